From an optimization exercise on the open Yosys and OpenROAD flow, aimed at small area, a short achievable clock period and few clock cycles per item; shortcuts taken in it are not production practice. Where RTL was checked, it was by simulation tests only, not by an equivalence proof against the original. Order is by start time. A run may have started before the one above it ended, and the first run may already hold edits. Some runs may be left out. An edit can pass the tests and still lose a function that they never use. Only the layout flow was run in run 10; the RTL was not checked for function there. No activity file was given, so power comes from the tool's default toggle rates.

## flow/constraint.sdc

```tcl
create_clock -name core_clock -period 11.0 [get_ports {clk}]
set_input_delay 2.2000 -clock core_clock [delete_from_list [all_inputs] [get_ports {clk}]]
set_output_delay 2.2000 -clock core_clock [all_outputs]
set_load 0.01 [all_outputs]
```

## flow/run.sh

```bash
#!/bin/bash
# synth_recipe.tcl (not shown) runs the flow's synth.tcl, then flattens the netlist and writes it again
# the make line also repeats each setting of config.mk as NAME=value (left out here)
make -C /OpenROAD-flow-scripts/flow DESIGN_CONFIG=/design/flow/config.mk WORK_HOME=/design/flow/orfs CLKGATE_MAP_FILE= SYNTH_SCRIPT=/design/flow/synth_recipe.tcl finish
```

## flow/config.mk

```make
export PLATFORM = sky130hd
export DESIGN_NAME = gkl_flit_rx
export DESIGN_NICKNAME = gkl_flit_rx
export VERILOG_FILES = /design/flow/design.v
export SDC_FILE = /design/flow/constraint.sdc
export NUM_CORES = 4
export LEC_CHECK = 0
export CAP_MARGIN = 20
export CORE_MARGIN = 2
export CORE_UTILIZATION = 40
export SLEW_MARGIN = 20
```

## flow/design.v

```verilog
module gkl_flit_rx (
  input  wire        clk,
  input  wire        rst,
  input  wire        in_valid,
  output wire        in_ready,
  input  wire [63:0] in_data,
  input  wire        in_mode_p,
  output wire        out_valid,
  input  wire        out_ready,
  output wire [63:0] out_data,
  output wire        out_last,
  output wire        st_crc_ok,
  output wire [1:0]  st_corr,
  output wire [1:0]  st_unc,
  output wire [7:0]  st_pos0,
  output wire [7:0]  st_pos1
);
  localparam integer N   = 35;
  localparam [5:0]   NM1 = N - 1;
  function automatic [7:0] gf_mul(input [7:0] a, input [7:0] b);
    integer i;
    reg [7:0] p, x;
    begin
      p = 8'd0;
      x = a;
      for (i = 0; i < 8; i = i + 1) begin
        if (b[i]) p = p ^ x;
        x = {x[6:0], 1'b0} ^ (x[7] ? 8'h1D : 8'h00);
      end
      gf_mul = p;
    end
  endfunction
  function automatic [7:0] gf_log(input [7:0] a);
    case (a)
      8'h01: gf_log = 8'd0;
      8'h02: gf_log = 8'd1;
      8'h03: gf_log = 8'd25;
      8'h04: gf_log = 8'd2;
      8'h05: gf_log = 8'd50;
      8'h06: gf_log = 8'd26;
      8'h07: gf_log = 8'd198;
      8'h08: gf_log = 8'd3;
      8'h09: gf_log = 8'd223;
      8'h0A: gf_log = 8'd51;
      8'h0B: gf_log = 8'd238;
      8'h0C: gf_log = 8'd27;
      8'h0D: gf_log = 8'd104;
      8'h0E: gf_log = 8'd199;
      8'h0F: gf_log = 8'd75;
      8'h10: gf_log = 8'd4;
      8'h11: gf_log = 8'd100;
      8'h12: gf_log = 8'd224;
      8'h13: gf_log = 8'd14;
      8'h14: gf_log = 8'd52;
      8'h15: gf_log = 8'd141;
      8'h16: gf_log = 8'd239;
      8'h17: gf_log = 8'd129;
      8'h18: gf_log = 8'd28;
      8'h19: gf_log = 8'd193;
      8'h1A: gf_log = 8'd105;
      8'h1B: gf_log = 8'd248;
      8'h1C: gf_log = 8'd200;
      8'h1D: gf_log = 8'd8;
      8'h1E: gf_log = 8'd76;
      8'h1F: gf_log = 8'd113;
      8'h20: gf_log = 8'd5;
      8'h21: gf_log = 8'd138;
      8'h22: gf_log = 8'd101;
      8'h23: gf_log = 8'd47;
      8'h24: gf_log = 8'd225;
      8'h25: gf_log = 8'd36;
      8'h26: gf_log = 8'd15;
      8'h27: gf_log = 8'd33;
      8'h28: gf_log = 8'd53;
      8'h29: gf_log = 8'd147;
      8'h2A: gf_log = 8'd142;
      8'h2B: gf_log = 8'd218;
      8'h2C: gf_log = 8'd240;
      8'h2D: gf_log = 8'd18;
      8'h2E: gf_log = 8'd130;
      8'h2F: gf_log = 8'd69;
      8'h30: gf_log = 8'd29;
      8'h31: gf_log = 8'd181;
      8'h32: gf_log = 8'd194;
      8'h33: gf_log = 8'd125;
      8'h34: gf_log = 8'd106;
      8'h35: gf_log = 8'd39;
      8'h36: gf_log = 8'd249;
      8'h37: gf_log = 8'd185;
      8'h38: gf_log = 8'd201;
      8'h39: gf_log = 8'd154;
      8'h3A: gf_log = 8'd9;
      8'h3B: gf_log = 8'd120;
      8'h3C: gf_log = 8'd77;
      8'h3D: gf_log = 8'd228;
      8'h3E: gf_log = 8'd114;
      8'h3F: gf_log = 8'd166;
      8'h40: gf_log = 8'd6;
      8'h41: gf_log = 8'd191;
      8'h42: gf_log = 8'd139;
      8'h43: gf_log = 8'd98;
      8'h44: gf_log = 8'd102;
      8'h45: gf_log = 8'd221;
      8'h46: gf_log = 8'd48;
      8'h47: gf_log = 8'd253;
      8'h48: gf_log = 8'd226;
      8'h49: gf_log = 8'd152;
      8'h4A: gf_log = 8'd37;
      8'h4B: gf_log = 8'd179;
      8'h4C: gf_log = 8'd16;
      8'h4D: gf_log = 8'd145;
      8'h4E: gf_log = 8'd34;
      8'h4F: gf_log = 8'd136;
      8'h50: gf_log = 8'd54;
      8'h51: gf_log = 8'd208;
      8'h52: gf_log = 8'd148;
      8'h53: gf_log = 8'd206;
      8'h54: gf_log = 8'd143;
      8'h55: gf_log = 8'd150;
      8'h56: gf_log = 8'd219;
      8'h57: gf_log = 8'd189;
      8'h58: gf_log = 8'd241;
      8'h59: gf_log = 8'd210;
      8'h5A: gf_log = 8'd19;
      8'h5B: gf_log = 8'd92;
      8'h5C: gf_log = 8'd131;
      8'h5D: gf_log = 8'd56;
      8'h5E: gf_log = 8'd70;
      8'h5F: gf_log = 8'd64;
      8'h60: gf_log = 8'd30;
      8'h61: gf_log = 8'd66;
      8'h62: gf_log = 8'd182;
      8'h63: gf_log = 8'd163;
      8'h64: gf_log = 8'd195;
      8'h65: gf_log = 8'd72;
      8'h66: gf_log = 8'd126;
      8'h67: gf_log = 8'd110;
      8'h68: gf_log = 8'd107;
      8'h69: gf_log = 8'd58;
      8'h6A: gf_log = 8'd40;
      8'h6B: gf_log = 8'd84;
      8'h6C: gf_log = 8'd250;
      8'h6D: gf_log = 8'd133;
      8'h6E: gf_log = 8'd186;
      8'h6F: gf_log = 8'd61;
      8'h70: gf_log = 8'd202;
      8'h71: gf_log = 8'd94;
      8'h72: gf_log = 8'd155;
      8'h73: gf_log = 8'd159;
      8'h74: gf_log = 8'd10;
      8'h75: gf_log = 8'd21;
      8'h76: gf_log = 8'd121;
      8'h77: gf_log = 8'd43;
      8'h78: gf_log = 8'd78;
      8'h79: gf_log = 8'd212;
      8'h7A: gf_log = 8'd229;
      8'h7B: gf_log = 8'd172;
      8'h7C: gf_log = 8'd115;
      8'h7D: gf_log = 8'd243;
      8'h7E: gf_log = 8'd167;
      8'h7F: gf_log = 8'd87;
      8'h80: gf_log = 8'd7;
      8'h81: gf_log = 8'd112;
      8'h82: gf_log = 8'd192;
      8'h83: gf_log = 8'd247;
      8'h84: gf_log = 8'd140;
      8'h85: gf_log = 8'd128;
      8'h86: gf_log = 8'd99;
      8'h87: gf_log = 8'd13;
      8'h88: gf_log = 8'd103;
      8'h89: gf_log = 8'd74;
      8'h8A: gf_log = 8'd222;
      8'h8B: gf_log = 8'd237;
      8'h8C: gf_log = 8'd49;
      8'h8D: gf_log = 8'd197;
      8'h8E: gf_log = 8'd254;
      8'h8F: gf_log = 8'd24;
      8'h90: gf_log = 8'd227;
      8'h91: gf_log = 8'd165;
      8'h92: gf_log = 8'd153;
      8'h93: gf_log = 8'd119;
      8'h94: gf_log = 8'd38;
      8'h95: gf_log = 8'd184;
      8'h96: gf_log = 8'd180;
      8'h97: gf_log = 8'd124;
      8'h98: gf_log = 8'd17;
      8'h99: gf_log = 8'd68;
      8'h9A: gf_log = 8'd146;
      8'h9B: gf_log = 8'd217;
      8'h9C: gf_log = 8'd35;
      8'h9D: gf_log = 8'd32;
      8'h9E: gf_log = 8'd137;
      8'h9F: gf_log = 8'd46;
      8'hA0: gf_log = 8'd55;
      8'hA1: gf_log = 8'd63;
      8'hA2: gf_log = 8'd209;
      8'hA3: gf_log = 8'd91;
      8'hA4: gf_log = 8'd149;
      8'hA5: gf_log = 8'd188;
      8'hA6: gf_log = 8'd207;
      8'hA7: gf_log = 8'd205;
      8'hA8: gf_log = 8'd144;
      8'hA9: gf_log = 8'd135;
      8'hAA: gf_log = 8'd151;
      8'hAB: gf_log = 8'd178;
      8'hAC: gf_log = 8'd220;
      8'hAD: gf_log = 8'd252;
      8'hAE: gf_log = 8'd190;
      8'hAF: gf_log = 8'd97;
      8'hB0: gf_log = 8'd242;
      8'hB1: gf_log = 8'd86;
      8'hB2: gf_log = 8'd211;
      8'hB3: gf_log = 8'd171;
      8'hB4: gf_log = 8'd20;
      8'hB5: gf_log = 8'd42;
      8'hB6: gf_log = 8'd93;
      8'hB7: gf_log = 8'd158;
      8'hB8: gf_log = 8'd132;
      8'hB9: gf_log = 8'd60;
      8'hBA: gf_log = 8'd57;
      8'hBB: gf_log = 8'd83;
      8'hBC: gf_log = 8'd71;
      8'hBD: gf_log = 8'd109;
      8'hBE: gf_log = 8'd65;
      8'hBF: gf_log = 8'd162;
      8'hC0: gf_log = 8'd31;
      8'hC1: gf_log = 8'd45;
      8'hC2: gf_log = 8'd67;
      8'hC3: gf_log = 8'd216;
      8'hC4: gf_log = 8'd183;
      8'hC5: gf_log = 8'd123;
      8'hC6: gf_log = 8'd164;
      8'hC7: gf_log = 8'd118;
      8'hC8: gf_log = 8'd196;
      8'hC9: gf_log = 8'd23;
      8'hCA: gf_log = 8'd73;
      8'hCB: gf_log = 8'd236;
      8'hCC: gf_log = 8'd127;
      8'hCD: gf_log = 8'd12;
      8'hCE: gf_log = 8'd111;
      8'hCF: gf_log = 8'd246;
      8'hD0: gf_log = 8'd108;
      8'hD1: gf_log = 8'd161;
      8'hD2: gf_log = 8'd59;
      8'hD3: gf_log = 8'd82;
      8'hD4: gf_log = 8'd41;
      8'hD5: gf_log = 8'd157;
      8'hD6: gf_log = 8'd85;
      8'hD7: gf_log = 8'd170;
      8'hD8: gf_log = 8'd251;
      8'hD9: gf_log = 8'd96;
      8'hDA: gf_log = 8'd134;
      8'hDB: gf_log = 8'd177;
      8'hDC: gf_log = 8'd187;
      8'hDD: gf_log = 8'd204;
      8'hDE: gf_log = 8'd62;
      8'hDF: gf_log = 8'd90;
      8'hE0: gf_log = 8'd203;
      8'hE1: gf_log = 8'd89;
      8'hE2: gf_log = 8'd95;
      8'hE3: gf_log = 8'd176;
      8'hE4: gf_log = 8'd156;
      8'hE5: gf_log = 8'd169;
      8'hE6: gf_log = 8'd160;
      8'hE7: gf_log = 8'd81;
      8'hE8: gf_log = 8'd11;
      8'hE9: gf_log = 8'd245;
      8'hEA: gf_log = 8'd22;
      8'hEB: gf_log = 8'd235;
      8'hEC: gf_log = 8'd122;
      8'hED: gf_log = 8'd117;
      8'hEE: gf_log = 8'd44;
      8'hEF: gf_log = 8'd215;
      8'hF0: gf_log = 8'd79;
      8'hF1: gf_log = 8'd174;
      8'hF2: gf_log = 8'd213;
      8'hF3: gf_log = 8'd233;
      8'hF4: gf_log = 8'd230;
      8'hF5: gf_log = 8'd231;
      8'hF6: gf_log = 8'd173;
      8'hF7: gf_log = 8'd232;
      8'hF8: gf_log = 8'd116;
      8'hF9: gf_log = 8'd214;
      8'hFA: gf_log = 8'd244;
      8'hFB: gf_log = 8'd234;
      8'hFC: gf_log = 8'd168;
      8'hFD: gf_log = 8'd80;
      8'hFE: gf_log = 8'd88;
      8'hFF: gf_log = 8'd175;
      default: gf_log = 8'd0;
    endcase
  endfunction
  function automatic [7:0] apow(input integer k);
    case (k)
      0: apow = 8'h01; 1: apow = 8'h02; 2: apow = 8'h04; 3: apow = 8'h08;
      4: apow = 8'h10; 5: apow = 8'h20; 6: apow = 8'h40; 7: apow = 8'h80;
      default: apow = 8'h1D;
    endcase
  endfunction
  function automatic [31:0] crc_step64(input [31:0] c, input [63:0] d);
    integer i;
    reg [31:0] r;
    begin
      r = c;
      for (i = 0; i < 64; i = i + 1)
        r = (r >> 1) ^ (((r[0] ^ d[i]) == 1'b1) ? 32'hEDB88320 : 32'h0);
      crc_step64 = r;
    end
  endfunction
  function automatic [7:0] dec_x(input [7:0] s0, input [7:0] s1);
    reg [8:0] s;
    begin
      s = {1'b0, gf_log(s0)} + {1'b0, ~gf_log(s1)};
      dec_x = s[7:0] + {7'd0, s[8]};
    end
  endfunction
  reg [64*N-1:0] ring;
  reg [5:0]  ph;           
  reg [5:0]  wp, rp;       
  reg [5:0]  cnt;          
  reg [4:0]  ibeat, obeat;
  reg        imode;
  reg        acc_en, acc_first, acc_last;
  reg [7:0]  acc_a, acc_b, acc_c, acc_d;
  reg        fs_valid, fs_mode;
  reg [7:0]  fs_a, fs_b, fs_c, fs_d;
  reg        dec_valid;
  reg [1:0]  corr, unc;
  reg [7:0]  pos0, pos1, val0, val1;
  reg [31:0] crc;
  reg        hv, h_last;
  reg [63:0] h_data;
  reg        s_ok;
  reg [1:0]  s_corr, s_unc;
  reg [7:0]  s_pos0, s_pos1;
  wire [63:0] r0    = ring[63:0];
  wire [63:0] rlast = ring[64*N-1 -: 64];
  wire [63:0] rw    = ring[64*(N-1)-1 -: 64];    
  wire [5:0] ph_m1 = (ph == 6'd0) ? NM1 : ph - 6'd1;
  wire waligned = (wp == ph_m1);
  wire raligned = (rp == ph);
  wire full  = (cnt == N[5:0]);
  wire empty = (cnt == 6'd0);
  assign in_ready = waligned && !full && !(ibeat == 5'd31 && fs_valid);
  wire wr = in_valid && in_ready;
  wire rd = raligned && !empty && dec_valid && (!hv || out_ready);
  wire rd_last = rd && (obeat == 5'd31);
  wire xfer = fs_valid && (!dec_valid || rd_last);
  always @(posedge clk) begin
    ring <= {r0, (wr ? in_data : rlast), ring[64*(N-1)-1:64]};
  end
  always @(posedge clk) begin
    if (rst) begin
      ph    <= 6'd0;
      wp    <= NM1;
      rp    <= NM1;
      cnt   <= 6'd0;
      ibeat <= 5'd0;
      obeat <= 5'd0;
      acc_en    <= 1'b0;
      fs_valid  <= 1'b0;
      dec_valid <= 1'b0;
      hv    <= 1'b0;
    end else begin
      ph  <= (ph == NM1) ? 6'd0 : ph + 6'd1;
      if (wr) wp <= (wp == NM1) ? 6'd0 : wp + 6'd1;
      if (rd) rp <= (rp == NM1) ? 6'd0 : rp + 6'd1;
      cnt <= cnt + {5'd0, wr} - {5'd0, rd};
      if (wr) ibeat <= ibeat + 5'd1;
      if (rd) obeat <= obeat + 5'd1;
      acc_en <= wr;
      if (acc_en && acc_last) fs_valid <= 1'b1;
      else if (xfer)          fs_valid <= 1'b0;
      if (xfer)         dec_valid <= 1'b1;
      else if (rd_last) dec_valid <= 1'b0;
      hv <= rd || (hv && !out_ready);
    end
  end
  always @(posedge clk) begin
    if (wr) begin
      acc_first <= (ibeat == 5'd0);
      acc_last  <= (ibeat == 5'd31);
      if (ibeat == 5'd0) imode <= in_mode_p;
    end
  end
  wire [63:0] dz = (acc_last && !imode) ? {16'h0, rw[47:0]} : rw;
  reg [7:0] na, nb, nc, nd;
  reg [7:0] ev, od, bd, bp, dp;
  integer t;
  always @* begin
    ev = 8'd0; od = 8'd0; bd = 8'd0; bp = 8'd0; dp = 8'd0;
    for (t = 0; t < 4; t = t + 1) begin
      ev = ev ^ dz[16*t +: 8];
      od = od ^ dz[16*t + 8 +: 8];
      bp = bp ^ gf_mul(dz[16*t +: 8], apow(3 - t));
      dp = dp ^ gf_mul(dz[16*t + 8 +: 8], apow(3 - t));
    end
    for (t = 0; t < 8; t = t + 1)
      bd = bd ^ gf_mul(dz[8*t +: 8], apow(7 - t));
    na = (acc_first ? 8'd0 : acc_a) ^ ev ^ (imode ? 8'd0 : od);
    nb = imode ? (gf_mul(acc_first ? 8'd0 : acc_b, apow(4)) ^ bp)
               : (gf_mul(acc_first ? 8'd0 : acc_b, apow(8)) ^ bd);
    nc = (acc_first ? 8'd0 : acc_c) ^ od;
    nd = gf_mul(acc_first ? 8'd0 : acc_d, apow(4)) ^ dp;
  end
  always @(posedge clk) begin
    if (acc_en) begin
      acc_a <= na; acc_b <= nb; acc_c <= nc; acc_d <= nd;
      if (acc_last) begin
        fs_a <= na; fs_b <= nb; fs_c <= nc; fs_d <= nd;
        fs_mode <= imode;
      end
    end
  end
  wire [7:0] x0 = dec_x(fs_a, fs_b);
  wire [7:0] x1 = dec_x(fs_c, fs_d);
  wire z0a = (fs_a == 8'd0), z0b = (fs_b == 8'd0);
  wire z1a = (fs_c == 8'd0), z1b = (fs_d == 8'd0);
  wire in0 = fs_mode ? x0[7] : (x0 != 8'd254);
  wire c0  = !z0a && !z0b && in0;
  wire u0  = (z0a != z0b) || (!z0a && !z0b && !in0);
  wire c1  = fs_mode && !z1a && !z1b && x1[7];
  wire u1  = fs_mode && ((z1a != z1b) || (!z1a && !z1b && !x1[7]));
  wire [7:0] p0 = !c0 ? 8'd0 : fs_mode ? {x0[6:0], 1'b0} : ((x0 == 8'd255) ? 8'd0 : x0);
  wire [7:0] p1 = !c1 ? 8'd0 : {x1[6:0], 1'b1};
  always @(posedge clk) begin
    if (xfer) begin
      corr <= {c1, c0};
      unc  <= {u1, u0};
      pos0 <= p0;
      pos1 <= p1;
      val0 <= fs_a;
      val1 <= fs_c;
    end
  end
  reg [63:0] fix;
  always @* begin
    fix = 64'd0;
    if (corr[0] && pos0[7:3] == obeat) fix[8*pos0[2:0] +: 8] = fix[8*pos0[2:0] +: 8] ^ val0;
    if (corr[1] && pos1[7:3] == obeat) fix[8*pos1[2:0] +: 8] = fix[8*pos1[2:0] +: 8] ^ val1;
  end
  wire [63:0] nbeat = r0 ^ fix;
  always @(posedge clk) begin
    if (rd) begin
      h_data <= nbeat;
      h_last <= (obeat == 5'd31);
      if (obeat != 5'd31)
        crc <= crc_step64((obeat == 5'd0) ? 32'hFFFFFFFF : crc, nbeat);
      else begin
        s_ok   <= (nbeat[31:0] == ~crc);
        s_corr <= corr;
        s_unc  <= unc;
        s_pos0 <= pos0;
        s_pos1 <= pos1;
      end
    end
  end
  assign out_valid = hv;
  assign out_data  = h_data;
  assign out_last  = h_last;
  assign st_crc_ok = s_ok;
  assign st_corr   = s_corr;
  assign st_unc    = s_unc;
  assign st_pos0   = s_pos0;
  assign st_pos1   = s_pos1;
endmodule
```

==> run summary, run 1 <==
Mapped Area ~83000 sq um; Yosys top cell by area dfxtp_1; CTS Buffer Depth 3; post-synthesis adder-cell area fraction 1.68%; largest family of logic cells by synthesized area XOR/XNOR gates; FF+latch area approximately 53000 sq um; via/cell ratio 5.18; worst r2r src pos0[0]$_SDFFCE_PP0P_; most frequent CP cell xnor3_1; crit share post-route 87.4%; total CTS buffers 232; Critical Path Sink Type flop; Avg Inst Size Synth 12.0 sq um; critical path class reg -> reg; RSZ-0062 raised after global routing false; area of the multi-input gates 28500 sq um; Fmax 104 MHz; Syn Inst Count 6911; number of flops mapped to enable cells by yosys 220; CTS H-tree depth 4; predominant post-synthesis flop cell dfxtp_1; DR iter-0 viols 6098; asr flop ratio synth 0%; Non-Filler Instances about 10000; largest net degree at the start of global routing 80; clock tree from TritonCTS done; Top Registers ring: 2240 flops, h_data: 64 flops, crc: 32 flops; DRT Pass-1 Iters 8; #FFs+latches synth 2530; Unique masters post-synth 100; mux cell area share after synthesis 0.603%; share of cells above drive strength 1 8.86%; crit path launch pos0[0]$_SDFFCE_PP0P_; class of the worst hold path reg -> reg; DP HPWL between 150000 and 200000 microns; clock-pin slew on the worst setup and hold paths 0.06 ns; Clock Sinks 2530; Final Hold Vio Count 0; clock latency on the worst-skew pair around 0.9 ns; Worst Tran Pin Value 1.07 ns; clk root buf clkbuf_16; max reg flops 2240; antenna violations before repair 25; Largest Register ring; grt met3 use 3.59%; Slew HR 28.7%; IO Count between 150 and 200; Die Wd roughly 460 microns; Worst setup SP type flop; share of the synthesized area in the top cell type 55.7%; Detail Route Antenna Nets 0; Total Nets Final roughly 7200; met2 usage 33.6%; IO Port Bufs 156; routability cong. 0.924; fin crit period ~9.6 ns; Syn Nets ~7100; global route hottest layer met2; hold_sp ring[1921]$_DFF_P_; Worst EP arrival 10.20 ns; top post-synthesis cells by area dfxtp_1, edfxtp_1, xnor2_1, xnor3_1, nand2_1; wire length per cell 23.4 microns; most frequent cells after synthesis dfxtp_1, nand2_1, xnor2_1, nor2_1, a21oi_1; M1 GR Usage 29.9%; worst path cell trace clkinv_1, ha_1, ha_1, and2_1, nand4_2, nor2_2, nand3_1, o211a_1, a211o_1, nor3_2, xnor3_1, xnor3_1, xor2_2, xor3_2, xor2_1, xnor3_1, xnor2_1, xor2_2, xnor2_1, xnor2_2, buf_4, xnor3_1; register area share after synthesis a little under two thirds; final worst slack 1.39 ns; drt drc 0; Hold WS 0.257 ns; complex-gate fraction of the synthesized area 9.91%; Setup TNS 0 ns; Post-CTS Setup Bufs 0; global-route wire length before repair ~340000 microns; pre-CTS setup slack 1.49 ns; max cap viols 0; gr ovfl total 0; vias in the first global route 48962; worst path required time between 10 and 15 ns; final WL 232000 microns; post-cts resize count 0; area grow syn2layout 15.4%; worst stage delay on the critical path 0.69 ns; GRT Resource Usage Total ~22%; Final Max Slew Viols 0; Die ar. 211000 sq um; XOR/XNOR share of the synthesized area 14.0%; most frequent cell after synthesis dfxtp_1; Crit Path Max Fanout 13; CTS Hold Buffers Added 0; initial core utilization ~40%; Die Span Y 459 microns; synth warn 1; Final setup viols 0; simple-gate share of the synthesized area between 7 and 8%; Worst Skew approximately 0.09 ns; FILL cells 18490; outcome finished clean; Core Region between 200000 and 250000 sq um; slowest CP cell nor3_2; vias between 50000 and 60000; Site Rows 167; placed cells 9508
## final timing paths
path	end	slack, ns	cells past startpoint
worst max-delay path	crc[15]$_DFFE_PP_	1.39	22
worst min-delay path	ring[1857]$_DFF_P_	0.26	0
worst max register to register	crc[15]$_DFFE_PP_	1.39	22
worst min register to register	ring[1857]$_DFF_P_	0.26	0
## cell families (layout without fill, tap and decap cells)
kind of cell | Yosys count | count (layout)
flops | 2530 | 2530
buf+inv | 484 | 807
mux | 45 | 45
compound gates | 1303 | 1303
simple gates | 1454 | 1454
fa+ha+maj | 110 | 110
xor+xnor | 985 | 985
other cells | 0 | 7
## routing by layer
| layer | up-vias | share of wire, % | wire length [microns] |
|---|---|---|---|
| li1 | 23946 | - | - |
| met1 | 24806 | 44 | 103000 |
| met2 | 2297 | 45 | 104000 |
| met3 | 437 | 6.9 | 16000 |
| met4 | 0 | 3.9 | 9110 |
| met5 | - | 0 | 0 |
## cell usage in the layout (no fill, tap or decap), types with 123 or more instances in the layout
cell / Yosys / routed
a21oi_1: 360 / 352
edfxtp_1: 220 / 220
clkbuf_16: 0 / 240
xor2_1: 156 / 156
o21ai_0: 350 / 350
xnor2_1: 609 / 609
dfxtp_1: 2310 / 2310
clkdlybuf4s50_1: 0 / 156
xnor3_1: 123 / 123
nor2_1: 385 / 385
nand2_1: 626 / 626
## critical path, delay by kind of cell, from the launching register on
family                     cells  cell delay (ns)
adders and majority gates      2             0.96
and+or+nand+nor                5             2.05
xor gates and xnor gates      11             4.84
buffers and inverters          2             0.62
DFF                            1             0.35
AOI/OAI and AO/OA              2             0.50
## through the flow
| stage | cell area (sq um) | utilization [%] |
|---|---|---|
| 4_1_cts | 95700 | 46.3 |
| 3_3_place_gp | 87500 | 42.4 |
| 6_report | 95800 | 46.3 |
| 5_1_grt | 95700 | 46.3 |
| 2_1_floorplan | 83000 | - |
| 3_5_place_dp | 87500 | 42.4 |
## cell type report
class | count | share of cell area, %
antenna | 7 | 0.0183
clock buffer | 333 | 7.17
clock inverter | 97 | 1.40
inverter | 120 | 0.470
multi-input combinational | 3897 | 29.8
sequential | 2530 | 55.2
tap | 2704 | 3.53
timing repair buffer | 257 | 2.42
Testbench counts, summed over its fixed seeds: cycles 16,664, flits 512.
Power of run 1 is not shown: default switching activity piles up to over one toggle a cycle in this logic, so the estimate is an artifact.
==> inputs of run 2 (changes only) <==
==> flow/design.v (replaced) <==
module gkl_flit_rx (
  input  wire        clk,
  input  wire        rst,
  input  wire        in_valid,
  output wire        in_ready,
  input  wire [63:0] in_data,
  input  wire        in_mode_p,
  output wire        out_valid,
  input  wire        out_ready,
  output wire [63:0] out_data,
  output wire        out_last,
  output wire        st_crc_ok,
  output wire [1:0]  st_corr,
  output wire [1:0]  st_unc,
  output wire [7:0]  st_pos0,
  output wire [7:0]  st_pos1
);
  localparam integer N   = 34;
  localparam [5:0]   NM1 = N - 1;
  function automatic [7:0] gf_mul(input [7:0] a, input [7:0] b);
    integer i;
    reg [7:0] p, x;
    begin
      p = 8'd0;
      x = a;
      for (i = 0; i < 8; i = i + 1) begin
        if (b[i]) p = p ^ x;
        x = {x[6:0], 1'b0} ^ (x[7] ? 8'h1D : 8'h00);
      end
      gf_mul = p;
    end
  endfunction
  function automatic [7:0] apow(input integer k);
    case (k)
      0: apow = 8'h01; 1: apow = 8'h02; 2: apow = 8'h04; 3: apow = 8'h08;
      4: apow = 8'h10; 5: apow = 8'h20; 6: apow = 8'h40; 7: apow = 8'h80;
      default: apow = 8'h1D;
    endcase
  endfunction
  function automatic [7:0] gf_sqrt(input [7:0] a);
    integer i;
    reg [63:0] cols;
    begin
      cols = 64'h5c082e0417028501;
      gf_sqrt = 8'd0;
      for (i = 0; i < 8; i = i + 1)
        if (a[i]) gf_sqrt = gf_sqrt ^ cols[8*i +: 8];
    end
  endfunction
  function automatic [7:0] lane_hits(input [7:0] b0, input [7:0] b1,
                                     input [7:0] t0, input [7:0] t1,
                                     input act0, input act1);
    begin
      lane_hits[0] = act0 && (b0 == t0);
      lane_hits[1] = act1 && (b1 == t1);
      lane_hits[2] = act0 && (b0 == gf_mul(t0, 8'h8e));
      lane_hits[3] = act1 && (b1 == gf_mul(t1, 8'h8e));
      lane_hits[4] = act0 && (b0 == gf_mul(t0, 8'h47));
      lane_hits[5] = act1 && (b1 == gf_mul(t1, 8'h47));
      lane_hits[6] = act0 && (b0 == gf_mul(t0, 8'had));
      lane_hits[7] = act1 && (b1 == gf_mul(t1, 8'had));
    end
  endfunction
  function automatic [2:0] enc8(input [7:0] h);
    enc8 = {h[4] | h[5] | h[6] | h[7], h[2] | h[3] | h[6] | h[7], h[1] | h[3] | h[5] | h[7]};
  endfunction
  reg [64*N-1:0] ring;
  reg [5:0]  ph;           
  reg [5:0]  wp, rp;       
  reg [5:0]  cnt;          
  reg [4:0]  ibeat, obeat;
  reg        imode;
  reg [7:0]  acc_a, acc_b, acc_c, acc_d;
  reg        fs_valid, fs_mode;
  reg [7:0]  fs_a, fs_b, fs_c, fs_d;
  reg        dec_valid;
  reg [31:0] crc;
  reg        hv, h_last;
  reg [63:0] h_data;
  reg        s_ok;
  reg [1:0]  s_corr, s_unc;
  reg [7:0]  s_pos0, s_pos1;
  wire [63:0] r0    = ring[63:0];
  wire [63:0] rlast = ring[64*N-1 -: 64];
  reg in_rdy, rd_ok, walign, ralign, ofirst, olast;
  assign in_ready = in_rdy;
  wire wr = in_valid && in_rdy;
  wire rd = rd_ok && (!hv || out_ready);
  wire rd_last = rd && olast;
  wire xfer = fs_valid && (!dec_valid || rd_last);
  wire ib30 = (ibeat == 5'd30), ib31 = (ibeat == 5'd31);
  wire [5:0] ph_p1 = (ph == NM1) ? 6'd0 : ph + 6'd1;
  wire c_full = (cnt == N[5:0]);
  wire c_nm1  = (cnt == NM1);
  wire c_zero = (cnt == 6'd0);
  wire c_one  = (cnt == 6'd1);
  wire full_n  = (c_full && !rd) || (c_nm1 && wr && !rd);
  wire empty_n = (c_zero && !wr) || (c_one && rd && !wr);
  wire walign_n = wr ? walign : (wp == ph);
  wire ralign_n = rd ? ralign : (rp == ph_p1);
  wire fs_valid_n  = (wr && ib31) || (fs_valid && !xfer);
  wire dec_valid_n = xfer || (dec_valid && !rd_last);
  wire ib31_n = wr ? ib30 : ib31;
  wire ob30 = (obeat == 5'd30);
  always @(posedge clk) begin
    ring <= {r0, (wr ? in_data : rlast), ring[64*(N-1)-1:64]};
  end
  always @(posedge clk) begin
    if (rst) begin
      ph    <= 6'd0;
      wp    <= NM1;
      rp    <= NM1;
      cnt   <= 6'd0;
      ibeat <= 5'd0;
      obeat <= 5'd0;
      fs_valid  <= 1'b0;
      dec_valid <= 1'b0;
      hv     <= 1'b0;
      in_rdy <= 1'b1;
      rd_ok  <= 1'b0;
      walign <= 1'b1;
      ralign <= 1'b0;
      ofirst <= 1'b1;
      olast  <= 1'b0;
    end else begin
      ph  <= ph_p1;
      if (wr) wp <= (wp == NM1) ? 6'd0 : wp + 6'd1;
      if (rd) rp <= (rp == NM1) ? 6'd0 : rp + 6'd1;
      cnt <= cnt + {5'd0, wr} - {5'd0, rd};
      if (wr) ibeat <= ibeat + 5'd1;
      if (rd) obeat <= obeat + 5'd1;
      fs_valid  <= fs_valid_n;
      dec_valid <= dec_valid_n;
      hv     <= rd || (hv && !out_ready);
      walign <= walign_n;
      ralign <= ralign_n;
      in_rdy <= walign_n && !full_n && !(ib31_n && fs_valid_n);
      rd_ok  <= ralign_n && !empty_n && dec_valid_n;
      if (rd) begin
        ofirst <= olast;
        olast  <= ob30;
      end
    end
  end
  wire ib0 = (ibeat == 5'd0);
  wire mode_in = ib0 ? in_mode_p : imode;
  always @(posedge clk) begin
    if (wr && ib0) imode <= in_mode_p;
  end
  wire [63:0] dz = (ib31 && !mode_in) ? {16'h0, in_data[47:0]} : in_data;
  reg [7:0] na, nb, nc, nd;
  reg [7:0] ev, od, bd, bp, dp;
  integer t;
  always @* begin
    ev = 8'd0; od = 8'd0; bd = 8'd0; bp = 8'd0; dp = 8'd0;
    for (t = 0; t < 4; t = t + 1) begin
      ev = ev ^ dz[16*t +: 8];
      od = od ^ dz[16*t + 8 +: 8];
      bp = bp ^ gf_mul(dz[16*t +: 8], apow(3 - t));
      dp = dp ^ gf_mul(dz[16*t + 8 +: 8], apow(3 - t));
    end
    for (t = 0; t < 8; t = t + 1)
      bd = bd ^ gf_mul(dz[8*t +: 8], apow(7 - t));
    na = (ib0 ? 8'd0 : acc_a) ^ ev ^ (mode_in ? 8'd0 : od);
    nb = mode_in ? (gf_mul(ib0 ? 8'd0 : acc_b, apow(4)) ^ bp)
                 : (gf_mul(ib0 ? 8'd0 : acc_b, apow(8)) ^ bd);
    nc = (ib0 ? 8'd0 : acc_c) ^ od;
    nd = gf_mul(ib0 ? 8'd0 : acc_d, apow(4)) ^ dp;
  end
  always @(posedge clk) begin
    if (wr) begin
      acc_a <= na; acc_b <= nb; acc_c <= nc; acc_d <= nd;
      if (ib31) begin
        fs_a <= na; fs_b <= nb; fs_c <= nc; fs_d <= nd;
        fs_mode <= mode_in;
      end
    end
  end
  wire [7:0] s1d   = gf_mul(fs_b, 8'h47);
  wire [7:0] sq_s0 = gf_sqrt(fs_a);
  wire [7:0] i_b0  = fs_mode ? fs_b : gf_sqrt(s1d);
  wire [7:0] i_b1  = fs_mode ? fs_d : i_b0;
  wire [7:0] i_t0  = fs_mode ? gf_mul(fs_a, 8'hcc) : gf_mul(sq_s0, 8'h8e);
  wire [7:0] i_t1  = fs_mode ? gf_mul(fs_c, 8'hcc) : gf_mul(sq_s0, 8'h66);
  wire [7:0] i_a1  = fs_mode ? fs_c : fs_a;
  wire i_za = (fs_a == 8'd0), i_zb = (fs_b == 8'd0);
  wire i_zc = (fs_c == 8'd0), i_zd = (fs_d == 8'd0);
  wire i_act0  = !i_za && !i_zb;
  wire i_act1  = fs_mode ? (!i_zc && !i_zd) : i_act0;
  wire i_ub0   = (i_za != i_zb);
  wire i_ub1   = fs_mode && (i_zc != i_zd);
  reg        dmode, act0, act1, ub0, ub1, fnd0, fnd1;
  reg [7:0]  a0, a1, b0, b1, t0, t1, hit;
  reg [7:0]  fpos0, fpos1;
  wire [7:0] t0n = gf_mul(t0, 8'hd8);
  wire [7:0] t1n = gf_mul(t1, 8'hd8);
  wire sel = fs_valid && (!dec_valid || olast);
  wire [7:0] n_hit = lane_hits(sel ? i_b0 : b0, sel ? i_b1 : b1,
                               sel ? i_t0 : t0n, sel ? i_t1 : t1n,
                               sel ? i_act0 : act0, sel ? i_act1 : act1) &
                     ((!sel && dmode && ob30) ? 8'h3F : 8'hFF);
  wire [7:0] m0 = dmode ? hit : (hit & 8'h55);
  wire [7:0] m1 = dmode ? 8'd0 : (hit & 8'hAA);
  wire h0 = |m0, h1 = |m1;
  wire [7:0] cpos0 = {obeat, enc8(m0)};
  wire [7:0] cpos1 = {obeat, enc8(m1)};
  always @(posedge clk) begin
    if (xfer) begin
      dmode <= !fs_mode;
      a0 <= fs_a;  a1 <= i_a1;
      b0 <= i_b0;  b1 <= i_b1;
      t0 <= i_t0;  t1 <= i_t1;
      act0 <= i_act0; act1 <= i_act1;
      ub0 <= i_ub0;   ub1 <= i_ub1;
      hit  <= n_hit;
      fnd0 <= 1'b0;   fnd1 <= 1'b0;
    end else if (rd) begin
      t0  <= t0n;
      t1  <= t1n;
      hit <= n_hit;
      if (h0) begin fnd0 <= 1'b1; fpos0 <= cpos0; end
      if (h1) begin fnd1 <= 1'b1; fpos1 <= cpos1; end
    end
  end
  reg [63:0] fix;
  integer l;
  always @* begin
    for (l = 0; l < 8; l = l + 1)
      fix[8*l +: 8] = hit[l] ? ((l % 2) ? a1 : a0) : 8'd0;
  end
  wire f0 = fnd0 || h0;
  wire f1 = fnd1 || h1;
  wire [63:0] nbeat = r0 ^ fix;
  wire [31:0] cb = ofirst ? 32'hFFFFFFFF : crc;
  wire [31:0] crc_nx;
  wire cx96 = cb[11] ^ nbeat[11];
  wire cx97 = cb[12] ^ nbeat[12];
  wire cx98 = cb[13] ^ nbeat[13];
  wire cx99 = cb[3] ^ nbeat[3];
  wire cx100 = cb[4] ^ nbeat[4];
  wire cx101 = cb[16] ^ nbeat[16];
  wire cx102 = cb[5] ^ nbeat[5];
  wire cx103 = cb[6] ^ nbeat[6];
  wire cx104 = cb[7] ^ nbeat[7];
  wire cx105 = cb[8] ^ nbeat[8];
  wire cx106 = cb[9] ^ nbeat[9];
  wire cx107 = cb[19] ^ nbeat[19];
  wire cx108 = cb[10] ^ nbeat[10];
  wire cx109 = cb[14] ^ nbeat[14];
  wire cx110 = cb[30] ^ nbeat[30];
  wire cx111 = cb[15] ^ nbeat[15];
  wire cx112 = cb[31] ^ nbeat[31];
  wire cx113 = cb[1] ^ nbeat[1];
  wire cx114 = cb[2] ^ nbeat[2];
  wire cx115 = cx98 ^ cx99;
  wire cx116 = cb[17] ^ nbeat[17];
  wire cx117 = cb[20] ^ nbeat[20];
  wire cx118 = nbeat[32] ^ cx96;
  wire cx119 = nbeat[39] ^ cx100;
  wire cx120 = cb[0] ^ nbeat[0];
  wire cx121 = cb[18] ^ nbeat[18];
  wire cx122 = cb[21] ^ nbeat[21];
  wire cx123 = cb[22] ^ nbeat[22];
  wire cx124 = cb[23] ^ nbeat[23];
  wire cx125 = cb[24] ^ nbeat[24];
  wire cx126 = cb[25] ^ nbeat[25];
  wire cx127 = cb[26] ^ nbeat[26];
  wire cx128 = cb[27] ^ nbeat[27];
  wire cx129 = cx101 ^ cx103;
  wire cx130 = cb[28] ^ nbeat[28];
  wire cx131 = nbeat[35] ^ cx97;
  wire cx132 = cb[29] ^ nbeat[29];
  wire cx133 = nbeat[36] ^ nbeat[54];
  wire cx134 = nbeat[34] ^ cx102;
  wire cx135 = nbeat[37] ^ cx105;
  wire cx136 = nbeat[38] ^ cx106;
  wire cx137 = nbeat[55] ^ cx110;
  wire cx138 = nbeat[56] ^ cx108;
  wire cx139 = nbeat[46] ^ cx104;
  wire cx140 = nbeat[47] ^ cx115;
  wire cx141 = cx107 ^ cx119;
  wire cx142 = cx109 ^ cx113;
  wire cx143 = cx111 ^ cx114;
  wire cx144 = nbeat[45] ^ cx118;
  wire cx145 = nbeat[61] ^ cx112;
  wire cx146 = nbeat[40] ^ cx117;
  wire cx147 = nbeat[41] ^ cx122;
  wire cx148 = nbeat[42] ^ cx123;
  wire cx149 = nbeat[50] ^ nbeat[57];
  wire cx150 = nbeat[43] ^ cx124;
  wire cx151 = nbeat[44] ^ cx125;
  wire cx152 = nbeat[48] ^ nbeat[60];
  wire cx153 = nbeat[52] ^ cx126;
  wire cx154 = nbeat[53] ^ cx127;
  wire cx155 = nbeat[63] ^ cx116;
  wire cx156 = nbeat[51] ^ nbeat[59];
  wire cx157 = nbeat[33] ^ nbeat[58];
  wire cx158 = cx120 ^ cx131;
  wire cx159 = nbeat[49] ^ nbeat[62];
  wire cx160 = cx128 ^ cx133;
  wire cx161 = cx134 ^ cx143;
  wire cx162 = cx121 ^ cx132;
  wire cx163 = nbeat[63] ^ cx135;
  wire cx164 = cx137 ^ cx152;
  wire cx165 = cx129 ^ cx136;
  wire cx166 = cx130 ^ cx139;
  wire cx167 = cx138 ^ cx145;
  wire cx168 = cx102 ^ cx159;
  wire cx169 = cx96 ^ cx104;
  wire cx170 = cx130 ^ cx146;
  wire cx171 = nbeat[36] ^ cx150;
  wire cx172 = nbeat[61] ^ cx148;
  wire cx173 = nbeat[39] ^ nbeat[58];
  wire cx174 = nbeat[62] ^ cx122;
  wire cx175 = nbeat[44] ^ cx107;
  wire cx176 = cx125 ^ cx128;
  wire cx177 = nbeat[34] ^ cx97;
  wire cx178 = cx144 ^ cx168;
  wire cx179 = nbeat[52] ^ cx146;
  wire cx180 = cx141 ^ cx165;
  wire cx181 = cx142 ^ cx157;
  wire cx182 = nbeat[59] ^ cx121;
  wire cx183 = cx147 ^ cx169;
  wire cx184 = nbeat[38] ^ nbeat[40];
  wire cx185 = nbeat[60] ^ cx113;
  wire cx186 = cx129 ^ cx149;
  wire cx187 = cx98 ^ cx114;
  wire cx188 = cx141 ^ cx158;
  wire cx189 = cx120 ^ cx151;
  wire cx190 = nbeat[35] ^ nbeat[57];
  wire cx191 = nbeat[43] ^ cx126;
  wire cx192 = cx99 ^ cx123;
  wire cx193 = nbeat[45] ^ cx105;
  wire cx194 = cx140 ^ cx166;
  wire cx195 = cx100 ^ cx106;
  wire cx196 = cx101 ^ cx132;
  wire cx197 = cx155 ^ cx174;
  wire cx198 = nbeat[33] ^ nbeat[54];
  wire cx199 = cx101 ^ cx136;
  wire cx200 = cx109 ^ cx119;
  wire cx201 = nbeat[32] ^ cx98;
  wire cx202 = cx151 ^ cx154;
  wire cx203 = cx111 ^ cx121;
  wire cx204 = cx134 ^ cx145;
  wire cx205 = cx153 ^ cx155;
  wire cx206 = cx154 ^ cx162;
  wire cx207 = nbeat[34] ^ nbeat[48];
  wire cx208 = nbeat[35] ^ cx118;
  wire cx209 = cx99 ^ cx160;
  wire cx210 = cx108 ^ cx116;
  wire cx211 = nbeat[37] ^ nbeat[49];
  wire cx212 = nbeat[55] ^ cx112;
  wire cx213 = cx116 ^ cx211;
  wire cx214 = cx138 ^ cx182;
  wire cx215 = cx158 ^ cx170;
  wire cx216 = cx161 ^ cx214;
  wire cx217 = nbeat[56] ^ cx115;
  wire cx218 = cx118 ^ cx147;
  wire cx219 = cx133 ^ cx162;
  wire cx220 = cx135 ^ cx148;
  wire cx221 = nbeat[37] ^ nbeat[41];
  wire cx222 = cx135 ^ cx142;
  wire cx223 = nbeat[40] ^ cx190;
  wire cx224 = nbeat[59] ^ nbeat[60];
  wire cx225 = cx142 ^ cx147;
  wire cx226 = cx144 ^ cx163;
  wire cx227 = cx151 ^ cx191;
  wire cx228 = nbeat[41] ^ cx153;
  wire cx229 = cx103 ^ cx124;
  wire cx230 = cx131 ^ cx139;
  wire cx231 = cx144 ^ cx172;
  wire cx232 = cx161 ^ cx164;
  wire cx233 = cx117 ^ cx159;
  wire cx234 = cx143 ^ cx176;
  wire cx235 = nbeat[39] ^ nbeat[51];
  wire cx236 = cx129 ^ cx175;
  wire cx237 = cx153 ^ cx192;
  wire cx238 = cx170 ^ cx237;
  wire cx239 = nbeat[50] ^ cx114;
  wire cx240 = cx108 ^ cx133;
  wire cx241 = cx166 ^ cx177;
  wire cx242 = cx173 ^ cx239;
  wire cx243 = nbeat[46] ^ cx156;
  wire cx244 = cx137 ^ cx243;
  wire cx245 = cx140 ^ cx198;
  wire cx246 = cx140 ^ cx164;
  wire cx247 = cx177 ^ cx199;
  wire cx248 = nbeat[42] ^ cx111;
  wire cx249 = cx167 ^ cx202;
  wire cx250 = cx160 ^ cx203;
  wire cx251 = cx156 ^ cx157;
  wire cx252 = cx106 ^ cx138;
  wire cx253 = cx156 ^ cx193;
  wire cx254 = cx96 ^ cx97;
  wire cx255 = nbeat[58] ^ cx105;
  wire cx256 = cx140 ^ cx165;
  wire cx257 = cx123 ^ cx156;
  wire cx258 = cx150 ^ cx201;
  wire cx259 = nbeat[54] ^ cx110;
  wire cx260 = cx100 ^ cx124;
  wire cx261 = cx127 ^ cx149;
  assign crc_nx[0] = (((cx179 ^ cx181) ^ (cx208 ^ cx209)) ^ ((cx210 ^ (cx207 ^ cx137)) ^ cx180));
  assign crc_nx[1] = ((cx183 ^ (((nbeat[53] ^ (nbeat[33] ^ nbeat[36])) ^ cx119) ^ (cx212 ^ cx213))) ^ (cx215 ^ cx216));
  assign crc_nx[2] = (((cx158 ^ cx186) ^ (cx185 ^ ((cx107 ^ cx184) ^ cx134))) ^ ((cx217 ^ cx218) ^ (cx219 ^ cx220)));
  assign crc_nx[3] = ((((((nbeat[51] ^ nbeat[57]) ^ cx103) ^ (cx104 ^ cx116)) ^ ((cx117 ^ cx221) ^ cx136)) ^ ((cx137 ^ cx187) ^ cx171)) ^ ((cx172 ^ cx181) ^ cx188));
  assign crc_nx[4] = ((((((nbeat[38] ^ nbeat[42]) ^ cx104) ^ (cx112 ^ cx173)) ^ (cx115 ^ cx174)) ^ (cx171 ^ cx179)) ^ ((cx189 ^ cx222) ^ cx216));
  assign crc_nx[5] = (((((nbeat[53] ^ cx224) ^ cx143) ^ (cx192 ^ cx223)) ^ (cx225 ^ cx227)) ^ (cx180 ^ cx226));
  assign crc_nx[6] = (((((cx127 ^ cx128) ^ cx142) ^ (cx175 ^ cx229)) ^ (cx228 ^ cx230)) ^ (cx231 ^ cx232));
  assign crc_nx[7] = (((((nbeat[56] ^ (nbeat[33] ^ nbeat[42])) ^ cx129) ^ (cx145 ^ cx154)) ^ ((cx193 ^ cx233) ^ cx158)) ^ ((cx171 ^ cx234) ^ cx194));
  assign crc_nx[8] = ((((cx207 ^ (nbeat[32] ^ cx149)) ^ cx197) ^ (cx196 ^ (cx160 ^ cx195))) ^ ((cx222 ^ cx227) ^ cx194));
  assign crc_nx[9] = ((((((nbeat[47] ^ nbeat[49]) ^ cx113) ^ (cx127 ^ cx235)) ^ (cx160 ^ cx162)) ^ (cx161 ^ cx236)) ^ (cx226 ^ cx238));
  assign crc_nx[10] = (((cx144 ^ cx225) ^ cx241) ^ (cx242 ^ ((cx132 ^ (nbeat[37] ^ cx124)) ^ (cx154 ^ cx240))));
  assign crc_nx[11] = (((cx220 ^ cx234) ^ cx245) ^ (cx244 ^ (cx131 ^ (cx96 ^ (cx132 ^ cx184)))));
  assign crc_nx[12] = ((((cx130 ^ (nbeat[56] ^ cx112)) ^ cx171) ^ (cx200 ^ cx228)) ^ (cx246 ^ cx247));
  assign crc_nx[13] = (cx249 ^ (((cx132 ^ (nbeat[48] ^ cx102)) ^ (cx201 ^ cx213)) ^ ((cx223 ^ cx248) ^ cx200)));
  assign crc_nx[14] = (cx178 ^ ((((nbeat[41] ^ cx109) ^ cx191) ^ (cx184 ^ (cx110 ^ cx157))) ^ (cx186 ^ cx250)));
  assign crc_nx[15] = (cx241 ^ (((cx155 ^ cx212) ^ (cx221 ^ ((nbeat[39] ^ nbeat[50]) ^ cx127))) ^ ((cx248 ^ cx251) ^ cx236)));
  assign crc_nx[16] = ((((((nbeat[42] ^ nbeat[43]) ^ cx103) ^ cx169) ^ cx141) ^ (cx181 ^ cx219)) ^ ((cx252 ^ cx253) ^ cx246));
  assign crc_nx[17] = ((((cx135 ^ cx139) ^ (cx175 ^ cx195)) ^ (cx167 ^ cx179)) ^ ((cx254 ^ (((nbeat[43] ^ nbeat[49]) ^ (nbeat[57] ^ nbeat[59])) ^ (cx109 ^ cx120))) ^ cx232));
  assign crc_nx[18] = ((((((nbeat[44] ^ nbeat[53]) ^ cx111) ^ (cx117 ^ cx149)) ^ (cx131 ^ cx147)) ^ ((cx185 ^ cx255) ^ cx167)) ^ (cx178 ^ cx256));
  assign crc_nx[19] = (((((cx120 ^ cx97) ^ (nbeat[48] ^ cx106)) ^ (cx139 ^ cx187)) ^ ((cx240 ^ cx251) ^ cx186)) ^ ((cx197 ^ cx200) ^ cx231));
  assign crc_nx[20] = (((((cx117 ^ cx152) ^ (nbeat[47] ^ cx110)) ^ (cx168 ^ cx257)) ^ (cx163 ^ cx230)) ^ ((cx250 ^ cx258) ^ cx180));
  assign crc_nx[21] = (((((cx104 ^ cx122) ^ (cx128 ^ cx130)) ^ ((nbeat[58] ^ (nbeat[49] ^ nbeat[50])) ^ cx185)) ^ ((cx259 ^ cx260) ^ cx140)) ^ ((cx163 ^ cx189) ^ (cx204 ^ cx208)));
  assign crc_nx[22] = (((((nbeat[62] ^ cx107) ^ cx176) ^ (cx196 ^ cx210)) ^ ((cx254 ^ cx259) ^ cx204)) ^ ((cx242 ^ cx253) ^ cx238));
  assign crc_nx[23] = ((((((nbeat[60] ^ nbeat[62]) ^ cx112) ^ cx115) ^ (cx195 ^ cx229)) ^ (cx205 ^ cx206)) ^ ((cx218 ^ cx244) ^ cx215));
  assign crc_nx[24] = ((((((nbeat[55] ^ nbeat[56]) ^ cx125) ^ (cx152 ^ cx173)) ^ (cx131 ^ cx146)) ^ ((cx148 ^ cx155) ^ cx183)) ^ ((cx204 ^ cx206) ^ cx256));
  assign crc_nx[25] = ((((((nbeat[55] ^ nbeat[57]) ^ cx105) ^ (cx113 ^ cx157)) ^ (cx150 ^ cx153)) ^ ((cx182 ^ cx233) ^ cx172)) ^ ((cx183 ^ cx217) ^ cx247));
  assign crc_nx[26] = (((((cx149 ^ cx224) ^ (nbeat[34] ^ cx109)) ^ (cx148 ^ cx150)) ^ ((cx187 ^ cx255) ^ cx197)) ^ ((cx202 ^ cx252) ^ cx188));
  assign crc_nx[27] = (((((nbeat[45] ^ nbeat[57]) ^ (nbeat[61] ^ (nbeat[33] ^ nbeat[38]))) ^ (cx129 ^ cx134)) ^ ((cx203 ^ cx257) ^ cx141)) ^ ((cx164 ^ cx189) ^ (cx205 ^ cx258)));
  assign crc_nx[28] = (((((cx121 ^ cx126) ^ cx136) ^ (cx139 ^ cx260)) ^ (cx164 ^ cx209)) ^ (cx178 ^ cx249));
  assign crc_nx[29] = (((((cx130 ^ cx198) ^ (nbeat[55] ^ (nbeat[46] ^ nbeat[47]))) ^ (cx176 ^ cx261)) ^ ((cx97 ^ (cx103 ^ cx126)) ^ cx141)) ^ ((cx163 ^ cx167) ^ cx178));
  assign crc_nx[30] = ((((((nbeat[51] ^ nbeat[62]) ^ cx102) ^ (cx110 ^ cx133)) ^ (cx138 ^ cx142)) ^ ((cx196 ^ cx261) ^ cx205)) ^ (cx188 ^ cx194));
  assign crc_nx[31] = (((((cx120 ^ cx190) ^ (nbeat[32] ^ cx107)) ^ (cx235 ^ (cx108 ^ cx112))) ^ (cx161 ^ cx163)) ^ ((cx199 ^ cx206) ^ cx245));
  always @(posedge clk) begin
    if (rd) begin
      h_data <= nbeat;
      h_last <= olast;
      if (!olast)
        crc <= crc_nx;
      else begin
        s_ok   <= (nbeat[31:0] == ~crc);
        s_corr <= {f1, f0};
        s_unc  <= {ub1 || (!dmode && act1 && !f1), ub0 || (act0 && !f0)};
        s_pos0 <= !f0 ? 8'd0 : h0 ? cpos0 : fpos0;
        s_pos1 <= !f1 ? 8'd0 : h1 ? cpos1 : fpos1;
      end
    end
  end
  assign out_valid = hv;
  assign out_data  = h_data;
  assign out_last  = h_last;
  assign st_crc_ok = s_ok;
  assign st_corr   = s_corr;
  assign st_unc    = s_unc;
  assign st_pos0   = s_pos0;
  assign st_pos1   = s_pos1;
endmodule
==> run 2 against run 1 <==
Final area down 17%; core utilization up 1.1 points; register-to-register slack better by 5.3 ns; highest routed layer is now met5; first-iteration DRC count down 70%; via count down 40%.
==> run summary, run 2 <==
Largest Register ring (unchanged); register area share after synthesis 77.4% (was 63.7%); synth warn 1 (unchanged); maximum vdd drop roughly 170 uV; commonest cells after routing, fill and taps aside dfxtp_1, xnor2_1, nand2_1 (was dfxtp_1, nand2_1, xnor2_1); global-route wire length before repair 210000 microns (was 337000 microns); NetSw between 4000 and 5000 uW; Syn Inst Count 4517 (was 6911); clock latency on the worst-skew pair 0.89 ns (about the same); Slew HR 26.0% (was 28.7%); critical path class in -> reg (was reg -> reg); worst path required time 11.60 ns (was 11.58 ns); crit share post-route 45.2% (was 87.4%); Unique masters post-synth 71 (was 100); Mapped Area 67600 sq um (was 83000 sq um); Syn Nets 4619 (was 7089); DP HPWL 105000 microns (was 162000 microns); Die Wd 415 microns (was 459 microns); class of the worst hold path reg -> reg (unchanged); Clock Sinks 2482 (was 2530); IO Count 157 (unchanged); predominant post-synthesis flop cell dfxtp_1 (unchanged); max cap viols 0 (unchanged); area grow syn2layout 17.6% (was 15.4%); worst r2r src hit[1]$_DFFE_PP_ (was pos0[0]$_SDFFCE_PP0P_); clock tree from TritonCTS done (unchanged); RSZ-0062 raised after global routing false (unchanged); vias in the first global route 30590 (was 48962); final WL 146000 microns (was 232000 microns); most frequent cell after synthesis dfxtp_1 (unchanged); GRT Resource Usage Total 16.8% (was 21.5%); Util after Layout 47.5% (was 46.3%); fin crit period 4.97 ns (was 9.61 ns); top post-synthesis cells by area dfxtp_1, edfxtp_1, xnor2_1, xor2_1, nand2_1 (was dfxtp_1, edfxtp_1, xnor2_1, xnor3_1, nand2_1); Final Max Slew Viols 0 (unchanged); CTS Hold Buffers Added 0 (unchanged); number of flops mapped to enable cells by yosys 261 (was 220); post-cts resize count 0 (unchanged); sequential power share between 50 and 60%; #FFs+latches synth 2482 (was 2530); switching share of power 23.0%; CTS H-tree depth 4 (unchanged); DR iter-0 viols 1819 (was 6098); initial core utilization 40.4% (was 40.2%); total CTS buffers 224 (was 232); share of the synthesized area in the top cell type 65.8% (was 55.7%); routability cong. 0.930 (was 0.924); Avg Inst Size Synth 15.0 sq um (was 12.0 sq um); vias 30722 (was 51486); Top Registers ring: 2176 flops, h_data: 64 flops, crc: 32 flops (was ring: 2240 flops, h_data: 64 flops, crc: 32 flops); Detail Route Antenna Nets 0 (unchanged); clock power share 39.6%; clock-pin slew on the worst setup and hold paths 0.06 ns (about the same); Die ar. 172000 sq um (was 211000 sq um); DRT Pass-1 Iters 5 (was 8); drt drc 0 (unchanged); Setup TNS 0 ns (unchanged); share of cells above drive strength 1 9.95% (was 8.86%); Worst Skew 0.104 ns (was 0.0911 ns); max reg flops 2176 (was 2240); gr ovfl total 0 (unchanged); hold_sp ring[563]$_DFF_P_ (was ring[1921]$_DFF_P_); Final Hold Vio Count 0 (unchanged); clk root buf clkbuf_16 (unchanged); commonest non-fill, non-tap cell in the layout dfxtp_1 (unchanged); Yosys top cell by area dfxtp_1 (unchanged); Fmax 201 MHz (was 104 MHz); combinational group share of total power 9.1%; Pwr per Cell Area ~250 nW/um^2; leakage 0.0313 uW; Post-CTS Setup Bufs 0 (unchanged); Die Span Y 415 microns (was 459 microns); asr flop ratio synth 0% (unchanged); outcome finished clean (unchanged); Crit Path Max Fanout 45 (was 13); via/cell ratio 4.25 (was 5.18); crit path launch out_ready (was pos0[0]$_SDFFCE_PP0P_); wire length per cell 20.1 microns (was 23.4 microns); Worst setup SP type input pin (was flop); largest net degree at the start of global routing 57 (was 80); Pint 15200 uW; IO Port Bufs 156 (unchanged); most frequent cells after synthesis dfxtp_1, xnor2_1, nand2_1, edfxtp_1, xor2_1 (was dfxtp_1, nand2_1, xnor2_1, nor2_1, a21oi_1); Core Region 167000 sq um (was 207000 sq um); Total Nets Final 4938 (was 7216); Critical Path Sink Type flop (unchanged); Final setup viols 0 (unchanged); Worst EP arrival 5.57 ns (was 10.20 ns); CTS Buffer Depth 3 (unchanged); Site Rows 150 (was 167); Worst Tran Pin Value 1.11 ns (was 1.07 ns); antenna violations before repair 24 (was 25)
## run 2: changes by cell type after synthesis, moves of 88 or more
cell      change
nor3_1       -88
nor2_1      -253
a21oi_1     -317
dfxtp_1      -89
xnor3_1      -96
o21ai_0     -314
o211ai_1     -88
clkbuf_1    -247
nand2_1     -222
## run 2: final timing paths
kind                       end  slack (ns)  cells past startpoint
max            t0[1]$_DFFE_PP_        6.03                     10
min          ring[499]$_DFF_P_        0.24                      0
max reg2reg  crc[30]$_DFFE_PP_        6.68                      7
min reg2reg  ring[499]$_DFF_P_        0.24                      0
## run 2: per-stage QoR
step	area, sq um	instances	hold slack, ns	power (uW)	setup WS, ns
after floorplan	67600	4517	0.310	11500	4.42
after global placement	71700	6813	0.310	12100	5.01
after detailed placement	71700	6813	0.312	12100	4.91
after CTS	79400	7230	0.217	19900	5.79
after global routing	79500	7234	0.240	20500	5.74
final	79500	7237	0.236	19700	6.03
## run 2: layer usage
layer	wire length [microns]	track usage, %	vias up
met5	138	0	-
met4	4290	5.78	22
met3	5960	3.42	227
met2	68800	27.6	577
met1	66500	22.2	14923
li1	-	-	14973
## run 2: final cells by class
type | count | area, sq um
inverter | 82 | 312
clock buffer | 326 | 6600
sequential | 2482 | 52300
tap | 2204 | 2760
clock inverter | 91 | 1140
multi-input combinational | 1864 | 14600
antenna | 6 | 15.0
fill | 14475 | 88000
timing repair buffer | 182 | 1760
## run 2: cells by family (layout without fill, tap and decap cells)
| logic type | count (synthesis) | count (layout) | synth area share (%) |
|---|---|---|---|
| AOI/OAI and AO/OA | 128 | 128 | 1.23 |
| xor gates and xnor gates | 1004 | 1004 | 14.8 |
| adders and majority gates | 33 | 33 | 0.622 |
| buffers and inverters | 171 | 681 | 1.05 |
| DFF | 2482 | 2482 | 77.4 |
| muxes | 54 | 54 | 0.891 |
| other | 0 | 6 | 0 |
| and+or+nand+nor | 645 | 645 | 4.00 |
## run 2: critical path, stage by stage
cell and delay [ns]:
clkdlybuf4s50_1 0.39, nand2b_1 0.19, nand2_1 0.34, clkinv_2 0.52, nand2_1 0.34, nand2_1 0.08
nand2_1 0.60, inv_2 0.63, nand2_1 0.17, o21ai_0 0.09
## run 2: power groups by stage
stage,combinational [uW],sequential (uW),clock (uW)
after floorplan,1310,10200,0
after global placement,1810,10300,0
after detailed placement,1790,10300,0
after CTS,1800,10100,8010
after global routing,1910,10200,8380
final,1790,10100,7790
Testbench counts for the RTL of run 2, summed over its fixed seeds: cycles 16,656, flits 512.
==> inputs of run 3 (changes only) <==
--- a/flow/design.v
+++ b/flow/design.v
@@ -149,23 +149,97 @@
   end
   wire [63:0] dz = (ib31 && !mode_in) ? {16'h0, in_data[47:0]} : in_data;
-  reg [7:0] na, nb, nc, nd;
-  reg [7:0] ev, od, bd, bp, dp;
-  integer t;
-  always @* begin
-    ev = 8'd0; od = 8'd0; bd = 8'd0; bp = 8'd0; dp = 8'd0;
-    for (t = 0; t < 4; t = t + 1) begin
-      ev = ev ^ dz[16*t +: 8];
-      od = od ^ dz[16*t + 8 +: 8];
-      bp = bp ^ gf_mul(dz[16*t +: 8], apow(3 - t));
-      dp = dp ^ gf_mul(dz[16*t + 8 +: 8], apow(3 - t));
-    end
-    for (t = 0; t < 8; t = t + 1)
-      bd = bd ^ gf_mul(dz[8*t +: 8], apow(7 - t));
-    na = (ib0 ? 8'd0 : acc_a) ^ ev ^ (mode_in ? 8'd0 : od);
-    nb = mode_in ? (gf_mul(ib0 ? 8'd0 : acc_b, apow(4)) ^ bp)
-                 : (gf_mul(ib0 ? 8'd0 : acc_b, apow(8)) ^ bd);
-    nc = (ib0 ? 8'd0 : acc_c) ^ od;
-    nd = gf_mul(ib0 ? 8'd0 : acc_d, apow(4)) ^ dp;
-  end
+  wire [7:0] bb  = ib0 ? 8'd0 : acc_b;
+  wire [7:0] bdd = ib0 ? 8'd0 : acc_d;
+  wire [7:0] s_ev, s_od, s_bp, s_bd, s_dp;
+  wire sx80 = dz[5] ^ bb[4];
+  wire sx81 = dz[6] ^ bb[5];
+  wire sx82 = dz[22] ^ sx80;
+  wire sx83 = dz[23] ^ sx81;
+  wire sx84 = dz[7] ^ bb[6];
+  wire sx85 = dz[14] ^ dz[31];
+  wire sx86 = dz[13] ^ dz[47];
+  wire sx87 = dz[39] ^ sx82;
+  wire sx88 = dz[1] ^ bb[0];
+  wire sx89 = dz[2] ^ bb[1];
+  wire sx90 = dz[3] ^ bb[2];
+  wire sx91 = dz[4] ^ bb[3];
+  wire sx92 = dz[30] ^ sx86;
+  wire sx93 = dz[10] ^ dz[19];
+  wire sx94 = dz[28] ^ dz[37];
+  wire sx95 = dz[46] ^ dz[55];
+  wire sx96 = sx88 ^ sx93;
+  wire sx97 = sx94 ^ sx95;
+  wire sx98 = sx96 ^ sx97;
+  wire sx99 = dz[11] ^ dz[20];
+  wire sx100 = dz[29] ^ dz[38];
+  wire sx101 = sx89 ^ sx99;
+  wire sx102 = sx100 ^ sx101;
+  wire sx103 = dz[12] ^ dz[21];
+  wire sx104 = sx90 ^ sx103;
+  wire sx105 = bdd[4] ^ sx92;
+  wire sx106 = bdd[5] ^ sx85;
+  wire sx107 = dz[15] ^ bdd[6];
+  wire sx108 = bb[7] ^ sx83;
+  wire sx109 = dz[30] ^ sx104;
+  wire sx110 = sx85 ^ sx91;
+  wire sx111 = dz[13] ^ dz[45];
+  wire sx112 = dz[15] ^ dz[47];
+  wire sx113 = dz[33] ^ sx84;
+  wire sx114 = dz[17] ^ sx87;
+  wire sx115 = dz[18] ^ sx83;
+  wire sx116 = bb[7] ^ sx84;
+  wire sx117 = bb[7] ^ sx91;
+  wire sx118 = dz[14] ^ dz[15];
+  wire sx119 = sx80 ^ sx98;
+  wire sx120 = sx118 ^ sx119;
+  wire sx121 = dz[39] ^ sx109;
+  wire sx122 = dz[23] ^ sx110;
+  wire sx123 = sx98 ^ sx102;
+  wire sx124 = sx105 ^ sx107;
+  wire sx125 = bdd[7] ^ sx106;
+  assign s_ev[0] = ((dz[0] ^ dz[16]) ^ (dz[32] ^ dz[48]));
+  assign s_ev[1] = ((dz[17] ^ dz[1]) ^ (dz[33] ^ dz[49]));
+  assign s_ev[2] = ((dz[18] ^ dz[2]) ^ (dz[34] ^ dz[50]));
+  assign s_ev[3] = ((dz[19] ^ dz[35]) ^ (dz[3] ^ dz[51]));
+  assign s_ev[4] = ((dz[20] ^ dz[36]) ^ (dz[4] ^ dz[52]));
+  assign s_ev[5] = ((dz[21] ^ dz[37]) ^ (dz[53] ^ dz[5]));
+  assign s_ev[6] = ((dz[22] ^ dz[38]) ^ (dz[54] ^ dz[6]));
+  assign s_ev[7] = ((dz[23] ^ dz[39]) ^ (dz[55] ^ dz[7]));
+  assign s_od[0] = ((dz[24] ^ dz[40]) ^ (dz[56] ^ dz[8]));
+  assign s_od[1] = ((dz[25] ^ dz[41]) ^ (dz[57] ^ dz[9]));
+  assign s_od[2] = ((dz[10] ^ dz[26]) ^ (dz[42] ^ dz[58]));
+  assign s_od[3] = ((dz[11] ^ dz[27]) ^ (dz[43] ^ dz[59]));
+  assign s_od[4] = ((dz[12] ^ dz[28]) ^ (dz[44] ^ dz[60]));
+  assign s_od[5] = ((dz[29] ^ dz[61]) ^ sx111);
+  assign s_od[6] = ((dz[14] ^ dz[30]) ^ (dz[46] ^ dz[62]));
+  assign s_od[7] = ((dz[31] ^ dz[63]) ^ sx112);
+  assign s_bp[0] = (dz[48] ^ sx87);
+  assign s_bp[1] = ((dz[32] ^ dz[49]) ^ sx83);
+  assign s_bp[2] = (((dz[16] ^ dz[50]) ^ sx113) ^ sx87);
+  assign s_bp[3] = (((dz[51] ^ (dz[0] ^ dz[34])) ^ sx108) ^ sx114);
+  assign s_bp[4] = (sx87 ^ ((sx88 ^ ((dz[35] ^ dz[52]) ^ sx84)) ^ sx115));
+  assign s_bp[5] = (((dz[53] ^ (dz[19] ^ dz[36])) ^ (sx84 ^ sx89)) ^ sx108);
+  assign s_bp[6] = (sx116 ^ (sx90 ^ (dz[54] ^ (dz[20] ^ dz[37]))));
+  assign s_bp[7] = ((dz[55] ^ (dz[21] ^ dz[38])) ^ sx117);
+  assign s_bd[0] = (((dz[56] ^ sx84) ^ sx83) ^ sx120);
+  assign s_bd[1] = (sx102 ^ (sx116 ^ (sx81 ^ ((dz[48] ^ dz[57]) ^ sx112))));
+  assign s_bd[2] = ((((dz[58] ^ (dz[40] ^ dz[49])) ^ sx108) ^ sx121) ^ sx120);
+  assign s_bd[3] = (sx123 ^ (sx122 ^ (sx82 ^ (sx86 ^ ((dz[32] ^ dz[41]) ^ (dz[50] ^ dz[59]))))));
+  assign s_bd[4] = (sx123 ^ ((sx113 ^ ((dz[47] ^ dz[51]) ^ (dz[60] ^ (dz[24] ^ dz[42])))) ^ sx121));
+  assign s_bd[5] = ((((dz[43] ^ dz[52]) ^ ((dz[25] ^ dz[31]) ^ (dz[34] ^ dz[39]))) ^ ((dz[61] ^ (dz[16] ^ dz[22])) ^ sx104)) ^ ((sx117 ^ sx92) ^ sx102));
+  assign s_bd[6] = (sx114 ^ (sx122 ^ ((((dz[35] ^ dz[44]) ^ (dz[53] ^ dz[62])) ^ (dz[8] ^ (dz[13] ^ dz[26]))) ^ sx109)));
+  assign s_bd[7] = (((sx111 ^ ((dz[27] ^ dz[36]) ^ (dz[54] ^ dz[63]))) ^ sx115) ^ (sx82 ^ ((dz[9] ^ (dz[0] ^ dz[15])) ^ sx110)));
+  assign s_dp[0] = (dz[56] ^ sx105);
+  assign s_dp[1] = ((dz[40] ^ dz[57]) ^ sx106);
+  assign s_dp[2] = ((dz[58] ^ (dz[24] ^ dz[41])) ^ sx124);
+  assign s_dp[3] = (sx125 ^ (((dz[25] ^ dz[42]) ^ (dz[59] ^ dz[8])) ^ sx105));
+  assign s_dp[4] = ((sx106 ^ ((dz[43] ^ dz[60]) ^ (dz[9] ^ (bdd[0] ^ dz[26])))) ^ sx124);
+  assign s_dp[5] = ((((dz[27] ^ dz[44]) ^ sx107) ^ (dz[61] ^ (bdd[1] ^ dz[10]))) ^ sx125);
+  assign s_dp[6] = (((bdd[2] ^ bdd[7]) ^ (dz[11] ^ dz[28])) ^ ((dz[45] ^ dz[62]) ^ sx107));
+  assign s_dp[7] = ((dz[46] ^ dz[63]) ^ ((bdd[3] ^ bdd[7]) ^ (dz[12] ^ dz[29])));
+  wire [7:0] na = (ib0 ? 8'd0 : acc_a) ^ s_ev ^ (mode_in ? 8'd0 : s_od);
+  wire [7:0] nb = mode_in ? s_bp : s_bd;
+  wire [7:0] nc = (ib0 ? 8'd0 : acc_c) ^ s_od;
+  wire [7:0] nd = s_dp;
   always @(posedge clk) begin
     if (wr) begin
--- a/flow/config.mk
+++ b/flow/config.mk
@@ -9,3 +9,5 @@
 export CORE_MARGIN = 2
 export CORE_UTILIZATION = 40
+export SETUP_SLACK_MARGIN = 5
 export SLEW_MARGIN = 20
+export TNS_END_PERCENT = 100
==> run 3 against run 2 <==
Final area shrank 0.79%; synthesized cell count shrank 2.3%; non-clock buffer count grew 12; hold slack gained 0.027 ns; critical path depth is the same; fmax grew 2.7%; clock skew shrank 0.0028 ns; clock-buffer cell count shrank 18; critical path type unchanged.
==> run summary, run 3 <==
outcome finished clean (unchanged); sequential power share 51.5% (was 51.3%); IO Port Bufs 156 (unchanged); mux cell area share after synthesis 1.03% (was 0.891%); DRT Pass-1 Iters 5 (unchanged); worst reg2reg path depth 7 (unchanged); register area share after synthesis 78.3% (was 77.4%); Setup TNS 0 ns (unchanged); drt drc 0 (unchanged); synth warn 1 (unchanged); FF+latch area 52300 sq um (about the same); combinational group share of total power 8.8% (was 9.1%); Site Rows 149 (was 150); largest family of logic cells by synthesized area XOR/XNOR gates (unchanged); Total Nets Final 4857 (was 4938); area grow syn2layout 18.0% (was 17.6%); share of cells above drive strength 1 9.41% (was 9.95%); worst r2r src hit[0]$_DFFE_PP_ (was hit[1]$_DFFE_PP_); initial core utilization 40.4% (about the same); clk root buf clkbuf_16 (unchanged); r2r setup slk 6.77 ns (was 6.68 ns); final worst slack 6.16 ns (was 6.03 ns); Critical Path Sink Type flop (unchanged); IO Count 157 (unchanged); Reg-to-Reg End crc[30]$_DFFE_PP_ (unchanged); Core Region 165000 sq um (was 167000 sq um); Worst Skew 0.101 ns (was 0.104 ns); RSZ-0062 raised after global routing false (unchanged); GRT Resource Usage Total 17.0% (was 16.8%); fin crit period 4.84 ns (was 4.97 ns); complex-gate fraction of the synthesized area 1.17% (was 1.23%); routability cong. 0.896 (was 0.930); Detail Route Antenna Nets 0 (unchanged); XOR/XNOR share of the synthesized area 14.1% (was 14.8%); Setup crit end t0[3]$_DFFE_PP_ (was t0[1]$_DFFE_PP_); Post-CTS Setup Bufs 0 (unchanged); maximum vdd drop 188 uV (was 172 uV); most frequent cell after synthesis dfxtp_1 (unchanged); asr flop ratio synth 0% (unchanged); #FFs+latches synth 2482 (unchanged); FILL cells 14109 (was 14475); clock power share 39.8% (was 39.6%); clock latency on the worst-skew pair 0.87 ns (was 0.89 ns); Die ar. 170000 sq um (was 172000 sq um); most frequent cells after synthesis dfxtp_1, xnor2_1, nand2_1, edfxtp_1, xor2_1 (unchanged); Die Wd 413 microns (was 415 microns); Worst Tran Pin Value 1.13 ns (was 1.11 ns); global-route wire length before repair 206000 microns (was 210000 microns); top post-synthesis cells by area dfxtp_1, edfxtp_1, xnor2_1, xor2_1, nand2_1 (unchanged); Pwr per Cell Area 249 nW/um^2 (was 248 nW/um^2); clock-pin slew on the worst setup and hold paths 0.07 ns (was 0.06 ns); Pint 15100 uW (was 15200 uW); Worst setup SP type input pin (unchanged); share of the synthesized area in the top cell type 66.6% (was 65.8%); antenna violations before repair 18 (was 24); Clock Sinks 2482 (unchanged); wire length per cell 20.3 microns (was 20.1 microns); Min-Delay Path Depth 0 (unchanged); max reg flops 2176 (unchanged); crit share post-route 44.0% (was 45.2%); DR iter-0 viols 2097 (was 1819); DP HPWL 104000 microns (was 105000 microns); Slew HR 24.7% (was 26.0%); Top Registers ring: 2176 flops, h_data: 64 flops, crc: 32 flops (unchanged); Syn Inst Count 4415 (was 4517); simple-gate share of the synthesized area 3.80% (was 4.00%); post-synthesis adder-cell area fraction 0.629% (was 0.622%); predominant post-synthesis flop cell dfxtp_1 (unchanged); Unique masters post-synth 68 (was 71); Final Hold Vio Count 0 (unchanged); pre-CTS setup slack 5.09 ns (was 4.91 ns); Die Span Y 413 microns (was 415 microns); crit path launch out_ready (unchanged); largest net degree at the start of global routing 59 (was 57); Yosys top cell by area dfxtp_1 (unchanged); via/cell ratio 4.27 (was 4.25); total CTS buffers 219 (was 224); clock tree from TritonCTS done (unchanged); switching share of power 22.9% (was 23.0%); vias 30500 (was 30722); vias in the first global route 29968 (was 30590); number of flops mapped to enable cells by yosys 261 (unchanged); critical path class in -> reg (unchanged); Final Max Slew Viols 0 (unchanged); worst path required time 11.54 ns (was 11.60 ns); class of the worst hold path reg -> reg (unchanged); area of the multi-input gates 13900 sq um (was 14600 sq um); Final setup viols 0 (unchanged); Fmax 207 MHz (was 201 MHz); CTS Buffer Depth 3 (unchanged); max cap viols 0 (unchanged); gr ovfl total 0 (unchanged); Crit Path Max Fanout 46 (was 45); Worst EP arrival 5.38 ns (was 5.57 ns); Avg Inst Size Synth 15.1 sq um (was 15.0 sq um); commonest cells after routing, fill and taps aside dfxtp_1, xnor2_1, nand2_1 (unchanged); commonest non-fill, non-tap cell in the layout dfxtp_1 (unchanged); CTS Hold Buffers Added 0 (unchanged); Largest Register ring (unchanged); post-cts resize count 0 (unchanged); final WL 145000 microns (was 146000 microns); NetSw 4480 uW (was 4530 uW); Syn Nets 4517 (was 4619); CTS H-tree depth 4 (unchanged); leakage 0.0313 uW (about the same); Mapped Area 66800 sq um (was 67600 sq um)
## run 3: cell count changes after synthesis, sizes merged, moves of 8 or more
cell    previous run  this run
clkbuf            52        41
nand2            407       385
a21oi             44        35
xor3              22        32
nor2             132       103
xnor2            717       643
o21ai             41        49
## run 3: kinds of logic after synthesis
| group | after synthesis |
|---|---|
| muxes | 64 |
| AOI/OAI and AO/OA | 126 |
| xor gates and xnor gates | 953 |
| adders and majority gates | 33 |
| buffers and inverters | 155 |
| and+or+nand+nor | 602 |
| DFF | 2482 |
## run 3: metal layers
layer	GRT usage [%]	vias up	routed length, microns
li1	-	14776	-
met1	24.7	14779	70200
met2	25.6	747	62500
met3	3.66	196	9000
met4	4.53	2	2970
met5	0	-	13
## run 3: worst max-delay path, cell delays in order
cell and delay [ns]:
clkdlybuf4s50_1 0.44, nand2b_1 0.17, nand2_1 0.31, inv_4 0.53, nand2_1 0.22, nand2_1 0.12, nand2_1 0.43, clkinv_1 0.18
buf_4 0.55, o21ai_0 0.19
## run 3: how the worst min path moves through the flow
stage                       startpoint            endpoint  slack [ns]
finish               ring[686]$_DFF_P_   ring[622]$_DFF_P_        0.26
global route         ring[366]$_DFF_P_   ring[302]$_DFF_P_        0.27
CTS                 ring[1680]$_DFF_P_  ring[1616]$_DFF_P_        0.25
detailed placement    ring[65]$_DFF_P_     ring[1]$_DFF_P_        0.31
global placement    ring[1319]$_DFF_P_  ring[1255]$_DFF_P_        0.31
floorplan             ring[64]$_DFF_P_     ring[0]$_DFF_P_        0.31
## run 3: metrics by stage
stage          instance area (sq um)  instances  hold WS (ns)  power [uW]  utilization [%]
3_5_place_dp                   71100       6722         0.312       12000             43.0
2_1_floorplan                  66800       4415         0.310       11400                -
6_report                       78800       7139         0.263       19600             47.7
5_1_grt                        78800       7133         0.267       20300             47.7
3_3_place_gp                   71100       6722         0.310       12000             43.0
4_1_cts                        78800       7132         0.248       19800             47.6
## run 3: layout make-up
class | count | area share (%)
multi-input cells | 1778 | 17.6
clock inverters | 102 | 1.72
repair buffers | 194 | 2.37
clock buffers | 308 | 8.07
flip-flops and latches | 2482 | 66.3
inverters | 80 | 0.387
well taps | 2189 | 3.47
diodes | 6 | 0.0190
## run 3: power by group through the flow
stage	clock network (uW)	logic (uW)	registers (uW)
3_3_place_gp	0	1720	10300
4_1_cts	8010	1720	10100
5_1_grt	8370	1830	10100
3_5_place_dp	0	1710	10300
2_1_floorplan	0	1220	10200
6_report	7800	1720	10100
Testbench counts for the RTL of run 3, summed over its fixed seeds: cycles 16,656, flits 512.
==> inputs of run 4 (changes only) <==
==> flow/flow/run.sh (new file) <==
#!/bin/bash
# Standard ORFS layout (standard.sh), with repair_timing aimed at a
# tighter setup target than the 11 ns clock (the SDC itself is unchanged).
set -euo pipefail
bash standard.sh SETUP_SLACK_MARGIN=7.3 finish > flow_make.log 2>&1
==> flow/standard.sh (new file) <==
#!/bin/bash
# synth_recipe.tcl (not shown) runs the flow's synth.tcl, then flattens the netlist and writes it again
# the make line also repeats each setting of config.mk as NAME=value (left out here)
make -C /OpenROAD-flow-scripts/flow DESIGN_CONFIG=/design/flow/config.mk WORK_HOME=/design/flow/orfs CLKGATE_MAP_FILE= SYNTH_SCRIPT=/design/flow/synth_recipe.tcl "${@:-finish}"
--- a/flow/config.mk
+++ b/flow/config.mk
@@ -9,5 +9,3 @@
 export CORE_MARGIN = 2
 export CORE_UTILIZATION = 40
-export SETUP_SLACK_MARGIN = 5
 export SLEW_MARGIN = 20
-export TNS_END_PERCENT = 100
removed: flow/run.sh
==> run 4 against run 3 <==
Global-route usage is 0.12 points higher; combinational power rose by 2%; register-to-register slack improved by 0.53 ns; final cell count grew 0.41%; critical path depth down 9; total power increased by 0.41%; hold slack worse by 0.017 ns; routed wire length rose by 0.55%; clock power is essentially flat; critical path type is now reg -> out.
==> run summary, run 4 <==
outcome finished clean (unchanged); Final setup viols 0 (unchanged); DP HPWL 103000 microns (was 104000 microns); Syn Nets 4517 (unchanged); largest net degree at the start of global routing 60 (was 59); Worst Skew 0.105 ns (was 0.101 ns); Die Span Y 413 microns (unchanged); #FFs+latches synth 2482 (unchanged); Pwr per Cell Area 248 nW/um^2 (was 249 nW/um^2); switching share of power 22.8% (was 22.9%); class of the worst hold path reg -> reg (unchanged); worst path cell trace buf_2 (was clkdlybuf4s50_1, nand2b_1, nand2_1, inv_4, nand2_1, nand2_1, nand2_1, clkinv_1, buf_4, o21ai_0); share of the synthesized area in the top cell type 66.6% (unchanged); commonest non-fill, non-tap cell in the layout dfxtp_1 (unchanged); Site Rows 149 (unchanged); Reg-to-Reg End crc[17]$_DFFE_PP_ (was crc[30]$_DFFE_PP_); PnR Total Power 19700 uW (was 19600 uW); Fmax 258 MHz (was 207 MHz); CP Depth 1 (was 10); gr ovfl total 0 (unchanged); sequential power share 51.3% (was 51.5%); Critical Path Sink Type output pin (was flop); share of cells above drive strength 1 13.0% (was 9.41%); met3 wire length 7330 microns (was 9000 microns); GRT Resource Usage Total 17.1% (was 17.0%); CTS H-tree depth 4 (unchanged); worst stage delay on the critical path 0.58 ns (was 0.55 ns); via/cell ratio 4.30 (was 4.27); clock-pin slew on the worst setup and hold paths 0.07 ns (about the same); Hold EP ring[2040]$_DFF_P_ (was ring[622]$_DFF_P_); clock power share 39.8% (about the same); Final Hold Vio Count 0 (unchanged); IO Port Bufs 156 (unchanged); global-route wire length before repair 209000 microns (was 206000 microns); r2r setup slk 7.30 ns (was 6.77 ns); Pint 15200 uW (was 15100 uW); Core Region 165000 sq um (unchanged); DR WL met2 64700 microns (was 62500 microns); Buf/Inv on CP 1 (was 4); Slew HR 34.2% (was 24.7%); top post-synthesis cells by area dfxtp_1, edfxtp_1, xnor2_1, xor2_1, nand2_1 (unchanged); Syn Inst Count 4415 (unchanged); most frequent cells after synthesis dfxtp_1, xnor2_1, nand2_1, edfxtp_1, xor2_1 (unchanged); Top Metal Used met5 (unchanged); Crit Path Max Fanout 1 (was 46); crit share post-route 35.2% (was 44.0%); family with the most delay on the worst path flip-flops (was buffers and inverters); commonest cells after routing, fill and taps aside dfxtp_1, xnor2_1, nand2_1 (unchanged); worst r2r src a1[6]$_DFFE_PP_ (was hit[0]$_DFFE_PP_); Yosys top cell by area dfxtp_1 (unchanged); fin crit period 3.87 ns (was 4.84 ns); drt drc 0 (unchanged); critical path class reg -> out (was in -> reg); clock tree from TritonCTS done (unchanged); synth warn 1 (unchanged); final WL 145000 microns (about the same); clk root buf clkbuf_16 (unchanged); Detail Route Antenna Nets 0 (unchanged); CTS Buffer Depth 3 (unchanged); vias 30836 (was 30500); leakage 0.0319 uW (was 0.0313 uW); area grow syn2layout 19.0% (was 18.0%); Final Max Slew Viols 0 (unchanged); Die Wd 413 microns (unchanged); clock latency on the worst-skew pair 0.88 ns (was 0.87 ns); initial core utilization 40.4% (unchanged); max reg flops 2176 (unchanged); maximum vdd drop 182 uV (was 188 uV); max cap viols 0 (unchanged); Largest Register ring (unchanged); IO Count 157 (unchanged); antenna violations before repair 9 (was 18); DR iter-0 viols 2260 (was 2097); DRT Pass-1 Iters 5 (unchanged); Min-Delay Path Depth 0 (unchanged); Total Nets Final 4890 (was 4857); Worst setup SP type flop (was input pin); Worst Tran Pin Value 0.984 ns (was 1.13 ns); Die ar. 170000 sq um (unchanged); Setup TNS 0 ns (unchanged); NetSw 4500 uW (was 4480 uW); RSZ-0062 raised after global routing true (was false); wire length per cell 20.3 microns (about the same); Clock Sinks 2482 (unchanged); number of flops mapped to enable cells by yosys 261 (unchanged); most frequent cell after synthesis dfxtp_1 (unchanged); Avg Inst Size Synth 15.1 sq um (unchanged); M1 WL 70300 microns (was 70200 microns); final worst slack 7.13 ns (was 6.16 ns); total CTS buffers 219 (unchanged); hold_sp ring[2104]$_DFF_P_ (was ring[686]$_DFF_P_); Worst EP arrival 1.67 ns (was 5.38 ns); worst path required time 8.80 ns (was 11.54 ns); pre-CTS setup slack 5.97 ns (was 5.09 ns); slowest CP cell edfxtp_1 (was buf_4); Mapped Area 66800 sq um (unchanged); Unique masters post-synth 68 (unchanged); vias in the first global route 30466 (was 29968); register area share after synthesis 78.3% (unchanged); worst reg2reg path depth 7 (unchanged); combinational group share of total power 9.0% (was 8.8%); crit path launch h_data[38]$_DFFE_PP_ (was out_ready); asr flop ratio synth 0% (unchanged); routability cong. 0.944 (was 0.896); Top Registers ring: 2176 flops, h_data: 64 flops, crc: 32 flops (unchanged); predominant post-synthesis flop cell dfxtp_1 (unchanged)
## run 4: what timing repair did
| item | in CTS | in global routing |
|---|---|---|
| pin swaps | 2 | 3 |
| cloned | 2 | 2 |
| hold buffers | 0 | 0 |
| gates resized for setup | 389 | 41 |
| endpoints found under the setup margin | 340 | 125 |
| setup buffers | 25 | 14 |
## run 4: power by group through the flow
stage               Sequential (uW)  Clock [uW]  Combinational, uW
floorplan                     10200           0               1230
global placement              10300           0               1730
detailed placement            10300           0               1720
CTS                           10100        8020               1750
global route                  10200        8410               1870
finish                        10100        7820               1760
## run 4: stage by stage
step | hold WS, ns | std cells | area (sq um) | util (%)
after global routing | 0.246 | 7165 | 79500 | 48.1
after CTS | 0.237 | 7149 | 79100 | 47.8
final | 0.246 | 7168 | 79500 | 48.1
after global placement | 0.310 | 6713 | 71200 | 43.0
after detailed placement | 0.312 | 6713 | 71200 | 43.0
after floorplan | 0.310 | 4415 | 67000 | -
## run 4: per-layer routing
metal	up-vias	track usage [%]
met1	15108	24.8
met3	195	3.16
met2	713	26.1
li1	14818	-
met5	-	0
met4	2	4.96
## run 4: layout make-up
class                      instances  area, sq um
antenna                            3         7.51
clock buffer                     313         6520
clock inverter                    96         1220
fill                           14143        85900
inverter                          80          338
multi-input combinational       1778        14500
sequential                      2482        52300
tap                             2189         2740
timing repair buffer             223         1830
timing repair inverter             4         46.3
## run 4: worst max path at each step
stage,to
finish,out_data[38]
floorplan,cnt[4]$_SDFF_PP0_
global placement,t0[3]$_DFFE_PP_
global route,out_data[43]
detailed placement,t0[3]$_DFFE_PP_
CTS,out_data[43]
## run 4: worst register-to-register path, stage by stage, from the launching register on
cell      delay, ns
edfxtp_1       0.70
nand2_1        0.25
xor3_1         0.85
xor2_1         0.18
xnor2_1        0.29
xnor3_1        0.46
xnor2_1        0.46
xnor2_1        0.19
## run 4: logic make-up (layout without fill, tap and decap cells)
| kind of cell | after synthesis | after routing | synth area share (%) |
|---|---|---|---|
| xor gates and xnor gates | 953 | 953 | 14.1 |
| AOI/OAI and AO/OA | 126 | 126 | 1.17 |
| adders and majority gates | 33 | 33 | 0.629 |
| muxes | 64 | 64 | 1.03 |
| buffers and inverters | 155 | 716 | 0.935 |
| other | 0 | 3 | 0 |
| and+or+nand+nor | 602 | 602 | 3.80 |
| DFF | 2482 | 2482 | 78.3 |
==> inputs of run 5 (changes only) <==
--- a/flow/config.mk
+++ b/flow/config.mk
@@ -8,4 +8,6 @@
 export CAP_MARGIN = 20
 export CORE_MARGIN = 2
-export CORE_UTILIZATION = 40
+export CORE_UTILIZATION = 60
+export CTS_BUF_LIST = sky130_fd_sc_hd__clkbuf_4 sky130_fd_sc_hd__clkbuf_8
+export PLACE_DENSITY_LB_ADDON = 0.1
 export SLEW_MARGIN = 20
==> run 5 against run 4 <==
Non-clock buffer count is 12 lower; clock-buffer cell count is 263 higher; combinational power hardly changed; sequential share of layout area is 1.0 points higher; clock power is 3.3% lower; routed wire length is 1.7% lower; final cell count is 6.6% lower; via count is 2.7% higher; highest routed layer unchanged; worst setup slack worse by 0.099 ns; critical path depth stayed put.
==> run summary, run 5 <==
Final setup viols 0 (unchanged); Setup TNS 0 ns (unchanged); final worst slack 7.03 ns (was 7.13 ns); share of cells above drive strength 1 17.6% (was 13.0%); outcome finished clean (unchanged); commonest cells after routing, fill and taps aside dfxtp_1, xnor2_1, clkbuf_8 (was dfxtp_1, xnor2_1, nand2_1); FILL cells 7209 (was 14143); IO Count 157 (unchanged); IO Port Bufs 156 (unchanged); NetSw 4440 uW (was 4500 uW); final WL 143000 microns (was 145000 microns); initial core utilization 60.4% (was 40.4%); sequential power share 52.1% (was 51.3%); Core Region 111000 sq um (was 165000 sq um); Worst Tran Pin Value 0.997 ns (was 0.984 ns); clock tree from TritonCTS done (unchanged); critical path class reg -> out (unchanged); Detail Route Antenna Nets 0 (unchanged); crit share post-route 36.1% (was 35.2%); class of the worst hold path reg -> reg (unchanged); Pint 15000 uW (was 15200 uW); Die Wd 338 microns (was 413 microns); wire length per cell 21.4 microns (was 20.3 microns); leakage 0.0321 uW (was 0.0319 uW); Site Rows 122 (was 149); worst r2r src hit[5]$_DFFE_PP_ (was a1[6]$_DFFE_PP_); synth warn 1 (unchanged); fin crit period 3.97 ns (was 3.87 ns); clock power share 39.0% (was 39.8%); #FFs+latches synth 2482 (unchanged); Finished Cell Area 78300 sq um (was 79500 sq um); Critical Path Sink Type output pin (unchanged); family with the most delay on the worst path flip-flops (unchanged); DR iter-0 viols 2307 (was 2260); Mapped Area 66800 sq um (unchanged); Hold WS 0.261 ns (was 0.246 ns); largest net degree at the start of global routing 65 (was 60); Largest Register ring (unchanged); Util after Layout 70.8% (was 48.1%); RSZ-0062 raised after global routing true (unchanged); GRT Resource Usage Total 25.4% (was 17.1%); CTS Hold Buffers Added 0 (unchanged); CTS H-tree depth 5 (was 4); total CTS buffers 365 (was 219); area of the multi-input gates 14300 sq um (was 14500 sq um); combinational group share of total power 8.9% (was 9.0%); Die ar. 114000 sq um (was 170000 sq um); Syn Nets 4517 (unchanged); most frequent cells after synthesis dfxtp_1, xnor2_1, nand2_1, edfxtp_1, xor2_1 (unchanged); Worst setup SP type flop (unchanged); switching share of power 22.9% (was 22.8%); most frequent cell after synthesis dfxtp_1 (unchanged); worst path required time 8.80 ns (about the same); CTS Buffer Depth 4 (was 3); DRT Pass-1 Iters 5 (unchanged); routability cong. 0.968 (was 0.944); Final Hold Vio Count 0 (unchanged); Yosys top cell by area dfxtp_1 (unchanged); worst path cell trace buf_2 (unchanged); top post-synthesis cells by area dfxtp_1, edfxtp_1, xnor2_1, xor2_1, nand2_1 (unchanged); global-route wire length before repair 206000 microns (was 209000 microns); Pwr per Cell Area 248 nW/um^2 (about the same); Total Nets Final 5023 (was 4890); antenna violations before repair 14 (was 9); Avg Inst Size Synth 15.1 sq um (unchanged); Unique masters post-synth 68 (unchanged); Worst EP arrival 1.77 ns (was 1.67 ns); max cap viols 0 (unchanged); Syn Inst Count 4415 (unchanged); area grow syn2layout 17.2% (was 19.0%); Fmax 252 MHz (was 258 MHz); Slew HR 33.0% (was 34.2%); clock-pin slew on the worst setup and hold paths 0.07 ns (about the same); Worst Skew 0.127 ns (was 0.105 ns); placed cell area 70300 sq um (was 71200 sq um); max reg flops 2176 (unchanged); share of the synthesized area in the top cell type 66.6% (unchanged); crit path launch h_data[54]$_DFFE_PP_ (was h_data[38]$_DFFE_PP_); asr flop ratio synth 0% (unchanged); via/cell ratio 4.73 (was 4.30); gr ovfl total 0 (unchanged); DP HPWL 97700 microns (was 103000 microns); predominant post-synthesis flop cell dfxtp_1 (unchanged); pre-CTS setup slack 5.62 ns (was 5.97 ns); Final Max Slew Viols 0 (unchanged); commonest non-fill, non-tap cell in the layout dfxtp_1 (unchanged); worst stage delay on the critical path 0.56 ns (was 0.58 ns); number of flops mapped to enable cells by yosys 261 (unchanged); vias 31654 (was 30836); Buf/Inv on CP 1 (unchanged); clk root buf clkbuf_8 (was clkbuf_16); maximum vdd drop 200 uV (was 182 uV); Clock Sinks 2482 (unchanged); drt drc 0 (unchanged); vias in the first global route 31960 (was 30466); Top Registers ring: 2176 flops, h_data: 64 flops, crc: 32 flops (unchanged); clock latency on the worst-skew pair 1.00 ns (was 0.88 ns); Die Span Y 338 microns (was 413 microns); FF+latch area 52300 sq um (about the same); Crit Path Max Fanout 1 (unchanged); register area share after synthesis 78.3% (unchanged); slowest CP cell edfxtp_1 (unchanged); hold_sp ring[183]$_DFF_P_ (was ring[2104]$_DFF_P_)
-- run 5: cell counts after synthesis --
Identical to the previous run, type by type.
-- run 5: cells by family after synthesis --
| kind of cell | share of synthesized area [%] |
|---|---|
| AO/OA/AOI/OAI | 1.17 |
| XOR/XNOR | 14.1 |
| adder cells (fa/ha/maj) | 0.629 |
| buffers and inverters | 0.935 |
| flip-flops | 78.3 |
| multiplexers | 1.03 |
| AND/OR/NAND/NOR | 3.80 |
-- run 5: what timing repair did --
item	4_1_cts	5_1_grt
setup endpoints to repair	215	131
gates resized for setup	387	29
gates cloned	2	1
setup buffers	12	12
pin swaps	1	2
-- run 5: cell type report --
type | count | share of cell area [%]
multi-input combinational | 1778 | 18.3
inverter | 80 | 0.430
timing repair inverter | 3 | 0.0448
timing repair buffer | 211 | 2.06
sequential | 2482 | 66.8
antenna | 5 | 0.0160
clock buffer | 576 | 9.18
clock inverter | 70 | 0.772
tap | 1488 | 2.38
-- run 5: path summary, 6_finish.rpt --
kind / end / slack [ns] / depth (start not counted)
max: out_data[54] / 7.03 / 1
min: ring[119]$_DFF_P_ / 0.26 / 0
max reg2reg: crc[4]$_DFFE_PP_ / 7.29 / 8
min reg2reg: ring[119]$_DFF_P_ / 0.26 / 0
-- run 5: power by group through the flow --
stage / combinational [uW] / sequential, uW / clock, uW
after floorplan: 1230 / 10200 / 0
after global placement: 1710 / 10300 / 0
after detailed placement: 1700 / 10300 / 0
after CTS: 1710 / 10100 / 7750
after global routing: 1830 / 10200 / 8150
final: 1730 / 10100 / 7560
-- run 5: per-stage QoR --
stage,power (uW),std cells
final,19400,6693
after global routing,20200,6693
after CTS,19600,6675
after detailed placement,12000,6015
after global placement,12000,6015
after floorplan,11400,4415
-- run 5: routing by layer --
metal / part of all wire (%) / vias up / global-route usage [%] / wire (microns)
li1: - / 15162 / - / -
met1: 45 / 15264 / 35.7 / 64900
met2: 45 / 992 / 38.3 / 63800
met3: 7.4 / 234 / 6.81 / 10500
met4: 2.6 / 2 / 8.43 / 3650
met5: 0.0091 / - / 0 / 13
==> inputs of run 6 (changes only) <==
--- a/flow/config.mk
+++ b/flow/config.mk
@@ -9,5 +9,6 @@
 export CORE_MARGIN = 2
 export CORE_UTILIZATION = 60
-export CTS_BUF_LIST = sky130_fd_sc_hd__clkbuf_4 sky130_fd_sc_hd__clkbuf_8
+export CTS_CLUSTER_DIAMETER = 80
+export CTS_CLUSTER_SIZE = 30
 export PLACE_DENSITY_LB_ADDON = 0.1
 export SLEW_MARGIN = 20
==> run 6 against run 5 <==
Worst setup slack gained 0.21 ns; global-route usage shrank 1.4 points; clock power shrank 43%; first-iteration DRC count shrank 0.61%; via count shrank 6.2%; clock skew shrank 0.075 ns; register-to-register slack lost 0.05 ns; routed wire length shrank 4.4%; core utilization shrank 4.0 points; synthesized cell count is the same; total power shrank 17%; fmax grew 5.5%; critical path type is now reg -> reg; critical endpoint is now crc[19]$_DFFE_PP_.
==> run summary, run 6 <==
synth warn 1 (unchanged); asr flop ratio synth 0% (unchanged); Final setup viols 0 (unchanged); Die ar. 114000 sq um (unchanged); fin crit period 3.76 ns (was 3.97 ns); most frequent cell after synthesis dfxtp_1 (unchanged); clock tree from TritonCTS done (unchanged); number of flops mapped to enable cells by yosys 261 (unchanged); maximum vdd drop 200 uV (about the same); class of the worst hold path reg -> reg (unchanged); share of cells above drive strength 1 6.97% (was 17.6%); antenna violations before repair 9 (was 14); vias in the first global route 28680 (was 31960); Unique masters post-synth 68 (unchanged); global-route wire length before repair 195000 microns (was 206000 microns); routability cong. 0.968 (unchanged); max cap viols 0 (unchanged); CTS H-tree depth 3 (was 5); Core Region 111000 sq um (unchanged); DP HPWL 97700 microns (unchanged); initial core utilization 60.4% (unchanged); worst path required time 11.48 ns (was 8.80 ns); Finished Cell Area 73900 sq um (was 78300 sq um); largest net degree at the start of global routing 65 (unchanged); slowest CP cell xor2_1 (was edfxtp_1); Total Nets Final 4768 (was 5023); most frequent cells after synthesis dfxtp_1, xnor2_1, nand2_1, edfxtp_1, xor2_1 (unchanged); Slew HR 24.6% (was 33.0%); wire length per cell 22.0 microns (was 21.4 microns); Largest Register ring (unchanged); PnR Total Power 16200 uW (was 19400 uW); worst stage delay on the critical path 0.88 ns (was 0.56 ns); Site Rows 122 (unchanged); clk root buf clkbuf_16 (was clkbuf_8); top post-synthesis cells by area dfxtp_1, edfxtp_1, xnor2_1, xor2_1, nand2_1 (unchanged); Final Hold Vio Count 0 (unchanged); Top Registers ring: 2176 flops, h_data: 64 flops, crc: 32 flops (unchanged); Avg Inst Size Synth 15.1 sq um (unchanged); Worst setup SP type flop (unchanged); via/cell ratio 4.79 (was 4.73); GRT Resource Usage Total 24.0% (was 25.4%); drt drc 0 (unchanged); area grow syn2layout 10.6% (was 17.2%); Syn Inst Count 4415 (unchanged); leakage 0.0296 uW (was 0.0321 uW); Detail Route Antenna Nets 0 (unchanged); worst path cell trace nand2_1, xor2_1, buf_4, xor2_1, xnor2_1, xor2_1, xnor2_1, xnor2_1, xnor2_1 (was buf_2); share of the synthesized area in the top cell type 66.6% (unchanged); critical path class reg -> reg (was reg -> out); Worst Skew 0.0517 ns (was 0.127 ns); Die Wd 338 microns (unchanged); Syn Nets 4517 (unchanged); DR iter-0 viols 2293 (was 2307); final WL 137000 microns (was 143000 microns); IO Port Bufs 156 (unchanged); most frequent CP cell xnor2_1; crit share post-route 34.2% (was 36.1%); Mapped Area 66800 sq um (unchanged); Pwr per Cell Area 219 nW/um^2 (was 248 nW/um^2); gr ovfl total 0 (unchanged); Setup TNS 0 ns (unchanged); Fmax 266 MHz (was 252 MHz); Crit Path Max Fanout 11 (was 1); IO Count 157 (unchanged); CTS Buffer Depth 3 (was 4); clock latency on the worst-skew pair 0.73 ns (was 1.00 ns); outcome finished clean (unchanged); commonest cells after routing, fill and taps aside dfxtp_1, xnor2_1, nand2_1 (was dfxtp_1, xnor2_1, clkbuf_8); CTS Hold Buffers Added 0 (unchanged); Worst EP arrival 4.24 ns (was 1.77 ns); Die Span Y 338 microns (unchanged); predominant post-synthesis flop cell dfxtp_1 (unchanged); Worst Tran Pin Value 1.12 ns (was 0.997 ns); DRT Pass-1 Iters 5 (unchanged); clock-pin slew on the worst setup and hold paths 0.11 ns (was 0.07 ns); #FFs+latches synth 2482 (unchanged); placed cell area 70300 sq um (unchanged); Clock Sinks 2482 (unchanged); Yosys top cell by area dfxtp_1 (unchanged); commonest non-fill, non-tap cell in the layout dfxtp_1 (unchanged); Critical Path Sink Type flop (was output pin); total CTS buffers 97 (was 365); register area share after synthesis 78.3% (unchanged); RSZ-0062 raised after global routing true (unchanged); max reg flops 2176 (unchanged); vias 29698 (was 31654); Final Max Slew Viols 0 (unchanged)
## run 6: cell counts after synthesis
No cell type changed its count.
## run 6: metal layers
layer	up-vias	share of wire, %	track usage (%)
li1	14421	-	-
met2	702	44	36.3
met5	-	0.029	0
met1	14385	48	36.0
met3	184	6.0	4.54
met4	6	2.4	5.63
## run 6: path summary, 6_finish.rpt
check	startpoint	end	slack [ns]	cells past startpoint
setup / recovery	hit[5]$_DFFE_PP_	crc[19]$_DFFE_PP_	7.24	9
hold / removal	ring[1938]$_DFF_P_	ring[1874]$_DFF_P_	0.32	0
setup reg to reg	hit[5]$_DFFE_PP_	crc[19]$_DFFE_PP_	7.24	9
hold reg to reg	ring[1938]$_DFF_P_	ring[1874]$_DFF_P_	0.32	0
## run 6: worst max-delay path, delay by kind of cell (launching register included)
family,cells,cell delay [ns]
xor gates and xnor gates,7,2.33
DFF,1,0.81
buffers and inverters,1,0.24
and+or+nand+nor,1,0.14
## run 6: cell families (layout without fill, tap and decap cells)
group | Yosys count | in the layout | share of synthesized area [%]
buffers and inverters | 155 | 449 | 0.935
flip-flops | 2482 | 2482 | 78.3
other | 0 | 1 | 0
XOR/XNOR | 953 | 953 | 14.1
AND/OR/NAND/NOR | 602 | 602 | 3.80
adder cells (fa/ha/maj) | 33 | 33 | 0.629
multiplexers | 64 | 64 | 1.03
AO/OA/AOI/OAI | 126 | 126 | 1.17
## run 6: area by class of cell
type                       count  area [sq um]
antenna                        1          2.50
clock inverter                15           304
timing repair inverter         4          51.3
sequential                  2482         52300
timing repair buffer         223          2000
tap                         1488          1860
multi-input combinational   1778         14400
clock buffer                 127          2590
inverter                      80           339
fill                        7827         36700
## run 6: through the flow
stage / setup WS [ns] / util, % / hold WS (ns) / cells
6_report: 7.24 / 66.8 / 0.315 / 6198
2_1_floorplan: 6.90 / - / 0.310 / 4415
3_5_place_dp: 5.62 / 63.6 / 0.312 / 6015
5_1_grt: 7.23 / 66.8 / 0.307 / 6197
3_3_place_gp: 5.74 / 63.6 / 0.309 / 6015
4_1_cts: 7.26 / 66.5 / 0.309 / 6182
## run 6: repair_timing
| item | 4_1_cts | 5_1_grt |
|---|---|---|
| cloned | 3 | 2 |
| setup buffers | 22 | 13 |
| pin swaps | 6 | 6 |
| resized for setup | 189 | 59 |
| setup endpoints to repair | 336 | 71 |
## run 6: power breakdown
part	internal, uW	switching (uW)
sequential	9890	207
combinational	779	966
clock	1720	2590
==> inputs of run 7 (changes only) <==
==> flow/flow/run.sh (replaced) <==
#!/bin/bash
# Standard ORFS layout (standard.sh), with repair_timing aimed at a
# tighter setup target than the 11 ns clock (the SDC itself is unchanged).
set -euo pipefail
bash standard.sh SETUP_SLACK_MARGIN=7.6 finish > flow_make.log 2>&1
==> run 7 against run 6 <==
Still clean; total power rose by 0.79%; critical path depth down 8; sequential cell count is the same; clock skew up 0.018 ns; worst setup slack improved by 0.017 ns; routed wire length is 3.1% higher; largest power group unchanged.
==> run summary, run 7 <==
total CTS buffers 97 (unchanged); Die ar. 114000 sq um (unchanged); Worst setup SP type flop (unchanged); Avg Inst Size Synth 15.1 sq um (unchanged); commonest non-fill, non-tap cell in the layout dfxtp_1 (unchanged); NetSw 3840 uW (was 3760 uW); class of the worst hold path reg -> reg (unchanged); most frequent cell after synthesis dfxtp_1 (unchanged); Slew HR 31.7% (was 24.6%); Die Wd 338 microns (unchanged); Total Nets Final 4796 (was 4768); Pint 12400 uW (about the same); Yosys top cell by area dfxtp_1 (unchanged); Finished Cell Area 74800 sq um (was 73900 sq um); IO Count 157 (unchanged); share of cells above drive strength 1 11.9% (was 6.97%); Largest Register ring (unchanged); predominant post-synthesis flop cell dfxtp_1 (unchanged); maximum vdd drop 194 uV (was 200 uV); IO Port Bufs 156 (unchanged); Clock Sinks 2482 (unchanged); Final Max Slew Viols 0 (unchanged); Setup TNS 0 ns (unchanged); Top Registers ring: 2176 flops, h_data: 64 flops, crc: 32 flops (unchanged); Fmax 267 MHz (was 266 MHz); initial core utilization 60.4% (unchanged); number of diodes 0 (was 1); vias 30328 (was 29698); commonest cells after routing, fill and taps aside dfxtp_1, xnor2_1, nand2_1 (unchanged); clock power share 26.6% (was 26.7%); Mapped Area 66800 sq um (unchanged); DR iter-0 viols 2295 (was 2293); Detail Route Antenna Nets 0 (unchanged); Die Span Y 338 microns (unchanged); register area share after synthesis 78.3% (unchanged); antenna violations before repair 15 (was 9); #FFs+latches synth 2482 (unchanged); final WL 141000 microns (was 137000 microns); clock-pin slew on the worst setup and hold paths 0.11 ns (about the same); top post-synthesis cells by area dfxtp_1, edfxtp_1, xnor2_1, xor2_1, nand2_1 (unchanged); slowest CP cell edfxtp_1 (was xor2_1); Worst Tran Pin Value 1.01 ns (was 1.12 ns); placed cell area 70500 sq um (was 70300 sq um); clk root buf clkbuf_16 (unchanged); share of the synthesized area in the top cell type 66.6% (unchanged); leakage 0.0300 uW (was 0.0296 uW); clock latency on the worst-skew pair 0.74 ns (was 0.73 ns); worst path cell trace buf_2 (was nand2_1, xor2_1, buf_4, xor2_1, xnor2_1, xor2_1, xnor2_1, xnor2_1, xnor2_1); CTS Buffer Depth 3 (unchanged); Buf/Inv on CP 1 (unchanged); Core Region 111000 sq um (unchanged); fin crit period 3.74 ns (was 3.76 ns); largest net degree at the start of global routing 81 (was 65); global-route wire length before repair 201000 microns (was 195000 microns); Final Hold Vio Count 0 (unchanged); RSZ-0062 raised after global routing true (unchanged); crit share post-route 34.0% (was 34.2%); clock tree from TritonCTS done (unchanged); Final setup viols 0 (unchanged); GRT Resource Usage Total 24.9% (was 24.0%); number of flops mapped to enable cells by yosys 261 (unchanged); gr ovfl total 0 (unchanged); drt drc 0 (unchanged); switching share of power 23.6% (was 23.3%); Worst Skew 0.0699 ns (was 0.0517 ns); vias in the first global route 29374 (was 28680); Syn Inst Count 4415 (unchanged); DRT Pass-1 Iters 5 (unchanged); CTS H-tree depth 3 (unchanged); Syn Nets 4517 (unchanged); r2r setup slk 7.60 ns (was 7.24 ns); routability cong. 0.942 (was 0.968); Unique masters post-synth 68 (unchanged); area grow syn2layout 12.0% (was 10.6%); worst path required time 8.80 ns (was 11.48 ns); worst stage delay on the critical path 0.58 ns (was 0.88 ns); wire length per cell 22.6 microns (was 22.0 microns); outcome finished clean (unchanged); Util after Layout 67.7% (was 66.8%); most frequent cells after synthesis dfxtp_1, xnor2_1, nand2_1, edfxtp_1, xor2_1 (unchanged); combinational group share of total power 11.4% (was 10.8%); Hold WS 0.295 ns (was 0.315 ns); asr flop ratio synth 0% (unchanged); Worst EP arrival 1.54 ns (was 4.24 ns); DP HPWL 98900 microns (was 97700 microns); sequential power share 62.0% (was 62.5%); via/cell ratio 4.87 (was 4.79); max cap viols 0 (unchanged); synth warn 1 (unchanged); Pwr per Cell Area 218 nW/um^2 (was 219 nW/um^2); critical path class reg -> out (was reg -> reg); Critical Path Sink Type output pin (was flop); Crit Path Max Fanout 1 (was 11); max reg flops 2176 (unchanged); Site Rows 122 (unchanged); family with the most delay on the worst path flip-flops (was XOR/XNOR gates)
## run 7: cell types whose count changed in the layout (fill, tap and decap cells not counted), moves of 8 or more
cell / delta
xor2_4: +15
clkdlybuf4s50_1: -26
buf_6: +18
buf_4: +27
xor3_2: +11
buf_2: +73
xor2_1: -22
nand2_1: -10
dlygate4sd2_1: -52
xor3_1: -11
xnor2_4: +8
xnor2_2: +36
xnor2_1: -44
clkdlybuf4s15_1: -23
## run 7: layer usage
layer / GRT usage (%) / wire length [microns]
met5: 0 / 7
met4: 5.80 / 3430
met3: 3.54 / 7320
met2: 38.5 / 62700
met1: 37.4 / 67400
## run 7: kinds of logic (layout without fill, tap and decap cells)
| kind of cell | Yosys count | in the layout | share of synthesized area (%) |
|---|---|---|---|
| multiplexers | 64 | 64 | 1.03 |
| adder cells (fa/ha/maj) | 33 | 33 | 0.629 |
| flip-flops | 2482 | 2482 | 78.3 |
| buffers and inverters | 155 | 477 | 0.935 |
| AO/OA/AOI/OAI | 126 | 126 | 1.17 |
| XOR/XNOR | 953 | 953 | 14.1 |
| AND/OR/NAND/NOR | 602 | 603 | 3.80 |
## run 7: timing repair
item	CTS	global route
setup endpoints to repair	407	133
cloned	7	0
setup buffers	46	19
hold buffers	0	0
resized for setup	616	99
pin swaps	35	25
## run 7: area by class of cell
| type | instances | area (sq um) |
|---|---|---|
| timing repair buffer | 249 | 1940 |
| sequential | 2482 | 52300 |
| tap | 1488 | 1860 |
| clock inverter | 19 | 364 |
| timing repair inverter | 5 | 65.1 |
| clock buffer | 124 | 2540 |
| fill | 7732 | 35700 |
| inverter | 80 | 358 |
| multi-input combinational | 1779 | 15400 |
## run 7: final timing paths
| check | startpoint | endpoint | cells past startpoint |
|---|---|---|---|
| setup reg to reg | a0[5]$_DFFE_PP_ | crc[24]$_DFFE_PP_ | 8 |
| setup / recovery | h_data[59]$_DFFE_PP_ | out_data[59] | 1 |
| hold reg to reg | ring[1303]$_DFF_P_ | ring[1239]$_DFF_P_ | 0 |
| hold / removal | ring[1303]$_DFF_P_ | ring[1239]$_DFF_P_ | 0 |
## run 7: power by group through the flow
| stage | combinational, uW | sequential (uW) | clock, uW |
|---|---|---|---|
| global placement | 1720 | 10300 | 0 |
| global route | 1960 | 10200 | 4740 |
| floorplan | 1250 | 10200 | 0 |
| finish | 1850 | 10100 | 4330 |
| detailed placement | 1710 | 10300 | 0 |
| CTS | 1810 | 10100 | 4440 |
## run 7: through the flow
stage / total power [uW] / instances / worst slack, ns
floorplan: 11400 / 4415 / 6.86
global placement: 12000 / 6011 / 6.15
detailed placement: 12000 / 6011 / 6.08
CTS: 16400 / 6207 / 7.24
global route: 16900 / 6226 / 7.23
finish: 16300 / 6226 / 7.26
==> inputs of run 8 (changes only) <==
==> flow/flow/run.sh (replaced) <==
#!/bin/bash
# Standard ORFS layout (standard.sh), with repair_timing aimed at a
# tighter setup target than the 11 ns clock (the SDC itself is unchanged).
set -euo pipefail
bash standard.sh SETUP_SLACK_MARGIN=7.3 "BUFFER_PORTS_ARGS=-buffer_cell sky130_fd_sc_hd__buf_1" finish > flow_make.log 2>&1
==> run 8 against run 7 <==
Still clean; clock-buffer cell count is 2 higher; critical path depth grew 8; total power fell by 1.0%; synthesized cell count is the same; routed wire length fell by 4.9%; sequential power about the same; critical endpoint is now crc[18]$_DFFE_PP_.
==> run summary, run 8 <==
CTS Hold Buffers Added 0 (unchanged); clock tree from TritonCTS done (unchanged); vias 29382 (was 30328); IO Port Bufs 156 (unchanged); worst r2r src hit[7]$_DFFE_PP_ (was a0[5]$_DFFE_PP_); Die Wd 338 microns (unchanged); Die ar. 114000 sq um (unchanged); top post-synthesis cells by area dfxtp_1, edfxtp_1, xnor2_1, xor2_1, nand2_1 (unchanged); leakage 0.0288 uW (was 0.0300 uW); drt drc 0 (unchanged); maximum vdd drop 234 uV (was 194 uV); Worst EP arrival 4.27 ns (was 1.54 ns); Crit Path Max Fanout 11 (was 1); Final Max Slew Viols 0 (unchanged); Core Region 111000 sq um (unchanged); max reg flops 2176 (unchanged); Mapped Area 66800 sq um (unchanged); hold_sp ring[1881]$_DFF_P_ (was ring[1303]$_DFF_P_); share of the synthesized area in the top cell type 66.6% (unchanged); CTS H-tree depth 3 (unchanged); total CTS buffers 97 (unchanged); outcome finished clean (unchanged); number of flops mapped to enable cells by yosys 261 (unchanged); CTS Buffer Depth 3 (unchanged); wire length per cell 21.7 microns (was 22.6 microns); vias in the first global route 28326 (was 29374); Slew HR 19.9% (was 31.7%); worst path cell trace nand2_1, xor2_1, buf_4, xnor2_1, xor2_1, xnor2_2, xnor3_1, xnor2_1, xnor2_1 (was buf_2); Critical Path Sink Type flop (was output pin); Largest Register ring (unchanged); Clock Sinks 2482 (unchanged); synth warn 1 (unchanged); final WL 134000 microns (was 141000 microns); worst path required time 11.52 ns (was 8.80 ns); crit share post-route 34.2% (was 34.0%); gr ovfl total 0 (unchanged); pre-CTS setup slack 5.99 ns (was 6.08 ns); fin crit period 3.76 ns (was 3.74 ns); largest net degree at the start of global routing 85 (was 81); commonest non-fill, non-tap cell in the layout dfxtp_1 (unchanged); Worst Tran Pin Value 1.19 ns (was 1.01 ns); crit path launch hit[7]$_DFFE_PP_ (was h_data[59]$_DFFE_PP_); PnR Total Power 16100 uW (was 16300 uW); Unique masters post-synth 68 (unchanged); Yosys top cell by area dfxtp_1 (unchanged); IO Count 157 (unchanged); Fmax 266 MHz (was 267 MHz); DR iter-0 viols 2252 (was 2295); Final setup viols 0 (unchanged); slowest CP cell edfxtp_1 (unchanged); antenna violations before repair 11 (was 15); Worst Skew 0.0465 ns (was 0.0699 ns); area grow syn2layout 8.71% (was 12.0%); Detail Route Antenna Nets 0 (unchanged); clock-pin slew on the worst setup and hold paths 0.11 ns (about the same); DP HPWL 96300 microns (was 98900 microns); Final Hold Vio Count 0 (unchanged); register area share after synthesis 78.3% (unchanged); initial core utilization 60.4% (unchanged); RSZ-0062 raised after global routing true (unchanged); Pwr per Cell Area 222 nW/um^2 (was 218 nW/um^2); final worst slack 7.24 ns (was 7.26 ns); max cap viols 0 (unchanged); class of the worst hold path reg -> reg (unchanged); global-route wire length before repair 190000 microns (was 201000 microns); via/cell ratio 4.76 (was 4.87); clock latency on the worst-skew pair 0.73 ns (was 0.74 ns); DRT Pass-1 Iters 5 (unchanged); commonest cells after routing, fill and taps aside dfxtp_1, xnor2_1, nand2_1 (unchanged); Die Span Y 338 microns (unchanged); Avg Inst Size Synth 15.1 sq um (unchanged); most frequent CP cell xnor2_1; Setup TNS 0 ns (unchanged); predominant post-synthesis flop cell dfxtp_1 (unchanged); Syn Inst Count 4415 (unchanged); routability cong. 0.992 (was 0.942); Site Rows 122 (unchanged); worst stage delay on the critical path 0.79 ns (was 0.58 ns); most frequent cells after synthesis dfxtp_1, xnor2_1, nand2_1, edfxtp_1, xor2_1 (unchanged); Total Nets Final 4746 (was 4796); critical path class reg -> reg (was reg -> out); share of cells above drive strength 1 5.93% (was 11.9%); clk root buf clkbuf_16 (unchanged); #FFs+latches synth 2482 (unchanged); asr flop ratio synth 0% (unchanged); Worst setup SP type flop (unchanged); most frequent cell after synthesis dfxtp_1 (unchanged); Top Registers ring: 2176 flops, h_data: 64 flops, crc: 32 flops (unchanged); GRT Resource Usage Total 23.5% (was 24.9%); Syn Nets 4517 (unchanged)
-- run 8: cell families (layout without fill, tap and decap cells) --
group | count (synthesis) | count (layout) | share of synthesized area [%]
AND/OR/NAND/NOR | 602 | 602 | 3.80
buffers and inverters | 155 | 428 | 0.935
adder cells (fa/ha/maj) | 33 | 33 | 0.629
XOR/XNOR | 953 | 953 | 14.1
multiplexers | 64 | 64 | 1.03
flip-flops | 2482 | 2482 | 78.3
other | 0 | 2 | 0
AO/OA/AOI/OAI | 126 | 126 | 1.17
-- run 8: per-stage QoR --
step | util [%] | hold WS (ns) | cells | instance area, sq um
floorplan | - | 0.310 | 4415 | 67000
global placement | 62.8 | 0.309 | 6015 | 69400
detailed placement | 62.8 | 0.312 | 6015 | 69400
CTS | 65.5 | 0.290 | 6167 | 72400
global route | 65.7 | 0.293 | 6176 | 72600
finish | 65.7 | 0.299 | 6178 | 72600
-- run 8: what timing repair did --
item | in CTS | in global routing
setup buffers | 9 | 9
gates resized for setup | 13 | 22
endpoints found under the setup margin | 131 | 50
hold endpoints to repair | 0 | 0
-- run 8: final timing paths --
kind	endpoint	slack (ns)	depth (start not counted)
hold / removal	ring[1817]$_DFF_P_	0.30	0
hold reg to reg	ring[1817]$_DFF_P_	0.30	0
setup / recovery	crc[18]$_DFFE_PP_	7.24	9
setup reg to reg	crc[18]$_DFFE_PP_	7.24	9
-- run 8: where the power goes --
group          internal, uW  leakage, uW  switching, uW  total, uW
Combinational           744      0.00656            954       1700
Sequential             9890       0.0208            198      10100
Clock                  1720      0.00140           2610       4330
Total                 12400       0.0288           3760      16100
-- run 8: routing by layer --
layer	vias up	track usage, %	share of wire (%)
met5	-	0	0
met4	0	6.35	2.8
met3	177	4.27	6.1
met2	694	35.3	43
met1	14135	35.1	48
li1	14376	-	-
-- run 8: area by class of cell --
class                      instances  area, sq um
sequential                      2482        52300
multi-input combinational       1778        14200
clock buffer                     126         2590
antenna                            2         5.00
timing repair buffer             205         1030
inverter                          80          334
tap                             1488         1860
fill                            8018        37900
clock inverter                    17          328
-- run 8: critical path: cells and delay by family, from the launching register on --
| family | cells | cell delay [ns] |
|---|---|---|
| xor gates and xnor gates | 7 | 2.32 |
| and+or+nand+nor | 1 | 0.24 |
| DFF | 1 | 0.79 |
| buffers and inverters | 1 | 0.20 |
==> inputs of run 9 (changes only) <==
--- a/flow/design.v
+++ b/flow/design.v
@@ -66,6 +66,6 @@
   endfunction
   reg [64*N-1:0] ring;
-  reg [5:0]  ph;           
-  reg [5:0]  wp, rp;       
+  reg [5:0]  dw;           
+  reg [5:0]  dr;           
   reg [5:0]  cnt;          
   reg [4:0]  ibeat, obeat;
@@ -83,5 +83,5 @@
   wire [63:0] r0    = ring[63:0];
   wire [63:0] rlast = ring[64*N-1 -: 64];
-  reg in_rdy, rd_ok, walign, ralign, ofirst, olast;
+  reg in_rdy, rd_ok, ofirst, olast;
   assign in_ready = in_rdy;
   wire wr = in_valid && in_rdy;
@@ -90,5 +90,4 @@
   wire xfer = fs_valid && (!dec_valid || rd_last);
   wire ib30 = (ibeat == 5'd30), ib31 = (ibeat == 5'd31);
-  wire [5:0] ph_p1 = (ph == NM1) ? 6'd0 : ph + 6'd1;
   wire c_full = (cnt == N[5:0]);
   wire c_nm1  = (cnt == NM1);
@@ -97,6 +96,6 @@
   wire full_n  = (c_full && !rd) || (c_nm1 && wr && !rd);
   wire empty_n = (c_zero && !wr) || (c_one && rd && !wr);
-  wire walign_n = wr ? walign : (wp == ph);
-  wire ralign_n = rd ? ralign : (rp == ph_p1);
+  wire walign_n = wr || (dw == NM1);
+  wire ralign_n = rd || (dr == NM1);
   wire fs_valid_n  = (wr && ib31) || (fs_valid && !xfer);
   wire dec_valid_n = xfer || (dec_valid && !rd_last);
@@ -108,7 +107,6 @@
   always @(posedge clk) begin
     if (rst) begin
-      ph    <= 6'd0;
-      wp    <= NM1;
-      rp    <= NM1;
+      dw    <= 6'd0;
+      dr    <= 6'd1;
       cnt   <= 6'd0;
       ibeat <= 5'd0;
@@ -119,12 +117,9 @@
       in_rdy <= 1'b1;
       rd_ok  <= 1'b0;
-      walign <= 1'b1;
-      ralign <= 1'b0;
       ofirst <= 1'b1;
       olast  <= 1'b0;
     end else begin
-      ph  <= ph_p1;
-      if (wr) wp <= (wp == NM1) ? 6'd0 : wp + 6'd1;
-      if (rd) rp <= (rp == NM1) ? 6'd0 : rp + 6'd1;
+      dw  <= walign_n ? 6'd0 : dw + 6'd1;
+      dr  <= ralign_n ? 6'd0 : dr + 6'd1;
       cnt <= cnt + {5'd0, wr} - {5'd0, rd};
       if (wr) ibeat <= ibeat + 5'd1;
@@ -133,6 +128,4 @@
       dec_valid <= dec_valid_n;
       hv     <= rd || (hv && !out_ready);
-      walign <= walign_n;
-      ralign <= ralign_n;
       in_rdy <= walign_n && !full_n && !(ib31_n && fs_valid_n);
       rd_ok  <= ralign_n && !empty_n && dec_valid_n;
==> run 9 against run 8 <==
Critical endpoint is now crc[20]$_DFFE_PP_; critical path type unchanged; critical path depth decreased by 1; highest routed layer unchanged; global-route usage increased by 0.54 points; synthesized cell count decreased by 1.6%; clock skew increased by 0.014 ns.
==> run summary, run 9 <==
outcome finished clean (unchanged); critical path class reg -> reg (unchanged); most frequent CP cell xnor2_1 (unchanged); GRT Resource Usage Total 24.0% (was 23.5%); IO Port Bufs 156 (unchanged); class of the worst hold path reg -> reg (unchanged); drt drc 0 (unchanged); DR iter-0 viols 2401 (was 2252); area grow syn2layout 8.88% (was 8.71%); Yosys top cell by area dfxtp_1 (unchanged); worst path required time 11.45 ns (was 11.52 ns); Avg Inst Size Synth 15.2 sq um (was 15.1 sq um); number of flops mapped to enable cells by yosys 261 (unchanged); Core Region 109000 sq um (was 111000 sq um); Detail Route Antenna Nets 0 (unchanged); family with the most delay on the worst path XOR/XNOR gates (unchanged); Buf/Inv on CP 0 (was 1); asr flop ratio synth 0% (unchanged); DP HPWL 95900 microns (was 96300 microns); Final Max Slew Viols 0 (unchanged); gr ovfl total 0 (unchanged); largest net degree at the start of global routing 78 (was 85); global-route wire length before repair 193000 microns (was 190000 microns); Finished Cell Area 72000 sq um (was 72600 sq um); clock tree from TritonCTS done (unchanged); crit share post-route 34.3% (was 34.2%); Worst EP arrival 4.22 ns (was 4.27 ns); Final setup viols 0 (unchanged); leakage 0.0285 uW (was 0.0288 uW); maximum vdd drop 234 uV (about the same); max reg flops 2176 (unchanged); vias 29281 (was 29382); DRT Pass-1 Iters 8 (was 5); Die Wd 336 microns (was 338 microns); worst stage delay on the critical path 0.81 ns (was 0.79 ns); Syn Inst Count 4343 (was 4415); register area share after synthesis 78.9% (was 78.3%); Crit Path Max Fanout 11 (unchanged); CTS Hold Buffers Added 0 (unchanged); Mapped Area 66100 sq um (was 66800 sq um); FILL cells 7710 (was 8018); Pwr per Cell Area 220 nW/um^2 (was 222 nW/um^2); slowest CP cell xnor2_1 (was edfxtp_1); Largest Register ring (unchanged); Syn Nets 4443 (was 4517); wire length per cell 22.5 microns (was 21.7 microns); Slew HR 24.5% (was 19.9%); Clock Sinks 2474 (was 2482); commonest non-fill, non-tap cell in the layout dfxtp_1 (unchanged); clock-pin slew on the worst setup and hold paths 0.11 ns (about the same); synth warn 1 (unchanged); Total Nets Final 4672 (was 4746); Worst Skew 0.0609 ns (was 0.0465 ns); Critical Path Sink Type flop (unchanged); vias in the first global route 28433 (was 28326); fin crit period 3.77 ns (was 3.76 ns); share of cells above drive strength 1 6.18% (was 5.93%); most frequent cells after synthesis dfxtp_1, xnor2_1, nand2_1, edfxtp_1, xor2_1 (unchanged); RSZ-0062 raised after global routing true (unchanged); total CTS buffers 96 (was 97); IO Count 157 (unchanged); initial core utilization 60.6% (was 60.4%); share of the synthesized area in the top cell type 67.0% (was 66.6%); max cap viols 0 (unchanged); Worst setup SP type flop (unchanged); Die Span Y 336 microns (was 338 microns); top post-synthesis cells by area dfxtp_1, edfxtp_1, xnor2_1, xor2_1, nand2_1 (unchanged); clk root buf clkbuf_16 (unchanged); most frequent cell after synthesis dfxtp_1 (unchanged); predominant post-synthesis flop cell dfxtp_1 (unchanged); CTS H-tree depth 3 (unchanged); placed cell area 68500 sq um (was 69400 sq um); Setup TNS 0 ns (unchanged); commonest cells after routing, fill and taps aside dfxtp_1, xnor2_1, nand2_1 (unchanged); clock latency on the worst-skew pair 0.74 ns (was 0.73 ns); CTS Buffer Depth 3 (unchanged); Fmax 265 MHz (was 266 MHz); Top Registers ring: 2176 flops, h_data: 64 flops, crc: 32 flops (unchanged); Final Hold Vio Count 0 (unchanged); routability cong. 0.968 (was 0.992); final WL 136000 microns (was 134000 microns); Worst Tran Pin Value 1.12 ns (was 1.19 ns); Die ar. 113000 sq um (was 114000 sq um); antenna violations before repair 11 (unchanged); via/cell ratio 4.85 (was 4.76); Site Rows 121 (was 122); Unique masters post-synth 64 (was 68); #FFs+latches synth 2474 (was 2482); worst path cell trace nand2_1, xor2_2, xnor2_1, xnor2_1, xnor2_1, xnor2_1, xnor2_1, xnor2_1 (was nand2_1, xor2_1, buf_4, xnor2_1, xor2_1, xnor2_2, xnor3_1, xnor2_1, xnor2_1)
==> run 9: changes by cell type after synthesis, moves of 6 or more <==
cell     before   now
dfxtp_1    2221  2213
o21ai_1      18     9
nor3_1       11     4
xor2_1      233   213
o21ai_0      29    35
mux2i_1      40    34
==> run 9: stage by stage <==
stage	util [%]	hold slack [ns]	instances	total power, uW	setup slack [ns]
global placement	62.8	0.310	5875	11700	5.62
CTS	65.7	0.307	6022	16000	7.26
global route	66.0	0.308	6031	16400	7.21
floorplan	-	0.310	4343	11300	6.87
detailed placement	62.8	0.312	5875	11700	5.59
finish	66.0	0.303	6032	15900	7.23
==> run 9: worst register-to-register path: cells and delay by family, from the launching register on <==
family,cells,cell delay (ns)
simple gates,1,0.18
flops,1,0.70
xor+xnor,7,2.62
==> run 9: what timing repair did <==
action	in CTS	in global routing
setup buffers	6	5
gates cloned	0	2
gates resized for setup	32	38
endpoints found under the hold margin	0	0
setup endpoints to repair	141	65
==> run 9: layout make-up <==
| class | count | area (sq um) | share of cell area, % |
|---|---|---|---|
| multi-input combinational | 1718 | 13800 | 19.2 |
| inverter | 81 | 323 | 0.448 |
| sequential | 2474 | 52100 | 72.4 |
| clock buffer | 123 | 2530 | 3.52 |
| tap | 1414 | 1770 | 2.46 |
| antenna | 3 | 7.51 | 0.0104 |
| clock inverter | 18 | 352 | 0.488 |
| timing repair buffer | 201 | 1060 | 1.48 |
==> run 9: worst paths after layout <==
path | from | end | slack (ns) | depth (start not counted)
hold reg to reg | ring[527]$_DFF_P_ | ring[463]$_DFF_P_ | 0.30 | 0
hold / removal | ring[527]$_DFF_P_ | ring[463]$_DFF_P_ | 0.30 | 0
setup reg to reg | hit[6]$_DFFE_PP_ | crc[20]$_DFFE_PP_ | 7.23 | 8
setup / recovery | hit[6]$_DFFE_PP_ | crc[20]$_DFFE_PP_ | 7.23 | 8
==> run 9: metal layers <==
metal,part of all wire [%],vias up,track usage (%)
li1,-,14120,-
met1,49,14321,36.3
met2,44,701,36.9
met3,5.5,139,3.78
met4,1.7,0,4.86
met5,0,-,0
==> run 9: cells by family after synthesis <==
kind of cell | share of synthesized area [%]
AOI/OAI and AO/OA | 1.02
xor gates and xnor gates | 13.9
adders and majority gates | 0.598
buffers and inverters | 0.922
DFF | 78.9
muxes | 0.982
and+or+nand+nor | 3.67
==> run 9: power by group <==
| part | internal (uW) | total [uW] | switching [uW] | leakage, uW |
|---|---|---|---|---|
| Sequential | 9800 | 9990 | 187 | 0.0207 |
| Combinational | 708 | 1580 | 872 | 0.00640 |
| Clock | 1710 | 4290 | 2590 | 0.00139 |
Testbench counts for the RTL of run 9, summed over its fixed seeds: cycles 16,656, flits 512.
==> inputs of run 10 (changes only) <==
--- a/flow/design.v
+++ b/flow/design.v
@@ -16,5 +16,5 @@
   output wire [7:0]  st_pos1
 );
-  localparam integer N   = 34;
+  localparam integer N   = 33;
   localparam [5:0]   NM1 = N - 1;
   function automatic [7:0] gf_mul(input [7:0] a, input [7:0] b);
@@ -74,5 +74,4 @@
   reg        fs_valid, fs_mode;
   reg [7:0]  fs_a, fs_b, fs_c, fs_d;
-  reg        dec_valid;
   reg [31:0] crc;
   reg        hv, h_last;
@@ -87,6 +86,5 @@
   wire wr = in_valid && in_rdy;
   wire rd = rd_ok && (!hv || out_ready);
-  wire rd_last = rd && olast;
-  wire xfer = fs_valid && (!dec_valid || rd_last);
+  wire rd_first = rd && ofirst;
   wire ib30 = (ibeat == 5'd30), ib31 = (ibeat == 5'd31);
   wire c_full = (cnt == N[5:0]);
@@ -98,6 +96,6 @@
   wire walign_n = wr || (dw == NM1);
   wire ralign_n = rd || (dr == NM1);
-  wire fs_valid_n  = (wr && ib31) || (fs_valid && !xfer);
-  wire dec_valid_n = xfer || (dec_valid && !rd_last);
+  wire fs_valid_n  = (wr && ib31) || (fs_valid && !rd_first);
+  wire ofirst_n = rd ? olast : ofirst;
   wire ib31_n = wr ? ib30 : ib31;
   wire ob30 = (obeat == 5'd30);
@@ -113,5 +111,4 @@
       obeat <= 5'd0;
       fs_valid  <= 1'b0;
-      dec_valid <= 1'b0;
       hv     <= 1'b0;
       in_rdy <= 1'b1;
@@ -126,8 +123,7 @@
       if (rd) obeat <= obeat + 5'd1;
       fs_valid  <= fs_valid_n;
-      dec_valid <= dec_valid_n;
       hv     <= rd || (hv && !out_ready);
       in_rdy <= walign_n && !full_n && !(ib31_n && fs_valid_n);
-      rd_ok  <= ralign_n && !empty_n && dec_valid_n;
+      rd_ok  <= ralign_n && !empty_n && (fs_valid_n || !ofirst_n);
       if (rd) begin
         ofirst <= olast;
@@ -258,34 +254,37 @@
   wire i_ub1   = fs_mode && (i_zc != i_zd);
   reg        dmode, act0, act1, ub0, ub1, fnd0, fnd1;
-  reg [7:0]  a0, a1, b0, b1, t0, t1, hit;
+  reg [7:0]  a0, a1, b0, b1, t0, t1;
   reg [7:0]  fpos0, fpos1;
-  wire [7:0] t0n = gf_mul(t0, 8'hd8);
-  wire [7:0] t1n = gf_mul(t1, 8'hd8);
-  wire sel = fs_valid && (!dec_valid || olast);
-  wire [7:0] n_hit = lane_hits(sel ? i_b0 : b0, sel ? i_b1 : b1,
-                               sel ? i_t0 : t0n, sel ? i_t1 : t1n,
-                               sel ? i_act0 : act0, sel ? i_act1 : act1) &
-                     ((!sel && dmode && ob30) ? 8'h3F : 8'hFF);
-  wire [7:0] m0 = dmode ? hit : (hit & 8'h55);
-  wire [7:0] m1 = dmode ? 8'd0 : (hit & 8'hAA);
+  wire       sel  = ofirst;
+  wire [7:0] cb0  = sel ? i_b0 : b0;
+  wire [7:0] cb1  = sel ? i_b1 : b1;
+  wire [7:0] ct0  = sel ? i_t0 : t0;
+  wire [7:0] ct1  = sel ? i_t1 : t1;
+  wire [7:0] ca0  = sel ? fs_a : a0;
+  wire [7:0] ca1  = sel ? i_a1 : a1;
+  wire       cdm  = sel ? !fs_mode : dmode;
+  wire [7:0] hit = lane_hits(cb0, cb1, ct0, ct1,
+                             sel ? i_act0 : act0, sel ? i_act1 : act1) &
+                   ((!sel && dmode && olast) ? 8'h3F : 8'hFF);
+  wire [7:0] m0 = cdm ? hit : (hit & 8'h55);
+  wire [7:0] m1 = cdm ? 8'd0 : (hit & 8'hAA);
   wire h0 = |m0, h1 = |m1;
   wire [7:0] cpos0 = {obeat, enc8(m0)};
   wire [7:0] cpos1 = {obeat, enc8(m1)};
   always @(posedge clk) begin
-    if (xfer) begin
-      dmode <= !fs_mode;
-      a0 <= fs_a;  a1 <= i_a1;
-      b0 <= i_b0;  b1 <= i_b1;
-      t0 <= i_t0;  t1 <= i_t1;
-      act0 <= i_act0; act1 <= i_act1;
-      ub0 <= i_ub0;   ub1 <= i_ub1;
-      hit  <= n_hit;
-      fnd0 <= 1'b0;   fnd1 <= 1'b0;
-    end else if (rd) begin
-      t0  <= t0n;
-      t1  <= t1n;
-      hit <= n_hit;
-      if (h0) begin fnd0 <= 1'b1; fpos0 <= cpos0; end
-      if (h1) begin fnd1 <= 1'b1; fpos1 <= cpos1; end
+    if (rd) begin
+      t0 <= gf_mul(ct0, 8'hd8);
+      t1 <= gf_mul(ct1, 8'hd8);
+      if (ofirst) begin
+        dmode <= !fs_mode;
+        a0 <= fs_a;  a1 <= i_a1;
+        b0 <= i_b0;  b1 <= i_b1;
+        act0 <= i_act0; act1 <= i_act1;
+        ub0 <= i_ub0;   ub1 <= i_ub1;
+      end
+      if (h0 || ofirst) fnd0 <= h0;
+      if (h1 || ofirst) fnd1 <= h1;
+      if (h0) fpos0 <= cpos0;
+      if (h1) fpos1 <= cpos1;
     end
   end
@@ -294,79 +293,80 @@
   always @* begin
     for (l = 0; l < 8; l = l + 1)
-      fix[8*l +: 8] = hit[l] ? ((l % 2) ? a1 : a0) : 8'd0;
+      fix[8*l +: 8] = hit[l] ? ((l % 2) ? ca1 : ca0) : 8'd0;
   end
   wire f0 = fnd0 || h0;
   wire f1 = fnd1 || h1;
   wire [63:0] nbeat = r0 ^ fix;
-  wire [31:0] cb = ofirst ? 32'hFFFFFFFF : crc;
+  reg h_new, h_first;
+  wire [31:0] cb = h_first ? 32'hFFFFFFFF : crc;
   wire [31:0] crc_nx;
-  wire cx96 = cb[11] ^ nbeat[11];
-  wire cx97 = cb[12] ^ nbeat[12];
-  wire cx98 = cb[13] ^ nbeat[13];
-  wire cx99 = cb[3] ^ nbeat[3];
-  wire cx100 = cb[4] ^ nbeat[4];
-  wire cx101 = cb[16] ^ nbeat[16];
-  wire cx102 = cb[5] ^ nbeat[5];
-  wire cx103 = cb[6] ^ nbeat[6];
-  wire cx104 = cb[7] ^ nbeat[7];
-  wire cx105 = cb[8] ^ nbeat[8];
-  wire cx106 = cb[9] ^ nbeat[9];
-  wire cx107 = cb[19] ^ nbeat[19];
-  wire cx108 = cb[10] ^ nbeat[10];
-  wire cx109 = cb[14] ^ nbeat[14];
-  wire cx110 = cb[30] ^ nbeat[30];
-  wire cx111 = cb[15] ^ nbeat[15];
-  wire cx112 = cb[31] ^ nbeat[31];
-  wire cx113 = cb[1] ^ nbeat[1];
-  wire cx114 = cb[2] ^ nbeat[2];
+  wire cx96 = cb[11] ^ h_data[11];
+  wire cx97 = cb[12] ^ h_data[12];
+  wire cx98 = cb[13] ^ h_data[13];
+  wire cx99 = cb[3] ^ h_data[3];
+  wire cx100 = cb[4] ^ h_data[4];
+  wire cx101 = cb[16] ^ h_data[16];
+  wire cx102 = cb[5] ^ h_data[5];
+  wire cx103 = cb[6] ^ h_data[6];
+  wire cx104 = cb[7] ^ h_data[7];
+  wire cx105 = cb[8] ^ h_data[8];
+  wire cx106 = cb[9] ^ h_data[9];
+  wire cx107 = cb[19] ^ h_data[19];
+  wire cx108 = cb[10] ^ h_data[10];
+  wire cx109 = cb[14] ^ h_data[14];
+  wire cx110 = cb[30] ^ h_data[30];
+  wire cx111 = cb[15] ^ h_data[15];
+  wire cx112 = cb[31] ^ h_data[31];
+  wire cx113 = cb[1] ^ h_data[1];
+  wire cx114 = cb[2] ^ h_data[2];
   wire cx115 = cx98 ^ cx99;
-  wire cx116 = cb[17] ^ nbeat[17];
-  wire cx117 = cb[20] ^ nbeat[20];
-  wire cx118 = nbeat[32] ^ cx96;
-  wire cx119 = nbeat[39] ^ cx100;
-  wire cx120 = cb[0] ^ nbeat[0];
-  wire cx121 = cb[18] ^ nbeat[18];
-  wire cx122 = cb[21] ^ nbeat[21];
-  wire cx123 = cb[22] ^ nbeat[22];
-  wire cx124 = cb[23] ^ nbeat[23];
-  wire cx125 = cb[24] ^ nbeat[24];
-  wire cx126 = cb[25] ^ nbeat[25];
-  wire cx127 = cb[26] ^ nbeat[26];
-  wire cx128 = cb[27] ^ nbeat[27];
+  wire cx116 = cb[17] ^ h_data[17];
+  wire cx117 = cb[20] ^ h_data[20];
+  wire cx118 = h_data[32] ^ cx96;
+  wire cx119 = h_data[39] ^ cx100;
+  wire cx120 = cb[0] ^ h_data[0];
+  wire cx121 = cb[18] ^ h_data[18];
+  wire cx122 = cb[21] ^ h_data[21];
+  wire cx123 = cb[22] ^ h_data[22];
+  wire cx124 = cb[23] ^ h_data[23];
+  wire cx125 = cb[24] ^ h_data[24];
+  wire cx126 = cb[25] ^ h_data[25];
+  wire cx127 = cb[26] ^ h_data[26];
+  wire cx128 = cb[27] ^ h_data[27];
   wire cx129 = cx101 ^ cx103;
-  wire cx130 = cb[28] ^ nbeat[28];
-  wire cx131 = nbeat[35] ^ cx97;
-  wire cx132 = cb[29] ^ nbeat[29];
-  wire cx133 = nbeat[36] ^ nbeat[54];
-  wire cx134 = nbeat[34] ^ cx102;
-  wire cx135 = nbeat[37] ^ cx105;
-  wire cx136 = nbeat[38] ^ cx106;
-  wire cx137 = nbeat[55] ^ cx110;
-  wire cx138 = nbeat[56] ^ cx108;
-  wire cx139 = nbeat[46] ^ cx104;
-  wire cx140 = nbeat[47] ^ cx115;
+  wire cx130 = cb[28] ^ h_data[28];
+  wire cx131 = h_data[35] ^ cx97;
+  wire cx132 = cb[29] ^ h_data[29];
+  wire cx133 = h_data[36] ^ h_data[54];
+  wire cx134 = h_data[34] ^ cx102;
+  wire cx135 = h_data[37] ^ cx105;
+  wire cx136 = h_data[38] ^ cx106;
+  wire cx137 = h_data[55] ^ cx110;
+  wire cx138 = h_data[56] ^ cx108;
+  wire cx139 = h_data[46] ^ cx104;
+  wire cx140 = h_data[47] ^ cx115;
   wire cx141 = cx107 ^ cx119;
   wire cx142 = cx109 ^ cx113;
   wire cx143 = cx111 ^ cx114;
-  wire cx144 = nbeat[45] ^ cx118;
-  wire cx145 = nbeat[61] ^ cx112;
-  wire cx146 = nbeat[40] ^ cx117;
-  wire cx147 = nbeat[41] ^ cx122;
-  wire cx148 = nbeat[42] ^ cx123;
-  wire cx149 = nbeat[50] ^ nbeat[57];
-  wire cx150 = nbeat[43] ^ cx124;
-  wire cx151 = nbeat[44] ^ cx125;
-  wire cx152 = nbeat[48] ^ nbeat[60];
-  wire cx153 = nbeat[52] ^ cx126;
-  wire cx154 = nbeat[53] ^ cx127;
-  wire cx155 = nbeat[63] ^ cx116;
-  wire cx156 = nbeat[51] ^ nbeat[59];
-  wire cx157 = nbeat[33] ^ nbeat[58];
+  wire cx144 = h_data[45] ^ cx118;
+  wire cx145 = h_data[61] ^ cx112;
+  wire cx146 = h_data[40] ^ cx117;
+  wire cx147 = h_data[41] ^ cx122;
+  wire cx148 = h_data[42] ^ cx123;
+  wire cx149 = h_data[50] ^ h_data[57];
+  wire cx150 = h_data[43] ^ cx124;
+  wire cx151 = h_data[44] ^ cx125;
+  wire cx152 = h_data[48] ^ h_data[60];
+  wire cx153 = h_data[52] ^ cx126;
+  wire cx154 = h_data[53] ^ cx127;
+  wire cx155 = h_data[63] ^ cx116;
+  wire cx156 = h_data[51] ^ h_data[59];
+  wire cx157 = h_data[33] ^ h_data[58];
   wire cx158 = cx120 ^ cx131;
-  wire cx159 = nbeat[49] ^ nbeat[62];
+  wire cx159 = h_data[49] ^ h_data[62];
   wire cx160 = cx128 ^ cx133;
   wire cx161 = cx134 ^ cx143;
   wire cx162 = cx121 ^ cx132;
-  wire cx163 = nbeat[63] ^ cx135;
+  wire cx163 = h_data[63] ^ cx135;
   wire cx164 = cx137 ^ cx152;
   wire cx165 = cx129 ^ cx136;
@@ -376,35 +376,35 @@
   wire cx169 = cx96 ^ cx104;
   wire cx170 = cx130 ^ cx146;
-  wire cx171 = nbeat[36] ^ cx150;
-  wire cx172 = nbeat[61] ^ cx148;
-  wire cx173 = nbeat[39] ^ nbeat[58];
-  wire cx174 = nbeat[62] ^ cx122;
-  wire cx175 = nbeat[44] ^ cx107;
+  wire cx171 = h_data[36] ^ cx150;
+  wire cx172 = h_data[61] ^ cx148;
+  wire cx173 = h_data[39] ^ h_data[58];
+  wire cx174 = h_data[62] ^ cx122;
+  wire cx175 = h_data[44] ^ cx107;
   wire cx176 = cx125 ^ cx128;
-  wire cx177 = nbeat[34] ^ cx97;
+  wire cx177 = h_data[34] ^ cx97;
   wire cx178 = cx144 ^ cx168;
-  wire cx179 = nbeat[52] ^ cx146;
+  wire cx179 = h_data[52] ^ cx146;
   wire cx180 = cx141 ^ cx165;
   wire cx181 = cx142 ^ cx157;
-  wire cx182 = nbeat[59] ^ cx121;
+  wire cx182 = h_data[59] ^ cx121;
   wire cx183 = cx147 ^ cx169;
-  wire cx184 = nbeat[38] ^ nbeat[40];
-  wire cx185 = nbeat[60] ^ cx113;
+  wire cx184 = h_data[38] ^ h_data[40];
+  wire cx185 = h_data[60] ^ cx113;
   wire cx186 = cx129 ^ cx149;
   wire cx187 = cx98 ^ cx114;
   wire cx188 = cx141 ^ cx158;
   wire cx189 = cx120 ^ cx151;
-  wire cx190 = nbeat[35] ^ nbeat[57];
-  wire cx191 = nbeat[43] ^ cx126;
+  wire cx190 = h_data[35] ^ h_data[57];
+  wire cx191 = h_data[43] ^ cx126;
   wire cx192 = cx99 ^ cx123;
-  wire cx193 = nbeat[45] ^ cx105;
+  wire cx193 = h_data[45] ^ cx105;
   wire cx194 = cx140 ^ cx166;
   wire cx195 = cx100 ^ cx106;
   wire cx196 = cx101 ^ cx132;
   wire cx197 = cx155 ^ cx174;
-  wire cx198 = nbeat[33] ^ nbeat[54];
+  wire cx198 = h_data[33] ^ h_data[54];
   wire cx199 = cx101 ^ cx136;
   wire cx200 = cx109 ^ cx119;
-  wire cx201 = nbeat[32] ^ cx98;
+  wire cx201 = h_data[32] ^ cx98;
   wire cx202 = cx151 ^ cx154;
   wire cx203 = cx111 ^ cx121;
@@ -412,26 +412,26 @@
   wire cx205 = cx153 ^ cx155;
   wire cx206 = cx154 ^ cx162;
-  wire cx207 = nbeat[34] ^ nbeat[48];
-  wire cx208 = nbeat[35] ^ cx118;
+  wire cx207 = h_data[34] ^ h_data[48];
+  wire cx208 = h_data[35] ^ cx118;
   wire cx209 = cx99 ^ cx160;
   wire cx210 = cx108 ^ cx116;
-  wire cx211 = nbeat[37] ^ nbeat[49];
-  wire cx212 = nbeat[55] ^ cx112;
+  wire cx211 = h_data[37] ^ h_data[49];
+  wire cx212 = h_data[55] ^ cx112;
   wire cx213 = cx116 ^ cx211;
   wire cx214 = cx138 ^ cx182;
   wire cx215 = cx158 ^ cx170;
   wire cx216 = cx161 ^ cx214;
-  wire cx217 = nbeat[56] ^ cx115;
+  wire cx217 = h_data[56] ^ cx115;
   wire cx218 = cx118 ^ cx147;
   wire cx219 = cx133 ^ cx162;
   wire cx220 = cx135 ^ cx148;
-  wire cx221 = nbeat[37] ^ nbeat[41];
+  wire cx221 = h_data[37] ^ h_data[41];
   wire cx222 = cx135 ^ cx142;
-  wire cx223 = nbeat[40] ^ cx190;
-  wire cx224 = nbeat[59] ^ nbeat[60];
+  wire cx223 = h_data[40] ^ cx190;
+  wire cx224 = h_data[59] ^ h_data[60];
   wire cx225 = cx142 ^ cx147;
   wire cx226 = cx144 ^ cx163;
   wire cx227 = cx151 ^ cx191;
-  wire cx228 = nbeat[41] ^ cx153;
+  wire cx228 = h_data[41] ^ cx153;
   wire cx229 = cx103 ^ cx124;
   wire cx230 = cx131 ^ cx139;
@@ -440,18 +440,18 @@
   wire cx233 = cx117 ^ cx159;
   wire cx234 = cx143 ^ cx176;
-  wire cx235 = nbeat[39] ^ nbeat[51];
+  wire cx235 = h_data[39] ^ h_data[51];
   wire cx236 = cx129 ^ cx175;
   wire cx237 = cx153 ^ cx192;
   wire cx238 = cx170 ^ cx237;
-  wire cx239 = nbeat[50] ^ cx114;
+  wire cx239 = h_data[50] ^ cx114;
   wire cx240 = cx108 ^ cx133;
   wire cx241 = cx166 ^ cx177;
   wire cx242 = cx173 ^ cx239;
-  wire cx243 = nbeat[46] ^ cx156;
+  wire cx243 = h_data[46] ^ cx156;
   wire cx244 = cx137 ^ cx243;
   wire cx245 = cx140 ^ cx198;
   wire cx246 = cx140 ^ cx164;
   wire cx247 = cx177 ^ cx199;
-  wire cx248 = nbeat[42] ^ cx111;
+  wire cx248 = h_data[42] ^ cx111;
   wire cx249 = cx167 ^ cx202;
   wire cx250 = cx160 ^ cx203;
@@ -460,51 +460,50 @@
   wire cx253 = cx156 ^ cx193;
   wire cx254 = cx96 ^ cx97;
-  wire cx255 = nbeat[58] ^ cx105;
+  wire cx255 = h_data[58] ^ cx105;
   wire cx256 = cx140 ^ cx165;
   wire cx257 = cx123 ^ cx156;
   wire cx258 = cx150 ^ cx201;
-  wire cx259 = nbeat[54] ^ cx110;
+  wire cx259 = h_data[54] ^ cx110;
   wire cx260 = cx100 ^ cx124;
   wire cx261 = cx127 ^ cx149;
   assign crc_nx[0] = (((cx179 ^ cx181) ^ (cx208 ^ cx209)) ^ ((cx210 ^ (cx207 ^ cx137)) ^ cx180));
-  assign crc_nx[1] = ((cx183 ^ (((nbeat[53] ^ (nbeat[33] ^ nbeat[36])) ^ cx119) ^ (cx212 ^ cx213))) ^ (cx215 ^ cx216));
+  assign crc_nx[1] = ((cx183 ^ (((h_data[53] ^ (h_data[33] ^ h_data[36])) ^ cx119) ^ (cx212 ^ cx213))) ^ (cx215 ^ cx216));
   assign crc_nx[2] = (((cx158 ^ cx186) ^ (cx185 ^ ((cx107 ^ cx184) ^ cx134))) ^ ((cx217 ^ cx218) ^ (cx219 ^ cx220)));
-  assign crc_nx[3] = ((((((nbeat[51] ^ nbeat[57]) ^ cx103) ^ (cx104 ^ cx116)) ^ ((cx117 ^ cx221) ^ cx136)) ^ ((cx137 ^ cx187) ^ cx171)) ^ ((cx172 ^ cx181) ^ cx188));
-  assign crc_nx[4] = ((((((nbeat[38] ^ nbeat[42]) ^ cx104) ^ (cx112 ^ cx173)) ^ (cx115 ^ cx174)) ^ (cx171 ^ cx179)) ^ ((cx189 ^ cx222) ^ cx216));
-  assign crc_nx[5] = (((((nbeat[53] ^ cx224) ^ cx143) ^ (cx192 ^ cx223)) ^ (cx225 ^ cx227)) ^ (cx180 ^ cx226));
+  assign crc_nx[3] = ((((((h_data[51] ^ h_data[57]) ^ cx103) ^ (cx104 ^ cx116)) ^ ((cx117 ^ cx221) ^ cx136)) ^ ((cx137 ^ cx187) ^ cx171)) ^ ((cx172 ^ cx181) ^ cx188));
+  assign crc_nx[4] = ((((((h_data[38] ^ h_data[42]) ^ cx104) ^ (cx112 ^ cx173)) ^ (cx115 ^ cx174)) ^ (cx171 ^ cx179)) ^ ((cx189 ^ cx222) ^ cx216));
+  assign crc_nx[5] = (((((h_data[53] ^ cx224) ^ cx143) ^ (cx192 ^ cx223)) ^ (cx225 ^ cx227)) ^ (cx180 ^ cx226));
   assign crc_nx[6] = (((((cx127 ^ cx128) ^ cx142) ^ (cx175 ^ cx229)) ^ (cx228 ^ cx230)) ^ (cx231 ^ cx232));
-  assign crc_nx[7] = (((((nbeat[56] ^ (nbeat[33] ^ nbeat[42])) ^ cx129) ^ (cx145 ^ cx154)) ^ ((cx193 ^ cx233) ^ cx158)) ^ ((cx171 ^ cx234) ^ cx194));
-  assign crc_nx[8] = ((((cx207 ^ (nbeat[32] ^ cx149)) ^ cx197) ^ (cx196 ^ (cx160 ^ cx195))) ^ ((cx222 ^ cx227) ^ cx194));
-  assign crc_nx[9] = ((((((nbeat[47] ^ nbeat[49]) ^ cx113) ^ (cx127 ^ cx235)) ^ (cx160 ^ cx162)) ^ (cx161 ^ cx236)) ^ (cx226 ^ cx238));
-  assign crc_nx[10] = (((cx144 ^ cx225) ^ cx241) ^ (cx242 ^ ((cx132 ^ (nbeat[37] ^ cx124)) ^ (cx154 ^ cx240))));
+  assign crc_nx[7] = (((((h_data[56] ^ (h_data[33] ^ h_data[42])) ^ cx129) ^ (cx145 ^ cx154)) ^ ((cx193 ^ cx233) ^ cx158)) ^ ((cx171 ^ cx234) ^ cx194));
+  assign crc_nx[8] = ((((cx207 ^ (h_data[32] ^ cx149)) ^ cx197) ^ (cx196 ^ (cx160 ^ cx195))) ^ ((cx222 ^ cx227) ^ cx194));
+  assign crc_nx[9] = ((((((h_data[47] ^ h_data[49]) ^ cx113) ^ (cx127 ^ cx235)) ^ (cx160 ^ cx162)) ^ (cx161 ^ cx236)) ^ (cx226 ^ cx238));
+  assign crc_nx[10] = (((cx144 ^ cx225) ^ cx241) ^ (cx242 ^ ((cx132 ^ (h_data[37] ^ cx124)) ^ (cx154 ^ cx240))));
   assign crc_nx[11] = (((cx220 ^ cx234) ^ cx245) ^ (cx244 ^ (cx131 ^ (cx96 ^ (cx132 ^ cx184)))));
-  assign crc_nx[12] = ((((cx130 ^ (nbeat[56] ^ cx112)) ^ cx171) ^ (cx200 ^ cx228)) ^ (cx246 ^ cx247));
-  assign crc_nx[13] = (cx249 ^ (((cx132 ^ (nbeat[48] ^ cx102)) ^ (cx201 ^ cx213)) ^ ((cx223 ^ cx248) ^ cx200)));
-  assign crc_nx[14] = (cx178 ^ ((((nbeat[41] ^ cx109) ^ cx191) ^ (cx184 ^ (cx110 ^ cx157))) ^ (cx186 ^ cx250)));
-  assign crc_nx[15] = (cx241 ^ (((cx155 ^ cx212) ^ (cx221 ^ ((nbeat[39] ^ nbeat[50]) ^ cx127))) ^ ((cx248 ^ cx251) ^ cx236)));
-  assign crc_nx[16] = ((((((nbeat[42] ^ nbeat[43]) ^ cx103) ^ cx169) ^ cx141) ^ (cx181 ^ cx219)) ^ ((cx252 ^ cx253) ^ cx246));
-  assign crc_nx[17] = ((((cx135 ^ cx139) ^ (cx175 ^ cx195)) ^ (cx167 ^ cx179)) ^ ((cx254 ^ (((nbeat[43] ^ nbeat[49]) ^ (nbeat[57] ^ nbeat[59])) ^ (cx109 ^ cx120))) ^ cx232));
-  assign crc_nx[18] = ((((((nbeat[44] ^ nbeat[53]) ^ cx111) ^ (cx117 ^ cx149)) ^ (cx131 ^ cx147)) ^ ((cx185 ^ cx255) ^ cx167)) ^ (cx178 ^ cx256));
-  assign crc_nx[19] = (((((cx120 ^ cx97) ^ (nbeat[48] ^ cx106)) ^ (cx139 ^ cx187)) ^ ((cx240 ^ cx251) ^ cx186)) ^ ((cx197 ^ cx200) ^ cx231));
-  assign crc_nx[20] = (((((cx117 ^ cx152) ^ (nbeat[47] ^ cx110)) ^ (cx168 ^ cx257)) ^ (cx163 ^ cx230)) ^ ((cx250 ^ cx258) ^ cx180));
-  assign crc_nx[21] = (((((cx104 ^ cx122) ^ (cx128 ^ cx130)) ^ ((nbeat[58] ^ (nbeat[49] ^ nbeat[50])) ^ cx185)) ^ ((cx259 ^ cx260) ^ cx140)) ^ ((cx163 ^ cx189) ^ (cx204 ^ cx208)));
-  assign crc_nx[22] = (((((nbeat[62] ^ cx107) ^ cx176) ^ (cx196 ^ cx210)) ^ ((cx254 ^ cx259) ^ cx204)) ^ ((cx242 ^ cx253) ^ cx238));
-  assign crc_nx[23] = ((((((nbeat[60] ^ nbeat[62]) ^ cx112) ^ cx115) ^ (cx195 ^ cx229)) ^ (cx205 ^ cx206)) ^ ((cx218 ^ cx244) ^ cx215));
-  assign crc_nx[24] = ((((((nbeat[55] ^ nbeat[56]) ^ cx125) ^ (cx152 ^ cx173)) ^ (cx131 ^ cx146)) ^ ((cx148 ^ cx155) ^ cx183)) ^ ((cx204 ^ cx206) ^ cx256));
-  assign crc_nx[25] = ((((((nbeat[55] ^ nbeat[57]) ^ cx105) ^ (cx113 ^ cx157)) ^ (cx150 ^ cx153)) ^ ((cx182 ^ cx233) ^ cx172)) ^ ((cx183 ^ cx217) ^ cx247));
-  assign crc_nx[26] = (((((cx149 ^ cx224) ^ (nbeat[34] ^ cx109)) ^ (cx148 ^ cx150)) ^ ((cx187 ^ cx255) ^ cx197)) ^ ((cx202 ^ cx252) ^ cx188));
-  assign crc_nx[27] = (((((nbeat[45] ^ nbeat[57]) ^ (nbeat[61] ^ (nbeat[33] ^ nbeat[38]))) ^ (cx129 ^ cx134)) ^ ((cx203 ^ cx257) ^ cx141)) ^ ((cx164 ^ cx189) ^ (cx205 ^ cx258)));
+  assign crc_nx[12] = ((((cx130 ^ (h_data[56] ^ cx112)) ^ cx171) ^ (cx200 ^ cx228)) ^ (cx246 ^ cx247));
+  assign crc_nx[13] = (cx249 ^ (((cx132 ^ (h_data[48] ^ cx102)) ^ (cx201 ^ cx213)) ^ ((cx223 ^ cx248) ^ cx200)));
+  assign crc_nx[14] = (cx178 ^ ((((h_data[41] ^ cx109) ^ cx191) ^ (cx184 ^ (cx110 ^ cx157))) ^ (cx186 ^ cx250)));
+  assign crc_nx[15] = (cx241 ^ (((cx155 ^ cx212) ^ (cx221 ^ ((h_data[39] ^ h_data[50]) ^ cx127))) ^ ((cx248 ^ cx251) ^ cx236)));
+  assign crc_nx[16] = ((((((h_data[42] ^ h_data[43]) ^ cx103) ^ cx169) ^ cx141) ^ (cx181 ^ cx219)) ^ ((cx252 ^ cx253) ^ cx246));
+  assign crc_nx[17] = ((((cx135 ^ cx139) ^ (cx175 ^ cx195)) ^ (cx167 ^ cx179)) ^ ((cx254 ^ (((h_data[43] ^ h_data[49]) ^ (h_data[57] ^ h_data[59])) ^ (cx109 ^ cx120))) ^ cx232));
+  assign crc_nx[18] = ((((((h_data[44] ^ h_data[53]) ^ cx111) ^ (cx117 ^ cx149)) ^ (cx131 ^ cx147)) ^ ((cx185 ^ cx255) ^ cx167)) ^ (cx178 ^ cx256));
+  assign crc_nx[19] = (((((cx120 ^ cx97) ^ (h_data[48] ^ cx106)) ^ (cx139 ^ cx187)) ^ ((cx240 ^ cx251) ^ cx186)) ^ ((cx197 ^ cx200) ^ cx231));
+  assign crc_nx[20] = (((((cx117 ^ cx152) ^ (h_data[47] ^ cx110)) ^ (cx168 ^ cx257)) ^ (cx163 ^ cx230)) ^ ((cx250 ^ cx258) ^ cx180));
+  assign crc_nx[21] = (((((cx104 ^ cx122) ^ (cx128 ^ cx130)) ^ ((h_data[58] ^ (h_data[49] ^ h_data[50])) ^ cx185)) ^ ((cx259 ^ cx260) ^ cx140)) ^ ((cx163 ^ cx189) ^ (cx204 ^ cx208)));
+  assign crc_nx[22] = (((((h_data[62] ^ cx107) ^ cx176) ^ (cx196 ^ cx210)) ^ ((cx254 ^ cx259) ^ cx204)) ^ ((cx242 ^ cx253) ^ cx238));
+  assign crc_nx[23] = ((((((h_data[60] ^ h_data[62]) ^ cx112) ^ cx115) ^ (cx195 ^ cx229)) ^ (cx205 ^ cx206)) ^ ((cx218 ^ cx244) ^ cx215));
+  assign crc_nx[24] = ((((((h_data[55] ^ h_data[56]) ^ cx125) ^ (cx152 ^ cx173)) ^ (cx131 ^ cx146)) ^ ((cx148 ^ cx155) ^ cx183)) ^ ((cx204 ^ cx206) ^ cx256));
+  assign crc_nx[25] = ((((((h_data[55] ^ h_data[57]) ^ cx105) ^ (cx113 ^ cx157)) ^ (cx150 ^ cx153)) ^ ((cx182 ^ cx233) ^ cx172)) ^ ((cx183 ^ cx217) ^ cx247));
+  assign crc_nx[26] = (((((cx149 ^ cx224) ^ (h_data[34] ^ cx109)) ^ (cx148 ^ cx150)) ^ ((cx187 ^ cx255) ^ cx197)) ^ ((cx202 ^ cx252) ^ cx188));
+  assign crc_nx[27] = (((((h_data[45] ^ h_data[57]) ^ (h_data[61] ^ (h_data[33] ^ h_data[38]))) ^ (cx129 ^ cx134)) ^ ((cx203 ^ cx257) ^ cx141)) ^ ((cx164 ^ cx189) ^ (cx205 ^ cx258)));
   assign crc_nx[28] = (((((cx121 ^ cx126) ^ cx136) ^ (cx139 ^ cx260)) ^ (cx164 ^ cx209)) ^ (cx178 ^ cx249));
-  assign crc_nx[29] = (((((cx130 ^ cx198) ^ (nbeat[55] ^ (nbeat[46] ^ nbeat[47]))) ^ (cx176 ^ cx261)) ^ ((cx97 ^ (cx103 ^ cx126)) ^ cx141)) ^ ((cx163 ^ cx167) ^ cx178));
-  assign crc_nx[30] = ((((((nbeat[51] ^ nbeat[62]) ^ cx102) ^ (cx110 ^ cx133)) ^ (cx138 ^ cx142)) ^ ((cx196 ^ cx261) ^ cx205)) ^ (cx188 ^ cx194));
-  assign crc_nx[31] = (((((cx120 ^ cx190) ^ (nbeat[32] ^ cx107)) ^ (cx235 ^ (cx108 ^ cx112))) ^ (cx161 ^ cx163)) ^ ((cx199 ^ cx206) ^ cx245));
+  assign crc_nx[29] = (((((cx130 ^ cx198) ^ (h_data[55] ^ (h_data[46] ^ h_data[47]))) ^ (cx176 ^ cx261)) ^ ((cx97 ^ (cx103 ^ cx126)) ^ cx141)) ^ ((cx163 ^ cx167) ^ cx178));
+  assign crc_nx[30] = ((((((h_data[51] ^ h_data[62]) ^ cx102) ^ (cx110 ^ cx133)) ^ (cx138 ^ cx142)) ^ ((cx196 ^ cx261) ^ cx205)) ^ (cx188 ^ cx194));
+  assign crc_nx[31] = (((((cx120 ^ cx190) ^ (h_data[32] ^ cx107)) ^ (cx235 ^ (cx108 ^ cx112))) ^ (cx161 ^ cx163)) ^ ((cx199 ^ cx206) ^ cx245));
   always @(posedge clk) begin
     if (rd) begin
       h_data <= nbeat;
       h_last <= olast;
-      if (!olast)
-        crc <= crc_nx;
-      else begin
-        s_ok   <= (nbeat[31:0] == ~crc);
+      h_first <= ofirst;
+      if (olast) begin
+        s_ok   <= (nbeat[31:0] == ~(h_new ? crc_nx : crc));
         s_corr <= {f1, f0};
         s_unc  <= {ub1 || (!dmode && act1 && !f1), ub0 || (act0 && !f0)};
@@ -514,4 +513,9 @@
     end
   end
+  always @(posedge clk) begin
+    if (rst) h_new <= 1'b0;
+    else     h_new <= rd;
+    if (h_new && !h_last) crc <= crc_nx;
+  end
   assign out_valid = hv;
   assign out_data  = h_data;
==> run 10 against run 9 <==
Highest routed layer is now met5; still clean on timing, DRC and antenna; synthesized cell count up 3.4%; die area up 1.8%; clock power down 0.9%; sequential cell count down 71; fmax down 6.7%; synthesized area up 1.8%; critical path depth up 6; total power down 7.2%; largest cell class unchanged; clock skew down 0.010 ns; non-clock buffer count up 248; hold slack better by 0.017 ns.
==> run summary, run 10 <==
asr flop ratio synth 0% (unchanged); DR iter-0 viols 2621 (was 2401); antenna violations before repair 25 (was 11); area grow syn2layout 14.1% (was 8.88%); predominant post-synthesis flop cell dfxtp_1 (unchanged); share of cells above drive strength 1 15.3% (was 6.18%); met3 wire length 9320 microns (was 7480 microns); FILL cells 7640 (was 7710); synth warn 1 (unchanged); Util after Layout 69.2% (was 66.0%); Yosys top cell by area dfxtp_1 (unchanged); CP Depth 14 (was 8); Total Nets Final 5022 (was 4672); drt drc 0 (unchanged); total CTS buffers 95 (was 96); number of flops mapped to enable cells by yosys 256 (was 261); DR WL met2 67100 microns (was 59900 microns); Die ar. 115000 sq um (was 113000 sq um); Core Region 111000 sq um (was 109000 sq um); placed cell area 69800 sq um (was 68500 sq um); commonest cells after routing, fill and taps aside dfxtp_1, xnor2_1, nand2_1 (unchanged); class of the worst hold path reg -> reg (unchanged); Site Rows 122 (was 121); combinational group share of total power 4.8% (was 10.0%); Slew HR 19.2% (was 24.5%); most frequent cells after synthesis dfxtp_1, xnor2_1, nand2_1, edfxtp_1, xor2_1 (unchanged); r2r setup slk 6.96 ns (was 7.23 ns); Worst Tran Pin Value 1.18 ns (was 1.12 ns); largest net degree at the start of global routing 144 (was 78); Worst EP arrival 4.53 ns (was 4.22 ns); Finished Cell Area 76800 sq um (was 72000 sq um); Top Metal Used met5 (was met4); Critical Path Sink Type flop (unchanged); Die Wd 339 microns (was 336 microns); CTS Hold Buffers Added 0 (unchanged); most frequent cell after synthesis dfxtp_1 (unchanged); Pint 11500 uW (was 12200 uW); worst r2r src fs_b[7]$_DFFE_PP_ (was hit[6]$_DFFE_PP_); NetSw 3180 uW (was 3650 uW); Buf/Inv on CP 2 (was 0); Unique masters post-synth 94 (was 64); Largest Register ring (unchanged); gr ovfl total 0 (unchanged); DP HPWL 105000 microns (was 95900 microns); Pwr per Cell Area 192 nW/um^2 (was 220 nW/um^2); sequential power share 66.3% (was 63.0%); via/cell ratio 5.02 (was 4.85); max reg flops 2112 (was 2176); vias in the first global route 31429 (was 28433); Setup TNS 0 ns (unchanged); share of the synthesized area in the top cell type 63.8% (was 67.0%); RSZ-0062 raised after global routing true (unchanged); worst path cell trace inv_2, ha_4, buf_6, xnor3_1, xnor3_2, a221oi_4, xnor2_1, or3_1, and2_4, nor3_4, xnor3_1, and4_1, and4b_1, and4_1 (was nand2_1, xor2_2, xnor2_1, xnor2_1, xnor2_1, xnor2_1, xnor2_1, xnor2_1); placed cells 6041 (was 5875); slowest CP cell edfxtp_1 (was xnor2_1); worst stage delay on the critical path 0.52 ns (was 0.81 ns); leakage 0.0315 uW (was 0.0285 uW); Syn Inst Count 4489 (was 4343); switching share of power 21.6% (was 23.0%); M1 WL 67500 microns (was 65800 microns); final WL 151000 microns (was 136000 microns); Final Hold Vio Count 0 (unchanged); crit share post-route 36.7% (was 34.3%); wire length per cell 23.3 microns (was 22.5 microns); fin crit period 4.04 ns (was 3.77 ns); DRT Pass-1 Iters 5 (was 8); Setup crit end s_ok$_DFFE_PP_ (was crc[20]$_DFFE_PP_); clock tree from TritonCTS done (unchanged); commonest non-fill, non-tap cell in the layout dfxtp_1 (unchanged); IO Count 157 (unchanged); Final Max Slew Viols 0 (unchanged); Worst setup SP type flop (unchanged); CTS H-tree depth 3 (unchanged); critical path class reg -> reg (unchanged); Avg Inst Size Synth 15.0 sq um (was 15.2 sq um); Fmax 248 MHz (was 265 MHz); routability cong. 0.960 (was 0.968); Worst Skew 0.0507 ns (was 0.0609 ns); clock latency on the worst-skew pair 0.73 ns (was 0.74 ns); maximum vdd drop 227 uV (was 234 uV); Final setup viols 0 (unchanged); worst path required time 11.49 ns (was 11.45 ns); Syn Nets 4588 (was 4443); IO Port Bufs 156 (unchanged); Die Span Y 339 microns (was 336 microns); clk root buf clkbuf_16 (unchanged); max cap viols 0 (unchanged); #FFs+latches synth 2403 (was 2474); Reg-to-Reg End s_ok$_DFFE_PP_ (was crc[20]$_DFFE_PP_); Detail Route Antenna Nets 0 (unchanged); clock power share 28.9% (was 27.1%); Crit Path Max Fanout 5 (was 11); worst reg2reg path depth 14 (was 8); CTS Buffer Depth 3 (unchanged); family with the most delay on the worst path simple AND/OR/NAND/NOR gates (was XOR/XNOR gates); GRT Resource Usage Total 25.9% (was 24.0%); Mapped Area 67300 sq um (was 66100 sq um); Min-Delay Path Depth 0 (unchanged); Clock Sinks 2403 (was 2474); crit path launch fs_b[7]$_DFFE_PP_ (was hit[6]$_DFFE_PP_); register area share after synthesis 75.3% (was 78.9%); vias 32402 (was 29281); Non-Filler Instances 6450 (was 6032); outcome finished clean (unchanged); global-route wire length before repair 215000 microns (was 193000 microns); PnR Total Power 14700 uW (was 15900 uW); Top Registers ring: 2112 flops, h_data: 64 flops, crc: 32 flops (was ring: 2176 flops, h_data: 64 flops, crc: 32 flops); initial core utilization 60.7% (was 60.6%); clock-pin slew on the worst setup and hold paths 0.11 ns (about the same); top post-synthesis cells by area dfxtp_1, edfxtp_1, xnor2_1, xnor3_1, xor2_1 (was dfxtp_1, edfxtp_1, xnor2_1, xor2_1, nand2_1)
## run 10: cell types whose count changed after synthesis, sizes merged, moves of 10 or more
cell / before / now
nand2: 386 / 336
nor3: 4 / 20
xnor3: 33 / 136
clkbuf: 36 / 62
dfxtp: 2213 / 2147
xor2: 224 / 213
nor2: 102 / 171
xnor2: 647 / 561
buf: 34 / 54
nand3: 13 / 23
mux2i: 39 / 53
## run 10: cells by family (layout without fill, tap and decap cells)
group / after synthesis / in the layout / share of synthesized area, %
xor+xnor: 934 / 934 / 15.5
simple gates: 665 / 665 / 4.37
fa+ha+maj: 30 / 30 / 0.569
other cells: 0 / 2 / 0
mux: 66 / 66 / 1.01
flops: 2403 / 2403 / 75.3
buf+inv: 202 / 672 / 1.25
compound gates: 189 / 190 / 2.04
## run 10: area by class of cell
type | count | area (sq um) | area share (%)
diodes | 2 | 5.00 | 0.00651
clock buffers | 118 | 2510 | 3.26
clock inverters | 16 | 363 | 0.472
inverters | 86 | 372 | 0.484
multi-input cells | 1885 | 17600 | 22.9
flip-flops and latches | 2403 | 50700 | 66.0
well taps | 1488 | 1860 | 2.42
repair buffers | 449 | 3400 | 4.42
repair inverters | 3 | 28.8 | 0.0375
## run 10: how the worst min path moves through the flow
stage          slack, ns                  to               start
2_1_floorplan       0.31     ring[0]$_DFF_P_    ring[64]$_DFF_P_
3_3_place_gp        0.31  ring[1524]$_DFF_P_  ring[1588]$_DFF_P_
3_5_place_dp        0.31  ring[1115]$_DFF_P_  ring[1179]$_DFF_P_
4_1_cts             0.31  ring[1953]$_DFF_P_  ring[2017]$_DFF_P_
5_1_grt             0.32   ring[113]$_DFF_P_   ring[177]$_DFF_P_
6_report            0.32   ring[768]$_DFF_P_   ring[832]$_DFF_P_
## run 10: worst reg2reg max path, stage by stage (launching register included)
cell and delay (ns):
edfxtp_1 0.52, inv_2 0.11, ha_4 0.22, buf_6 0.12
xnor3_1 0.20, xnor3_2 0.39, a221oi_4 0.36, xnor2_1 0.13
or3_1 0.38, and2_4 0.19, nor3_4 0.33, xnor3_1 0.31
and4_1 0.21, and4b_1 0.17, and4_1 0.18
## run 10: stage by stage
stage | hold slack [ns] | worst slack [ns]
floorplan | 0.310 | 6.90
global placement | 0.309 | 5.53
detailed placement | 0.312 | 5.41
CTS | 0.310 | 7.07
global route | 0.324 | 6.87
finish | 0.320 | 6.96
## run 10: routing by layer
metal  up-vias  global-route usage (%)
li1      15219                       -
met1     15897                    37.0
met2      1004                    39.7
met3       272                    4.13
met4        10                    10.3
met5         -                       0
## run 10: power by group through the flow
stage	clock network [uW]	logic (uW)	registers, uW
after CTS	4350	697	9780
final	4250	708	9760
after floorplan	0	493	9850
after detailed placement	0	678	9960
after global placement	0	671	9940
after global routing	4640	770	9830
## run 10: timing repair
| action | 4_1_cts | 5_1_grt |
|---|---|---|
| resized for setup | 287 | 140 |
| setup buffers | 200 | 65 |
| setup endpoints to repair | 217 | 132 |
| pin swaps | 49 | 44 |
| gates cloned | 5 | 3 |
==> inputs of run 11 (changes only) <==
==> flow/design.v: back to that of run 9 <==
==> flow/flow/run.sh (replaced) <==
#!/bin/bash
# Standard ORFS layout (standard.sh), with repair_timing aimed at a
# tighter setup target than the 11 ns clock (the SDC itself is unchanged).
set -euo pipefail
bash standard.sh SETUP_SLACK_MARGIN=8.0 "BUFFER_PORTS_ARGS=-buffer_cell sky130_fd_sc_hd__buf_1" finish > flow_make.log 2>&1
==> run 11 against run 10 <==
Still clean on timing, DRC and antenna; sequential cell count is 71 higher; routed wire length is 7.6% lower; die area is 1.8% lower; sequential power is 2.4% higher; first-iteration DRC count is 14% lower; clock skew is 0.0034 ns lower; critical path type is now reg -> out; highest routed layer unchanged.
==> run summary, run 11 <==
global-route wire length before repair 195000 microns (was 215000 microns); Syn Inst Count 4343 (was 4489); crit share post-route 33.5% (was 36.7%); Total Nets Final 4940 (was 5022); largest family of logic cells by synthesized area XOR/XNOR gates (unchanged); critical path class reg -> out (was reg -> reg); Clock Sinks 2474 (was 2403); GRT Resource Usage Total 24.4% (was 25.9%); outcome finished clean (unchanged); Final Hold Vio Count 0 (unchanged); via/cell ratio 4.82 (was 5.02); Mapped Area 66100 sq um (was 67300 sq um); gr ovfl total 0 (unchanged); number of flops mapped to enable cells by yosys 261 (was 256); DRT Pass-1 Iters 5 (unchanged); most frequent cells after synthesis dfxtp_1, xnor2_1, nand2_1, edfxtp_1, xor2_1 (unchanged); asr flop ratio synth 0% (unchanged); Die Wd 336 microns (was 339 microns); share of cells above drive strength 1 20.7% (was 15.3%); synth warn 1 (unchanged); leakage 0.0315 uW (about the same); Final setup viols 0 (unchanged); XOR/XNOR share of the synthesized area 13.9% (was 15.5%); slowest CP cell edfxtp_1 (unchanged); clock tree from TritonCTS done (unchanged); Setup TNS 0 ns (unchanged); share of the synthesized area in the top cell type 67.0% (was 63.8%); Final Max Slew Viols 0 (unchanged); RSZ-0062 raised after global routing true (unchanged); IO Count 157 (unchanged); simple-gate share of the synthesized area 3.67% (was 4.37%); CTS Hold Buffers Added 0 (unchanged); predominant post-synthesis flop cell dfxtp_1 (unchanged); Crit Path Max Fanout 1 (was 5); vias 30384 (was 32402); top post-synthesis cells by area dfxtp_1, edfxtp_1, xnor2_1, xor2_1, nand2_1 (was dfxtp_1, edfxtp_1, xnor2_1, xnor3_1, xor2_1); CTS H-tree depth 3 (unchanged); r2r setup slk 7.90 ns (was 6.96 ns); max reg flops 2176 (was 2112); wire length per cell 22.0 microns (was 23.3 microns); Die Span Y 336 microns (was 339 microns); final WL 139000 microns (was 151000 microns); DP HPWL 95800 microns (was 105000 microns); Non-Filler Instances 6310 (was 6450); initial core utilization 60.6% (was 60.7%); largest net degree at the start of global routing 65 (was 144); Site Rows 121 (was 122); maximum vdd drop 179 uV (was 227 uV); mux cell area share after synthesis 0.982% (was 1.01%); complex-gate fraction of the synthesized area 1.02% (was 2.04%); commonest cells after routing, fill and taps aside dfxtp_1, xnor2_1, nand2_1 (unchanged); CTS Buffer Depth 3 (unchanged); antenna violations before repair 15 (was 25); Core Region 109000 sq um (was 111000 sq um); area grow syn2layout 18.3% (was 14.1%); #FFs+latches synth 2474 (was 2403); Worst Tran Pin Value 0.775 ns (was 1.18 ns); Worst Skew 0.0473 ns (was 0.0507 ns); drt drc 0 (unchanged); FILL cells 7117 (was 7640); clock latency on the worst-skew pair 0.74 ns (was 0.73 ns); Die ar. 113000 sq um (was 115000 sq um); Syn Nets 4443 (was 4588); most frequent cell after synthesis dfxtp_1 (unchanged); Pwr per Cell Area 209 nW/um^2 (was 192 nW/um^2); post-synthesis adder-cell area fraction 0.598% (was 0.569%); Avg Inst Size Synth 15.2 sq um (was 15.0 sq um); PnR Total Power 16400 uW (was 14700 uW); family with the most delay on the worst path flip-flops (was simple AND/OR/NAND/NOR gates); clk root buf clkbuf_16 (unchanged); vias in the first global route 29333 (was 31429); worst stage delay on the critical path 0.54 ns (was 0.52 ns); Largest Register ring (unchanged); placed cells 5873 (was 6041); Detail Route Antenna Nets 0 (unchanged); class of the worst hold path reg -> reg (unchanged); worst path cell trace clkbuf_2 (was inv_2, ha_4, buf_6, xnor3_1, xnor3_2, a221oi_4, xnor2_1, or3_1, and2_4, nor3_4, xnor3_1, and4_1, and4b_1, and4_1); Fmax 272 MHz (was 248 MHz); Unique masters post-synth 64 (was 94); total CTS buffers 97 (was 95); Yosys top cell by area dfxtp_1 (unchanged); worst path required time 8.80 ns (was 11.49 ns); commonest non-fill, non-tap cell in the layout dfxtp_1 (unchanged); fin crit period 3.68 ns (was 4.04 ns); IO Port Bufs 156 (unchanged); Worst EP arrival 1.48 ns (was 4.53 ns); DR iter-0 viols 2255 (was 2621); max cap viols 0 (unchanged); Buf/Inv on CP 1 (was 2); Slew HR 48.2% (was 19.2%); register area share after synthesis 78.9% (was 75.3%); Top Registers ring: 2176 flops, h_data: 64 flops, crc: 32 flops (was ring: 2112 flops, h_data: 64 flops, crc: 32 flops); Worst setup SP type flop (unchanged); clock-pin slew on the worst setup and hold paths 0.11 ns (about the same); Critical Path Sink Type output pin (was flop); routability cong. 0.944 (was 0.960)
[run 11: path summary, 6_finish.rpt]
kind                                           start            endpoint  cells after the start
worst max-delay path            h_data[45]$_DFFE_PP_        out_data[45]                      1
worst min-delay path              ring[1394]$_DFF_P_  ring[1330]$_DFF_P_                      0
worst max register to register     fs_b[5]$_DFFE_PP_    hit[2]$_DFFE_PP_                     10
worst min register to register    ring[1394]$_DFF_P_  ring[1330]$_DFF_P_                      0
[run 11: what timing repair did]
item	CTS	global route
pin swaps	125	135
endpoints found under the setup margin	460	227
setup buffers	161	112
cloned	7	2
hold endpoints to repair	0	0
resized for setup	438	298
[run 11: where the power goes]
| part | leakage [uW] | internal, uW | switching (uW) |
|---|---|---|---|
| logic | 0.00932 | 1030 | 1030 |
| registers | 0.0207 | 9800 | 187 |
| clock network | 0.00141 | 1730 | 2610 |
| total | 0.0315 | 12600 | 3830 |
[run 11: layout make-up]
type / count / area, sq um / area share, %
Timing Repair inverter: 3 / 27.5 / 0.0352
Inverter: 81 / 358 / 0.457
Tap cell: 1414 / 1770 / 2.26
Sequential cell: 2474 / 52200 / 66.7
Antenna cell: 8 / 20.0 / 0.0256
Timing Repair Buffer: 461 / 3770 / 4.82
Multi-Input combinational cell: 1722 / 17200 / 22.0
Clock buffer: 129 / 2590 / 3.31
Clock inverter: 18 / 354 / 0.453
[run 11: kinds of logic after synthesis]
| family | after synthesis |
|---|---|
| flops | 2474 |
| fa+ha+maj | 31 |
| compound gates | 112 |
| xor+xnor | 933 |
| mux | 60 |
| buf+inv | 151 |
| simple gates | 582 |
[run 11: metrics by stage]
stage / instance area (sq um) / hold slack [ns] / utilization [%] / setup WS (ns)
after floorplan: 66800 / 0.310 / - / 6.91
after global placement: 68900 / 0.309 / 63.2 / 5.91
after detailed placement: 68900 / 0.312 / 63.2 / 5.86
after CTS: 75800 / 0.316 / 69.5 / 7.29
after global routing: 78200 / 0.317 / 71.8 / 7.28
final: 78200 / 0.311 / 71.8 / 7.32
[run 11: metal layers]
| metal | vias to the layer above | wire length (microns) | global-route usage, % |
|---|---|---|---|
| li1 | 14631 | - | - |
| met1 | 14762 | 63800 | 35.0 |
| met2 | 777 | 61100 | 36.7 |
| met3 | 206 | 9960 | 6.30 |
| met4 | 8 | 4250 | 7.20 |
| met5 | - | 49 | 0 |
Testbench counts for the RTL of run 11, summed over its fixed seeds: cycles 16,656, flits 512.
==> inputs of run 12 (changes only) <==
==> flow/flow/run.sh (replaced) <==
#!/bin/bash
# Standard ORFS layout (standard.sh), with repair_timing aimed at a
# tighter setup target than the 11 ns clock (the SDC itself is unchanged).
set -euo pipefail
bash standard.sh SETUP_SLACK_MARGIN=7.6 "BUFFER_PORTS_ARGS=-buffer_cell sky130_fd_sc_hd__buf_1" finish > flow_make.log 2>&1
==> run 12 against run 11 <==
Highest routed layer unchanged; die area did not move; critical endpoint is now out_data[43]; total power fell by 2.6%; routed wire length fell by 3.3%; final area fell by 5.9%; largest cell class unchanged; still clean on timing, DRC and antenna.
==> run summary, run 12 <==
maximum vdd drop 177 uV (was 179 uV); PnR Total Power 16000 uW (was 16400 uW); max reg flops 2176 (unchanged); Die Wd 336 microns (unchanged); mux cell area share after synthesis 0.982% (unchanged); DRT Pass-1 Iters 6 (was 5); Crit Path Max Fanout 1 (unchanged); IO Count 157 (unchanged); routability cong. 0.973 (was 0.944); Pwr per Cell Area 217 nW/um^2 (was 209 nW/um^2); Top Registers ring: 2176 flops, h_data: 64 flops, crc: 32 flops (unchanged); worst stage delay on the critical path 0.57 ns (was 0.54 ns); DP HPWL 94200 microns (was 95800 microns); clk root buf clkbuf_16 (unchanged); number of flops mapped to enable cells by yosys 261 (unchanged); worst reg2reg path depth 8 (was 10); vias 29429 (was 30384); CTS H-tree depth 3 (unchanged); final WL 135000 microns (was 139000 microns); family with the most delay on the worst path flip-flops (unchanged); Core Region 109000 sq um (unchanged); commonest cells after routing, fill and taps aside dfxtp_1, xnor2_1, nand2_1 (unchanged); Clock Sinks 2474 (unchanged); Mapped Area 66100 sq um (unchanged); Reg-to-Reg End crc[26]$_DFFE_PP_ (was hit[2]$_DFFE_PP_); CTS Hold Buffers Added 0 (unchanged); post-synthesis adder-cell area fraction 0.598% (unchanged); share of cells above drive strength 1 11.4% (was 20.7%); Hold WS 0.300 ns (was 0.311 ns); Site Rows 121 (unchanged); wire length per cell 22.0 microns (about the same); Setup TNS 0 ns (unchanged); XOR/XNOR share of the synthesized area 13.9% (unchanged); class of the worst hold path reg -> reg (unchanged); commonest non-fill, non-tap cell in the layout dfxtp_1 (unchanged); RSZ-0062 raised after global routing true (unchanged); clock-pin slew on the worst setup and hold paths 0.11 ns (about the same); Worst setup SP type flop (unchanged); clock tree from TritonCTS done (unchanged); worst r2r src a0[4]$_DFFE_PP_ (was fs_b[5]$_DFFE_PP_); leakage 0.0295 uW (was 0.0315 uW); antenna violations before repair 18 (was 15); slowest CP cell edfxtp_1 (unchanged); Hold EP ring[1878]$_DFF_P_ (was ring[1330]$_DFF_P_); global-route wire length before repair 191000 microns (was 195000 microns); Largest Register ring (unchanged); DR iter-0 viols 2353 (was 2255); Syn Inst Count 4343 (unchanged); hold_sp ring[1942]$_DFF_P_ (was ring[1394]$_DFF_P_); gr ovfl total 0 (unchanged); asr flop ratio synth 0% (unchanged); critical path class reg -> out (unchanged); Slew HR 28.8% (was 48.2%); initial core utilization 60.6% (unchanged); Total Nets Final 4743 (was 4940); Final Hold Vio Count 0 (unchanged); pre-CTS setup slack 5.76 ns (was 5.86 ns); Worst EP arrival 1.50 ns (was 1.48 ns); outcome finished clean (unchanged); Min-Delay Path Depth 0 (unchanged); Avg Inst Size Synth 15.2 sq um (unchanged); complex-gate fraction of the synthesized area 1.02% (unchanged); predominant post-synthesis flop cell dfxtp_1 (unchanged); largest net degree at the start of global routing 56 (was 65); area grow syn2layout 11.4% (was 18.3%); Syn Nets 4443 (unchanged); Unique masters post-synth 64 (unchanged); Die ar. 113000 sq um (unchanged); top post-synthesis cells by area dfxtp_1, edfxtp_1, xnor2_1, xor2_1, nand2_1 (unchanged); synth warn 1 (unchanged); Util after Layout 67.5% (was 71.8%); Die Span Y 336 microns (unchanged); GRT Resource Usage Total 23.6% (was 24.4%); Worst Skew 0.0460 ns (was 0.0473 ns); simple-gate share of the synthesized area 3.67% (unchanged); Yosys top cell by area dfxtp_1 (unchanged); register area share after synthesis 78.9% (unchanged); most frequent cell after synthesis dfxtp_1 (unchanged); crit share post-route 33.6% (was 33.5%); Buf/Inv on CP 1 (unchanged); worst path cell trace buf_1 (was clkbuf_2); Worst Tran Pin Value 1.07 ns (was 0.775 ns); IO Port Bufs 156 (unchanged); total CTS buffers 96 (was 97); Critical Path Sink Type output pin (unchanged); Final setup viols 0 (unchanged); Detail Route Antenna Nets 0 (unchanged); final worst slack 7.30 ns (was 7.32 ns); via/cell ratio 4.82 (about the same); worst path required time 8.80 ns (about the same); Final Max Slew Viols 0 (unchanged); max cap viols 0 (unchanged); largest family of logic cells by synthesized area XOR/XNOR gates (unchanged); Fmax 270 MHz (was 272 MHz); #FFs+latches synth 2474 (unchanged); share of the synthesized area in the top cell type 67.0% (unchanged); fin crit period 3.70 ns (was 3.68 ns); CTS Buffer Depth 3 (unchanged); r2r setup slk 7.52 ns (was 7.90 ns); vias in the first global route 28435 (was 29333); most frequent cells after synthesis dfxtp_1, xnor2_1, nand2_1, edfxtp_1, xor2_1 (unchanged); clock latency on the worst-skew pair 0.74 ns (about the same); drt drc 0 (unchanged)
-- run 12: cell counts after synthesis --
No cell type changed its count.
-- run 12: logic make-up (layout without fill, tap and decap cells) --
group,after synthesis,after routing
muxes,60,61
DFF,2474,2474
xor gates and xnor gates,933,933
adders and majority gates,31,31
AOI/OAI and AO/OA,112,112
buffers and inverters,151,493
other,0,2
and+or+nand+nor,582,583
-- run 12: worst max path at each step --
stage,start,endpoint,slack (ns),cells after the start
floorplan,out_ready,cnt[4]$_SDFF_PP0_,6.91,15
global placement,out_ready,t1[7]$_DFFE_PP_,5.79,9
detailed placement,out_ready,t0[7]$_DFFE_PP_,5.76,9
CTS,h_data[52]$_DFFE_PP_,out_data[52],7.29,1
global route,h_data[37]$_DFFE_PP_,out_data[37],7.28,1
finish,h_data[43]$_DFFE_PP_,out_data[43],7.30,1
-- run 12: final cells by class --
class / count / area [sq um]
Timing Repair Buffer: 267 / 1750
Clock buffer: 128 / 2590
Tap cell: 1414 / 1770
Antenna cell: 2 / 5.00
Sequential cell: 2474 / 52200
Clock inverter: 14 / 314
Inverter: 81 / 349
Multi-Input combinational cell: 1720 / 14600
Fill cell: 7685 / 35400
Timing Repair inverter: 3 / 31.3
-- run 12: through the flow --
| step | instance area [sq um] | cells |
|---|---|---|
| 2_1_floorplan | 66600 | 4343 |
| 3_3_place_gp | 68700 | 5867 |
| 3_5_place_dp | 68700 | 5867 |
| 4_1_cts | 72700 | 6056 |
| 5_1_grt | 73600 | 6103 |
| 6_report | 73600 | 6103 |
-- run 12: timing repair --
item | 4_1_cts | 5_1_grt
setup buffers | 45 | 40
resized for setup | 120 | 146
endpoints found under the setup margin | 372 | 154
gates cloned | 2 | 5
pin swaps | 9 | 22
-- run 12: layer usage --
| layer | up-vias | GRT usage, % | part of all wire (%) |
|---|---|---|---|
| met3 | 165 | 4.72 | 6.7 |
| met2 | 774 | 36.0 | 44 |
| met1 | 14241 | 34.9 | 47 |
| met4 | 6 | 5.91 | 2.3 |
| met5 | - | 0 | 0.025 |
| li1 | 14243 | - | - |
-- run 12: report_power, final --
group | total, uW | switching (uW) | internal [uW]
Sequential | 9990 | 183 | 9800
Combinational | 1660 | 896 | 767
Clock | 4310 | 2590 | 1720
Total | 16000 | 3660 | 12300
==> inputs of run 13 (changes only) <==
--- a/flow/config.mk
+++ b/flow/config.mk
@@ -9,6 +9,7 @@
 export CORE_MARGIN = 2
 export CORE_UTILIZATION = 60
-export CTS_CLUSTER_DIAMETER = 80
-export CTS_CLUSTER_SIZE = 30
+export CTS_BUF_LIST = sky130_fd_sc_hd__clkbuf_8
+export CTS_CLUSTER_DIAMETER = 60
+export CTS_CLUSTER_SIZE = 20
 export PLACE_DENSITY_LB_ADDON = 0.1
 export SLEW_MARGIN = 20
==> run 13 against run 12 <==
Final area shrank 0.71%; synthesized area did not move; routed wire length is 1.7% lower; synthesized cell count unchanged; critical path type unchanged; critical endpoint is now out_data[37]; largest power group unchanged.
==> run summary, run 13 <==
outcome finished clean (unchanged); final worst slack 7.13 ns (was 7.30 ns); antenna violations before repair 22 (was 18); XOR/XNOR share of the synthesized area 13.9% (unchanged); Unique masters post-synth 64 (unchanged); worst path cell trace clkbuf_2 (was buf_1); wire length per cell 21.5 microns (was 22.0 microns); Top Registers ring: 2176 flops, h_data: 64 flops, crc: 32 flops (unchanged); Die ar. 113000 sq um (unchanged); largest net degree at the start of global routing 56 (unchanged); FILL cells 7732 (was 7685); Detail Route Antenna Nets 0 (unchanged); clock power share 26.0% (was 27.0%); predominant post-synthesis flop cell dfxtp_1 (unchanged); commonest non-fill, non-tap cell in the layout dfxtp_1 (unchanged); DP HPWL 94200 microns (unchanged); IO Count 157 (unchanged); CTS H-tree depth 4 (was 3); GRT Resource Usage Total 23.6% (about the same); Util after Layout 67.1% (was 67.5%); leakage 0.0294 uW (was 0.0295 uW); gr ovfl total 0 (unchanged); via/cell ratio 4.79 (was 4.82); Worst EP arrival 1.67 ns (was 1.50 ns); worst r2r src a1[2]$_DFFE_PP_ (was a0[4]$_DFFE_PP_); Setup TNS 0 ns (unchanged); max cap viols 0 (unchanged); global-route wire length before repair 190000 microns (was 191000 microns); DRT Pass-1 Iters 6 (unchanged); area grow syn2layout 10.6% (was 11.4%); most frequent cell after synthesis dfxtp_1 (unchanged); crit share post-route 35.1% (was 33.6%); top post-synthesis cells by area dfxtp_1, edfxtp_1, xnor2_1, xor2_1, nand2_1 (unchanged); RSZ-0062 raised after global routing true (unchanged); combinational group share of total power 10.5% (was 10.4%); synth warn 1 (unchanged); Final Hold Vio Count 0 (unchanged); worst stage delay on the critical path 0.58 ns (was 0.57 ns); Slew HR 29.5% (was 28.8%); Syn Inst Count 4343 (unchanged); critical path class reg -> out (unchanged); routability cong. 0.973 (unchanged); Final Max Slew Viols 0 (unchanged); clk root buf clkbuf_8 (was clkbuf_16); hold_sp ring[2072]$_DFF_P_ (was ring[1942]$_DFF_P_); Final setup viols 0 (unchanged); asr flop ratio synth 0% (unchanged); Buf/Inv on CP 1 (unchanged); Pint 12000 uW (was 12300 uW); Die Wd 336 microns (unchanged); commonest cells after routing, fill and taps aside dfxtp_1, xnor2_1, nand2_1 (unchanged); Clock Sinks 2474 (unchanged); mux cell area share after synthesis 0.982% (unchanged); complex-gate fraction of the synthesized area 1.02% (unchanged); clock latency on the worst-skew pair 0.89 ns (was 0.74 ns); Site Rows 121 (unchanged); share of cells above drive strength 1 12.2% (was 11.4%); pre-CTS setup slack 5.76 ns (unchanged); CTS Hold Buffers Added 0 (unchanged); DR iter-0 viols 2293 (was 2353); Pwr per Cell Area 215 nW/um^2 (was 217 nW/um^2); clock tree from TritonCTS done (unchanged); placed cell area 68700 sq um (unchanged); CTS Buffer Depth 3 (unchanged); Core Region 109000 sq um (unchanged); drt drc 0 (unchanged); Yosys top cell by area dfxtp_1 (unchanged); number of flops mapped to enable cells by yosys 261 (unchanged); vias 29558 (was 29429); maximum vdd drop 188 uV (was 177 uV); largest family of logic cells by synthesized area XOR/XNOR gates (unchanged); max reg flops 2176 (unchanged); Crit Path Max Fanout 1 (unchanged); Syn Nets 4443 (unchanged); share of the synthesized area in the top cell type 67.0% (unchanged); final WL 132000 microns (was 135000 microns); class of the worst hold path reg -> reg (unchanged); #FFs+latches synth 2474 (unchanged); clock-pin slew on the worst setup and hold paths 0.11 ns (about the same); Worst setup SP type flop (unchanged); most frequent cells after synthesis dfxtp_1, xnor2_1, nand2_1, edfxtp_1, xor2_1 (unchanged); Finished Cell Area 73100 sq um (was 73600 sq um); IO Port Bufs 156 (unchanged); Die Span Y 336 microns (unchanged); Worst Skew 0.0651 ns (was 0.0460 ns); total CTS buffers 155 (was 96); post-synthesis adder-cell area fraction 0.598% (unchanged); Fmax 259 MHz (was 270 MHz); simple-gate share of the synthesized area 3.67% (unchanged); family with the most delay on the worst path flip-flops (unchanged); slowest CP cell edfxtp_1 (unchanged); Largest Register ring (unchanged); register area share after synthesis 78.9% (unchanged); sequential power share 63.6% (was 62.6%); fin crit period 3.87 ns (was 3.70 ns); worst path required time 8.80 ns (about the same); NetSw 3710 uW (was 3660 uW); initial core utilization 60.6% (unchanged); switching share of power 23.6% (was 23.0%); Avg Inst Size Synth 15.2 sq um (unchanged); Total Nets Final 4777 (was 4743); crit path launch h_data[37]$_DFFE_PP_ (was h_data[43]$_DFFE_PP_); Critical Path Sink Type output pin (unchanged); vias in the first global route 28724 (was 28435); Mapped Area 66100 sq um (unchanged); Worst Tran Pin Value 1.06 ns (was 1.07 ns)
run 13: changes by cell type in the layout (fill, tap and decap cells not counted), moves of 11 or more:
cell | before | now
clkbuf_1 | 27 | 0
clkbuf_8 | 3 | 157
clkbuf_16 | 100 | 1
buf_4 | 99 | 80
inv_1 | 74 | 101
buf_1 | 54 | 68
buf_2 | 16 | 5
run 13: cell type report:
class / count / area [sq um] / area share (%)
sequential: 2474 / 52200 / 71.4
tap: 1414 / 1770 / 2.42
timing repair buffer: 245 / 1490 / 2.03
multi-input combinational: 1719 / 14500 / 19.9
clock inverter: 68 / 607 / 0.830
timing repair inverter: 1 / 8.76 / 0.0120
clock buffer: 157 / 2160 / 2.96
inverter: 81 / 338 / 0.462
antenna: 8 / 20.0 / 0.0274
run 13: cell families (layout without fill, tap and decap cells):
kind of cell | after synthesis | count (layout)
AO/OA/AOI/OAI | 112 | 112
XOR/XNOR | 933 | 933
adder cells (fa/ha/maj) | 31 | 31
buffers and inverters | 151 | 552
flip-flops | 2474 | 2474
multiplexers | 60 | 61
other | 0 | 8
AND/OR/NAND/NOR | 582 | 582
run 13: per-stage QoR:
step | power [uW] | cells | hold WS [ns]
after floorplan | 11300 | 4343 | 0.310
after global placement | 11700 | 5867 | 0.310
after detailed placement | 11800 | 5867 | 0.312
after CTS | 15800 | 6134 | 0.282
after global routing | 16300 | 6163 | 0.280
final | 15700 | 6167 | 0.299
run 13: worst reg2reg max path, delay by kind of cell (launching register included):
family                    cells  cell delay (ns)
and+or+nand+nor               1             0.19
DFF                           1             0.60
xor gates and xnor gates      7             2.34
run 13: routing by layer:
layer	routed length (microns)	part of all wire, %	up-vias	global-route usage (%)
li1	-	-	14328	-
met1	62800	47	14268	34.8
met2	57600	44	768	35.5
met3	8770	6.6	188	5.06
met4	3060	2.3	6	6.67
met5	41	0.031	-	0
run 13: worst paths after layout:
kind                             end  slack, ns  cells past startpoint
setup / recovery        out_data[37]       7.13                      1
hold / removal    ring[2008]$_DFF_P_       0.30                      0
setup reg to reg   crc[29]$_DFFE_PP_       7.60                      8
hold reg to reg   ring[2008]$_DFF_P_       0.30                      0
run 13: timing repair:
action,in CTS,in global routing
pin swaps,4,8
setup buffers,41,23
resized for setup,95,136
endpoints found under the setup margin,290,201
gates cloned,1,2
run 13: power by group through the flow:
stage	logic (uW)	registers [uW]	clock network, uW
final	1640	9980	4080
after global routing	1740	10000	4550
after CTS	1600	9990	4230
after detailed placement	1560	10200	0
after global placement	1560	10200	0
after floorplan	1190	10100	0
==> inputs of run 14 (changes only) <==
==> flow/flow/run.sh (replaced) <==
#!/bin/bash
# Standard ORFS layout (standard.sh), with repair_timing aimed at a
# tighter setup target than the 11 ns clock (the SDC itself is unchanged).
set -euo pipefail
bash standard.sh SETUP_SLACK_MARGIN=7.45 "BUFFER_PORTS_ARGS=-buffer_cell sky130_fd_sc_hd__buf_1" finish > flow_make.log 2>&1
--- a/flow/config.mk
+++ b/flow/config.mk
@@ -9,7 +9,6 @@
 export CORE_MARGIN = 2
 export CORE_UTILIZATION = 60
-export CTS_BUF_LIST = sky130_fd_sc_hd__clkbuf_8
-export CTS_CLUSTER_DIAMETER = 60
-export CTS_CLUSTER_SIZE = 20
+export CTS_CLUSTER_DIAMETER = 80
+export CTS_CLUSTER_SIZE = 30
 export PLACE_DENSITY_LB_ADDON = 0.1
 export SLEW_MARGIN = 20
==> run 14 against run 13 <==
Still clean on timing, DRC and antenna; sequential power barely moved; register-to-register slack got worse by 0.26 ns; synthesized cell count unchanged; combinational power barely moved; final area is 0.71% lower; first-iteration DRC count is 0.96% lower; routed wire length grew 4.6%; fmax increased by 2.7%; via count decreased by 0.23%; critical path depth is the same; critical path type unchanged; largest power group unchanged; highest routed layer unchanged.
==> run summary, run 14 <==
GRT Resource Usage Total 24.5% (was 23.6%); Crit Path Max Fanout 1 (unchanged); largest net degree at the start of global routing 69 (was 56); Final Hold Vio Count 0 (unchanged); final worst slack 7.24 ns (was 7.13 ns); Die Span Y 336 microns (unchanged); DRT Pass-1 Iters 5 (was 6); initial core utilization 60.6% (unchanged); Syn Nets 4443 (unchanged); Clock Sinks 2474 (unchanged); Setup TNS 0 ns (unchanged); DP HPWL 98800 microns (was 94200 microns); clock tree from TritonCTS done (unchanged); Mapped Area 66100 sq um (unchanged); synth warn 1 (unchanged); Site Rows 121 (unchanged); Pwr per Cell Area 220 nW/um^2 (was 215 nW/um^2); share of the synthesized area in the top cell type 67.0% (unchanged); Yosys top cell by area dfxtp_1 (unchanged); Slew HR 30.5% (was 29.5%); critical path class reg -> out (unchanged); total CTS buffers 97 (was 155); IO Count 157 (unchanged); vias in the first global route 28780 (was 28724); Top Registers ring: 2176 flops, h_data: 64 flops, crc: 32 flops (unchanged); most frequent cells after synthesis dfxtp_1, xnor2_1, nand2_1, edfxtp_1, xor2_1 (unchanged); Util after Layout 66.6% (was 67.1%); worst path cell trace clkbuf_2 (unchanged); leakage 0.0288 uW (was 0.0294 uW); Syn Inst Count 4343 (unchanged); worst stage delay on the critical path 0.59 ns (was 0.58 ns); CTS Buffer Depth 3 (unchanged); Worst Tran Pin Value 1.04 ns (was 1.06 ns); max reg flops 2176 (unchanged); drt drc 0 (unchanged); class of the worst hold path reg -> reg (unchanged); Unique masters post-synth 64 (unchanged); placed cell area 68600 sq um (was 68700 sq um); Final setup viols 0 (unchanged); IO Port Bufs 156 (unchanged); fin crit period 3.76 ns (was 3.87 ns); CTS Hold Buffers Added 0 (unchanged); asr flop ratio synth 0% (unchanged); Worst EP arrival 1.56 ns (was 1.67 ns); Fmax 266 MHz (was 259 MHz); register area share after synthesis 78.9% (unchanged); Detail Route Antenna Nets 0 (unchanged); Avg Inst Size Synth 15.2 sq um (unchanged); Worst setup SP type flop (unchanged); clock latency on the worst-skew pair 0.76 ns (was 0.89 ns); Min-Delay Path Depth 0 (unchanged); RSZ-0062 raised after global routing true (unchanged); commonest cells after routing, fill and taps aside dfxtp_1, xnor2_1, nand2_1 (unchanged); Finished Cell Area 72600 sq um (was 73100 sq um); most frequent cell after synthesis dfxtp_1 (unchanged); share of cells above drive strength 1 8.07% (was 12.2%); grt met3 use 3.02% (was 5.06%); Largest Register ring (unchanged); final WL 138000 microns (was 132000 microns); top post-synthesis cells by area dfxtp_1, edfxtp_1, xnor2_1, xor2_1, nand2_1 (unchanged); CTS H-tree depth 3 (was 4); M1 GR Usage 36.5% (was 34.8%); Critical Path Sink Type output pin (unchanged); met2 usage 38.5% (was 35.5%); Final Max Slew Viols 0 (unchanged); family with the most delay on the worst path flip-flops (unchanged); antenna violations before repair 18 (was 22); Total Nets Final 4702 (was 4777); routability cong. 0.957 (was 0.973); outcome finished clean (unchanged); number of flops mapped to enable cells by yosys 261 (unchanged); FILL cells 7610 (was 7732); global route hottest layer met2 (unchanged); #FFs+latches synth 2474 (unchanged); PnR Total Power 16000 uW (was 15700 uW); max cap viols 0 (unchanged); wire length per cell 22.8 microns (was 21.5 microns); area grow syn2layout 9.77% (was 10.6%); clk root buf clkbuf_16 (was clkbuf_8); CP Depth 1 (unchanged); worst path required time 8.80 ns (about the same); gr ovfl total 0 (unchanged); vias 29489 (was 29558); via/cell ratio 4.86 (was 4.79); crit share post-route 34.2% (was 35.1%); DR iter-0 viols 2271 (was 2293); clock-pin slew on the worst setup and hold paths 0.11 ns (about the same); slowest CP cell edfxtp_1 (unchanged); Die Wd 336 microns (unchanged); global-route wire length before repair 196000 microns (was 190000 microns); Die ar. 113000 sq um (unchanged); pre-CTS setup slack 6.23 ns (was 5.76 ns); Worst Skew 0.0737 ns (was 0.0651 ns); predominant post-synthesis flop cell dfxtp_1 (unchanged); maximum vdd drop 214 uV (was 188 uV); worst reg2reg path depth 8 (unchanged); Core Region 109000 sq um (unchanged); Buf/Inv on CP 1 (unchanged); commonest non-fill, non-tap cell in the layout dfxtp_1 (unchanged)
-- run 14: what timing repair did --
item,4_1_cts,5_1_grt
pin swaps,1,7
setup buffers,22,17
cloned,0,2
gates resized for setup,56,66
setup endpoints to repair,172,105
-- run 14: cell type report --
cell class	instances	area [sq um]	area share [%]
Sequential cell	2474	52100	71.9
Multi-Input combinational cell	1720	14100	19.4
Clock buffer	127	2580	3.56
Tap cell	1414	1770	2.44
Timing Repair Buffer	228	1290	1.78
Clock inverter	18	362	0.498
Inverter	81	310	0.428
Antenna cell	3	7.51	0.0103
-- run 14: logic make-up (layout without fill, tap and decap cells) --
group / after synthesis / in the layout / synth area share (%)
adders and majority gates: 31 / 31 / 0.598
xor gates and xnor gates: 933 / 933 / 13.9
muxes: 60 / 60 / 0.982
DFF: 2474 / 2474 / 78.9
AOI/OAI and AO/OA: 112 / 112 / 1.02
and+or+nand+nor: 582 / 584 / 3.67
buffers and inverters: 151 / 454 / 0.922
other: 0 / 3 / 0
-- run 14: per-stage QoR --
step           hold WS (ns)  instances
2_1_floorplan         0.310       4343
3_3_place_gp          0.309       5876
3_5_place_dp          0.312       5876
6_report              0.296       6065
5_1_grt               0.304       6062
4_1_cts               0.296       6043
-- run 14: path summary, 6_finish.rpt --
kind / start / to / slack [ns]
max reg2reg: hit[7]$_DFFE_PP_ / crc[29]$_DFFE_PP_ / 7.34
min reg2reg: ring[768]$_DFF_P_ / ring[704]$_DFF_P_ / 0.30
max: h_data[63]$_DFFE_PP_ / out_data[63] / 7.24
min: ring[768]$_DFF_P_ / ring[704]$_DFF_P_ / 0.30
-- run 14: per-layer routing --
layer / share of wire, % / routed length (microns)
met3: 5.1 / 7080
met1: 48 / 65800
met5: 0.017 / 24
met2: 45 / 62100
met4: 2.5 / 3420
-- run 14: power by group --
part | total (uW) | switching, uW | internal (uW) | leakage, uW
logic | 1610 | 882 | 729 | 0.00667
registers | 9990 | 184 | 9800 | 0.0207
clock network | 4350 | 2630 | 1730 | 0.00141
==> inputs of run 15 (changes only) <==
==> flow/flow/run.sh (replaced) <==
#!/bin/bash
# Standard ORFS layout (standard.sh), with repair_timing aimed at a
# tighter setup target than the 11 ns clock (the SDC itself is unchanged).
set -euo pipefail
bash standard.sh SETUP_SLACK_MARGIN=7.8 "BUFFER_PORTS_ARGS=-buffer_cell sky130_fd_sc_hd__buf_1" finish > flow_make.log 2>&1
--- a/flow/config.mk
+++ b/flow/config.mk
@@ -13,2 +13,3 @@
 export PLACE_DENSITY_LB_ADDON = 0.1
 export SLEW_MARGIN = 20
+export TNS_END_PERCENT = 0
==> run 15 against run 14 <==
Global-route usage shrank 1.4 points; final cell count is 0.81% lower; first-iteration DRC count decreased by 9.6%; sequential cell count unchanged; non-clock buffer count shrank 40; synthesized area stayed put; final area shrank 1.4%; sequential power hardly changed; critical path depth did not move; core utilization is 0.96 points lower; synthesized cell count did not move; clock power fell by 3%; largest cell class unchanged.
==> run summary, run 15 <==
FF+latch area 52100 sq um (about the same); PnR Total Power 15800 uW (was 16000 uW); Die Wd 336 microns (unchanged); family with the most delay on the worst path flip-flops (unchanged); class of the worst hold path reg -> reg (unchanged); commonest non-fill, non-tap cell in the layout dfxtp_1 (unchanged); routability cong. 0.950 (was 0.957); global-route wire length before repair 185000 microns (was 196000 microns); IO Port Bufs 156 (unchanged); Final Hold Vio Count 0 (unchanged); vias in the first global route 27844 (was 28780); max cap viols 0 (unchanged); hold_sp ring[1548]$_DFF_P_ (was ring[768]$_DFF_P_); clock-pin slew on the worst setup and hold paths 0.11 ns (about the same); antenna violations before repair 23 (was 18); most frequent cell after synthesis dfxtp_1 (unchanged); placed cell area 68400 sq um (was 68600 sq um); drt drc 0 (unchanged); Core Region 109000 sq um (unchanged); via/cell ratio 4.83 (was 4.86); Reg-to-Reg End crc[2]$_DFFE_PP_ (was crc[29]$_DFFE_PP_); Crit Path Max Fanout 1 (unchanged); top post-synthesis cells by area dfxtp_1, edfxtp_1, xnor2_1, xor2_1, nand2_1 (unchanged); Buf/Inv on CP 1 (unchanged); FILL cells 7784 (was 7610); worst path cell trace buf_1 (was clkbuf_2); DR iter-0 viols 2052 (was 2271); Finished Cell Area 71500 sq um (was 72600 sq um); predominant post-synthesis flop cell dfxtp_1 (unchanged); Setup TNS 0 ns (unchanged); worst path required time 8.80 ns (about the same); DRT Pass-1 Iters 5 (unchanged); Mapped Area 66100 sq um (unchanged); final WL 130000 microns (was 138000 microns); Clock Sinks 2474 (unchanged); Worst EP arrival 1.56 ns (about the same); clk root buf clkbuf_16 (unchanged); placed cells 5869 (was 5876); register area share after synthesis 78.9% (unchanged); Pwr per Cell Area 220 nW/um^2 (about the same); CTS Hold Buffers Added 0 (unchanged); max reg flops 2176 (unchanged); crit share post-route 34.2% (about the same); Final Max Slew Viols 0 (unchanged); largest net degree at the start of global routing 64 (was 69); asr flop ratio synth 0% (unchanged); wire length per cell 21.6 microns (was 22.8 microns); leakage 0.0283 uW (was 0.0288 uW); Die Span Y 336 microns (unchanged); Largest Register ring (unchanged); Critical Path Sink Type output pin (unchanged); CTS Buffer Depth 3 (unchanged); number of flops mapped to enable cells by yosys 261 (unchanged); critical path class reg -> out (unchanged); DP HPWL 94900 microns (was 98800 microns); Worst Skew 0.0769 ns (was 0.0737 ns); vias 29029 (was 29489); Slew HR 19.2% (was 30.5%); maximum vdd drop 156 uV (was 214 uV); Unique masters post-synth 64 (unchanged); Worst setup SP type flop (unchanged); commonest cells after routing, fill and taps aside dfxtp_1, xnor2_1, nand2_1 (unchanged); GRT Resource Usage Total 23.1% (was 24.5%); Site Rows 121 (unchanged); Detail Route Antenna Nets 0 (unchanged); #FFs+latches synth 2474 (unchanged); gr ovfl total 0 (unchanged); initial core utilization 60.6% (unchanged); synth warn 1 (unchanged); Die ar. 113000 sq um (unchanged); share of the synthesized area in the top cell type 67.0% (unchanged); Avg Inst Size Synth 15.2 sq um (unchanged); total CTS buffers 95 (was 97); CTS H-tree depth 3 (unchanged); worst r2r src hit[5]$_DFFE_PP_ (was hit[7]$_DFFE_PP_); r2r setup slk 7.24 ns (was 7.34 ns); area of the multi-input gates 13600 sq um (was 14100 sq um); worst stage delay on the critical path 0.59 ns (about the same); IO Count 157 (unchanged); Fmax 266 MHz (about the same); Top Registers ring: 2176 flops, h_data: 64 flops, crc: 32 flops (unchanged); Yosys top cell by area dfxtp_1 (unchanged); most frequent cells after synthesis dfxtp_1, xnor2_1, nand2_1, edfxtp_1, xor2_1 (unchanged); Non-Filler Instances 6016 (was 6065); Worst Tran Pin Value 1.21 ns (was 1.04 ns); area grow syn2layout 8.20% (was 9.77%); fin crit period 3.76 ns (about the same); Total Nets Final 4658 (was 4702); outcome finished clean (unchanged); share of cells above drive strength 1 5.48% (was 8.07%); Syn Inst Count 4343 (unchanged); Min-Delay Path Depth 0 (unchanged); clock tree from TritonCTS done (unchanged); Syn Nets 4443 (unchanged); slowest CP cell edfxtp_1 (unchanged); Final setup viols 0 (unchanged); RSZ-0062 raised after global routing true (unchanged); clock latency on the worst-skew pair 0.76 ns (about the same); worst reg2reg path depth 8 (unchanged); Hold EP ring[1484]$_DFF_P_ (was ring[704]$_DFF_P_)
run 15: cell families after synthesis:
family | synth area share (%)
flops | 78.9
xor+xnor | 13.9
simple gates | 3.67
buf+inv | 0.922
compound gates | 1.02
mux | 0.982
fa+ha+maj | 0.598
run 15: stage by stage:
step	setup slack (ns)	utilization, %	hold WS, ns
final	7.24	65.6	0.294
after global routing	7.20	65.6	0.301
after CTS	7.23	65.4	0.279
after detailed placement	5.62	62.8	0.312
after global placement	5.64	62.8	0.309
after floorplan	6.91	-	0.310
run 15: report_power, final:
group / switching, uW / internal (uW) / leakage [uW]
Sequential: 180 / 9800 / 0.0207
Clock: 2540 / 1660 / 0.00135
Combinational: 882 / 698 / 0.00621
run 15: worst max path at each step:
stage,from,end,slack (ns),cells past startpoint
6_report,h_data[38]$_DFFE_PP_,out_data[38],7.24,1
5_1_grt,h_data[39]$_DFFE_PP_,out_data[39],7.20,1
4_1_cts,h_data[36]$_DFFE_PP_,out_data[36],7.23,1
3_5_place_dp,out_ready,t0[1]$_DFFE_PP_,5.62,11
3_3_place_gp,out_ready,t0[1]$_DFFE_PP_,5.64,11
2_1_floorplan,out_ready,cnt[4]$_SDFF_PP0_,6.91,15
run 15: routing by layer:
layer / track usage (%) / vias up / wire length, microns
met5: 0 / - / 67
met4: 6.80 / 10 / 3760
met3: 5.45 / 186 / 9690
met2: 34.4 / 706 / 55400
met1: 33.8 / 14062 / 60700
li1: - / 14065 / -
run 15: repair_timing:
action	CTS	global route
endpoints found under the setup margin	359	420
resized for setup	13	23
setup buffers	3	3
run 15: area by class of cell:
class	instances	share of cell area, %
well taps	1414	2.47
multi-input cells	1718	19.0
diodes	5	0.0175
inverters	81	0.439
clock buffers	119	3.49
clock inverters	17	0.423
repair buffers	188	1.21
flip-flops and latches	2474	72.9
==> inputs of run 16 (changes only) <==
==> flow/flow/run.sh (replaced) <==
#!/bin/bash
# Standard ORFS layout (standard.sh), with repair_timing aimed at a
# tighter setup target than the 11 ns clock (the SDC itself is unchanged).
set -euo pipefail
bash standard.sh SETUP_SLACK_MARGIN=7.6 "BUFFER_PORTS_ARGS=-buffer_cell sky130_fd_sc_hd__buf_1" finish > flow_make.log 2>&1
==> run 16 against run 15 <==
Global-route usage unchanged; critical endpoint unchanged; core utilization unchanged; routed wire length unchanged; combinational power about the same; critical path depth unchanged; clock power about the same; total power unchanged; first-iteration DRC count unchanged; worst setup slack unchanged; clock-buffer cell count unchanged.
==> run summary, run 16 <==
outcome finished clean (unchanged); commonest non-fill, non-tap cell in the layout dfxtp_1 (unchanged); NetSw 3610 uW (unchanged); routability cong. 0.950 (unchanged); clk root buf clkbuf_16 (unchanged); #FFs+latches synth 2474 (unchanged); Syn Nets 4443 (unchanged); DR iter-0 viols 2052 (unchanged); CTS Buffer Depth 3 (unchanged); Syn Inst Count 4343 (unchanged); global-route wire length before repair 185000 microns (unchanged); worst stage delay on the critical path 0.59 ns (about the same); Worst setup SP type flop (unchanged); switching share of power 22.9% (unchanged); Worst Skew 0.0769 ns (unchanged); Crit Path Max Fanout 1 (unchanged); IO Count 157 (unchanged); fin crit period 3.76 ns (unchanged); clock power share 26.7% (about the same); IO Port Bufs 156 (unchanged); asr flop ratio synth 0% (unchanged); Critical Path Sink Type output pin (unchanged); antenna violations before repair 23 (unchanged); number of flops mapped to enable cells by yosys 261 (unchanged); vias 29029 (unchanged); Finished Cell Area 71500 sq um (unchanged); max cap viols 0 (unchanged); predominant post-synthesis flop cell dfxtp_1 (unchanged); register area share after synthesis 78.9% (unchanged); largest net degree at the start of global routing 64 (unchanged); Die ar. 113000 sq um (unchanged); Util after Layout 65.6% (unchanged); Setup TNS 0 ns (unchanged); Largest Register ring (unchanged); crit share post-route 34.2% (unchanged); share of cells above drive strength 1 5.48% (unchanged); placed cells 5869 (unchanged); Core Region 109000 sq um (unchanged); Site Rows 121 (unchanged); worst path required time 8.80 ns (about the same); Final Hold Vio Count 0 (unchanged); total CTS buffers 95 (unchanged); Pint 12200 uW (unchanged); clock-pin slew on the worst setup and hold paths 0.11 ns (about the same); drt drc 0 (unchanged); final WL 130000 microns (unchanged); Unique masters post-synth 64 (unchanged); sequential power share 63.3% (about the same); clock latency on the worst-skew pair 0.76 ns (about the same); pre-CTS setup slack 5.62 ns (unchanged); Worst Tran Pin Value 1.21 ns (unchanged); worst path cell trace buf_1 (unchanged); clock tree from TritonCTS done (unchanged); Clock Sinks 2474 (unchanged); wire length per cell 21.6 microns (unchanged); Worst EP arrival 1.56 ns (about the same); family with the most delay on the worst path flip-flops (unchanged); max reg flops 2176 (unchanged); most frequent cells after synthesis dfxtp_1, xnor2_1, nand2_1, edfxtp_1, xor2_1 (unchanged); Final Max Slew Viols 0 (unchanged); Avg Inst Size Synth 15.2 sq um (unchanged); Yosys top cell by area dfxtp_1 (unchanged); Top Registers ring: 2176 flops, h_data: 64 flops, crc: 32 flops (unchanged); DP HPWL 94900 microns (unchanged); vias in the first global route 27844 (unchanged); initial core utilization 60.6% (unchanged); combinational group share of total power 10.0% (about the same); top post-synthesis cells by area dfxtp_1, edfxtp_1, xnor2_1, xor2_1, nand2_1 (unchanged); DRT Pass-1 Iters 5 (unchanged); Slew HR 19.2% (unchanged); Die Span Y 336 microns (unchanged); Non-Filler Instances 6016 (unchanged); Detail Route Antenna Nets 0 (unchanged); maximum vdd drop 156 uV (unchanged); via/cell ratio 4.83 (unchanged); Buf/Inv on CP 1 (unchanged); commonest cells after routing, fill and taps aside dfxtp_1, xnor2_1, nand2_1 (unchanged); Die Wd 336 microns (unchanged); Total Nets Final 4658 (unchanged); synth warn 1 (unchanged); critical path class reg -> out (unchanged); Pwr per Cell Area 220 nW/um^2 (unchanged); slowest CP cell edfxtp_1 (unchanged); Mapped Area 66100 sq um (unchanged); gr ovfl total 0 (unchanged); area grow syn2layout 8.20% (unchanged); final worst slack 7.24 ns (unchanged); placed cell area 68400 sq um (unchanged); leakage 0.0283 uW (unchanged); class of the worst hold path reg -> reg (unchanged); share of the synthesized area in the top cell type 67.0% (unchanged); CTS H-tree depth 3 (unchanged); Final setup viols 0 (unchanged); RSZ-0062 raised after global routing true (unchanged); Fmax 266 MHz (unchanged); GRT Resource Usage Total 23.1% (unchanged); most frequent cell after synthesis dfxtp_1 (unchanged)
[run 16: cell counts in the layout (fill, tap and decap cells not counted)]
Identical to the previous run, type by type.
[run 16: path summary, 6_finish.rpt]
path,from,endpoint,slack [ns],depth (start not counted)
worst min register to register,ring[1548]$_DFF_P_,ring[1484]$_DFF_P_,0.29,0
worst max register to register,hit[5]$_DFFE_PP_,crc[2]$_DFFE_PP_,7.24,8
worst max-delay path,h_data[38]$_DFFE_PP_,out_data[38],7.24,1
worst min-delay path,ring[1548]$_DFF_P_,ring[1484]$_DFF_P_,0.29,0
[run 16: routing by layer]
| layer | vias up | global-route usage [%] | wire length (microns) |
|---|---|---|---|
| met5 | - | 0 | 67 |
| met4 | 10 | 6.80 | 3760 |
| met3 | 186 | 5.45 | 9690 |
| met2 | 706 | 34.4 | 55400 |
| met1 | 14062 | 33.8 | 60700 |
| li1 | 14065 | - | - |
[run 16: through the flow]
stage                     hold slack [ns]  power, uW
after floorplan                     0.310      11300
after global placement              0.309      11700
after detailed placement            0.312      11800
after CTS                           0.279      15900
after global routing                0.301      16400
final                               0.294      15800
[run 16: cell families after synthesis]
kind of cell    share of synthesized area [%]
flops                                    78.9
xor+xnor                                 13.9
simple gates                             3.67
buf+inv                                 0.922
compound gates                           1.02
mux                                     0.982
fa+ha+maj                               0.598
[run 16: power groups by stage]
stage | Combinational [uW] | Sequential (uW) | Clock [uW]
floorplan | 1160 | 10100 | 0
global placement | 1560 | 10200 | 0
detailed placement | 1560 | 10200 | 0
CTS | 1570 | 9990 | 4330
global route | 1680 | 10000 | 4640
finish | 1580 | 9980 | 4210
[run 16: layout make-up]
class / count / area (sq um)
Sequential cell: 2474 / 52100
Fill cell: 7784 / 37500
Multi-Input combinational cell: 1718 / 13600
Clock buffer: 119 / 2500
Tap cell: 1414 / 1770
Timing Repair Buffer: 188 / 867
Inverter: 81 / 314
Clock inverter: 17 / 303
Antenna cell: 5 / 12.5
[run 16: timing repair]
action	CTS	global route
setup endpoints to repair	300	308
hold buffers	0	0
hold endpoints to repair	0	0
setup buffers	3	3
resized for setup	13	23
cloned	0	0
==> inputs of run 17 (changes only) <==
==> flow/flow/run.sh (replaced) <==
#!/bin/bash
# Standard ORFS layout (standard.sh), with repair_timing aimed at a
# tighter setup target than the 11 ns clock (the SDC itself is unchanged), and
# the smallest buffer (buf_1) on every input and output port. make's output goes
# to flow_make.log; ORFS keeps each step's log under orfs/logs.
set -euo pipefail
bash standard.sh SETUP_SLACK_MARGIN=7.6 "BUFFER_PORTS_ARGS=-buffer_cell sky130_fd_sc_hd__buf_1" "PLACE_PINS_ARGS=-exclude left:* -exclude bottom:* -exclude top:*" finish > flow_make.log 2>&1
--- a/flow/config.mk
+++ b/flow/config.mk
@@ -13,3 +13,2 @@
 export PLACE_DENSITY_LB_ADDON = 0.1
 export SLEW_MARGIN = 20
-export TNS_END_PERCENT = 0
==> run 17 against run 16 <==
Still clean on timing, DRC and antenna; final cell count rose by 0.81%; first-iteration DRC count rose by 33%; final area rose by 2.6%.
==> run summary, run 17 <==
vias 29884 (was 29029); most frequent cell after synthesis dfxtp_1 (unchanged); FILL cells 7525 (was 7784); NetSw 3760 uW (was 3610 uW); asr flop ratio synth 0% (unchanged); DRT Pass-1 Iters 6 (was 5); Mapped Area 66100 sq um (unchanged); worst r2r src a1[0]$_DFFE_PP_ (was hit[5]$_DFFE_PP_); placed cells 5874 (was 5869); DP HPWL 99400 microns (was 94900 microns); Setup TNS 0 ns (unchanged); register area share after synthesis 78.9% (unchanged); FF+latch area 52100 sq um (about the same); Core Region 109000 sq um (unchanged); Largest Register ring (unchanged); most frequent cells after synthesis dfxtp_1, xnor2_1, nand2_1, edfxtp_1, xor2_1 (unchanged); family with the most delay on the worst path flip-flops (unchanged); synth warn 1 (unchanged); Syn Inst Count 4343 (unchanged); hold_sp ring[153]$_DFF_P_ (was ring[1548]$_DFF_P_); Buf/Inv on CP 1 (unchanged); Hold EP ring[89]$_DFF_P_ (was ring[1484]$_DFF_P_); routability cong. 0.990 (was 0.950); switching share of power 23.4% (was 22.9%); Util after Layout 67.3% (was 65.6%); crit share post-route 31.9% (was 34.2%); fin crit period 3.51 ns (was 3.76 ns); total CTS buffers 98 (was 95); Top Registers ring: 2176 flops, h_data: 64 flops, crc: 32 flops (unchanged); wire length per cell 23.1 microns (was 21.6 microns); commonest non-fill, non-tap cell in the layout dfxtp_1 (unchanged); commonest cells after routing, fill and taps aside dfxtp_1, xnor2_1, nand2_1 (unchanged); #FFs+latches synth 2474 (unchanged); share of cells above drive strength 1 11.2% (was 5.48%); class of the worst hold path reg -> reg (unchanged); IO Count 157 (unchanged); worst path required time 8.80 ns (about the same); Final setup viols 0 (unchanged); Total Nets Final 4713 (was 4658); Reg-to-Reg End crc[5]$_DFFE_PP_ (was crc[2]$_DFFE_PP_); Worst Tran Pin Value 0.985 ns (was 1.21 ns); critical path class reg -> out (unchanged); outcome finished clean (unchanged); share of the synthesized area in the top cell type 67.0% (unchanged); combinational group share of total power 10.6% (was 10.0%); max reg flops 2176 (unchanged); max cap viols 0 (unchanged); Fmax 285 MHz (was 266 MHz); final WL 140000 microns (was 130000 microns); initial core utilization 60.6% (unchanged); leakage 0.0294 uW (was 0.0283 uW); antenna violations before repair 8 (was 23); area grow syn2layout 11.0% (was 8.20%); vias in the first global route 28352 (was 27844); predominant post-synthesis flop cell dfxtp_1 (unchanged); Min-Delay Path Depth 0 (unchanged); Unique masters post-synth 64 (unchanged); Yosys top cell by area dfxtp_1 (unchanged); Final Hold Vio Count 0 (unchanged); worst reg2reg path depth 8 (unchanged); CTS H-tree depth 3 (unchanged); Worst EP arrival 1.31 ns (was 1.56 ns); number of flops mapped to enable cells by yosys 261 (unchanged); RSZ-0062 raised after global routing true (unchanged); Pint 12300 uW (was 12200 uW); Detail Route Antenna Nets 0 (unchanged); IO Port Bufs 156 (unchanged); CTS Hold Buffers Added 0 (unchanged); Syn Nets 4443 (unchanged); via/cell ratio 4.93 (was 4.83); Pwr per Cell Area 219 nW/um^2 (was 220 nW/um^2); slowest CP cell edfxtp_1 (unchanged); global-route wire length before repair 197000 microns (was 185000 microns); Crit Path Max Fanout 1 (unchanged); clock tree from TritonCTS done (unchanged); CTS Buffer Depth 3 (unchanged); r2r setup slk 7.55 ns (was 7.24 ns); Non-Filler Instances 6065 (was 6016); Site Rows 121 (unchanged); Die ar. 113000 sq um (unchanged); sequential power share 62.3% (was 63.3%); area of the multi-input gates 14600 sq um (was 13600 sq um); Clock Sinks 2474 (unchanged); top post-synthesis cells by area dfxtp_1, edfxtp_1, xnor2_1, xor2_1, nand2_1 (unchanged); Die Span Y 336 microns (unchanged); Die Wd 336 microns (unchanged); clk root buf clkbuf_16 (unchanged); worst stage delay on the critical path 0.43 ns (was 0.59 ns); clock latency on the worst-skew pair 0.75 ns (was 0.76 ns); gr ovfl total 0 (unchanged); DR iter-0 viols 2730 (was 2052); Slew HR 34.3% (was 19.2%); Critical Path Sink Type output pin (unchanged); clock power share 27.1% (was 26.7%); worst path cell trace clkbuf_2 (was buf_1); drt drc 0 (unchanged); Final Max Slew Viols 0 (unchanged); largest net degree at the start of global routing 67 (was 64); GRT Resource Usage Total 24.8% (was 23.1%); Avg Inst Size Synth 15.2 sq um (unchanged); Worst Skew 0.0475 ns (was 0.0769 ns); clock-pin slew on the worst setup and hold paths 0.12 ns (was 0.11 ns); maximum vdd drop 204 uV (was 156 uV); Worst setup SP type flop (unchanged)
## run 17: cell counts after synthesis
No cell type changed its count.
## run 17: kinds of logic after synthesis
family	count (synthesis)	synth area share, %
flip-flops	2474	78.9
XOR/XNOR	933	13.9
AND/OR/NAND/NOR	582	3.67
buffers and inverters	151	0.922
AO/OA/AOI/OAI	112	1.02
multiplexers	60	0.982
adder cells (fa/ha/maj)	31	0.598
## run 17: timing repair
action | 4_1_cts | 5_1_grt
endpoints found under the setup margin | 301 | 200
setup buffers | 36 | 17
resized for setup | 135 | 144
pin swaps | 3 | 21
## run 17: cell type report
class                           count  area share (%)
Inverter                           81           0.445
Timing Repair Buffer              240            2.26
Antenna cell                        8          0.0273
Multi-Input combinational cell   1718            19.8
Clock inverter                     20           0.517
Tap cell                         1414            2.41
Clock buffer                      110            3.46
Sequential cell                  2474            71.1
## run 17: stage by stage
stage                     setup WS, ns  cell area [sq um]  hold WS [ns]  total power, uW
final                             7.49              73400         0.309            16000
after detailed placement          6.09              68800         0.312            11800
after global routing              7.43              73400         0.316            16600
after global placement            6.15              68800         0.309            11800
after floorplan                   6.91              66600         0.310            11300
after CTS                         7.44              72700         0.310            16100
## run 17: layer usage
metal / global-route usage, % / wire length (microns)
met1: 38.3 / 67600
met2: 36.1 / 58100
met3: 4.54 / 10700
met4: 6.70 / 3630
met5: 0 / 32
## run 17: how the worst max path moves through the flow
| stage | startpoint | endpoint | slack, ns | cells past startpoint |
|---|---|---|---|---|
| after floorplan | out_ready | cnt[4]$_SDFF_PP0_ | 6.91 | 15 |
| after global placement | in_valid | ibeat[3]$_SDFFE_PP0P_ | 6.15 | 7 |
| after detailed placement | out_ready | t1[7]$_DFFE_PP_ | 6.09 | 9 |
| after CTS | h_data[20]$_DFFE_PP_ | out_data[20] | 7.44 | 1 |
| after global routing | h_data[20]$_DFFE_PP_ | out_data[20] | 7.43 | 1 |
| final | h_data[20]$_DFFE_PP_ | out_data[20] | 7.49 | 1 |
## run 17: power groups by stage
stage,Combinational (uW),Clock [uW],Sequential (uW)
floorplan,1190,0,10100
global placement,1600,0,10200
detailed placement,1600,0,10200
CTS,1640,4460,10000
global route,1780,4750,10100
finish,1690,4350,10000
==> inputs of run 18 (changes only) <==
==> flow/flow/run.sh (replaced) <==
#!/bin/bash
# Standard ORFS layout (standard.sh), with repair_timing aimed at a
# tighter setup target than the 11 ns clock (the SDC itself is unchanged), and
# the smallest buffer (buf_1) on every input and output port. make's output goes
# to flow_make.log; ORFS keeps each step's log under orfs/logs.
set -euo pipefail
bash standard.sh SETUP_SLACK_MARGIN=7.6 "BUFFER_PORTS_ARGS=-buffer_cell sky130_fd_sc_hd__buf_1" "PLACE_PINS_ARGS=-exclude left:* -exclude bottom:*" finish > flow_make.log 2>&1
==> run 18 against run 17 <==
Sequential share of layout area increased by 0.11 points; register-to-register slack gained 0.04 ns; combinational power fell by 2%; final area shrank 0.16%; global-route usage shrank 1.3 points; clock skew shrank 0.0012 ns; hold slack gained 0.0026 ns; core utilization shrank 0.11 points; routed wire length is 5.2% lower; worst setup slack worse by 0.022 ns; critical path depth stayed put; largest cell class unchanged.
==> run summary, run 18 <==
vias in the first global route 28597 (was 28352); Setup TNS 0 ns (unchanged); Yosys top cell by area dfxtp_1 (unchanged); GRT Resource Usage Total 23.5% (was 24.8%); Fmax 283 MHz (was 285 MHz); largest net degree at the start of global routing 74 (was 67); worst path required time 8.80 ns (about the same); global-route wire length before repair 191000 microns (was 197000 microns); most frequent cells after synthesis dfxtp_1, xnor2_1, nand2_1, edfxtp_1, xor2_1 (unchanged); critical path class reg -> out (unchanged); clock latency on the worst-skew pair 0.73 ns (was 0.75 ns); Critical Path Sink Type output pin (unchanged); Clock Sinks 2474 (unchanged); CTS Buffer Depth 3 (unchanged); drt drc 0 (unchanged); Worst Tran Pin Value 1.12 ns (was 0.985 ns); Final Max Slew Viols 0 (unchanged); commonest non-fill, non-tap cell in the layout dfxtp_1 (unchanged); clock-pin slew on the worst setup and hold paths 0.10 ns (was 0.12 ns); pre-CTS setup slack 6.15 ns (was 6.09 ns); Unique masters post-synth 64 (unchanged); most frequent cell after synthesis dfxtp_1 (unchanged); predominant post-synthesis flop cell dfxtp_1 (unchanged); synth warn 1 (unchanged); number of flops mapped to enable cells by yosys 261 (unchanged); CTS Hold Buffers Added 0 (unchanged); DRT Pass-1 Iters 5 (was 6); Die ar. 113000 sq um (unchanged); routability cong. 0.952 (was 0.990); antenna violations before repair 22 (was 8); crit share post-route 32.1% (was 31.9%); asr flop ratio synth 0% (unchanged); Mapped Area 66100 sq um (unchanged); placed cell area 68700 sq um (was 68800 sq um); Worst setup SP type flop (unchanged); vias 29226 (was 29884); Avg Inst Size Synth 15.2 sq um (unchanged); Total Nets Final 4719 (was 4713); Detail Route Antenna Nets 0 (unchanged); IO Port Bufs 156 (unchanged); share of the synthesized area in the top cell type 67.0% (unchanged); clock tree from TritonCTS done (unchanged); Die Wd 336 microns (unchanged); Site Rows 121 (unchanged); area of the multi-input gates 14600 sq um (about the same); Top Registers ring: 2176 flops, h_data: 64 flops, crc: 32 flops (unchanged); worst stage delay on the critical path 0.45 ns (was 0.43 ns); FILL cells 7747 (was 7525); total CTS buffers 96 (was 98); Syn Nets 4443 (unchanged); Pwr per Cell Area 217 nW/um^2 (was 219 nW/um^2); final WL 133000 microns (was 140000 microns); Finished Cell Area 73300 sq um (was 73400 sq um); Hold WS 0.312 ns (was 0.309 ns); Largest Register ring (unchanged); wire length per cell 21.8 microns (was 23.1 microns); Syn Inst Count 4343 (unchanged); Non-Filler Instances 6078 (was 6065); Die Span Y 336 microns (unchanged); max cap viols 0 (unchanged); register area share after synthesis 78.9% (unchanged); Core Region 109000 sq um (unchanged); outcome finished clean (unchanged); class of the worst hold path reg -> reg (unchanged); Slew HR 24.8% (was 34.3%); Worst EP arrival 1.33 ns (was 1.31 ns); worst path cell trace clkbuf_2 (unchanged); leakage 0.0293 uW (was 0.0294 uW); top post-synthesis cells by area dfxtp_1, edfxtp_1, xnor2_1, xor2_1, nand2_1 (unchanged); commonest cells after routing, fill and taps aside dfxtp_1, xnor2_1, nand2_1 (unchanged); Crit Path Max Fanout 1 (unchanged); area grow syn2layout 10.8% (was 11.0%); slowest CP cell edfxtp_1 (unchanged); share of cells above drive strength 1 11.1% (was 11.2%); Buf/Inv on CP 1 (unchanged); maximum vdd drop 169 uV (was 204 uV); fin crit period 3.53 ns (was 3.51 ns); Worst Skew 0.0463 ns (was 0.0475 ns); placed cells 5869 (was 5874); CTS H-tree depth 3 (unchanged); Final setup viols 0 (unchanged); clk root buf clkbuf_16 (unchanged); initial core utilization 60.6% (unchanged); gr ovfl total 0 (unchanged); r2r setup slk 7.59 ns (was 7.55 ns); #FFs+latches synth 2474 (unchanged); Final Hold Vio Count 0 (unchanged); FF+latch area 52100 sq um (about the same); IO Count 157 (unchanged); RSZ-0062 raised after global routing true (unchanged); via/cell ratio 4.81 (was 4.93); family with the most delay on the worst path flip-flops (unchanged); final worst slack 7.47 ns (was 7.49 ns); DP HPWL 94300 microns (was 99400 microns); DR iter-0 viols 2221 (was 2730); max reg flops 2176 (unchanged)
-- run 18: changes by cell type in the layout (fill, tap and decap cells not counted), moves of 4 or more --
cell,before,now
clkbuf_2,73,77
buf_4,66,74
buf_2,30,23
xnor2_2,46,51
buf_12,17,11
clkbuf_1,10,16
buf_1,39,47
diode_2,8,13
-- run 18: power breakdown --
group          switching [uW]  total, uW  internal, uW
registers                 192      10000          9800
clock network            2540       4240          1700
logic                     872       1650           777
-- run 18: layout make-up --
type                            count  area share, %
Timing Repair Buffer              247           2.25
Sequential cell                  2474           71.2
Multi-Input combinational cell   1719           19.9
Tap cell                         1414           2.41
Antenna cell                       13         0.0444
Clock inverter                     14          0.309
Inverter                           81          0.458
Clock buffer                      116           3.50
-- run 18: worst paths after layout --
| check | from | endpoint | cells after the start |
|---|---|---|---|
| max | h_data[52]$_DFFE_PP_ | out_data[52] | 1 |
| min reg2reg | ring[1292]$_DFF_P_ | ring[1228]$_DFF_P_ | 0 |
| min | ring[1292]$_DFF_P_ | ring[1228]$_DFF_P_ | 0 |
| max reg2reg | fs_a[0]$_DFFE_PP_ | hit[7]$_DFFE_PP_ | 10 |
-- run 18: what timing repair did --
| action | CTS | global route |
|---|---|---|
| hold endpoints to repair | 0 | 0 |
| pin swaps | 7 | 22 |
| setup buffers | 33 | 30 |
| cloned | 1 | 2 |
| setup endpoints to repair | 317 | 198 |
| resized for setup | 102 | 157 |
-- run 18: stage by stage --
stage	util [%]	total power (uW)
global placement	63.1	11700
finish	67.2	15900
CTS	66.4	16000
global route	67.2	16500
detailed placement	63.1	11700
floorplan	-	11300
-- run 18: cells by family (layout without fill, tap and decap cells) --
logic type                 Yosys count  in the layout  synth area share, %
AOI/OAI and AO/OA                  112            112                 1.02
xor gates and xnor gates           933            933                 13.9
adders and majority gates           31             31                0.598
buffers and inverters              151            458                0.922
DFF                               2474           2474                 78.9
muxes                               60             61                0.982
other                                0             13                    0
and+or+nand+nor                    582            582                 3.67
-- run 18: per-layer routing --
metal  wire (microns)  global-route usage (%)
met5               75                       0
met1            59600                    33.3
met4             4270                    7.62
met3             9160                    4.03
met2            59700                    37.0
==> inputs of run 19 (changes only) <==
==> flow/flow/run.sh (replaced) <==
#!/bin/bash
# Standard ORFS layout (standard.sh), with repair_timing aimed at a
# tighter setup target than the 11 ns clock (the SDC itself is unchanged), and
# the smallest buffer (buf_1) on every input and output port, and the I/O pins
# kept to the right and top edges (so the output register sits near its pins).
# make's output goes to flow_make.log; ORFS keeps each step's log under orfs/logs.
set -euo pipefail
bash standard.sh SETUP_SLACK_MARGIN=7.6 "BUFFER_PORTS_ARGS=-buffer_cell sky130_fd_sc_hd__buf_1" "PLACE_PINS_ARGS=-exclude left:* -exclude bottom:*" finish > flow_make.log 2>&1
==> run 19 against run 18 <==
Clock power barely moved; clock-buffer cell count did not move; synthesized cell count did not move; synthesized area did not move; clock skew did not move; largest power group unchanged.
==> run summary, run 19 <==
outcome finished clean (unchanged); Syn Inst Count 4343 (unchanged); Slew HR 24.8% (unchanged); area grow syn2layout 10.8% (unchanged); largest family of logic cells by synthesized area XOR/XNOR gates (unchanged); routability cong. 0.952 (unchanged); GRT Resource Usage Total 23.5% (unchanged); number of flops mapped to enable cells by yosys 261 (unchanged); Core Region 109000 sq um (unchanged); FF+latch area 52100 sq um (unchanged); commonest non-fill, non-tap cell in the layout dfxtp_1 (unchanged); Largest Register ring (unchanged); FILL cells 7747 (unchanged); Top Registers ring: 2176 flops, h_data: 64 flops, crc: 32 flops (unchanged); global-route wire length before repair 191000 microns (unchanged); DP HPWL 94300 microns (unchanged); worst path required time 8.80 ns (about the same); critical path class reg -> out (unchanged); simple-gate share of the synthesized area 3.67% (unchanged); mux cell area share after synthesis 0.982% (unchanged); maximum vdd drop 169 uV (unchanged); Buf/Inv on CP 1 (unchanged); share of cells above drive strength 1 11.1% (unchanged); crit share post-route 32.1% (unchanged); leakage 0.0293 uW (unchanged); Pwr per Cell Area 217 nW/um^2 (unchanged); top post-synthesis cells by area dfxtp_1, edfxtp_1, xnor2_1, xor2_1, nand2_1 (unchanged); Util after Layout 67.2% (unchanged); Critical Path Sink Type output pin (unchanged); via/cell ratio 4.81 (unchanged); Detail Route Antenna Nets 0 (unchanged); clock latency on the worst-skew pair 0.73 ns (about the same); gr ovfl total 0 (unchanged); Site Rows 121 (unchanged); Avg Inst Size Synth 15.2 sq um (unchanged); DRT Pass-1 Iters 5 (unchanged); area of the multi-input gates 14600 sq um (unchanged); vias in the first global route 28597 (unchanged); DR iter-0 viols 2221 (unchanged); Final Hold Vio Count 0 (unchanged); pre-CTS setup slack 6.15 ns (unchanged); initial core utilization 60.6% (unchanged); class of the worst hold path reg -> reg (unchanged); commonest cells after routing, fill and taps aside dfxtp_1, xnor2_1, nand2_1 (unchanged); share of the synthesized area in the top cell type 67.0% (unchanged); IO Port Bufs 156 (unchanged); Mapped Area 66100 sq um (unchanged); wire length per cell 21.8 microns (unchanged); Final setup viols 0 (unchanged); post-synthesis adder-cell area fraction 0.598% (unchanged); r2r setup slk 7.59 ns (about the same); clk root buf clkbuf_16 (unchanged); worst stage delay on the critical path 0.45 ns (about the same); predominant post-synthesis flop cell dfxtp_1 (unchanged); Clock Sinks 2474 (unchanged); XOR/XNOR share of the synthesized area 13.9% (unchanged); clock tree from TritonCTS done (unchanged); Worst Skew 0.0463 ns (unchanged); CTS Hold Buffers Added 0 (unchanged); worst path cell trace clkbuf_2 (unchanged); max reg flops 2176 (unchanged); complex-gate fraction of the synthesized area 1.02% (unchanged); Worst EP arrival 1.33 ns (about the same); Fmax 283 MHz (unchanged); CTS H-tree depth 3 (unchanged); #FFs+latches synth 2474 (unchanged); vias 29226 (unchanged); family with the most delay on the worst path flip-flops (unchanged); RSZ-0062 raised after global routing true (unchanged); Die Span Y 336 microns (unchanged); IO Count 157 (unchanged); Final Max Slew Viols 0 (unchanged); drt drc 0 (unchanged); Worst setup SP type flop (unchanged); Hold WS 0.312 ns (unchanged); Die Wd 336 microns (unchanged); Die ar. 113000 sq um (unchanged); max cap viols 0 (unchanged); final worst slack 7.47 ns (unchanged); final WL 133000 microns (unchanged); total CTS buffers 96 (unchanged); Syn Nets 4443 (unchanged); fin crit period 3.53 ns (unchanged); Setup TNS 0 ns (unchanged); slowest CP cell edfxtp_1 (unchanged); largest net degree at the start of global routing 74 (unchanged); CTS Buffer Depth 3 (unchanged); asr flop ratio synth 0% (unchanged); antenna violations before repair 22 (unchanged); Yosys top cell by area dfxtp_1 (unchanged); Unique masters post-synth 64 (unchanged); synth warn 1 (unchanged); most frequent cells after synthesis dfxtp_1, xnor2_1, nand2_1, edfxtp_1, xor2_1 (unchanged); clock-pin slew on the worst setup and hold paths 0.10 ns (about the same); most frequent cell after synthesis dfxtp_1 (unchanged); Total Nets Final 4719 (unchanged); Worst Tran Pin Value 1.12 ns (unchanged); Crit Path Max Fanout 1 (unchanged); register area share after synthesis 78.9% (unchanged)
-- run 19: cell counts after synthesis --
Identical to the previous run, type by type.
-- run 19: cells by family after synthesis --
kind of cell | after synthesis
xor gates and xnor gates | 933
adders and majority gates | 31
AOI/OAI and AO/OA | 112
DFF | 2474
buffers and inverters | 151
and+or+nand+nor | 582
muxes | 60
-- run 19: layer usage --
layer | vias to the layer above | GRT usage, % | part of all wire [%]
li1 | 14182 | - | -
met1 | 14100 | 33.3 | 45
met2 | 714 | 37.0 | 45
met3 | 218 | 4.03 | 6.9
met4 | 12 | 7.62 | 3.2
met5 | - | 0 | 0.056
-- run 19: area by class of cell --
class                           instances  share of cell area (%)
Sequential cell                      2474                    71.2
Multi-Input combinational cell       1719                    19.9
Clock buffer                          116                    3.50
Tap cell                             1414                    2.41
Timing Repair Buffer                  247                    2.25
Inverter                               81                   0.458
Clock inverter                         14                   0.309
Antenna cell                           13                  0.0444
-- run 19: worst paths after layout --
kind | startpoint | end | cells past startpoint
worst min-delay path | ring[1292]$_DFF_P_ | ring[1228]$_DFF_P_ | 0
worst max-delay path | h_data[52]$_DFFE_PP_ | out_data[52] | 1
worst min register to register | ring[1292]$_DFF_P_ | ring[1228]$_DFF_P_ | 0
worst max register to register | fs_a[0]$_DFFE_PP_ | hit[7]$_DFFE_PP_ | 10
-- run 19: power by group --
part | switching (uW) | total (uW) | leakage, uW | internal [uW]
Combinational | 872 | 1650 | 0.00724 | 777
Clock | 2540 | 4240 | 0.00135 | 1700
Sequential | 192 | 10000 | 0.0207 | 9800
-- run 19: stage by stage --
stage                     std cells  total power [uW]  instance area (sq um)
final                          6078             15900                  73300
after global routing           6068             16500                  73200
after CTS                      6033             16000                  72400
after detailed placement       5869             11700                  68700
after global placement         5869             11700                  68700
after floorplan                4343             11300                  66600
-- run 19: what timing repair did --
item	4_1_cts	5_1_grt
endpoints found under the setup margin	317	198
setup buffers	33	30
cloned	1	2
gates resized for setup	102	157
pin swaps	7	22
hold endpoints to repair	0	0
==> inputs of run 20 (changes only) <==
--- a/flow/flow/run.sh
+++ b/flow/flow/run.sh
@@ -6,3 +6,3 @@
 # make's output goes to flow_make.log; ORFS keeps each step's log under orfs/logs.
 set -euo pipefail
-bash standard.sh SETUP_SLACK_MARGIN=7.6 "BUFFER_PORTS_ARGS=-buffer_cell sky130_fd_sc_hd__buf_1" "PLACE_PINS_ARGS=-exclude left:* -exclude bottom:*" finish > flow_make.log 2>&1
+bash standard.sh SETUP_SLACK_MARGIN=7.8 "BUFFER_PORTS_ARGS=-buffer_cell sky130_fd_sc_hd__buf_1" "PLACE_PINS_ARGS=-exclude left:* -exclude bottom:*" finish > flow_make.log 2>&1
==> run 20 against run 19 <==
First-iteration DRC count rose by 2.2%; hold slack worse by 0.0066 ns; worst setup slack lost 0.025 ns; clock power about the same; final area rose by 2.2%; combinational power increased by 9.7%; final cell count increased by 1.1%; synthesized cell count unchanged; sequential cell count unchanged; fmax is 0.71% lower; critical path type unchanged; largest cell class unchanged; largest power group unchanged.
==> run summary, run 20 <==
worst stage delay on the critical path 0.46 ns (was 0.45 ns); most frequent cell after synthesis dfxtp_1 (unchanged); Worst Skew 0.0392 ns (was 0.0463 ns); synth warn 1 (unchanged); IO Port Bufs 156 (unchanged); Non-Filler Instances 6146 (was 6078); GRT Resource Usage Total 24.0% (was 23.5%); fin crit period 3.56 ns (was 3.53 ns); gr ovfl total 0 (unchanged); share of cells above drive strength 1 14.3% (was 11.1%); Worst EP arrival 1.36 ns (was 1.33 ns); final WL 136000 microns (was 133000 microns); placed cell area 68800 sq um (was 68700 sq um); Die Wd 336 microns (unchanged); Total Nets Final 4789 (was 4719); DP HPWL 96100 microns (was 94300 microns); Fmax 281 MHz (was 283 MHz); clock tree from TritonCTS done (unchanged); CTS Buffer Depth 3 (unchanged); wire length per cell 22.2 microns (was 21.8 microns); Crit Path Max Fanout 1 (unchanged); commonest cells after routing, fill and taps aside dfxtp_1, xnor2_1, nand2_1 (unchanged); r2r setup slk 7.82 ns (was 7.59 ns); worst path cell trace buf_1 (was clkbuf_2); routability cong. 0.939 (was 0.952); Die ar. 113000 sq um (unchanged); final worst slack 7.44 ns (was 7.47 ns); total CTS buffers 95 (was 96); Hold EP ring[1083]$_DFF_P_ (was ring[1228]$_DFF_P_); CTS Hold Buffers Added 0 (unchanged); worst reg2reg path depth 9 (was 10); crit share post-route 32.4% (was 32.1%); pre-CTS setup slack 6.04 ns (was 6.15 ns); Syn Nets 4443 (unchanged); Pwr per Cell Area 214 nW/um^2 (was 217 nW/um^2); switching share of power 23.1% (was 22.7%); vias 29780 (was 29226); area grow syn2layout 13.3% (was 10.8%); critical path class reg -> out (unchanged); Yosys top cell by area dfxtp_1 (unchanged); clock-pin slew on the worst setup and hold paths 0.12 ns (was 0.10 ns); clock power share 26.3% (was 26.7%); RSZ-0062 raised after global routing true (unchanged); drt drc 0 (unchanged); leakage 0.0300 uW (was 0.0293 uW); Core Region 109000 sq um (unchanged); combinational group share of total power 11.3% (was 10.4%); grt met3 use 4.23% (was 4.03%); family with the most delay on the worst path flip-flops (unchanged); max cap viols 0 (unchanged); Final Max Slew Viols 0 (unchanged); register area share after synthesis 78.9% (unchanged); Avg Inst Size Synth 15.2 sq um (unchanged); IO Count 157 (unchanged); CTS H-tree depth 3 (unchanged); Final setup viols 0 (unchanged); Top Registers ring: 2176 flops, h_data: 64 flops, crc: 32 flops (unchanged); Die Span Y 336 microns (unchanged); Worst setup SP type flop (unchanged); #FFs+latches synth 2474 (unchanged); max reg flops 2176 (unchanged); Final Hold Vio Count 0 (unchanged); global route hottest layer met2 (unchanged); placed cells 5871 (was 5869); Largest Register ring (unchanged); slowest CP cell edfxtp_1 (unchanged); DR iter-0 viols 2270 (was 2221); hold_sp ring[1147]$_DFF_P_ (was ring[1292]$_DFF_P_); via/cell ratio 4.85 (was 4.81); Clock Sinks 2474 (unchanged); Buf/Inv on CP 1 (unchanged); Mapped Area 66100 sq um (unchanged); worst path required time 8.80 ns (about the same); sequential power share 62.4% (was 62.9%); maximum vdd drop 211 uV (was 169 uV); predominant post-synthesis flop cell dfxtp_1 (unchanged); M1 GR Usage 33.8% (was 33.3%); initial core utilization 60.6% (unchanged); global-route wire length before repair 194000 microns (was 191000 microns); worst r2r src fs_a[2]$_DFFE_PP_ (was fs_a[0]$_DFFE_PP_); clk root buf clkbuf_16 (unchanged); Unique masters post-synth 64 (unchanged); largest net degree at the start of global routing 83 (was 74); Worst Tran Pin Value 0.919 ns (was 1.12 ns); outcome finished clean (unchanged); top post-synthesis cells by area dfxtp_1, edfxtp_1, xnor2_1, xor2_1, nand2_1 (unchanged); FILL cells 7439 (was 7747); commonest non-fill, non-tap cell in the layout dfxtp_1 (unchanged); clock latency on the worst-skew pair 0.74 ns (was 0.73 ns); Slew HR 38.5% (was 24.8%); Setup TNS 0 ns (unchanged); Finished Cell Area 74900 sq um (was 73300 sq um); antenna violations before repair 23 (was 22); share of the synthesized area in the top cell type 67.0% (unchanged); number of flops mapped to enable cells by yosys 261 (unchanged); asr flop ratio synth 0% (unchanged); Site Rows 121 (unchanged); Syn Inst Count 4343 (unchanged); met2 usage 38.7% (was 37.0%); Pint 12300 uW (about the same); most frequent cells after synthesis dfxtp_1, xnor2_1, nand2_1, edfxtp_1, xor2_1 (unchanged); DRT Pass-1 Iters 5 (unchanged); class of the worst hold path reg -> reg (unchanged); Critical Path Sink Type output pin (unchanged); Min-Delay Path Depth 0 (unchanged); Reg-to-Reg End hit[5]$_DFFE_PP_ (was hit[7]$_DFFE_PP_); NetSw 3700 uW (was 3600 uW); Detail Route Antenna Nets 0 (unchanged); vias in the first global route 28968 (was 28597)
-- run 20: changes by cell type in the layout (fill, tap and decap cells not counted), sizes merged --
cell / change
mux2i: -1
clkdlybuf4s15: +1
inv: +1
clkinv: +2
nand2: +1
diode: -5
clkbuf: -7
buf: +76
-- run 20: cell type report --
| cell class | count | area [sq um] | area share, % |
|---|---|---|---|
| flip-flops and latches | 2474 | 52100 | 69.6 |
| multi-input cells | 1719 | 15600 | 20.8 |
| clock buffers | 117 | 2460 | 3.28 |
| repair buffers | 316 | 2290 | 3.05 |
| well taps | 1414 | 1770 | 2.36 |
| inverters | 81 | 339 | 0.453 |
| clock inverters | 15 | 297 | 0.396 |
| diodes | 8 | 20.0 | 0.0267 |
| repair inverters | 2 | 17.5 | 0.0234 |
-- run 20: timing repair --
action                                  in CTS  in global routing
endpoints found under the hold margin        0                  0
endpoints found under the setup margin     339                155
cloned                                       2                  2
pin swaps                                   36                 59
resized for setup                          226                214
setup buffers                               80                 51
-- run 20: per-layer routing --
layer | vias to the layer above | routed length, microns
met5 | - | 76
li1 | 14321 | -
met2 | 741 | 62800
met3 | 216 | 7980
met1 | 14488 | 61500
met4 | 14 | 3820
-- run 20: stage by stage --
stage | power [uW] | utilization (%) | hold slack (ns)
finish | 16000 | 68.7 | 0.305
global route | 16600 | 68.7 | 0.302
CTS | 16000 | 67.4 | 0.309
detailed placement | 11800 | 63.1 | 0.312
global placement | 11700 | 63.1 | 0.310
floorplan | 11300 | - | 0.310
-- run 20: worst max path at each step --
stage	startpoint	slack, ns	endpoint	cells past startpoint
after floorplan	out_ready	6.91	cnt[4]$_SDFF_PP0_	15
after CTS	s_pos0[0]$_SDFFCE_PN0P_	7.41	st_pos0[0]	1
after global routing	h_data[46]$_DFFE_PP_	7.40	out_data[46]	1
after detailed placement	out_ready	6.04	t1[7]$_DFFE_PP_	9
after global placement	out_ready	6.10	t1[7]$_DFFE_PP_	9
final	s_pos0[0]$_SDFFCE_PN0P_	7.44	st_pos0[0]	1
-- run 20: cell families (layout without fill, tap and decap cells) --
family	after synthesis	in the layout	share of synthesized area, %
flops	2474	2474	78.9
xor+xnor	933	933	13.9
simple gates	582	583	3.67
buf+inv	151	531	0.922
compound gates	112	112	1.02
mux	60	60	0.982
fa+ha+maj	31	31	0.598
other cells	0	8	0
-- run 20: power by group through the flow --
| stage | clock (uW) | combinational [uW] | sequential (uW) |
|---|---|---|---|
| after floorplan | 0 | 1190 | 10100 |
| after global placement | 0 | 1570 | 10200 |
| after detailed placement | 0 | 1570 | 10200 |
| after CTS | 4320 | 1710 | 10000 |
| after global routing | 4620 | 1910 | 10100 |
| final | 4210 | 1810 | 10000 |
==> inputs of run 21 (changes only) <==
--- a/flow/flow/run.sh
+++ b/flow/flow/run.sh
@@ -6,3 +6,3 @@
 # make's output goes to flow_make.log; ORFS keeps each step's log under orfs/logs.
 set -euo pipefail
-bash standard.sh SETUP_SLACK_MARGIN=7.8 "BUFFER_PORTS_ARGS=-buffer_cell sky130_fd_sc_hd__buf_1" "PLACE_PINS_ARGS=-exclude left:* -exclude bottom:*" finish > flow_make.log 2>&1
+bash standard.sh SETUP_SLACK_MARGIN=7.6 "BUFFER_PORTS_ARGS=-buffer_cell sky130_fd_sc_hd__buf_1" "PLACE_PINS_ARGS=-exclude left:* -exclude bottom:*" finish > flow_make.log 2>&1
--- a/flow/config.mk
+++ b/flow/config.mk
@@ -13,2 +13,3 @@
 export PLACE_DENSITY_LB_ADDON = 0.1
 export SLEW_MARGIN = 20
+export TNS_END_PERCENT = 0
==> run 21 against run 20 <==
Via count decreased by 1.6%; final cell count down 1.6%; core utilization fell by 2.8 points; global-route usage shrank 1.1 points; sequential share of layout area up 3.0 points; combinational power is 14% lower; first-iteration DRC count is 0.57% lower; clock power barely moved; sequential power about the same; synthesized cell count did not move; critical path depth is 6 higher; largest cell class unchanged; largest power group unchanged; highest routed layer unchanged.
==> run summary, run 21 <==
GRT Resource Usage Total 22.8% (was 24.0%); Syn Nets 4443 (unchanged); top post-synthesis cells by area dfxtp_1, edfxtp_1, xnor2_1, xor2_1, nand2_1 (unchanged); DP HPWL 93300 microns (was 96100 microns); Fmax 276 MHz (was 281 MHz); drt drc 0 (unchanged); most frequent cell after synthesis dfxtp_1 (unchanged); class of the worst hold path reg -> reg (unchanged); Worst Skew 0.0532 ns (was 0.0392 ns); Detail Route Antenna Nets 0 (unchanged); FILL cells 7831 (was 7439); clock latency on the worst-skew pair 0.75 ns (was 0.74 ns); largest net degree at the start of global routing 72 (was 83); antenna violations before repair 30 (was 23); worst reg2reg path depth 9 (unchanged); worst path required time 11.43 ns (was 8.80 ns); Final Max Slew Viols 0 (unchanged); DR WL met2 57800 microns (was 62800 microns); Die Span Y 336 microns (unchanged); Core Region 109000 sq um (unchanged); register area share after synthesis 78.9% (unchanged); Top Metal Used met5 (unchanged); Buf/Inv on CP 1 (unchanged); max reg flops 2176 (unchanged); slowest CP cell buf_1 (was edfxtp_1); CTS H-tree depth 3 (unchanged); DRT Pass-1 Iters 5 (unchanged); Crit Path Max Fanout 4 (was 1); gr ovfl total 0 (unchanged); RSZ-0062 raised after global routing true (unchanged); Unique masters post-synth 64 (unchanged); routability cong. 0.950 (was 0.939); NetSw 3580 uW (was 3700 uW); Largest Register ring (unchanged); Worst setup SP type input pin (was flop); switching share of power 22.8% (was 23.1%); Avg Inst Size Synth 15.2 sq um (unchanged); number of flops mapped to enable cells by yosys 261 (unchanged); M1 WL 59100 microns (was 61500 microns); initial core utilization 60.6% (unchanged); most frequent cells after synthesis dfxtp_1, xnor2_1, nand2_1, edfxtp_1, xor2_1 (unchanged); Yosys top cell by area dfxtp_1 (unchanged); worst stage delay on the critical path 0.51 ns (was 0.46 ns); Slew HR 30.5% (was 38.5%); Min-Delay Path Depth 0 (unchanged); synth warn 1 (unchanged); area of the multi-input gates 13700 sq um (was 15600 sq um); Worst Tran Pin Value 1.04 ns (was 0.919 ns); worst path cell trace buf_1, xnor2_1, xnor2_1, xnor2_1, xor2_1, xnor2_1, mux2i_1 (was buf_1); outcome finished clean (unchanged); PnR Total Power 15700 uW (was 16000 uW); #FFs+latches synth 2474 (unchanged); Mapped Area 66100 sq um (unchanged); Clock Sinks 2474 (unchanged); vias 29290 (was 29780); commonest non-fill, non-tap cell in the layout dfxtp_1 (unchanged); Setup TNS 0 ns (unchanged); Pint 12200 uW (was 12300 uW); crit share post-route 33.0% (was 32.4%); global-route wire length before repair 185000 microns (was 194000 microns); clk root buf clkbuf_16 (unchanged); most frequent CP cell xnor2_1; Die ar. 113000 sq um (unchanged); leakage 0.0284 uW (was 0.0300 uW); Final setup viols 0 (unchanged); Critical Path Sink Type flop (was output pin); max cap viols 0 (unchanged); Site Rows 121 (unchanged); Pwr per Cell Area 219 nW/um^2 (was 214 nW/um^2); vias in the first global route 27829 (was 28968); clock tree from TritonCTS done (unchanged); Top Registers ring: 2176 flops, h_data: 64 flops, crc: 32 flops (unchanged); Die Wd 336 microns (unchanged); asr flop ratio synth 0% (unchanged); area grow syn2layout 8.67% (was 13.3%); CTS Buffer Depth 3 (unchanged); maximum vdd drop 208 uV (was 211 uV); total CTS buffers 95 (unchanged); DR iter-0 viols 2257 (was 2270); share of cells above drive strength 1 6.20% (was 14.3%); IO Count 157 (unchanged); fin crit period 3.63 ns (was 3.56 ns); sequential power share 63.5% (was 62.4%); Final Hold Vio Count 0 (unchanged); clock power share 26.7% (was 26.3%); final WL 129000 microns (was 136000 microns); share of the synthesized area in the top cell type 67.0% (unchanged); Syn Inst Count 4343 (unchanged); family with the most delay on the worst path XOR/XNOR gates (was flip-flops); CP Depth 7 (was 1); via/cell ratio 4.84 (was 4.85); commonest cells after routing, fill and taps aside dfxtp_1, xnor2_1, nand2_1 (unchanged); Total Nets Final 4683 (was 4789); Worst EP arrival 4.06 ns (was 1.36 ns); predominant post-synthesis flop cell dfxtp_1 (unchanged); IO Port Bufs 156 (unchanged); combinational group share of total power 9.8% (was 11.3%); critical path class in -> reg (was reg -> out); met3 wire length 7910 microns (was 7980 microns); clock-pin slew on the worst setup and hold paths 0.11 ns (was 0.12 ns); wire length per cell 21.3 microns (was 22.2 microns); FF+latch area 52100 sq um (about the same)
-- run 21: changes by cell type in the layout (fill, tap and decap cells not counted), moves of 27 or more --
cell	change
clkbuf_2	-63
xnor2_2	-53
buf_2	-28
buf_4	-94
xnor2_1	+76
xor2_4	-27
xor2_1	+37
buf_1	+114
-- run 21: cell type report --
class / instances / share of cell area [%]
Antenna cell: 21 / 0.0732
Multi-Input combinational cell: 1718 / 19.1
Tap cell: 1414 / 2.46
Clock inverter: 16 / 0.456
Clock buffer: 113 / 3.40
Inverter: 81 / 0.428
Sequential cell: 2474 / 72.6
Timing Repair Buffer: 213 / 1.52
-- run 21: metal layers --
metal | up-vias | GRT usage, %
li1 | 14153 | -
met5 | - | 0
met2 | 764 | 35.8
met4 | 8 | 7.34
met3 | 209 | 3.62
met1 | 14156 | 32.8
-- run 21: worst register-to-register path, stage by stage (launching register included) --
cell	delay, ns
edfxtp_1	0.62
nand2_1	0.20
xor3_1	0.64
xor2_1	0.24
buf_4	0.21
xnor2_1	0.38
xor2_1	0.23
xnor2_1	0.47
xnor2_1	0.15
xnor2_1	0.28
-- run 21: worst paths after layout --
check / startpoint / end / slack [ns]
max: in_data[30] / fs_b[4]$_DFFE_PP_ / 7.37
min: ring[112]$_DFF_P_ / ring[48]$_DFF_P_ / 0.32
max reg2reg: a1[4]$_DFFE_PP_ / crc[26]$_DFFE_PP_ / 7.39
min reg2reg: ring[112]$_DFF_P_ / ring[48]$_DFF_P_ / 0.32
-- run 21: logic make-up (layout without fill, tap and decap cells) --
logic type / Yosys count / after routing / synth area share [%]
AOI/OAI and AO/OA: 112 / 112 / 1.02
adders and majority gates: 31 / 31 / 0.598
xor gates and xnor gates: 933 / 933 / 13.9
muxes: 60 / 60 / 0.982
other: 0 / 21 / 0
DFF: 2474 / 2474 / 78.9
buffers and inverters: 151 / 423 / 0.922
and+or+nand+nor: 582 / 582 / 3.67
-- run 21: per-stage QoR --
step           hold slack (ns)  instances  instance area, sq um  utilization (%)  setup WS, ns
3_3_place_gp             0.310       5870                 68400             62.8          6.40
6_report                 0.317       6050                 71800             65.9          7.37
4_1_cts                  0.317       6012                 71500             65.6          7.36
2_1_floorplan            0.310       4343                 66200                -          6.91
3_5_place_dp             0.312       5870                 68400             62.8          6.30
5_1_grt                  0.323       6034                 71800             65.9          7.38
-- run 21: power by group through the flow --
stage / logic [uW] / registers, uW / clock network (uW)
final: 1550 / 9990 / 4190
after CTS: 1530 / 10000 / 4330
after detailed placement: 1520 / 10200 / 0
after global routing: 1650 / 10000 / 4630
after global placement: 1510 / 10200 / 0
after floorplan: 1160 / 10100 / 0
-- run 21: timing repair --
item	CTS	global route
hold buffers	0	0
gates resized for setup	21	30
endpoints found under the setup margin	255	291
setup buffers	13	17
pin swaps	1	1
==> inputs of run 22 (changes only) <==
--- a/flow/flow/run.sh
+++ b/flow/flow/run.sh
@@ -6,3 +6,3 @@
 # make's output goes to flow_make.log; ORFS keeps each step's log under orfs/logs.
 set -euo pipefail
-bash standard.sh SETUP_SLACK_MARGIN=7.6 "BUFFER_PORTS_ARGS=-buffer_cell sky130_fd_sc_hd__buf_1" "PLACE_PINS_ARGS=-exclude left:* -exclude bottom:*" finish > flow_make.log 2>&1
+bash standard.sh SETUP_SLACK_MARGIN=7.45 "BUFFER_PORTS_ARGS=-buffer_cell sky130_fd_sc_hd__buf_1" "PLACE_PINS_ARGS=-exclude left:* -exclude bottom:*" finish > flow_make.log 2>&1
--- a/flow/config.mk
+++ b/flow/config.mk
@@ -13,3 +13,2 @@
 export PLACE_DENSITY_LB_ADDON = 0.1
 export SLEW_MARGIN = 20
-export TNS_END_PERCENT = 0
==> run 22 against run 21 <==
Largest cell class unchanged; first-iteration DRC count fell by 5.5%; sequential share of layout area decreased by 0.42 points; still clean; register-to-register slack improved by 0.04 ns; clock power increased by 2%; hold slack better by 0.0042 ns.
==> run summary, run 22 <==
Setup TNS 0 ns (unchanged); share of the synthesized area in the top cell type 67.0% (unchanged); predominant post-synthesis flop cell dfxtp_1 (unchanged); crit share post-route 32.7% (was 33.0%); global route hottest layer met2 (unchanged); Top Registers ring: 2176 flops, h_data: 64 flops, crc: 32 flops (unchanged); sequential power share 63.1% (was 63.5%); critical path class reg -> out (was in -> reg); Die Wd 336 microns (unchanged); clock-pin slew on the worst setup and hold paths 0.11 ns (about the same); vias 29098 (was 29290); IO Port Bufs 156 (unchanged); register area share after synthesis 78.9% (unchanged); antenna violations before repair 33 (was 30); total CTS buffers 96 (was 95); commonest cells after routing, fill and taps aside dfxtp_1, xnor2_1, nand2_1 (unchanged); outcome finished clean (unchanged); r2r setup slk 7.43 ns (was 7.39 ns); Worst Tran Pin Value 1.11 ns (was 1.04 ns); asr flop ratio synth 0% (unchanged); FILL cells 7802 (was 7831); Hold EP ring[1203]$_DFF_P_ (was ring[48]$_DFF_P_); routability cong. 0.967 (was 0.950); Core Region 109000 sq um (unchanged); GRT Resource Usage Total 23.5% (was 22.8%); switching share of power 22.9% (was 22.8%); Final Hold Vio Count 0 (unchanged); global-route wire length before repair 189000 microns (was 185000 microns); met2 usage 36.8% (was 35.8%); Slew HR 26.0% (was 30.5%); Fmax 278 MHz (was 276 MHz); most frequent cells after synthesis dfxtp_1, xnor2_1, nand2_1, edfxtp_1, xor2_1 (unchanged); DR iter-0 viols 2132 (was 2257); fin crit period 3.59 ns (was 3.63 ns); Non-Filler Instances 6044 (was 6050); RSZ-0062 raised after global routing true (unchanged); Crit Path Max Fanout 1 (was 4); placed cells 5867 (was 5870); max reg flops 2176 (unchanged); family with the most delay on the worst path flip-flops (was XOR/XNOR gates); clock power share 26.9% (was 26.7%); drt drc 0 (unchanged); Mapped Area 66100 sq um (unchanged); clock latency on the worst-skew pair 0.75 ns (about the same); hold_sp ring[1267]$_DFF_P_ (was ring[112]$_DFF_P_); Buf/Inv on CP 1 (unchanged); Worst setup SP type flop (was input pin); Die Span Y 336 microns (unchanged); max cap viols 0 (unchanged); class of the worst hold path reg -> reg (unchanged); commonest non-fill, non-tap cell in the layout dfxtp_1 (unchanged); most frequent cell after synthesis dfxtp_1 (unchanged); area grow syn2layout 9.30% (was 8.67%); wire length per cell 21.9 microns (was 21.3 microns); combinational group share of total power 10.0% (was 9.8%); Critical Path Sink Type output pin (was flop); Yosys top cell by area dfxtp_1 (unchanged); worst path cell trace buf_1 (was buf_1, xnor2_1, xnor2_1, xnor2_1, xor2_1, xnor2_1, mux2i_1); clock tree from TritonCTS done (unchanged); Die ar. 113000 sq um (unchanged); DP HPWL 94900 microns (was 93300 microns); slowest CP cell edfxtp_1 (was buf_1); worst path required time 8.80 ns (was 11.43 ns); leakage 0.0287 uW (was 0.0284 uW); Syn Nets 4443 (unchanged); Pint 12200 uW (about the same); Total Nets Final 4681 (was 4683); Hold WS 0.321 ns (was 0.317 ns); top post-synthesis cells by area dfxtp_1, edfxtp_1, xnor2_1, xor2_1, nand2_1 (unchanged); worst stage delay on the critical path 0.48 ns (was 0.51 ns); Unique masters post-synth 64 (unchanged); DRT Pass-1 Iters 5 (unchanged); #FFs+latches synth 2474 (unchanged); Min-Delay Path Depth 0 (unchanged); Syn Inst Count 4343 (unchanged); via/cell ratio 4.81 (was 4.84); Largest Register ring (unchanged); IO Count 157 (unchanged); vias in the first global route 28050 (was 27829); synth warn 1 (unchanged); Worst EP arrival 1.39 ns (was 4.06 ns); maximum vdd drop 234 uV (was 208 uV); number of flops mapped to enable cells by yosys 261 (unchanged); CTS Buffer Depth 3 (unchanged); Detail Route Antenna Nets 0 (unchanged); Avg Inst Size Synth 15.2 sq um (unchanged); Util after Layout 66.3% (was 65.9%); grt met3 use 3.66% (was 3.62%); Site Rows 121 (unchanged); Worst Skew 0.0390 ns (was 0.0532 ns); M1 GR Usage 33.3% (was 32.8%); clk root buf clkbuf_16 (unchanged); gr ovfl total 0 (unchanged); NetSw 3640 uW (was 3580 uW); worst r2r src hit[6]$_DFFE_PP_ (was a1[4]$_DFFE_PP_); Reg-to-Reg End crc[22]$_DFFE_PP_ (was crc[26]$_DFFE_PP_); Pwr per Cell Area 219 nW/um^2 (about the same); worst reg2reg path depth 8 (was 9); largest net degree at the start of global routing 71 (was 72); Final Max Slew Viols 0 (unchanged); CTS H-tree depth 3 (unchanged); Clock Sinks 2474 (unchanged); share of cells above drive strength 1 7.82% (was 6.20%); final WL 132000 microns (was 129000 microns); Final setup viols 0 (unchanged); initial core utilization 60.6% (unchanged)
## run 22: cell counts after synthesis
No cell type changed its count.
## run 22: cells by family (layout without fill, tap and decap cells)
kind of cell,Yosys count,in the layout,share of synthesized area (%)
DFF,2474,2474,78.9
xor gates and xnor gates,933,933,13.9
and+or+nand+nor,582,582,3.67
buffers and inverters,151,422,0.922
AOI/OAI and AO/OA,112,112,1.02
muxes,60,60,0.982
adders and majority gates,31,31,0.598
other,0,16,0
## run 22: final cells by class
class / count / area (sq um) / share of cell area, %
Antenna cell: 16 / 40.0 / 0.0554
Tap cell: 1414 / 1770 / 2.45
Timing Repair Buffer: 210 / 1110 / 1.54
Clock inverter: 19 / 314 / 0.435
Multi-Input combinational cell: 1718 / 14100 / 19.4
Inverter: 81 / 317 / 0.438
Sequential cell: 2474 / 52100 / 72.2
Clock buffer: 112 / 2510 / 3.48
## run 22: routing by layer
| metal | vias to the layer above | share of wire, % |
|---|---|---|
| met3 | 209 | 6.1 |
| met1 | 14001 | 45 |
| met2 | 735 | 45 |
| met5 | - | 0.048 |
| met4 | 10 | 3.4 |
| li1 | 14143 | - |
## run 22: power by group through the flow
stage / registers, uW / logic [uW] / clock network (uW)
3_3_place_gp: 10200 / 1560 / 0
3_5_place_dp: 10200 / 1560 / 0
6_report: 10000 / 1590 / 4260
2_1_floorplan: 10100 / 1170 / 0
4_1_cts: 10000 / 1580 / 4380
5_1_grt: 10100 / 1690 / 4690
## run 22: worst max path at each step
stage	start	endpoint	slack, ns	cells after the start
2_1_floorplan	out_ready	cnt[4]$_SDFF_PP0_	6.91	15
3_3_place_gp	out_ready	t1[2]$_DFFE_PP_	5.65	11
3_5_place_dp	out_ready	t1[2]$_DFFE_PP_	5.61	11
4_1_cts	h_data[33]$_DFFE_PP_	out_data[33]	7.36	1
5_1_grt	h_data[36]$_DFFE_PP_	out_data[36]	7.35	1
6_report	h_data[36]$_DFFE_PP_	out_data[36]	7.41	1
## run 22: timing repair
item | CTS | global route
resized for setup | 65 | 57
setup buffers | 13 | 17
hold buffers | 0 | 0
endpoints found under the setup margin | 222 | 66
pin swaps | 1 | 4
## run 22: metrics by stage
step                cell area [sq um]  total power (uW)  setup WS (ns)
CTS                             71800             16000           7.36
global route                    72200             16400           7.35
finish                          72300             15800           7.41
floorplan                       66300             11300           6.91
global placement                68500             11700           5.65
detailed placement              68500             11800           5.61

[afterwards: timing with drivers on the ports]
The results above use ideal ports. As a check the final layouts listed here were re-extracted and re-timed, cells and wires unchanged. Step 1 sets driving cells, clkbuf_16 on the clock port and buf_2 on the other inputs (assumed; they add their load-dependent delay and slew). Step 2 times the ports against the registers' clock, not the clock port: input delays grow and output delays shrink by t, the midpoint of the rising clock arrivals with the driver on. Three values: ideal ports, drivers, drivers and shift; two values: the first two.
run | shift t [ns] | setup slack, ns | worst data-port slew with drivers (ns)
run 1 | 0.929 | 1.387 / 1.387 / 1.387 | 0.12
run 2 | 0.915 | 6.028 / 6.086 / 5.171 | 0.13
run 3 | 0.900 | 6.158 / 6.209 / 5.308 | 0.08
run 4 | 0.906 | 7.130 / 7.049 / 6.465 | 0.06
run 5 | 1.009 | 7.032 / 6.957 / 6.318 | 0.09
run 6 | 0.781 | 7.240 / 7.223 / 6.596 | 0.09
run 7 | 0.784 | 7.257 / 7.181 / 6.866 | 0.07
run 8 | 0.788 | 7.242 / 7.237 / 6.604 | 0.08
run 9 | 0.782 | 7.231 / 7.212 / 6.570 | 0.15
run 10 | 0.778 | 6.960 / 6.960 / 6.578 | 0.08
run 11 | 0.793 | 7.319 / 7.243 / 6.985 | 0.10
run 12 | 0.787 | 7.300 / 7.229 / 6.856 | 0.15
run 13 | 0.926 | 7.134 / 7.064 / 6.711 | 0.16
run 14 | 0.791 | 7.237 / 7.165 / 6.751 | 0.10
run 15 | 0.797 | 7.240 / 7.164 / 6.546 | 0.12
run 16 | 0.797 | 7.240 / 7.164 / 6.546 | 0.12
run 17 | 0.799 | 7.487 / 7.411 / 6.839 | 0.06
run 18 | 0.786 | 7.466 / 7.387 / 6.777 | 0.22
run 19 | 0.786 | 7.466 / 7.387 / 6.777 | 0.22
run 20 | 0.799 | 7.440 / 7.365 / 6.916 | 0.21
run 21 | 0.795 | 7.373 / 7.271 / 6.476 | 0.20
run 22 | 0.801 | 7.406 / 7.333 / 6.609 | 0.20
After both steps every run listed still meets setup and hold. The setup slack of run 21, which loses most, moves by -0.102 ns with the drivers and by -0.897 ns with both steps.
